Context: an optimization exercise on an open-source flow, tuned for small area, a short achievable clock period and few clock cycles per item. The choices shown serve that exercise and are no tape-out recipe.
At most, simulation tests tie the RTL to the original design; equivalence was not proved.
The runs stand in the order in which they began. Some may have run side by side, so a run need not build on the results above it, and the first need not be the original design.
The series may have gaps, and a smaller design here may also do less where the tests do not look.
The RTL of run 2 was laid out without a check of its function.
Power figures rest on the tool's default switching activity, not on a simulated workload.

**design/flow/design.v**
```verilog
module rolk_xu (
    input  wire        clk,
    input  wire        rst,           
    input  wire        in_valid,
    output wire        in_ready,
    input  wire [31:0] in_insn,
    input  wire [63:0] in_ga,         
    input  wire [63:0] in_gb,         
    input  wire [63:0] in_gc,         
    input  wire [63:0] in_gd,         
    input  wire [31:0] in_seed,       
    output reg         out_valid,
    output reg         out_illegal,
    output reg  [63:0] out_result
);
    wire [5:0]  op    = in_insn[31:26];
    wire [4:0]  fld_b = in_insn[15:11];
    wire [4:0]  fld_c = in_insn[10:6];
    wire [3:0]  fn_a  = in_insn[3:0];
    wire [4:0]  fn_e  = in_insn[4:0];
    wire [15:0] imm   = in_insn[15:0];
    localparam [3:0] F_ADD = 4'd0,  F_SUB = 4'd1,  F_AND = 4'd2,  F_OR   = 4'd3,
                     F_XOR = 4'd4,  F_SHL = 4'd5,  F_SHR = 4'd6,  F_SAR  = 4'd7,
                     F_ROT = 4'd8,  F_MIN = 4'd9,  F_MAX = 4'd10, F_MUL  = 4'd11,
                     F_POPC = 4'd12, F_CLZ = 4'd13;
    reg [3:0] imm_fn;
    always @(*) begin
        case (op)
            6'h04:   imm_fn = F_ADD;
            6'h05:   imm_fn = F_AND;
            6'h06:   imm_fn = F_OR;
            6'h07:   imm_fn = F_XOR;
            6'h08:   imm_fn = F_SHL;
            6'h09:   imm_fn = F_SHR;
            6'h0A:   imm_fn = F_SAR;
            6'h0B:   imm_fn = F_ROT;
            6'h0C:   imm_fn = F_MIN;
            6'h0D:   imm_fn = F_MAX;
            default: imm_fn = F_MUL;
        endcase
    end
    wire imm_is_shift  = (imm_fn == F_SHL) || (imm_fn == F_SHR) ||
                         (imm_fn == F_SAR) || (imm_fn == F_ROT);
    wire imm_is_signed = (imm_fn == F_ADD) || (imm_fn == F_MIN) ||
                         (imm_fn == F_MAX) || (imm_fn == F_MUL);
    function [63:0] alu;
        input [3:0]  fn;
        input [63:0] x;
        input [63:0] y;
        reg   [5:0]  sh;
        integer      i;
        begin
            sh = y[5:0];
            case (fn)
                F_ADD:  alu = x + y;
                F_SUB:  alu = x - y;
                F_AND:  alu = x & y;
                F_OR:   alu = x | y;
                F_XOR:  alu = x ^ y;
                F_SHL:  alu = x << sh;
                F_SHR:  alu = x >> sh;
                F_SAR:  alu = $signed(x) >>> sh;
                F_ROT:  alu = (x << sh) | (x >> (7'd64 - {1'b0, sh}));
                F_MIN:  alu = ($signed(x) <= $signed(y)) ? x : y;
                F_MAX:  alu = ($signed(x) >= $signed(y)) ? x : y;
                F_POPC: begin
                    alu = 64'd0;
                    for (i = 0; i < 64; i = i + 1)
                        alu = alu + {63'd0, x[i]};
                end
                F_CLZ: begin
                    alu = 64'd64;
                    for (i = 0; i < 64; i = i + 1)
                        if (x[i])
                            alu = 64'd63 - i;
                end
                default: alu = 64'd0;
            endcase
        end
    endfunction
    wire [5:0]  bf_pos  = imm[11:6];
    wire [63:0] bf_mask = {64{1'b1}} >> (6'd63 - imm[5:0]);
    wire [63:0] bfx_val = (in_ga >> bf_pos) & bf_mask;
    wire [63:0] bfi_val = (in_gd & ~(bf_mask << bf_pos)) | ((in_ga & bf_mask) << bf_pos);
    wire [63:0] imm_sext = {{48{imm[15]}}, imm};
    wire [63:0] imm_zext = {48'd0, imm};
    reg        dec_illegal;
    reg        dec_hash;        
    reg [63:0] dec_result;
    always @(*) begin
        dec_illegal = 1'b0;
        dec_hash    = 1'b0;
        dec_result  = 64'd0;
        if (op == 6'h01) begin
            if (in_insn[10:4] != 7'd0 || fn_a > F_CLZ || (fn_a >= F_POPC && fld_b != 5'd0))
                dec_illegal = 1'b1;
            else
                dec_result = alu(fn_a, in_ga, in_gb);
        end else if (op >= 6'h04 && op <= 6'h0E) begin
            if (imm_is_shift && imm[15:6] != 10'd0)
                dec_illegal = 1'b1;
            else
                dec_result = alu(imm_fn, in_ga, imm_is_signed ? imm_sext : imm_zext);
        end else if (op == 6'h0F || op == 6'h10) begin
            if (imm[15:12] != 4'd0)
                dec_illegal = 1'b1;
            else
                dec_result = (op == 6'h0F) ? bfx_val : bfi_val;
        end else if (op >= 6'h11 && op <= 6'h13) begin
            case (op)
                6'h11:   dec_result = in_ga | {32'd0, imm, 16'd0};
                6'h12:   dec_result = in_ga | {16'd0, imm, 32'd0};
                default: dec_result = in_ga | {imm, 48'd0};
            endcase
        end else if (op == 6'h30) begin
            if (fn_e == 5'd0 && fld_c >= 5'd1 && fld_c <= 5'd8)
                dec_hash = 1'b1;
            else if (fn_e == 5'd1 && fld_c <= 5'd1)
                dec_hash = 1'b1;
            else
                dec_illegal = 1'b1;
        end else begin
            dec_illegal = 1'b1;
        end
    end
    wire        dec_mul = !dec_illegal && ((op == 6'h01 && fn_a == F_MUL) || op == 6'h0E);
    wire [63:0] mul_y   = (op == 6'h01) ? in_gb : imm_sext;
    localparam [1:0] M_CRC32C = 2'd0, M_HASH_H = 2'd1, M_HASH_64 = 2'd2, M_MUL = 2'd3;
    reg         busy;
    reg [1:0]   mode;
    reg [4:0]   left;           
    reg [127:0] data;           
    reg [31:0]  crc32;
    reg [63:0]  crc64;
    reg [63:0]  prod;           
    wire [63:0] prod_next = prod + data[127:64] * {56'd0, data[7:0]};
    function [31:0] crc32_byte;
        input [31:0] r;
        input [7:0]  b;
        integer      k;
        begin
            crc32_byte = r ^ {24'd0, b};
            for (k = 0; k < 8; k = k + 1)
                crc32_byte = crc32_byte[0] ? ((crc32_byte >> 1) ^ 32'h82F6_3B78)
                                           : (crc32_byte >> 1);
        end
    endfunction
    function [63:0] crc64_byte;
        input [63:0] r;
        input [7:0]  b;
        integer      k;
        begin
            crc64_byte = r ^ {b, 56'd0};
            for (k = 0; k < 8; k = k + 1)
                crc64_byte = crc64_byte[63] ? ((crc64_byte << 1) ^ 64'h42F0_E1EB_A9EA_3693)
                                            : (crc64_byte << 1);
        end
    endfunction
    wire [31:0] crc32_next = crc32_byte(crc32, data[127:120]);
    wire [63:0] crc64_next = crc64_byte(crc64, data[127:120]);
    assign in_ready = !busy;
    wire   take     = in_valid && in_ready;
    always @(posedge clk) begin
        if (rst) begin
            busy      <= 1'b0;
            out_valid <= 1'b0;
        end else begin
            out_valid <= 1'b0;
            if (take) begin
                if (dec_mul) begin
                    busy <= 1'b1;
                    mode <= M_MUL;
                    left <= 5'd8;
                    data <= {in_ga, mul_y};
                    prod <= 64'd0;
                end else if (dec_hash) begin
                    busy <= 1'b1;
                    if (fn_e == 5'd0) begin
                        mode  <= M_CRC32C;
                        left  <= fld_c;
                        data  <= {in_gb, 64'd0};
                        crc32 <= in_ga[31:0];
                    end else begin
                        mode  <= fld_c[0] ? M_HASH_64 : M_HASH_H;
                        left  <= 5'd16;
                        data  <= {in_ga, in_gb};
                        crc32 <= in_seed;
                        crc64 <= in_gc;
                    end
                end else begin
                    out_valid   <= 1'b1;
                    out_illegal <= dec_illegal;
                    out_result  <= dec_result;
                end
            end else if (busy && mode == M_MUL) begin
                data <= {data[119:64], 8'd0, 8'd0, data[63:8]};
                prod <= prod_next;
                left <= left - 5'd1;
                if (left == 5'd1) begin
                    busy        <= 1'b0;
                    out_valid   <= 1'b1;
                    out_illegal <= 1'b0;
                    out_result  <= prod_next;
                end
            end else if (busy) begin
                data  <= data << 8;
                crc32 <= crc32_next;
                crc64 <= crc64_next;
                left  <= left - 5'd1;
                if (left == 5'd1) begin
                    busy        <= 1'b0;
                    out_valid   <= 1'b1;
                    out_illegal <= 1'b0;
                    case (mode)
                        M_CRC32C: out_result <= {32'd0, crc32_next};
                        M_HASH_H: out_result <= {32'd0, crc32_next ^ 32'hFFFF_FFFF};
                        default:  out_result <= crc64_next;
                    endcase
                end
            end
        end
    end
endmodule
```
**design/flow/run.sh**
```bash
#!/bin/bash
# synth_recipe.tcl (not shown) runs the flow's synth.tcl, then flattens the netlist and writes it again
# the make line also repeats each setting of config.mk as NAME=value (left out here)
make -C /OpenROAD-flow-scripts/flow DESIGN_CONFIG=/design/flow/config.mk WORK_HOME=/design/flow/orfs CLKGATE_MAP_FILE= SYNTH_SCRIPT=/design/flow/synth_recipe.tcl finish
```
**design/flow/config.mk**
```make
export PLATFORM = sky130hd
export DESIGN_NAME = rolk_xu
export DESIGN_NICKNAME = rolk_xu
export VERILOG_FILES = /design/flow/design.v
export SDC_FILE = /design/flow/constraint.sdc
export NUM_CORES = 8
export LEC_CHECK = 0
export CAP_MARGIN = 20
export CORE_MARGIN = 2
export CORE_UTILIZATION = 25
export SLEW_MARGIN = 20
```
**design/flow/constraint.sdc**
```tcl
create_clock -name core_clock -period 10.0 [get_ports {clk}]
set_input_delay 2.0000 -clock core_clock [delete_from_list [all_inputs] [get_ports {clk}]]
set_output_delay 2.0000 -clock core_clock [all_outputs]
set_load 0.01 [all_outputs]
```
==> results.sh, run 1 <==
export IMPL_drt_wl_total_um=860100
export IMPL_syn_inst=13627
export IMPL_htree_levels=2
export IMPL_maxSlewHeadroom=0.09627
export IMPL_io_pins=390
export IMPL_synthArstFlopShare=0
export IMPL_cp_slowest_cell="a221oi_1"
export IMPL_cts_num_sinks=362
export IMPL_synth_edf_count=360
export IMPL_fmax_ghz=0.1067
export IMPL_dieWidth_um=632.9
export IMPL_syn_num_nets=14909
export IMPL_ir_drop_v=0.0007086
export IMPL_port_buffers=379
export IMPL_antenna_found_initial=190
export IMPL_cp_required_ns=10.46
export IMPL_nets=14985
export IMPL_final_area_um2=113700
export IMPL_rsz0062_at_grt="false"
export IMPL_clk_path_buf_depth=3
export IMPL_cts_buffers=47
export IMPL_grt_start_max_net_pins=126
export IMPL_core_rowCount=230
export IMPL_globalRouteTotalUtil=0.4116
export IMPL_fin_skew_ns=0.07951
export IMPL_synthTopCellsByCount="1769 x nand2_1, 1465 x nor2_1, 1355 x a21oi_1"
export IMPL_ys_ff_latch=362
export IMPL_ant_nets=0
export IMPL_grt_first_pass_wirelength_um=1111000
export IMPL_insertion_delay_ns=0.71
export IMPL_worstPathArrival_ns=9.83
export IMPL_cpMostUsedCell="fa_1"
export IMPL_remaining_drc_errors=0
export IMPL_synth_area_leaders="edfxtp_1 11%, fa_1 9.5%, a21oi_1 6.9%, nand2_1 6.7%, ha_1 6.2%"
export IMPL_path_buf_inv=8
export IMPL_vias=126751
export IMPL_yosys_area_top_type="edfxtp_1"
export IMPL_yosys_cell_types_count=108
export IMPL_cts_root_buf="clkbuf_16"
export IMPL_viasPerCell=6.632
export IMPL_drtIter0Drc=23536
export IMPL_tns_ns=0
export IMPL_fin_crit_sh=0.9372
export IMPL_die_h_um=632.9
export IMPL_gp_congestion=1.128
export IMPL_post_cts_buffers=0
export IMPL_post_route_min_period_ns=9.372
export IMPL_critPathLaunchType="input port"
export IMPL_cp_end_kind="flip-flop"
export IMPL_drv_cap=0
export IMPL_path_max_fanout=6
export IMPL_path_clk_slew_ns=0.08
export IMPL_drive_above_1_share=0.1251
export IMPL_dr_pass1_iters=10
export IMPL_post_drt_wl_per_cell_um=45.00
export IMPL_post_cts_resized=0
export IMPL_area_delta_synth_final_pct=14.98
export IMPL_worstSetupPathType="input port to flip-flop"
export IMPL_p_leak_nw=45.22
export IMPL_post_synth_top_count_cell="nand2_1"
export IMPL_netlist_area_um2=98880
export IMPL_critPathTopFamily="adder cells"
export IMPL_slew_violations=0
export IMPL_syn_avg_cell_area_um2=7.256
export IMPL_status="finished clean"
export IMPL_hold_slack_ns=0.5778
export IMPL_dpl_cell_area_um2=111600
export IMPL_hpwl_um=669300
export IMPL_synth_top_area_share=0.1093
export IMPL_power_density_nw_per_um2=117.4
export IMPL_hold_path_class="flip-flop to flip-flop"
export IMPL_worst_pin_slew_ns=1.341
export IMPL_max_stage_delay_ns=0.85
export IMPL_setup_viol=0
export IMPL_initial_core_util=0.2515
export IMPL_total_power_mw=13.35
export IMPL_synth_warnings=1
export IMPL_finalHoldViolCount=0
export IMPL_ys_seq_area_frac=0.1097
export IMPL_final_util=0.2892
export IMPL_grt_pass1_vias=113634
export IMPL_grt_overflow=0
export IMPL_core_um2=393100
export IMPL_die_area_um2=400600
export IMPL_cts_tree="built"
export IMPL_synthFlopType="edfxtp_1"
export IMPL_hold_buffers=0
## metrics by stage
stage / worst slack [ns] / instances
2_1_floorplan: -0.03237 / 13627
3_3_place_gp: 0.1176 / 18859
3_5_place_dp: 0.2074 / 18864
4_1_cts: 0.9354 / 18952
5_1_grt: 0.5909 / 18979
6_report: 0.6279 / 19111
## registers in the layout (all words and copies together) (netlist names)
signal and flops:
out_result 64, prod 64, out_illegal 1, out_valid 1, left 5, mode 2
busy 1, crc32 32, data 128, crc64 64
## layout by cell type, fill, tap and decap left out, drive strengths merged, types with 57 or more instances in the layout
cell type / count
a21oi: 1360
diode: 149
a221o: 72
edfxtp: 360
nor4: 57
nor3: 202
o21bai: 71
nor2: 1468
nand2b: 70
a22oi: 95
nand4: 108
clkdlybuf4s50: 297
inv: 809
o22ai: 210
nand3: 208
xnor2: 272
nor2b: 80
nand2: 1770
xor2: 120
a221oi: 155
o21a: 58
fa: 468
clkbuf: 59
a31oi: 158
buf: 1010
o21ai: 1048
o31ai: 69
and2: 247
mux2: 129
or3: 63
a21o: 146
o211ai: 172
mux4: 261
o221ai: 102
mux2i: 534
ha: 491
a211oi: 195
a211o: 57
## final cells by class
class / instances / area [µm²]
Antenna cell: 149 / 372.9
Inverter: 806 / 3039
Tap cell: 5220 / 6531
Timing Repair Buffer: 1313 / 11030
Clock buffer: 53 / 1199
Clock inverter: 35 / 384.1
Sequential cell: 362 / 10850
Multi-Input combinational cell: 11173 / 80280
Fill cell: 43500 / 279400
## layer usage
metal  GRT usage  share of wire
met5    0.007005         0.0010
met4      0.3298          0.097
met3      0.1728           0.14
met2      0.5491           0.38
met1      0.5114           0.38
## tightest hold or removal path, delay by kind of cell, from the launching register on
family / cells / cell delay (ns)
compound gates: 1 / 0.07
flops: 1 / 0.35
buf+inv: 1 / 0.06
## path summary, 6_finish.rpt
path                           start  cells past startpoint  slack [ns]                       end
setup reg to reg   data[0]$_DFFE_PP_                     23        1.58  out_result[58]$_DFFE_PP_
hold / removal    data[14]$_DFFE_PP_                      2        0.58         data[6]$_DFFE_PP_
hold reg to reg   data[14]$_DFFE_PP_                      2        0.58         data[6]$_DFFE_PP_
setup / recovery           in_ga[53]                     26        0.63   out_result[3]$_DFFE_PP_
## power by group
group          switching [mW]  internal, mW  total (mW)
Clock                   0.853          1.01        1.86
Sequential             0.0369          1.72        1.76
Combinational            6.72          3.01        9.73
Total                    7.61          5.74        13.4
## cell families (layout without fill, tap and decap cells)
logic type,Yosys count,in the layout,synth area share
compound gates,4455,4455,0.2870
simple gates,4442,4442,0.1963
buf+inv,2092,2207,0.08408
fa+ha+maj,960,960,0.1570
mux,924,924,0.1283
xor+xnor,392,392,0.03764
flops,362,362,0.1097
other cells,0,149,0
Testbench counts, summed over its fixed seeds: cycles 25,213, items 8,000.
==> run 2: changes to the inputs <==
==> design/flow/design.v (replaced) <==
module rolk_xu (
    input  wire        clk,
    input  wire        rst,           
    input  wire        in_valid,
    output wire        in_ready,
    input  wire [31:0] in_insn,
    input  wire [63:0] in_ga,
    input  wire [63:0] in_gb,
    input  wire [63:0] in_gc,
    input  wire [63:0] in_gd,
    input  wire [31:0] in_seed,
    output reg         out_valid,
    output reg         out_illegal,
    output reg  [63:0] out_result
);
    function [31:0] c32_t1;
        input [31:0] v;
        begin
            c32_t1[0] = v[0] ^ v[1] ^ v[2] ^ v[3] ^ v[4] ^ v[8];
            c32_t1[1] = v[0] ^ v[1] ^ v[2] ^ v[3] ^ v[4] ^ v[5] ^ v[9];
            c32_t1[2] = v[1] ^ v[2] ^ v[3] ^ v[4] ^ v[5] ^ v[6] ^ v[10];
            c32_t1[3] = v[2] ^ v[3] ^ v[4] ^ v[5] ^ v[6] ^ v[7] ^ v[11];
            c32_t1[4] = v[1] ^ v[2] ^ v[5] ^ v[6] ^ v[7] ^ v[12];
            c32_t1[5] = v[1] ^ v[4] ^ v[6] ^ v[7] ^ v[13];
            c32_t1[6] = v[1] ^ v[3] ^ v[4] ^ v[5] ^ v[7] ^ v[14];
            c32_t1[7] = v[1] ^ v[3] ^ v[5] ^ v[6] ^ v[15];
            c32_t1[8] = v[0] ^ v[2] ^ v[4] ^ v[6] ^ v[7] ^ v[16];
            c32_t1[9] = v[0] ^ v[2] ^ v[4] ^ v[5] ^ v[7] ^ v[17];
            c32_t1[10] = v[2] ^ v[4] ^ v[5] ^ v[6] ^ v[18];
            c32_t1[11] = v[3] ^ v[5] ^ v[6] ^ v[7] ^ v[19];
            c32_t1[12] = v[1] ^ v[2] ^ v[3] ^ v[6] ^ v[7] ^ v[20];
            c32_t1[13] = v[1] ^ v[7] ^ v[21];
            c32_t1[14] = v[1] ^ v[3] ^ v[4] ^ v[22];
            c32_t1[15] = v[0] ^ v[2] ^ v[4] ^ v[5] ^ v[23];
            c32_t1[16] = v[0] ^ v[1] ^ v[3] ^ v[5] ^ v[6] ^ v[24];
            c32_t1[17] = v[0] ^ v[1] ^ v[2] ^ v[4] ^ v[6] ^ v[7] ^ v[25];
            c32_t1[18] = v[4] ^ v[5] ^ v[7] ^ v[26];
            c32_t1[19] = v[0] ^ v[1] ^ v[2] ^ v[3] ^ v[4] ^ v[5] ^ v[6] ^ v[27];
            c32_t1[20] = v[1] ^ v[2] ^ v[3] ^ v[4] ^ v[5] ^ v[6] ^ v[7] ^ v[28];
            c32_t1[21] = v[0] ^ v[1] ^ v[5] ^ v[6] ^ v[7] ^ v[29];
            c32_t1[22] = v[0] ^ v[3] ^ v[4] ^ v[6] ^ v[7] ^ v[30];
            c32_t1[23] = v[2] ^ v[3] ^ v[5] ^ v[7] ^ v[31];
            c32_t1[24] = v[1] ^ v[2] ^ v[6];
            c32_t1[25] = v[0] ^ v[2] ^ v[3] ^ v[7];
            c32_t1[26] = v[2];
            c32_t1[27] = v[3];
            c32_t1[28] = v[0] ^ v[4];
            c32_t1[29] = v[0] ^ v[1] ^ v[5];
            c32_t1[30] = v[0] ^ v[1] ^ v[2] ^ v[6];
            c32_t1[31] = v[0] ^ v[1] ^ v[2] ^ v[3] ^ v[7];
        end
    endfunction
    function [31:0] c32_t2;
        input [31:0] v;
        begin
            c32_t2[0] = v[0] ^ v[4] ^ v[7] ^ v[8] ^ v[9] ^ v[10] ^ v[11] ^ v[12] ^ v[16];
            c32_t2[1] = v[0] ^ v[1] ^ v[5] ^ v[8] ^ v[9] ^ v[10] ^ v[11] ^ v[12] ^ v[13] ^ v[17];
            c32_t2[2] = v[0] ^ v[1] ^ v[2] ^ v[6] ^ v[9] ^ v[10] ^ v[11] ^ v[12] ^ v[13] ^ v[14] ^ v[18];
            c32_t2[3] = v[1] ^ v[2] ^ v[3] ^ v[7] ^ v[10] ^ v[11] ^ v[12] ^ v[13] ^ v[14] ^ v[15] ^ v[19];
            c32_t2[4] = v[0] ^ v[2] ^ v[3] ^ v[7] ^ v[9] ^ v[10] ^ v[13] ^ v[14] ^ v[15] ^ v[20];
            c32_t2[5] = v[0] ^ v[1] ^ v[3] ^ v[7] ^ v[9] ^ v[12] ^ v[14] ^ v[15] ^ v[21];
            c32_t2[6] = v[0] ^ v[1] ^ v[2] ^ v[7] ^ v[9] ^ v[11] ^ v[12] ^ v[13] ^ v[15] ^ v[22];
            c32_t2[7] = v[1] ^ v[2] ^ v[3] ^ v[4] ^ v[7] ^ v[9] ^ v[11] ^ v[13] ^ v[14] ^ v[23];
            c32_t2[8] = v[2] ^ v[3] ^ v[4] ^ v[5] ^ v[8] ^ v[10] ^ v[12] ^ v[14] ^ v[15] ^ v[24];
            c32_t2[9] = v[3] ^ v[5] ^ v[6] ^ v[7] ^ v[8] ^ v[10] ^ v[12] ^ v[13] ^ v[15] ^ v[25];
            c32_t2[10] = v[6] ^ v[10] ^ v[12] ^ v[13] ^ v[14] ^ v[26];
            c32_t2[11] = v[0] ^ v[7] ^ v[11] ^ v[13] ^ v[14] ^ v[15] ^ v[27];
            c32_t2[12] = v[0] ^ v[1] ^ v[4] ^ v[7] ^ v[9] ^ v[10] ^ v[11] ^ v[14] ^ v[15] ^ v[28];
            c32_t2[13] = v[1] ^ v[2] ^ v[4] ^ v[5] ^ v[7] ^ v[9] ^ v[15] ^ v[29];
            c32_t2[14] = v[2] ^ v[3] ^ v[4] ^ v[5] ^ v[6] ^ v[7] ^ v[9] ^ v[11] ^ v[12] ^ v[30];
            c32_t2[15] = v[0] ^ v[3] ^ v[4] ^ v[5] ^ v[6] ^ v[7] ^ v[8] ^ v[10] ^ v[12] ^ v[13] ^ v[31];
            c32_t2[16] = v[1] ^ v[4] ^ v[5] ^ v[6] ^ v[7] ^ v[8] ^ v[9] ^ v[11] ^ v[13] ^ v[14];
            c32_t2[17] = v[0] ^ v[2] ^ v[5] ^ v[6] ^ v[7] ^ v[8] ^ v[9] ^ v[10] ^ v[12] ^ v[14] ^ v[15];
            c32_t2[18] = v[1] ^ v[3] ^ v[4] ^ v[6] ^ v[12] ^ v[13] ^ v[15];
            c32_t2[19] = v[2] ^ v[5] ^ v[8] ^ v[9] ^ v[10] ^ v[11] ^ v[12] ^ v[13] ^ v[14];
            c32_t2[20] = v[3] ^ v[6] ^ v[9] ^ v[10] ^ v[11] ^ v[12] ^ v[13] ^ v[14] ^ v[15];
            c32_t2[21] = v[0] ^ v[8] ^ v[9] ^ v[13] ^ v[14] ^ v[15];
            c32_t2[22] = v[1] ^ v[4] ^ v[7] ^ v[8] ^ v[11] ^ v[12] ^ v[14] ^ v[15];
            c32_t2[23] = v[0] ^ v[2] ^ v[4] ^ v[5] ^ v[7] ^ v[10] ^ v[11] ^ v[13] ^ v[15];
            c32_t2[24] = v[0] ^ v[1] ^ v[3] ^ v[4] ^ v[5] ^ v[6] ^ v[7] ^ v[9] ^ v[10] ^ v[14];
            c32_t2[25] = v[0] ^ v[1] ^ v[2] ^ v[4] ^ v[5] ^ v[6] ^ v[7] ^ v[8] ^ v[10] ^ v[11] ^ v[15];
            c32_t2[26] = v[1] ^ v[2] ^ v[3] ^ v[4] ^ v[5] ^ v[6] ^ v[10];
            c32_t2[27] = v[2] ^ v[3] ^ v[4] ^ v[5] ^ v[6] ^ v[7] ^ v[11];
            c32_t2[28] = v[0] ^ v[3] ^ v[4] ^ v[5] ^ v[6] ^ v[7] ^ v[8] ^ v[12];
            c32_t2[29] = v[1] ^ v[4] ^ v[5] ^ v[6] ^ v[7] ^ v[8] ^ v[9] ^ v[13];
            c32_t2[30] = v[2] ^ v[5] ^ v[6] ^ v[7] ^ v[8] ^ v[9] ^ v[10] ^ v[14];
            c32_t2[31] = v[3] ^ v[6] ^ v[7] ^ v[8] ^ v[9] ^ v[10] ^ v[11] ^ v[15];
        end
    endfunction
    function [63:0] c64_t2;
        input [63:0] v;
        begin
            c64_t2[0] = v[48] ^ v[50] ^ v[52] ^ v[54] ^ v[55] ^ v[56] ^ v[57] ^ v[61] ^ v[62];
            c64_t2[1] = v[48] ^ v[49] ^ v[50] ^ v[51] ^ v[52] ^ v[53] ^ v[54] ^ v[58] ^ v[61] ^ v[63];
            c64_t2[2] = v[49] ^ v[50] ^ v[51] ^ v[52] ^ v[53] ^ v[54] ^ v[55] ^ v[59] ^ v[62];
            c64_t2[3] = v[50] ^ v[51] ^ v[52] ^ v[53] ^ v[54] ^ v[55] ^ v[56] ^ v[60] ^ v[63];
            c64_t2[4] = v[48] ^ v[50] ^ v[51] ^ v[53] ^ v[62];
            c64_t2[5] = v[49] ^ v[51] ^ v[52] ^ v[54] ^ v[63];
            c64_t2[6] = v[50] ^ v[52] ^ v[53] ^ v[55];
            c64_t2[7] = v[48] ^ v[50] ^ v[51] ^ v[52] ^ v[53] ^ v[55] ^ v[57] ^ v[61] ^ v[62];
            c64_t2[8] = v[49] ^ v[51] ^ v[52] ^ v[53] ^ v[54] ^ v[56] ^ v[58] ^ v[62] ^ v[63];
            c64_t2[9] = v[48] ^ v[53] ^ v[56] ^ v[59] ^ v[61] ^ v[62] ^ v[63];
            c64_t2[10] = v[48] ^ v[49] ^ v[50] ^ v[52] ^ v[55] ^ v[56] ^ v[60] ^ v[61] ^ v[63];
            c64_t2[11] = v[49] ^ v[50] ^ v[51] ^ v[53] ^ v[56] ^ v[57] ^ v[61] ^ v[62];
            c64_t2[12] = v[48] ^ v[51] ^ v[55] ^ v[56] ^ v[58] ^ v[61] ^ v[63];
            c64_t2[13] = v[48] ^ v[49] ^ v[50] ^ v[54] ^ v[55] ^ v[59] ^ v[61];
            c64_t2[14] = v[49] ^ v[50] ^ v[51] ^ v[55] ^ v[56] ^ v[60] ^ v[62];
            c64_t2[15] = v[50] ^ v[51] ^ v[52] ^ v[56] ^ v[57] ^ v[61] ^ v[63];
            c64_t2[16] = v[0] ^ v[51] ^ v[52] ^ v[53] ^ v[57] ^ v[58] ^ v[62];
            c64_t2[17] = v[1] ^ v[48] ^ v[50] ^ v[53] ^ v[55] ^ v[56] ^ v[57] ^ v[58] ^ v[59] ^ v[61] ^ v[62] ^ v[63];
            c64_t2[18] = v[2] ^ v[49] ^ v[51] ^ v[54] ^ v[56] ^ v[57] ^ v[58] ^ v[59] ^ v[60] ^ v[62] ^ v[63];
            c64_t2[19] = v[3] ^ v[48] ^ v[54] ^ v[56] ^ v[58] ^ v[59] ^ v[60] ^ v[62] ^ v[63];
            c64_t2[20] = v[4] ^ v[49] ^ v[55] ^ v[57] ^ v[59] ^ v[60] ^ v[61] ^ v[63];
            c64_t2[21] = v[5] ^ v[48] ^ v[52] ^ v[54] ^ v[55] ^ v[57] ^ v[58] ^ v[60];
            c64_t2[22] = v[6] ^ v[48] ^ v[49] ^ v[50] ^ v[52] ^ v[53] ^ v[54] ^ v[57] ^ v[58] ^ v[59] ^ v[62];
            c64_t2[23] = v[7] ^ v[48] ^ v[49] ^ v[51] ^ v[52] ^ v[53] ^ v[56] ^ v[57] ^ v[58] ^ v[59] ^ v[60] ^ v[61] ^ v[62] ^ v[63];
            c64_t2[24] = v[8] ^ v[48] ^ v[49] ^ v[53] ^ v[55] ^ v[56] ^ v[58] ^ v[59] ^ v[60] ^ v[63];
            c64_t2[25] = v[9] ^ v[49] ^ v[50] ^ v[54] ^ v[56] ^ v[57] ^ v[59] ^ v[60] ^ v[61];
            c64_t2[26] = v[10] ^ v[50] ^ v[51] ^ v[55] ^ v[57] ^ v[58] ^ v[60] ^ v[61] ^ v[62];
            c64_t2[27] = v[11] ^ v[48] ^ v[50] ^ v[51] ^ v[54] ^ v[55] ^ v[57] ^ v[58] ^ v[59] ^ v[63];
            c64_t2[28] = v[12] ^ v[49] ^ v[51] ^ v[52] ^ v[55] ^ v[56] ^ v[58] ^ v[59] ^ v[60];
            c64_t2[29] = v[13] ^ v[48] ^ v[53] ^ v[54] ^ v[55] ^ v[59] ^ v[60] ^ v[62];
            c64_t2[30] = v[14] ^ v[49] ^ v[54] ^ v[55] ^ v[56] ^ v[60] ^ v[61] ^ v[63];
            c64_t2[31] = v[15] ^ v[48] ^ v[52] ^ v[54];
            c64_t2[32] = v[16] ^ v[48] ^ v[49] ^ v[50] ^ v[52] ^ v[53] ^ v[54] ^ v[56] ^ v[57] ^ v[61] ^ v[62];
            c64_t2[33] = v[17] ^ v[48] ^ v[49] ^ v[51] ^ v[52] ^ v[53] ^ v[56] ^ v[58] ^ v[61] ^ v[63];
            c64_t2[34] = v[18] ^ v[49] ^ v[50] ^ v[52] ^ v[53] ^ v[54] ^ v[57] ^ v[59] ^ v[62];
            c64_t2[35] = v[19] ^ v[48] ^ v[51] ^ v[52] ^ v[53] ^ v[56] ^ v[57] ^ v[58] ^ v[60] ^ v[61] ^ v[62] ^ v[63];
            c64_t2[36] = v[20] ^ v[49] ^ v[52] ^ v[53] ^ v[54] ^ v[57] ^ v[58] ^ v[59] ^ v[61] ^ v[62] ^ v[63];
            c64_t2[37] = v[21] ^ v[48] ^ v[52] ^ v[53] ^ v[56] ^ v[57] ^ v[58] ^ v[59] ^ v[60] ^ v[61] ^ v[63];
            c64_t2[38] = v[22] ^ v[48] ^ v[49] ^ v[50] ^ v[52] ^ v[53] ^ v[55] ^ v[56] ^ v[58] ^ v[59] ^ v[60];
            c64_t2[39] = v[23] ^ v[48] ^ v[49] ^ v[51] ^ v[52] ^ v[53] ^ v[55] ^ v[59] ^ v[60] ^ v[62];
            c64_t2[40] = v[24] ^ v[48] ^ v[49] ^ v[53] ^ v[55] ^ v[57] ^ v[60] ^ v[62] ^ v[63];
            c64_t2[41] = v[25] ^ v[49] ^ v[50] ^ v[54] ^ v[56] ^ v[58] ^ v[61] ^ v[63];
            c64_t2[42] = v[26] ^ v[50] ^ v[51] ^ v[55] ^ v[57] ^ v[59] ^ v[62];
            c64_t2[43] = v[27] ^ v[51] ^ v[52] ^ v[56] ^ v[58] ^ v[60] ^ v[63];
            c64_t2[44] = v[28] ^ v[52] ^ v[53] ^ v[57] ^ v[59] ^ v[61];
            c64_t2[45] = v[29] ^ v[48] ^ v[50] ^ v[52] ^ v[53] ^ v[55] ^ v[56] ^ v[57] ^ v[58] ^ v[60] ^ v[61];
            c64_t2[46] = v[30] ^ v[48] ^ v[49] ^ v[50] ^ v[51] ^ v[52] ^ v[53] ^ v[55] ^ v[58] ^ v[59];
            c64_t2[47] = v[31] ^ v[48] ^ v[49] ^ v[51] ^ v[53] ^ v[55] ^ v[57] ^ v[59] ^ v[60] ^ v[61] ^ v[62];
            c64_t2[48] = v[32] ^ v[49] ^ v[50] ^ v[52] ^ v[54] ^ v[56] ^ v[58] ^ v[60] ^ v[61] ^ v[62] ^ v[63];
            c64_t2[49] = v[33] ^ v[50] ^ v[51] ^ v[53] ^ v[55] ^ v[57] ^ v[59] ^ v[61] ^ v[62] ^ v[63];
            c64_t2[50] = v[34] ^ v[51] ^ v[52] ^ v[54] ^ v[56] ^ v[58] ^ v[60] ^ v[62] ^ v[63];
            c64_t2[51] = v[35] ^ v[52] ^ v[53] ^ v[55] ^ v[57] ^ v[59] ^ v[61] ^ v[63];
            c64_t2[52] = v[36] ^ v[48] ^ v[50] ^ v[52] ^ v[53] ^ v[55] ^ v[57] ^ v[58] ^ v[60] ^ v[61];
            c64_t2[53] = v[37] ^ v[48] ^ v[49] ^ v[50] ^ v[51] ^ v[52] ^ v[53] ^ v[55] ^ v[57] ^ v[58] ^ v[59];
            c64_t2[54] = v[38] ^ v[48] ^ v[49] ^ v[51] ^ v[53] ^ v[55] ^ v[57] ^ v[58] ^ v[59] ^ v[60] ^ v[61] ^ v[62];
            c64_t2[55] = v[39] ^ v[48] ^ v[49] ^ v[55] ^ v[57] ^ v[58] ^ v[59] ^ v[60] ^ v[63];
            c64_t2[56] = v[40] ^ v[49] ^ v[50] ^ v[56] ^ v[58] ^ v[59] ^ v[60] ^ v[61];
            c64_t2[57] = v[41] ^ v[48] ^ v[51] ^ v[52] ^ v[54] ^ v[55] ^ v[56] ^ v[59] ^ v[60];
            c64_t2[58] = v[42] ^ v[49] ^ v[52] ^ v[53] ^ v[55] ^ v[56] ^ v[57] ^ v[60] ^ v[61];
            c64_t2[59] = v[43] ^ v[50] ^ v[53] ^ v[54] ^ v[56] ^ v[57] ^ v[58] ^ v[61] ^ v[62];
            c64_t2[60] = v[44] ^ v[51] ^ v[54] ^ v[55] ^ v[57] ^ v[58] ^ v[59] ^ v[62] ^ v[63];
            c64_t2[61] = v[45] ^ v[52] ^ v[55] ^ v[56] ^ v[58] ^ v[59] ^ v[60] ^ v[63];
            c64_t2[62] = v[46] ^ v[48] ^ v[50] ^ v[52] ^ v[53] ^ v[54] ^ v[55] ^ v[59] ^ v[60] ^ v[62];
            c64_t2[63] = v[47] ^ v[49] ^ v[51] ^ v[53] ^ v[54] ^ v[55] ^ v[56] ^ v[60] ^ v[61] ^ v[63];
        end
    endfunction
    reg        rdy_q;             
    reg        v_q;               
    reg [31:0] insn_q;
    reg [63:0] ga_q, gb_q;        
    reg [63:0] gc_q, gd_q;        
    reg [31:0] sd_q;              
    assign in_ready = rdy_q;
    wire take = in_valid & rdy_q;
    wire [5:0] in_op = in_insn[31:26];
    wire in_mc = (in_op == 6'h01 && in_insn[3:0] == 4'd11) || in_op == 6'h0E ||
                 (in_op == 6'h30 && (in_insn[0] || in_insn[10:8] != 3'd0 || in_insn[7:6] == 2'd3));
    wire [5:0]  op  = insn_q[31:26];
    wire [3:0]  fn  = insn_q[3:0];
    wire [4:0]  kk  = insn_q[10:6];
    wire [15:0] imm = insn_q[15:0];
    wire op_r   = op == 6'h01;
    wire op_i   = op >= 6'h04 && op <= 6'h0E;
    wire op_bfx = op == 6'h0F;
    wire op_bfi = op == 6'h10;
    wire op_orh = op >= 6'h11 && op <= 6'h13;
    wire op_crc = op == 6'h30;
    wire ill_r  = insn_q[10:4] != 7'd0 || fn > 4'd13 || (fn >= 4'd12 && insn_q[15:11] != 5'd0);
    wire ill_i  = op >= 6'h08 && op <= 6'h0B && imm[15:6] != 10'd0;
    wire ill_bf = imm[15:12] != 4'd0;
    wire d_c32  = op_crc && insn_q[4:0] == 5'd0 && kk >= 5'd1 && kk <= 5'd8;
    wire d_h0   = op_crc && insn_q[4:0] == 5'd1 && kk == 5'd0;
    wire d_h1   = op_crc && insn_q[4:0] == 5'd1 && kk == 5'd1;
    wire illegal = op_r ? ill_r :
                   op_i ? ill_i :
                   (op_bfx || op_bfi) ? ill_bf :
                   op_orh ? 1'b0 :
                   op_crc ? !(d_c32 || d_h0 || d_h1) : 1'b1;
    wire f_add = (op_r && fn == 4'd0) || op == 6'h04;
    wire f_sub = op_r && fn == 4'd1;
    wire f_and = (op_r && fn == 4'd2) || op == 6'h05;
    wire f_or  = (op_r && fn == 4'd3) || op == 6'h06 || op_orh;
    wire f_xor = (op_r && fn == 4'd4) || op == 6'h07;
    wire f_shl = (op_r && fn == 4'd5) || op == 6'h08;
    wire f_shr = (op_r && fn == 4'd6) || op == 6'h09;
    wire f_sar = (op_r && fn == 4'd7) || op == 6'h0A;
    wire f_rot = (op_r && fn == 4'd8) || op == 6'h0B;
    wire f_min = (op_r && fn == 4'd9) || op == 6'h0C;
    wire f_max = (op_r && fn == 4'd10) || op == 6'h0D;
    wire f_pc  = op_r && fn == 4'd12;
    wire f_clz = op_r && fn == 4'd13;
    wire d_mul = (op_r && fn == 4'd11 && !ill_r) || op == 6'h0E;
    wire c_add = f_add || f_sub;
    wire c_mm  = f_min || f_max;
    wire c_sh  = f_shl || f_shr || f_sar || f_rot || op_bfx || op_bfi;
    wire sub   = f_sub || c_mm;
    wire [63:0] x = ga_q;
    wire sext  = op == 6'h04 || op == 6'h0C || op == 6'h0D || op == 6'h0E;
    wire [15:0] ext16 = {16{sext & imm[15]}};
    wire [63:0] immb = {(op == 6'h13) ? imm : ext16,
                        (op == 6'h12) ? imm : ext16,
                        (op == 6'h11) ? imm : ext16,
                        op_orh ? 16'd0 : imm};
    wire [63:0] y = op_r ? gb_q : immb;
    wire [64:0] asum = {1'b0, x} + {1'b0, y ^ {64{sub}}} + {64'd0, sub};
    wire lt = (x[63] ^ y[63]) ? x[63] : ~asum[64];
    wire [63:0] mm = (f_min ? lt : ~lt) ? x : y;
    wire        bf    = op_bfx || op_bfi;
    wire        dir   = f_shr || f_sar || op_bfx;              
    wire [5:0]  amt   = bf ? imm[11:6] : y[5:0];
    wire [63:0] xr    = dir ? {x[62:0], x[63]} : x;
    wire [5:0]  ramt  = amt ^ {6{dir}};
    wire [63:0] r0    = ramt[0] ? {xr[62:0], xr[63]}    : xr;
    wire [63:0] r1    = ramt[1] ? {r0[61:0], r0[63:62]} : r0;
    wire [63:0] r2    = ramt[2] ? {r1[59:0], r1[63:60]} : r1;
    wire [63:0] r3    = ramt[3] ? {r2[55:0], r2[63:56]} : r2;
    wire [63:0] r4    = ramt[4] ? {r3[47:0], r3[63:48]} : r3;
    wire [63:0] rot   = ramt[5] ? {r4[31:0], r4[63:32]} : r4;
    wire [6:0]  hi    = (op_bfi ? {1'b0, imm[11:6]} : 7'd0) + {1'b0, imm[5:0]};
    wire [63:0] ge, le, ge_r;
    genvar gp;
    generate
        for (gp = 0; gp < 64; gp = gp + 1) begin : g_mask
            assign ge[gp]   = gp >= amt;
            assign le[gp]   = gp <= hi;
            assign ge_r[gp] = ge[63 - gp];
        end
    endgenerate
    wire [63:0] m1    = f_rot ? {64{1'b1}} : (dir ? ge_r : ge);
    wire [63:0] m2    = bf ? le : {64{1'b1}};
    wire [63:0] msk   = m1 & m2;
    wire [63:0] fill  = f_sar ? {64{x[63]}} : (op_bfi ? gd_q : 64'd0);
    wire [63:0] shres = (rot & msk) | (fill & ~msk);
    reg [6:0] pc;
    integer p;
    always @(*) begin
        pc = 7'd0;
        for (p = 0; p < 64; p = p + 1)
            pc = pc + {6'd0, x[p]};
    end
    function [2:0] lz4;    
        input [3:0] a;
        begin
            lz4[2]   = a == 4'd0;
            lz4[1:0] = a[3] ? 2'd0 : a[2] ? 2'd1 : a[1] ? 2'd2 : 2'd3;
        end
    endfunction
    reg [2:0] z1 [0:15];
    reg [3:0] z2 [0:7];
    reg [4:0] z3 [0:3];
    reg [5:0] z4 [0:1];
    reg [6:0] clz;
    integer g;
    always @(*) begin
        for (g = 0; g < 16; g = g + 1)
            z1[g] = lz4(x[4*g +: 4]);
        for (g = 0; g < 8; g = g + 1)
            z2[g] = (z1[2*g+1][2] && z1[2*g][2]) ? {1'b1, 3'd0} :
                    z1[2*g+1][2] ? {2'b01, z1[2*g][1:0]} : {2'b00, z1[2*g+1][1:0]};
        for (g = 0; g < 4; g = g + 1)
            z3[g] = (z2[2*g+1][3] && z2[2*g][3]) ? {1'b1, 4'd0} :
                    z2[2*g+1][3] ? {2'b01, z2[2*g][2:0]} : {2'b00, z2[2*g+1][2:0]};
        for (g = 0; g < 2; g = g + 1)
            z4[g] = (z3[2*g+1][4] && z3[2*g][4]) ? {1'b1, 5'd0} :
                    z3[2*g+1][4] ? {2'b01, z3[2*g][3:0]} : {2'b00, z3[2*g+1][3:0]};
        clz = (z4[1][5] && z4[0][5]) ? 7'd64 :
              z4[1][5] ? {2'b01, z4[0][4:0]} : {2'b00, z4[1][4:0]};
    end
    wire [63:0] alu_res = ({64{c_add}} & asum[63:0]) |
                          ({64{f_and}} & (x & y)) |
                          ({64{f_or}}  & (x | y)) |
                          ({64{f_xor}} & (x ^ y)) |
                          ({64{c_mm}}  & mm) |
                          ({64{c_sh}}  & shres) |
                          ({64{f_pc}}  & {57'd0, pc}) |
                          ({64{f_clz}} & {57'd0, clz});
    localparam [1:0] M_MUL = 2'd0, M_C32 = 2'd1, M_H0 = 2'd2, M_H1 = 2'd3;
    reg        busy_q;            
    reg [1:0]  mode_q;
    reg [2:0]  rem_q;             
    reg        odd_q;             
    reg        bprev_q;           
    reg [1:0]  cy_q;              
    wire       first = v_q;
    wire       d_eng = d_mul || d_c32 || d_h0 || d_h1;
    wire [1:0] d_mode = d_mul ? M_MUL : d_c32 ? M_C32 : d_h0 ? M_H0 : M_H1;
    wire [2:0] d_nm1 = d_c32 ? ((kk[3:0] + 4'd1) >> 1) - 3'd1 : 3'd7;    
    wire       eng   = (first && d_eng) || busy_q;
    wire [1:0] mode  = busy_q ? mode_q : d_mode;
    wire       last  = busy_q ? (rem_q == 3'd1) : (d_nm1 == 3'd0);
    wire       oddk  = busy_q ? odd_q : kk[0];
    wire [2:0] rem_after = (first && d_eng) ? d_nm1 : busy_q ? rem_q - 3'd1 : 3'd0;
    wire [63:0] ysrc = busy_q ? gb_q : y;           
    wire [8:0]  yy   = {ysrc[7:0], busy_q & bprev_q};
    wire [63:0] s_in = busy_q ? gc_q : 64'd0;
    wire [63:0] c_in = busy_q ? gd_q : 64'd0;
    wire [1:0]  cy   = busy_q ? cy_q : 2'd0;
    reg  [63:0] row [0:3];
    reg  [3:0]  bneg;
    reg         bone, btwo;
    integer i;
    always @(*) begin
        for (i = 0; i < 4; i = i + 1) begin
            bone    = yy[2*i+1] ^ yy[2*i];
            btwo    = (yy[2*i+2] & ~yy[2*i+1] & ~yy[2*i]) | (~yy[2*i+2] & yy[2*i+1] & yy[2*i]);
            bneg[i] = yy[2*i+2] & ~(yy[2*i+1] & yy[2*i]);
            row[i]  = ((({64{bone}} & x) | ({64{btwo}} & {x[62:0], 1'b0})) ^ {64{bneg[i]}}) << (2*i);
        end
    end
    wire [63:0] row2 = row[2] | {63'd0, cy[0]};
    wire [63:0] row3 = row[3] | {58'd0, bneg[2], 1'b0, bneg[1], cy[1], bneg[0]};
    wire [63:0] a1 = s_in ^ c_in ^ row[0];
    wire [63:0] b1 = ((s_in & c_in) | (s_in & row[0]) | (c_in & row[0])) << 1;
    wire [63:0] a2 = row[1] ^ row2 ^ row3;
    wire [63:0] b2 = ((row[1] & row2) | (row[1] & row3) | (row2 & row3)) << 1;
    wire [63:0] a3 = a1 ^ b1 ^ a2;
    wire [63:0] b3 = ((a1 & b1) | (a1 & a2) | (b1 & a2)) << 1;
    wire [63:0] s4 = a3 ^ b3 ^ b2;
    wire [63:0] c4 = ((a3 & b3) | (a3 & b2) | (b3 & b2)) << 1;
    wire [9:0]  pbyte = {2'd0, s4[7:0]} + {2'd0, c4[7:0]} + {3'd0, bneg[3], 6'd0};
    wire [63:0] mul_prod = {pbyte[7:0], ysrc[63:8]};
    wire [15:0] cdat  = (mode == M_C32) ? gb_q[63:48] : ga_q[63:48];
    wire [31:0] c32s  = (first && d_c32) ? ga_q[31:0] : sd_q;
    wire [31:0] c32_1 = c32_t1(c32s ^ {24'd0, cdat[15:8]});
    wire [31:0] c32_2 = c32_t2(c32s ^ {16'd0, cdat[7:0], cdat[15:8]});
    wire [63:0] c64_2 = c64_t2(gc_q ^ {cdat, 48'd0});
    reg [63:0] eng_res;
    always @(*) begin
        case (mode)
            M_MUL:   eng_res = mul_prod;
            M_C32:   eng_res = {32'd0, oddk ? c32_1 : c32_2};
            M_H0:    eng_res = {32'd0, ~c32_2};
            default: eng_res = c64_2;
        endcase
    end
    always @(posedge clk) begin
        insn_q <= in_insn;
        if (rdy_q) begin
            ga_q <= in_ga;
            gb_q <= in_gb;
            gc_q <= in_gc;
            gd_q <= in_gd;
            sd_q <= in_seed;
        end else begin
            if (mode == M_MUL) begin
                gb_q <= mul_prod;
                gc_q <= {8'd0, s4[63:8]};
                gd_q <= {8'd0, c4[63:8]};
            end else begin
                ga_q <= {ga_q[47:0], gb_q[63:48]};
                gb_q <= {gb_q[47:0], 16'd0};
                gc_q <= c64_2;
            end
            sd_q <= c32_2;
        end
        bprev_q <= ysrc[7];
        cy_q    <= pbyte[9:8];
        if (first) begin
            mode_q <= d_mode;
            odd_q  <= kk[0];
        end
        rem_q <= rem_after;
        out_illegal <= (first && !d_eng) ? illegal : 1'b0;
        out_result  <= (first && !d_eng) ? alu_res : eng_res;
        if (rst) begin
            rdy_q     <= 1'b1;
            v_q       <= 1'b0;
            busy_q    <= 1'b0;
            out_valid <= 1'b0;
        end else begin
            rdy_q     <= take ? !in_mc : (rem_after <= 3'd1);
            v_q       <= take;
            busy_q    <= rem_after != 3'd0;
            out_valid <= (first && !d_eng) || (eng && last);
        end
    end
endmodule
==> run 2 against run 1 <==
  * First-iteration DRC count is 59% lower
  * Core utilization is 0.73 points higher
  * Still clean
  * Critical path type is now flip-flop to flip-flop
  * Die area is 44% lower
  * Hold slack worse by 0.014 ns
  * Largest cell class unchanged
  * Sequential cell count is 26 higher
==> results.sh, run 2 <==
export IMPL_synthArstFlopShare=0
export IMPL_worst_pin_slew_ns=1.356
export IMPL_die_area_um2=222700
export IMPL_globalRouteTotalUtil=0.3207
export IMPL_yosys_cell_types_count=105
export IMPL_initial_core_util=0.2518
export IMPL_antenna_found_initial=51
export IMPL_slew_violations=0
export IMPL_hpwl_um=289200
export IMPL_status="finished clean"
export IMPL_rsz0062_at_grt="false"
export IMPL_path_max_fanout=75
export IMPL_fill_cells=23288
export IMPL_area_delta_synth_final_pct=17.74
export IMPL_gp_congestion=1.125
export IMPL_clk_path_buf_depth=3
export IMPL_vias=58819
export IMPL_die_h_um=471.9
export IMPL_core_um2=217400
export IMPL_yosys_area_top_type="fa_1"
export IMPL_drv_cap=0
export IMPL_synthFlopType="dfxtp_1"
export IMPL_cts_root_buf="clkbuf_16"
export IMPL_cts_tree="built"
export IMPL_ys_seq_area_frac=0.1658
export IMPL_cp_required_ns=10.59
export IMPL_synth_edf_count=131
export IMPL_worstSetupPathType="flip-flop to flip-flop"
export IMPL_post_route_min_period_ns=8.903
export IMPL_grt_overflow=0
export IMPL_ant_nets=0
export IMPL_netlist_area_um2=54740
export IMPL_nets=7693
export IMPL_synth_top_area_share=0.1097
export IMPL_path_clk_slew_ns=0.07
export IMPL_critPathLaunchType="flip-flop"
export IMPL_tns_ns=0
export IMPL_layout_commonest_cell="nand2_1"
export IMPL_core_rowCount=171
export IMPL_hold_buffers=0
export IMPL_io_pins=390
export IMPL_synth_warnings=6
export IMPL_grt_pass1_vias=55796
export IMPL_dieWidth_um=471.9
export IMPL_finalHoldViolCount=0
export IMPL_htree_levels=2
export IMPL_grt_first_pass_wirelength_um=491300
export IMPL_syn_num_nets=7550
export IMPL_hold_path_class="flip-flop to flip-flop"
export IMPL_insertion_delay_ns=0.81
export IMPL_synthTopCellsByCount="610 x nand2_1, 528 x inv_1, 465 x xnor2_1"
export IMPL_fin_skew_ns=0.1208
export IMPL_port_buffers=379
export IMPL_setup_viol=0
export IMPL_fin_crit_sh=0.8903
export IMPL_drtIter0Drc=9543
export IMPL_drt_wl_total_um=371100
export IMPL_post_synth_top_count_cell="nand2_1"
export IMPL_synth_area_leaders="fa_1 11%, dfxtp_1 9.4%, xnor2_1 7.4%, edfxtp_1 7.2%, xor2_1 5.6%"
export IMPL_post_cts_resized=0
export IMPL_fmax_ghz=0.1123
export IMPL_remaining_drc_errors=0
export IMPL_drive_above_1_share=0.1077
export IMPL_syn_inst=6692
export IMPL_post_drt_wl_per_cell_um=37.99
export IMPL_cp_end_kind="flip-flop"
export IMPL_final_cell_mix="608 x nand2_1, 527 x inv_1, 455 x xnor2_1"
export IMPL_viasPerCell=6.020
export IMPL_cts_num_sinks=388
export IMPL_maxSlewHeadroom=0.09064
export IMPL_dr_pass1_iters=9
export IMPL_ys_ff_latch=388
export IMPL_cts_buffers=54
export IMPL_post_cts_buffers=0
export IMPL_syn_avg_cell_area_um2=8.180
export IMPL_worstPathArrival_ns=9.49
export IMPL_grt_start_max_net_pins=151
run 2: cell types whose count changed after synthesis, moves of 229 or more:
cell / before / now
a21oi_1: 1355 / 403
clkbuf_1: 814 / 442
dfxtp_1: 2 / 257
edfxtp_1: 360 / 131
ha_1: 491 / 235
inv_1: 787 / 528
mux2i_1: 534 / 192
nand2_1: 1769 / 610
nor2_1: 1465 / 405
o21ai_0: 1008 / 372
xor2_1: 112 / 350
run 2: metal layers:
layer	vias to the layer above	wire, µm	track usage	part of all wire
li1	23791	-	-	-
met1	29145	139300	0.3916	0.38
met2	4664	149500	0.4526	0.40
met3	1195	44810	0.1099	0.12
met4	24	37240	0.2625	0.10
met5	-	302	0.004759	0.00081
run 2: final cells by class:
type	count	area, µm²	area share
Tap cell	2854	3571	0.05540
Multi-Input combinational cell	5227	41940	0.6508
Sequential cell	388	9086	0.1410
Inverter	528	1982	0.03075
Timing Repair Buffer	636	5837	0.09056
Clock buffer	72	1585	0.02460
Antenna cell	36	90.09	0.001398
Clock inverter	29	356.6	0.005533
run 2: final timing paths:
check                           slack, ns          startpoint  cells after the start                      to
worst max-delay path                 1.10  insn_q[30]$_DFF_P_                     18  out_result[25]$_DFF_P_
worst min-delay path                 0.56    gb_q[40]$_DFF_P_                      2        gb_q[56]$_DFF_P_
worst max register to register       1.10  insn_q[30]$_DFF_P_                     18  out_result[25]$_DFF_P_
worst min register to register       0.56    gb_q[40]$_DFF_P_                      2        gb_q[56]$_DFF_P_
run 2: logic make-up (layout without fill, tap and decap cells):
family,Yosys count,count (layout),share of synthesized area
AOI/OAI and AO/OA,1858,1858,0.2266
xor gates and xnor gates,885,885,0.1542
adders and majority gates,536,536,0.1636
buffers and inverters,1077,1265,0.07623
DFF,388,388,0.1658
muxes,391,391,0.08448
other,0,36,0
and+or+nand+nor,1557,1557,0.1291
run 2: worst max-delay path: stages, from the launching register on:
cell and delay [ns]:
dfxtp_1 0.61, or4b_1 0.78, nor2_1 0.85, buf_4 0.31, a221o_1 0.36, xnor2_1 0.14, ha_1 0.42, nand4_1 0.30
nor4_1 0.86, nand3_1 0.23, a311oi_1 0.83, a221oi_1 0.17, a22o_1 0.29, o31ai_1 0.50, xnor2_2 0.20, buf_12 0.30
o21ai_0 0.14, a211oi_1 1.12, a211oi_1 0.12
run 2: metrics by stage:
stage / worst slack, ns / hold slack, ns / utilization / cell area [µm²] / std cells
2_1_floorplan: 3.184 / 0.4632 / - / 54740 / 6692
3_3_place_gp: 1.922 / 0.5450 / 0.2867 / 62330 / 9629
3_5_place_dp: 1.829 / 0.5501 / 0.2868 / 62350 / 9630
4_1_cts: 1.691 / 0.5618 / 0.2958 / 64290 / 9731
5_1_grt: 1.383 / 0.5945 / 0.2961 / 64370 / 9738
6_report: 1.097 / 0.5636 / 0.2965 / 64450 / 9770
Power of run 2 is left out: the tool's default activity adds up to more than one toggle a clock period on the data nets, which glitch-free logic cannot reach.
==> run 3: changes to the inputs <==
==> design/flow/design.v (replaced) <==
module rolk_xu (
    input  wire        clk,
    input  wire        rst,           
    input  wire        in_valid,
    output wire        in_ready,
    input  wire [31:0] in_insn,
    input  wire [63:0] in_ga,
    input  wire [63:0] in_gb,
    input  wire [63:0] in_gc,
    input  wire [63:0] in_gd,
    input  wire [31:0] in_seed,
    output reg         out_valid,
    output reg         out_illegal,
    output reg  [63:0] out_result
);
    function [63:0] c32_12;
        input [39:0] u;
        reg [82:40] t;
        begin
            t[40] = u[4] ^ u[7];
            t[41] = u[5] ^ u[6];
            t[42] = u[1] ^ u[2];
            t[43] = u[0] ^ u[3];
            t[44] = u[33] ^ u[38];
            t[45] = u[34] ^ u[36];
            t[46] = t[40] ^ t[41];
            t[47] = u[35] ^ u[37];
            t[48] = u[7] ^ u[39];
            t[49] = u[32] ^ t[45];
            t[50] = u[0] ^ t[40];
            t[51] = u[2] ^ u[5];
            t[52] = u[3] ^ u[4];
            t[53] = t[44] ^ t[47];
            t[54] = t[42] ^ t[43];
            t[55] = t[41] ^ t[42];
            t[56] = u[2] ^ u[3];
            t[57] = u[1] ^ u[5];
            t[58] = u[1] ^ t[41];
            t[59] = u[3] ^ u[7];
            t[60] = u[33] ^ u[35];
            t[61] = u[0] ^ t[47];
            t[62] = u[6] ^ t[45];
            t[63] = t[43] ^ t[44];
            t[64] = u[1] ^ u[36];
            t[65] = u[34] ^ u[39];
            t[66] = u[6] ^ t[40];
            t[67] = u[3] ^ t[40];
            t[68] = u[0] ^ u[4];
            t[69] = u[2] ^ u[7];
            t[70] = u[2] ^ t[41];
            t[71] = u[33] ^ t[61];
            t[72] = t[42] ^ t[53];
            t[73] = t[42] ^ t[48];
            t[74] = u[34] ^ t[63];
            t[75] = u[37] ^ t[48];
            t[76] = u[38] ^ u[39];
            t[77] = t[49] ^ t[51];
            t[78] = u[35] ^ t[65];
            t[79] = u[1] ^ u[32];
            t[80] = u[0] ^ t[44];
            t[81] = u[37] ^ u[39];
            t[82] = u[32] ^ u[34];
            c32_12[0] = u[4] ^ u[8] ^ t[54];
            c32_12[1] = u[4] ^ u[5] ^ u[9] ^ t[54];
            c32_12[2] = u[10] ^ t[52] ^ t[55];
            c32_12[3] = u[11] ^ t[46] ^ t[56];
            c32_12[4] = u[7] ^ u[12] ^ t[55];
            c32_12[5] = u[1] ^ u[13] ^ t[66];
            c32_12[6] = u[14] ^ t[57] ^ t[67];
            c32_12[7] = u[3] ^ u[15] ^ t[58];
            c32_12[8] = u[2] ^ u[6] ^ u[16] ^ t[50];
            c32_12[9] = u[17] ^ t[50] ^ t[51];
            c32_12[10] = u[4] ^ u[18] ^ t[70];
            c32_12[11] = u[19] ^ t[41] ^ t[59];
            c32_12[12] = u[6] ^ u[20] ^ t[42] ^ t[59];
            c32_12[13] = u[1] ^ u[7] ^ u[21];
            c32_12[14] = u[1] ^ u[22] ^ t[52];
            c32_12[15] = u[23] ^ t[51] ^ t[68];
            c32_12[16] = u[24] ^ t[43] ^ t[58];
            c32_12[17] = u[6] ^ u[25] ^ t[42] ^ t[50];
            c32_12[18] = u[5] ^ u[26] ^ t[40];
            c32_12[19] = u[4] ^ u[27] ^ t[41] ^ t[54];
            c32_12[20] = u[3] ^ u[28] ^ t[42] ^ t[46];
            c32_12[21] = u[0] ^ u[7] ^ u[29] ^ t[58];
            c32_12[22] = u[30] ^ t[43] ^ t[66];
            c32_12[23] = u[31] ^ t[51] ^ t[59];
            c32_12[24] = u[6] ^ t[42];
            c32_12[25] = t[43] ^ t[69];
            c32_12[26] = u[2];
            c32_12[27] = u[3];
            c32_12[28] = t[68];
            c32_12[29] = u[0] ^ t[57];
            c32_12[30] = u[0] ^ u[6] ^ t[42];
            c32_12[31] = u[7] ^ t[54];
            c32_12[32] = u[16] ^ t[49] ^ t[50] ^ t[60];
            c32_12[33] = u[17] ^ t[49] ^ t[57] ^ t[71];
            c32_12[34] = u[0] ^ u[18] ^ t[62] ^ t[72];
            c32_12[35] = u[3] ^ u[19] ^ u[38] ^ t[45] ^ t[47] ^ t[73];
            c32_12[36] = u[2] ^ u[20] ^ t[74] ^ t[75];
            c32_12[37] = u[21] ^ t[48] ^ t[63] ^ t[64];
            c32_12[38] = u[22] ^ u[36] ^ t[71] ^ t[73];
            c32_12[39] = u[23] ^ t[67] ^ t[72];
            c32_12[40] = u[24] ^ t[52] ^ t[76] ^ t[77];
            c32_12[41] = u[3] ^ u[25] ^ t[41] ^ t[49] ^ t[75];
            c32_12[42] = u[26] ^ u[37] ^ u[38] ^ t[62];
            c32_12[43] = u[27] ^ u[38] ^ t[48] ^ t[61];
            c32_12[44] = u[1] ^ u[28] ^ t[44] ^ t[50] ^ t[78];
            c32_12[45] = u[5] ^ u[29] ^ u[33] ^ u[39] ^ t[40] ^ t[42];
            c32_12[46] = u[30] ^ u[36] ^ t[46] ^ t[56] ^ t[60];
            c32_12[47] = u[31] ^ u[37] ^ t[43] ^ t[46] ^ t[49];
            c32_12[48] = t[46] ^ t[53] ^ t[79];
            c32_12[49] = t[48] ^ t[49] ^ t[70] ^ t[80];
            c32_12[50] = u[6] ^ t[52] ^ t[64] ^ t[81];
            c32_12[51] = t[53] ^ t[77];
            c32_12[52] = u[3] ^ u[39] ^ t[53] ^ t[62];
            c32_12[53] = u[32] ^ t[80] ^ t[81];
            c32_12[54] = u[32] ^ u[35] ^ t[40] ^ t[64] ^ t[76];
            c32_12[55] = t[47] ^ t[50] ^ t[51] ^ t[65];
            c32_12[56] = u[1] ^ t[46] ^ t[74];
            c32_12[57] = u[0] ^ u[32] ^ t[42] ^ t[46] ^ t[78];
            c32_12[58] = u[34] ^ t[52] ^ t[55];
            c32_12[59] = u[35] ^ t[46] ^ t[56];
            c32_12[60] = u[32] ^ u[36] ^ t[43] ^ t[46];
            c32_12[61] = u[33] ^ u[37] ^ t[46] ^ t[79];
            c32_12[62] = t[41] ^ t[44] ^ t[69] ^ t[82];
            c32_12[63] = u[3] ^ u[6] ^ t[48] ^ t[60] ^ t[82];
        end
    endfunction
    function [63:0] c64_t2;
        input [63:0] u;
        reg [111:64] t;
        begin
            t[64] = u[52] ^ u[53];
            t[65] = u[55] ^ u[60];
            t[66] = u[57] ^ u[61];
            t[67] = u[56] ^ u[63];
            t[68] = u[48] ^ u[58];
            t[69] = u[49] ^ u[59];
            t[70] = u[51] ^ u[62];
            t[71] = u[50] ^ u[54];
            t[72] = t[64] ^ t[68];
            t[73] = t[66] ^ t[70];
            t[74] = u[60] ^ t[67];
            t[75] = t[65] ^ t[69];
            t[76] = u[62] ^ t[71];
            t[77] = u[49] ^ u[61];
            t[78] = u[50] ^ u[55];
            t[79] = u[56] ^ t[66];
            t[80] = u[51] ^ t[67];
            t[81] = u[48] ^ u[53];
            t[82] = u[52] ^ u[54];
            t[83] = u[58] ^ t[70];
            t[84] = u[50] ^ t[65];
            t[85] = u[48] ^ t[64];
            t[86] = u[59] ^ u[62];
            t[87] = u[57] ^ t[69];
            t[88] = u[57] ^ u[63];
            t[89] = u[52] ^ u[58];
            t[90] = t[76] ^ t[79];
            t[91] = u[51] ^ t[72];
            t[92] = u[55] ^ t[71];
            t[93] = t[67] ^ t[77];
            t[94] = u[50] ^ u[56];
            t[95] = u[53] ^ t[68];
            t[96] = t[72] ^ t[74];
            t[97] = t[64] ^ t[66];
            t[98] = u[48] ^ u[52];
            t[99] = t[64] ^ t[65];
            t[100] = u[51] ^ t[82];
            t[101] = t[73] ^ t[78];
            t[102] = t[67] ^ t[86];
            t[103] = t[74] ^ t[83];
            t[104] = u[54] ^ t[83];
            t[105] = t[76] ^ t[87];
            t[106] = t[75] ^ t[95];
            t[107] = u[59] ^ t[88];
            t[108] = t[65] ^ t[81];
            t[109] = t[77] ^ t[80];
            t[110] = t[72] ^ t[84];
            t[111] = u[59] ^ u[63];
            c64_t2[0] = u[55] ^ t[90] ^ t[98];
            c64_t2[1] = u[63] ^ t[71] ^ t[77] ^ t[91];
            c64_t2[2] = t[64] ^ t[69] ^ t[70] ^ t[92];
            c64_t2[3] = t[71] ^ t[80] ^ t[99];
            c64_t2[4] = u[50] ^ t[70] ^ t[81];
            c64_t2[5] = u[49] ^ u[63] ^ t[100];
            c64_t2[6] = t[64] ^ t[78];
            c64_t2[7] = t[85] ^ t[101];
            c64_t2[8] = u[49] ^ t[64] ^ t[67] ^ t[104];
            c64_t2[9] = u[61] ^ t[81] ^ t[102];
            c64_t2[10] = t[84] ^ t[93] ^ t[98];
            c64_t2[11] = u[49] ^ u[53] ^ t[73] ^ t[94];
            c64_t2[12] = u[55] ^ u[61] ^ t[68] ^ t[80];
            c64_t2[13] = u[48] ^ u[61] ^ t[69] ^ t[92];
            c64_t2[14] = u[49] ^ u[56] ^ t[70] ^ t[84];
            c64_t2[15] = u[50] ^ u[52] ^ t[66] ^ t[80];
            c64_t2[16] = u[0] ^ u[57] ^ t[64] ^ t[83];
            c64_t2[17] = u[1] ^ t[66] ^ t[78] ^ t[95] ^ t[102];
            c64_t2[18] = u[2] ^ u[54] ^ t[87] ^ t[103];
            c64_t2[19] = u[3] ^ u[54] ^ t[68] ^ t[74] ^ t[86];
            c64_t2[20] = u[4] ^ u[63] ^ t[66] ^ t[75];
            c64_t2[21] = u[5] ^ u[57] ^ t[65] ^ t[68] ^ t[82];
            c64_t2[22] = u[6] ^ t[72] ^ t[105];
            c64_t2[23] = u[7] ^ t[69] ^ t[73] ^ t[96];
            c64_t2[24] = u[8] ^ t[67] ^ t[106];
            c64_t2[25] = u[9] ^ u[60] ^ t[69] ^ t[71] ^ t[79];
            c64_t2[26] = u[10] ^ u[58] ^ t[73] ^ t[84];
            c64_t2[27] = u[11] ^ u[51] ^ t[68] ^ t[92] ^ t[107];
            c64_t2[28] = u[12] ^ u[51] ^ u[56] ^ t[75] ^ t[89];
            c64_t2[29] = u[13] ^ u[54] ^ t[86] ^ t[108];
            c64_t2[30] = u[14] ^ u[54] ^ t[65] ^ t[93];
            c64_t2[31] = u[15] ^ u[48] ^ t[82];
            c64_t2[32] = u[16] ^ u[49] ^ t[85] ^ t[90];
            c64_t2[33] = u[17] ^ t[72] ^ t[109];
            c64_t2[34] = u[18] ^ t[64] ^ t[105];
            c64_t2[35] = u[19] ^ t[73] ^ t[96];
            c64_t2[36] = u[20] ^ u[54] ^ u[58] ^ u[62] ^ u[63] ^ t[69] ^ t[97];
            c64_t2[37] = u[21] ^ u[59] ^ t[66] ^ t[96];
            c64_t2[38] = u[22] ^ t[72] ^ t[75] ^ t[94];
            c64_t2[39] = u[23] ^ t[70] ^ t[75] ^ t[85];
            c64_t2[40] = u[24] ^ u[49] ^ u[62] ^ t[88] ^ t[108];
            c64_t2[41] = u[25] ^ u[58] ^ t[71] ^ t[93];
            c64_t2[42] = u[26] ^ u[57] ^ u[59] ^ t[70] ^ t[78];
            c64_t2[43] = u[27] ^ u[51] ^ t[74] ^ t[89];
            c64_t2[44] = u[28] ^ u[59] ^ t[97];
            c64_t2[45] = u[29] ^ t[79] ^ t[110];
            c64_t2[46] = u[30] ^ t[69] ^ t[78] ^ t[91];
            c64_t2[47] = u[31] ^ t[73] ^ t[75] ^ t[81];
            c64_t2[48] = u[32] ^ t[74] ^ t[76] ^ t[77] ^ t[89];
            c64_t2[49] = u[33] ^ u[53] ^ t[101] ^ t[111];
            c64_t2[50] = u[34] ^ t[82] ^ t[103];
            c64_t2[51] = u[35] ^ u[55] ^ t[97] ^ t[111];
            c64_t2[52] = u[36] ^ t[66] ^ t[110];
            c64_t2[53] = u[37] ^ t[78] ^ t[87] ^ t[91];
            c64_t2[54] = u[38] ^ t[73] ^ t[106];
            c64_t2[55] = u[39] ^ t[68] ^ t[75] ^ t[88];
            c64_t2[56] = u[40] ^ u[58] ^ u[60] ^ u[61] ^ t[69] ^ t[94];
            c64_t2[57] = u[41] ^ u[48] ^ u[56] ^ u[59] ^ t[65] ^ t[100];
            c64_t2[58] = u[42] ^ u[49] ^ t[79] ^ t[99];
            c64_t2[59] = u[43] ^ u[53] ^ u[58] ^ t[90];
            c64_t2[60] = u[44] ^ u[55] ^ t[104] ^ t[107];
            c64_t2[61] = u[45] ^ u[59] ^ t[65] ^ t[67] ^ t[89];
            c64_t2[62] = u[46] ^ u[59] ^ t[65] ^ t[76] ^ t[85];
            c64_t2[63] = u[47] ^ u[53] ^ u[54] ^ t[65] ^ t[109];
        end
    endfunction
    wire [5:0]  w_op  = in_insn[31:26];
    wire [3:0]  w_fn  = in_insn[3:0];
    wire [4:0]  w_k   = in_insn[10:6];
    wire [15:0] w_imm = in_insn[15:0];
    wire w_r    = w_op == 6'h01;
    wire w_i    = w_op >= 6'h04 && w_op <= 6'h0E;
    wire w_bfx  = w_op == 6'h0F;
    wire w_bfi  = w_op == 6'h10;
    wire w_orh  = w_op >= 6'h11 && w_op <= 6'h13;
    wire w_crc  = w_op == 6'h30;
    wire w_ill_r = in_insn[10:4] != 7'd0 || w_fn > 4'd13 || (w_fn >= 4'd12 && in_insn[15:11] != 5'd0);
    wire w_c32  = w_crc && in_insn[4:0] == 5'd0 && w_k >= 5'd1 && w_k <= 5'd8;
    wire w_h0   = w_crc && in_insn[4:0] == 5'd1 && w_k == 5'd0;
    wire w_h1   = w_crc && in_insn[4:0] == 5'd1 && w_k == 5'd1;
    wire w_ill  = w_r ? w_ill_r :
                  w_i ? (w_op >= 6'h08 && w_op <= 6'h0B && w_imm[15:6] != 10'd0) :
                  (w_bfx || w_bfi) ? w_imm[15:12] != 4'd0 :
                  w_orh ? 1'b0 :
                  w_crc ? !(w_c32 || w_h0 || w_h1) : 1'b1;
    wire w_shl = (w_r && w_fn == 4'd5) || w_op == 6'h08;
    wire w_shr = (w_r && w_fn == 4'd6) || w_op == 6'h09;
    wire w_sar = (w_r && w_fn == 4'd7) || w_op == 6'h0A;
    wire w_rot = (w_r && w_fn == 4'd8) || w_op == 6'h0B;
    wire w_min = (w_r && w_fn == 4'd9) || w_op == 6'h0C;
    wire w_max = (w_r && w_fn == 4'd10) || w_op == 6'h0D;
    wire w_mul = (w_r && w_fn == 4'd11) || w_op == 6'h0E;
    wire w_pc  = w_r && w_fn == 4'd12;
    wire w_add = (w_r && w_fn == 4'd0) || (w_r && w_fn == 4'd1) || w_op == 6'h04;
    wire w_and = (w_r && w_fn == 4'd2) || w_op == 6'h05;
    wire w_or  = (w_r && w_fn == 4'd3) || w_op == 6'h06 || w_orh;
    wire w_xor = (w_r && w_fn == 4'd4) || w_op == 6'h07;
    wire w_sh  = w_shl || w_shr || w_sar || w_rot || w_bfx || w_bfi;
    wire w_mm  = w_min || w_max;
    wire w_clz = w_r && w_fn == 4'd13;
    wire w_sub = w_r && w_fn == 4'd1;
    wire w_dir = w_shr || w_sar || w_bfx;
    wire w_eng = !w_ill && (w_mul || w_pc || w_crc);    
    wire w_sext = w_op == 6'h04 || w_op == 6'h0C || w_op == 6'h0D || w_op == 6'h0E;
    wire [15:0] w_ext = {16{w_sext & w_imm[15]}};
    wire [63:0] w_immb = {(w_op == 6'h13) ? w_imm : w_ext,
                          (w_op == 6'h12) ? w_imm : w_ext,
                          (w_op == 6'h11) ? w_imm : w_ext,
                          w_orh ? 16'd0 : w_imm};
    wire w_useimm = w_i || w_orh;
    wire w_hash = w_op == 6'h30 && in_insn[0];
    wire [63:0] w_y = w_bfi ? in_gd : w_useimm ? w_immb : w_hash ? in_ga : in_gb;
    wire [5:0] w_amt = (w_bfx || w_bfi) ? w_imm[11:6] : (w_r ? in_gb[5:0] : w_imm[5:0]);
    wire w_mc = w_mul || w_pc || w_op == 6'h30 && (in_insn[0] || in_insn[10:8] != 3'd0 || in_insn[7:6] == 2'd3);
    reg [47:0] w_pcn;
    integer b;
    always @(*) begin
        for (b = 0; b < 16; b = b + 1)
            w_pcn[3*b +: 3] = {2'd0, in_ga[4*b]} + {2'd0, in_ga[4*b+1]} +
                              {2'd0, in_ga[4*b+2]} + {2'd0, in_ga[4*b+3]};
    end
    function [11:0] booth;
        input [8:0] yy;
        integer k;
        begin
            for (k = 0; k < 4; k = k + 1) begin
                booth[3*k]     = yy[2*k+1] ^ yy[2*k];
                booth[3*k + 1] = (yy[2*k+2] & ~yy[2*k+1] & ~yy[2*k]) | (~yy[2*k+2] & yy[2*k+1] & yy[2*k]);
                booth[3*k + 2] = yy[2*k+2] & ~(yy[2*k+1] & yy[2*k]);
            end
        end
    endfunction
    reg        rdy_q;             
    reg [63:0] ga_q, gb_q;        
    reg [63:0] gc_q;              
    reg [63:0] gd_q;              
    reg [31:0] sd_q;              
    reg        q_alu, q_ill, q_add, q_and, q_or, q_xor, q_sh, q_mm, q_clz;
    reg        q_eng, q_mul, q_c32, q_h0, q_h1, q_pc;
    reg        q_sub, q_dir, q_sar, q_bf, q_bfi, q_all, q_min;
    reg [3:0]  q_nm1;             
    reg        q_odd;
    reg [5:0]  q_amt, q_pos, q_w;
    reg [11:0] q_bc;              
    assign in_ready = rdy_q;
    wire take = in_valid & rdy_q & !rst;
    wire [63:0] x = ga_q;
    wire [63:0] y = gb_q;
    function [63:0] ks_add;
        input [63:0] a, b;
        input        ci;
        reg   [63:0] g, p, gn, pn, c;
        integer k, d;
        begin
            g = a & b;
            p = a ^ b;
            g[0] = g[0] | (p[0] & ci);
            for (d = 1; d < 64; d = d * 2) begin
                gn = g;
                pn = p;
                for (k = d; k < 64; k = k + 1) begin
                    gn[k] = g[k] | (p[k] & g[k - d]);
                    pn[k] = p[k] & p[k - d];
                end
                g = gn;
                p = pn;
            end
            c = {g[62:0], ci};         
            ks_add = a ^ b ^ c;
        end
    endfunction
    wire [63:0] asum = ks_add(x, y ^ {64{q_sub}}, q_sub);
    function lt_s;
        input [63:0] a, b;
        reg   [63:0] gt, eq, gtn, eqn;
        integer k, d;
        begin
            gt = ~a & b;              
            eq = ~(a ^ b);
            gt[63] = a[63] & ~b[63];
            for (d = 1; d < 64; d = d * 2) begin
                gtn = gt;
                eqn = eq;
                for (k = 0; k < 64; k = k + 2 * d) begin
                    gtn[k] = gt[k + d] | (eq[k + d] & gt[k]);
                    eqn[k] = eq[k + d] & eq[k];
                end
                gt = gtn;
                eq = eqn;
            end
            lt_s = gt[0];
        end
    endfunction
    wire        lt   = lt_s(x, y);
    wire [63:0] mm   = (q_min ? lt : !lt) ? x : y;
    wire [63:0] r0    = q_amt[0] ? {x[62:0], x[63]}      : x;
    wire [63:0] r1    = q_amt[1] ? {r0[61:0], r0[63:62]} : r0;
    wire [63:0] r2    = q_amt[2] ? {r1[59:0], r1[63:60]} : r1;
    wire [63:0] r3    = q_amt[3] ? {r2[55:0], r2[63:56]} : r2;
    wire [63:0] r4    = q_amt[4] ? {r3[47:0], r3[63:48]} : r3;
    wire [63:0] rot   = q_amt[5] ? {r4[31:0], r4[63:32]} : r4;
    function [63:0] th_ge;
        input [5:0] a;
        reg [7:0] gh, eh, gl;
        integer k;
        begin
            for (k = 0; k < 8; k = k + 1) begin
                gh[k] = k > a[5:3];
                eh[k] = k == a[5:3];
                gl[k] = k >= a[2:0];
            end
            for (k = 0; k < 64; k = k + 1)
                th_ge[k] = gh[k / 8] | (eh[k / 8] & gl[k % 8]);
        end
    endfunction
    function [63:0] th_le;
        input [5:0] a;
        reg [7:0] lh, eh, ll;
        integer k;
        begin
            for (k = 0; k < 8; k = k + 1) begin
                lh[k] = k < a[5:3];
                eh[k] = k == a[5:3];
                ll[k] = k <= a[2:0];
            end
            for (k = 0; k < 64; k = k + 1)
                th_le[k] = lh[k / 8] | (eh[k / 8] & ll[k % 8]);
        end
    endfunction
    wire [63:0] m1    = q_all ? {64{1'b1}} : (th_ge(q_amt) ^ {64{q_dir}});
    wire [6:0]  hi    = {1'b0, q_pos} + {1'b0, q_w};
    wire [63:0] m2    = (q_bf && !hi[6]) ? th_le(hi[5:0]) : {64{1'b1}};
    wire [63:0] msk   = m1 & m2;
    wire [63:0] fill  = q_sar ? {64{x[63]}} : (q_bfi ? y : 64'd0);
    wire [63:0] shres = (rot & msk) | (fill & ~msk);
    function [2:0] lz4;    
        input [3:0] a;
        begin
            lz4[2]   = a == 4'd0;
            lz4[1:0] = a[3] ? 2'd0 : a[2] ? 2'd1 : a[1] ? 2'd2 : 2'd3;
        end
    endfunction
    reg [2:0] z1 [0:15];
    reg [3:0] z2 [0:7];
    reg [4:0] z3 [0:3];
    reg [5:0] z4 [0:1];
    reg [6:0] clz;
    integer g;
    always @(*) begin
        for (g = 0; g < 16; g = g + 1)
            z1[g] = lz4(x[4*g +: 4]);
        for (g = 0; g < 8; g = g + 1)
            z2[g] = (z1[2*g+1][2] && z1[2*g][2]) ? {1'b1, 3'd0} :
                    z1[2*g+1][2] ? {2'b01, z1[2*g][1:0]} : {2'b00, z1[2*g+1][1:0]};
        for (g = 0; g < 4; g = g + 1)
            z3[g] = (z2[2*g+1][3] && z2[2*g][3]) ? {1'b1, 4'd0} :
                    z2[2*g+1][3] ? {2'b01, z2[2*g][2:0]} : {2'b00, z2[2*g+1][2:0]};
        for (g = 0; g < 2; g = g + 1)
            z4[g] = (z3[2*g+1][4] && z3[2*g][4]) ? {1'b1, 5'd0} :
                    z3[2*g+1][4] ? {2'b01, z3[2*g][3:0]} : {2'b00, z3[2*g+1][3:0]};
        clz = (z4[1][5] && z4[0][5]) ? 7'd64 :
              z4[1][5] ? {2'b01, z4[0][4:0]} : {2'b00, z4[1][4:0]};
    end
    wire [63:0] alu_res = ({64{q_add}} & asum) |
                          ({64{q_and}} & (x & y)) |
                          ({64{q_or}}  & (x | y)) |
                          ({64{q_xor}} & (x ^ y)) |
                          ({64{q_mm}}  & mm) |
                          ({64{q_sh}}  & shres) |
                          ({64{q_clz}} & {57'd0, clz});
    reg        busy_q;            
    reg        mq_mul, mq_c32, mq_h0, mq_h1, mq_pc;
    reg [3:0]  rem_q;             
    reg        odd_q;             
    reg [1:0]  cy_q;              
    wire       m_mul = q_mul | (busy_q & mq_mul);
    wire       m_c32 = q_c32 | (busy_q & mq_c32);
    wire       m_h0  = q_h0  | (busy_q & mq_h0);
    wire       m_h1  = q_h1  | (busy_q & mq_h1);
    wire       m_pc  = q_pc  | (busy_q & mq_pc);
    wire       eng   = q_eng || busy_q;
    wire       last  = busy_q ? (rem_q == 4'd1) : (q_nm1 == 4'd0);
    wire       oddk  = busy_q ? odd_q : q_odd;
    wire [3:0] rem_after = q_eng ? q_nm1 : busy_q ? rem_q - 4'd1 : 4'd0;
    wire [63:0] s_in = busy_q ? gc_q : 64'd0;
    wire [63:0] c_in = busy_q ? gd_q : 64'd0;
    wire [1:0]  cy   = busy_q ? cy_q : 2'd0;
    reg  [63:0] row [0:3];
    reg  [3:0]  bneg;
    integer i;
    always @(*) begin
        for (i = 0; i < 4; i = i + 1) begin
            bneg[i] = q_bc[3*i + 2];
            row[i]  = ((({64{q_bc[3*i]}} & x) | ({64{q_bc[3*i + 1]}} & {x[62:0], 1'b0})) ^ {64{bneg[i]}}) << (2*i);
        end
    end
    wire [63:0] row2 = row[2];
    wire [63:0] row3 = row[3] | {58'd0, bneg[2], 1'b0, bneg[1], 1'b0, bneg[0]};
    wire [63:0] a1 = s_in ^ c_in ^ row[0];
    wire [63:0] b1 = ((s_in & c_in) | (s_in & row[0]) | (c_in & row[0])) << 1;
    wire [63:0] a2 = row[1] ^ row2 ^ row3;
    wire [63:0] b2 = ((row[1] & row2) | (row[1] & row3) | (row2 & row3)) << 1;
    wire [63:0] a3 = a1 ^ b1 ^ a2;
    wire [63:0] b3 = ((a1 & b1) | (a1 & a2) | (b1 & a2)) << 1;
    wire [63:0] s4 = a3 ^ b3 ^ b2;
    wire [63:0] c4 = ((a3 & b3) | (a3 & b2) | (b3 & b2)) << 1;
    reg  [15:0] lo_q;             
    wire [15:0] lo   = busy_q ? lo_q : 16'd0;
    wire [9:0]  rsum = {2'd0, lo[7:0]} + {2'd0, lo[15:9], 1'b0} + {3'd0, lo[8], 4'd0, cy};
    wire [7:0]  pbyte = rsum[7:0];
    wire [63:0] mul_prod = {pbyte, gb_q[63:8]};
    reg [4:0] pc16 [0:3];
    integer n;
    always @(*) begin
        for (n = 0; n < 4; n = n + 1)
            pc16[n] = ({2'd0, gd_q[12*n +: 3]} + {2'd0, gd_q[12*n + 3 +: 3]}) +
                      ({2'd0, gd_q[12*n + 6 +: 3]} + {2'd0, gd_q[12*n + 9 +: 3]});
    end
    wire [6:0] pcnt = ({2'd0, sd_q[4:0]} + {2'd0, sd_q[12:8]}) + ({2'd0, sd_q[20:16]} + {2'd0, sd_q[28:24]});
    wire [15:0] cdat  = gb_q[63:48];
    wire [31:0] c32s  = sd_q;
    wire [31:0] c32_v1 = c32s ^ {24'd0, cdat[15:8]};
    wire [63:0] c32_o = c32_12({c32s[15:8] ^ cdat[7:0], c32_v1});
    wire [31:0] c32_1 = c32_o[31:0];
    wire [31:0] c32_2 = c32_o[63:32];
    wire [63:0] c64_2 = c64_t2(gc_q ^ {cdat, 48'd0});
    wire [63:0] eng_res = ({64{m_mul}} & mul_prod) |
                          ({64{m_c32}} & {32'd0, oddk ? c32_1 : c32_2}) |
                          ({64{m_h0}}  & {32'd0, ~c32_2}) |
                          ({64{m_h1}}  & c64_2) |
                          ({64{m_pc}}  & {57'd0, pcnt});
    always @(posedge clk) begin
        if (rdy_q) begin
            ga_q <= in_ga;
            gb_q <= w_y;
            gc_q <= in_gc;
            gd_q <= w_hash ? in_gb : {16'd0, w_pcn};
            sd_q <= w_c32 ? in_ga[31:0] : in_seed;
            q_bc <= w_r ? booth({in_gb[7:0], 1'b0}) : booth({w_imm[7:0], 1'b0});
        end else begin
            if (m_mul) begin
                gb_q <= mul_prod;
                gc_q <= {8'd0, s4[63:8]};
                gd_q <= {8'd0, c4[63:8]};
            end else begin
                gb_q <= {gb_q[47:0], gd_q[63:48]};
                gd_q <= {gd_q[47:0], 16'd0};
                gc_q <= c64_2;
            end
            sd_q <= m_pc ? {3'd0, pc16[3], 3'd0, pc16[2], 3'd0, pc16[1], 3'd0, pc16[0]} : c32_2;
            q_bc <= booth(gb_q[15:7]);
        end
        cy_q <= rsum[9:8];
        lo_q <= {c4[7:1], bneg[3], s4[7:0]};
        q_alu <= take & !w_eng;
        q_ill <= w_ill;
        q_add <= take & w_add;  q_and <= take & w_and;  q_or <= take & w_or;
        q_xor <= take & w_xor;  q_sh  <= take & w_sh;   q_mm <= take & w_mm;
        q_clz <= take & w_clz;
        q_eng <= take & w_eng;
        q_mul <= take & w_eng & w_mul;
        q_pc  <= take & w_eng & w_pc;
        q_c32 <= take & w_c32;
        q_h0  <= take & w_h0;
        q_h1  <= take & w_h1;
        q_sub <= w_sub;
        q_dir <= w_dir;
        q_sar <= w_sar;
        q_bf  <= w_bfx || w_bfi;
        q_bfi <= w_bfi;
        q_all <= w_rot || (w_dir && w_amt == 6'd0);
        q_min <= w_min;
        q_nm1 <= w_c32 ? ((w_k[3:0] + 4'd1) >> 1) - 4'd1 : w_pc ? 4'd1 : w_mul ? 4'd8 : 4'd7;
        q_odd <= w_k[0];
        q_amt <= w_dir ? 6'd0 - w_amt : w_amt;
        q_pos <= w_bfi ? w_imm[11:6] : 6'd0;
        q_w   <= w_imm[5:0];
        if (q_eng) begin
            mq_mul <= q_mul;
            mq_c32 <= q_c32;
            mq_h0  <= q_h0;
            mq_h1  <= q_h1;
            mq_pc  <= q_pc;
            odd_q  <= q_odd;
        end
        rem_q <= rem_after;
        out_illegal <= q_alu & q_ill;
        out_result  <= alu_res | (eng_res & {64{!q_alu}});
        if (rst) begin
            rdy_q     <= 1'b1;
            busy_q    <= 1'b0;
            out_valid <= 1'b0;
        end else begin
            rdy_q     <= take ? !w_mc : (rem_after <= 4'd1);
            busy_q    <= rem_after != 4'd0;
            out_valid <= q_alu || (eng && last);
        end
    end
endmodule
==> design/flow/flow/run.sh (new file) <==
#!/bin/bash
set -euo pipefail
cd "$(dirname "$0")/.."
bash standard.sh SETUP_SLACK_MARGIN=6.5 \
    "BUFFER_PORTS_ARGS=-buffer_cell sky130_fd_sc_hd__buf_1" finish > make.log 2>&1
==> design/flow/standard.sh (new file) <==
#!/bin/bash
# synth_recipe.tcl (not shown) runs the flow's synth.tcl, then flattens the netlist and writes it again
# the make line also repeats each setting of config.mk as NAME=value (left out here)
make -C /OpenROAD-flow-scripts/flow DESIGN_CONFIG=/design/flow/config.mk WORK_HOME=/design/flow/orfs CLKGATE_MAP_FILE= SYNTH_SCRIPT=/design/flow/synth_recipe.tcl "${@:-finish}"
==> design/flow/config.mk (replaced) <==
export PLATFORM = sky130hd
export DESIGN_NAME = rolk_xu
export DESIGN_NICKNAME = rolk_xu
export VERILOG_FILES = /design/flow/design.v
export SDC_FILE = /design/flow/constraint.sdc
export NUM_CORES = 8
export LEC_CHECK = 0
export ABC_AREA = 1
export CAP_MARGIN = 35
export CORE_MARGIN = 2
export CORE_UTILIZATION = 45
export CTS_BUF_LIST = sky130_fd_sc_hd__clkbuf_4 sky130_fd_sc_hd__clkbuf_8
export GPL_TIMING_DRIVEN = 1
export SLEW_MARGIN = 35
removed: design/flow/run.sh
==> run 3 against run 2 <==
  * Synthesized cell count grew 45%
  * Final cell count is 22% higher
  * Sequential cell count up 52
  * Core utilization up 23 points
  * Maximum frequency up 130%
  * Via count rose by 38%
  * Count of clock-buffer cells in the layout increased by 55
  * Register-to-register slack better by 5.1 ns
==> results.sh, run 3 <==
export IMPL_status="finished clean"
export IMPL_regArea_um2=9627
export IMPL_cts_tree="built"
export IMPL_path_buf_inv=2
export IMPL_worstPathArrival_ns=4.51
export IMPL_grt_pass1_vias=71237
export IMPL_remaining_drc_errors=0
export IMPL_slew_violations=0
export IMPL_syn_inst=9713
export IMPL_fmax_ghz=0.2601
export IMPL_netlist_area_um2=60790
export IMPL_synthFlopType="dfxtp_1"
export IMPL_path_max_fanout=10
export IMPL_die_area_um2=138000
export IMPL_gp_congestion=1.242
export IMPL_synth_top_area_share=0.1678
export IMPL_hold_buffers=0
export IMPL_layout_commonest_cell="nand2_1"
export IMPL_critPathTopFamily="simple AND/OR/NAND/NOR gates"
export IMPL_port_buffers=379
export IMPL_path_clk_slew_ns=0.06
export IMPL_fin_skew_ns=0.09193
export IMPL_cp_slowest_cell="dfxtp_4"
export IMPL_yosys_area_top_type="nand2_1"
export IMPL_synth_compound_area_frac=0.1716
export IMPL_dr_pass1_iters=13
export IMPL_io_pins=390
export IMPL_vias=81344
export IMPL_synth_edf_count=70
export IMPL_synth_fa_ha_area_frac=0.1724
export IMPL_antenna_found_initial=72
export IMPL_worst_pin_slew_ns=1.380
export IMPL_synth_comb_area_leader="simple AND/OR/NAND/NOR gates"
export IMPL_synthSimpleGateAreaFrac=0.3216
export IMPL_nets=11040
export IMPL_post_route_min_period_ns=3.845
export IMPL_synth_area_leaders="nand2_1 17%, dfxtp_1 12%, fa_1 9.7%, nand3_1 9.3%, ha_1 7.6%"
export IMPL_fill_cells=13749
export IMPL_post_drt_wl_per_cell_um=35.93
export IMPL_post_synth_top_count_cell="nand2_1"
export IMPL_rr_worst_depth=16
export IMPL_core_rowCount=134
export IMPL_ys_ff_latch=440
export IMPL_initial_core_util=0.4543
export IMPL_syn_num_nets=10697
export IMPL_synthXorXnorAreaFrac=0.06963
export IMPL_hpwl_um=320400
export IMPL_grt_start_max_net_pins=81
export IMPL_globalRouteTotalUtil=0.5984
export IMPL_rsz0062_at_grt="true"
export IMPL_final_cell_mix="2630 x nand2_1, 1088 x nand3_1, 1055 x inv_1"
export IMPL_maxSlewHeadroom=0.08009
export IMPL_cts_root_buf="clkbuf_8"
export IMPL_yosys_cell_types_count=68
export IMPL_cp_required_ns=10.66
export IMPL_drive_above_1_share=0.1064
export IMPL_finalHoldViolCount=0
export IMPL_htree_levels=3
export IMPL_r2r_start="gb_q[59]$_DFF_P_"
export IMPL_insertion_delay_ns=0.90
export IMPL_multi_input_area_um2=46260
export IMPL_drv_cap=0
export IMPL_dieWidth_um=371.5
export IMPL_clk_path_buf_depth=3
export IMPL_ff2ff_setup_slack_ns=6.16
export IMPL_ant_nets=0
export IMPL_core_um2=133800
export IMPL_critPathLaunchType="flip-flop"
export IMPL_synth_warnings=7
export IMPL_cpMostUsedCell="nand2_1"
export IMPL_fin_crit_sh=0.3845
export IMPL_drtIter0Drc=15661
export IMPL_grt_first_pass_wirelength_um=571700
export IMPL_synthTopCellsByCount="2718 x nand2_1, 1127 x inv_1, 1127 x nand3_1"
export IMPL_grt_overflow=0
export IMPL_max_stage_delay_ns=0.44
export IMPL_worstSetupPathType="flip-flop to flip-flop"
export IMPL_path_depth=16
export IMPL_drt_wl_total_um=429900
export IMPL_reg2reg_to="out_result[28]$_DFF_P_"
export IMPL_tns_ns=0
export IMPL_cts_buffers=87
export IMPL_syn_avg_cell_area_um2=6.258
export IMPL_path_cells="buf_12 -> clkinv_8 -> nand2_1 -> nand2_2 -> nand2_1 -> nand2_4 -> nand2_1 -> nand2_2 -> nand2_1 -> nand4_1 -> nand3_1 -> nand3_4 -> nand2_1 -> nand3_2 -> nor2_1 -> nand2_1"
export IMPL_synth_area_mux_share=0.0001852
export IMPL_die_h_um=371.5
export IMPL_cts_num_sinks=440
export IMPL_crit_start="gb_q[59]$_DFF_P_"
export IMPL_hold_path_class="flip-flop to flip-flop"
export IMPL_ys_seq_area_frac=0.1564
export IMPL_setup_viol=0
export IMPL_viasPerCell=6.799
export IMPL_synthArstFlopShare=0
export IMPL_cp_end_kind="flip-flop"
export IMPL_critPathCapture="out_result[28]$_DFF_P_"
export IMPL_area_delta_synth_final_pct=15.95
## run 3: stage by stage
step | area [µm²] | instances | hold slack [ns] | utilization | setup WS (ns)
CTS | 68170 | 11798 | 0.4198 | 0.5095 | 6.441
global placement | 63500 | 11477 | 0.3996 | 0.4746 | 4.433
global route | 70360 | 11915 | 0.4385 | 0.5259 | 6.236
detailed placement | 63550 | 11478 | 0.3994 | 0.4750 | 4.504
floorplan | 60830 | 9713 | 0.3850 | - | 6.475
finish | 70490 | 11964 | 0.4215 | 0.5268 | 6.155
## run 3: final cells by class
cell class / instances / share of cell area
Tap cell: 1768 / 0.03138
Timing Repair Buffer: 770 / 0.07534
Antenna cell: 66 / 0.002343
Timing Repair inverter: 3 / 0.0003195
Clock buffer: 127 / 0.02222
Clock inverter: 36 / 0.006958
Multi-Input combinational cell: 7570 / 0.6562
Sequential cell: 440 / 0.1366
Inverter: 1184 / 0.06861
## run 3: metal layers
metal	wire length, µm	track usage	part of all wire
met2	156000	0.7785	0.36
met3	79570	0.3713	0.19
met4	55420	0.5483	0.13
met5	1668	0.06329	0.0039
met1	137300	0.6558	0.32
## run 3: what timing repair did
action | in CTS | in global routing
gates resized for setup | 335 | 352
pin swaps | 9 | 39
gates cloned | 9 | 6
setup endpoints to repair | 296 | 196
setup buffers | 148 | 93
## run 3: worst min-delay path: stages, from the launching register on
cell and delay [ns]:
dfxtp_1 0.30, nand2_1 0.04, inv_1 0.04
## run 3: cells by family after synthesis
| family | after synthesis |
|---|---|
| flip-flops | 440 |
| adder cells (fa/ha/maj) | 661 |
| AND/OR/NAND/NOR | 4692 |
| XOR/XNOR | 473 |
| multiplexers | 1 |
| buffers and inverters | 1707 |
| AO/OA/AOI/OAI | 1739 |
## run 3: worst min path at each step
stage	cells past startpoint	to	from	slack (ns)
after global routing	2	out_illegal$_DFF_P_	q_ill$_DFF_P_	0.44
after floorplan	0	lo_q[8]$_DFF_P_	q_bc[11]$_DFF_P_	0.38
final	2	out_illegal$_DFF_P_	q_ill$_DFF_P_	0.42
after CTS	2	out_illegal$_DFF_P_	q_ill$_DFF_P_	0.42
after global placement	2	out_illegal$_DFF_P_	q_ill$_DFF_P_	0.40
after detailed placement	2	out_illegal$_DFF_P_	q_ill$_DFF_P_	0.40
Testbench counts for the RTL of run 3, summed over its fixed seeds: cycles 19,240, items 8,000.
Power of run 3 is not shown: the default activity estimate is doubtful for this run.
==> run 4: changes to the inputs <==
--- a/design/flow/design.v
+++ b/design/flow/design.v
@@ -281,16 +281,35 @@
     wire w_sub = w_r && w_fn == 4'd1;
     wire w_dir = w_shr || w_sar || w_bfx;
     wire w_eng = !w_ill && (w_mul || w_pc || w_crc);    
-    wire w_sext = w_op == 6'h04 || w_op == 6'h0C || w_op == 6'h0D || w_op == 6'h0E;
+    wire w_sext = w_op == 6'h04 || w_op == 6'h0C || w_op == 6'h0D;
     wire [15:0] w_ext = {16{w_sext & w_imm[15]}};
-    wire [63:0] w_immb = {(w_op == 6'h13) ? w_imm : w_ext,
+    wire w_muli = w_op == 6'h0E;
+    wire [63:0] w_immb = {(w_op == 6'h13 || w_muli) ? w_imm : w_ext,
                           (w_op == 6'h12) ? w_imm : w_ext,
                           (w_op == 6'h11) ? w_imm : w_ext,
-                          w_orh ? 16'd0 : w_imm};
+                          (w_orh || w_muli) ? 16'd0 : w_imm};
     wire w_useimm = w_i || w_orh;
     wire w_hash = w_op == 6'h30 && in_insn[0];
     wire [63:0] w_y = w_bfi ? in_gd : w_useimm ? w_immb : w_hash ? in_ga : in_gb;
-    wire [5:0] w_amt = (w_bfx || w_bfi) ? w_imm[11:6] : (w_r ? in_gb[5:0] : w_imm[5:0]);
+    wire [5:0] w_amt  = (w_bfx || w_bfi) ? w_imm[11:6] : (w_r ? in_gb[5:0] : w_imm[5:0]);
+    wire [5:0] w_ramt = w_dir ? 6'd0 - w_amt : w_amt;
+    wire [63:0] w_ys  = w_y ^ {64{w_sub}};
+    wire [63:0] w_yi = {{48{w_imm[15]}}, w_imm};
+    reg [7:0] w_cgt, w_ceq;
+    integer cb;
+    always @(*) begin
+        for (cb = 0; cb < 8; cb = cb + 1) begin
+            if (cb == 7) begin
+                w_cgt[cb] = w_r ? ($signed(in_gb[63:56]) > $signed(in_ga[63:56]))
+                                : ($signed(w_yi[63:56]) > $signed(in_ga[63:56]));
+            end else begin
+                w_cgt[cb] = w_r ? (in_gb[8*cb +: 8] > in_ga[8*cb +: 8])
+                                : (w_yi[8*cb +: 8] > in_ga[8*cb +: 8]);
+            end
+            w_ceq[cb] = w_r ? (in_ga[8*cb +: 8] == in_gb[8*cb +: 8])
+                            : (in_ga[8*cb +: 8] == w_yi[8*cb +: 8]);
+        end
+    end
     wire w_mc = w_mul || w_pc || w_op == 6'h30 && (in_insn[0] || in_insn[10:8] != 3'd0 || in_insn[7:6] == 2'd3);
     reg [47:0] w_pcn;
     integer b;
@@ -321,19 +340,23 @@
     reg [3:0]  q_nm1;             
     reg        q_odd;
     reg [5:0]  q_amt, q_pos, q_w;
+    reg [7:0]  q_cgt, q_ceq;
     reg [11:0] q_bc;              
     assign in_ready = rdy_q;
     wire take = in_valid & rdy_q & !rst;
     wire [63:0] x = ga_q;
     wire [63:0] y = gb_q;
-    function [63:0] ks_add;
-        input [63:0] a, b;
+    wire [63:0] ay = y;               
+    wire [63:0] ag = x & ay;
+    wire [63:0] ap = x ^ ay;
+    function [63:0] ks_carry;       
+        input [63:0] g0, p0;
         input        ci;
-        reg   [63:0] g, p, gn, pn, c;
+        reg   [63:0] g, p, gn, pn;
         integer k, d;
         begin
-            g = a & b;
-            p = a ^ b;
+            g = g0;
+            p = p0;
             g[0] = g[0] | (p[0] & ci);
             for (d = 1; d < 64; d = d * 2) begin
                 gn = g;
@@ -345,33 +368,16 @@
                 g = gn;
                 p = pn;
             end
-            c = {g[62:0], ci};         
-            ks_add = a ^ b ^ c;
+            ks_carry = {g[62:0], ci};
         end
     endfunction
-    wire [63:0] asum = ks_add(x, y ^ {64{q_sub}}, q_sub);
-    function lt_s;
-        input [63:0] a, b;
-        reg   [63:0] gt, eq, gtn, eqn;
-        integer k, d;
-        begin
-            gt = ~a & b;              
-            eq = ~(a ^ b);
-            gt[63] = a[63] & ~b[63];
-            for (d = 1; d < 64; d = d * 2) begin
-                gtn = gt;
-                eqn = eq;
-                for (k = 0; k < 64; k = k + 2 * d) begin
-                    gtn[k] = gt[k + d] | (eq[k + d] & gt[k]);
-                    eqn[k] = eq[k + d] & eq[k];
-                end
-                gt = gtn;
-                eq = eqn;
-            end
-            lt_s = gt[0];
-        end
-    endfunction
-    wire        lt   = lt_s(x, y);
+    wire        acin = q_sub & q_add;
+    wire [63:0] asum = ap ^ ks_carry(ag, ap, acin);
+    wire [3:0]  lt_g1 = {q_cgt[7] | (q_ceq[7] & q_cgt[6]), q_cgt[5] | (q_ceq[5] & q_cgt[4]),
+                         q_cgt[3] | (q_ceq[3] & q_cgt[2]), q_cgt[1] | (q_ceq[1] & q_cgt[0])};
+    wire [3:0]  lt_e1 = {q_ceq[7] & q_ceq[6], q_ceq[5] & q_ceq[4], q_ceq[3] & q_ceq[2], q_ceq[1] & q_ceq[0]};
+    wire [1:0]  lt_g2 = {lt_g1[3] | (lt_e1[3] & lt_g1[2]), lt_g1[1] | (lt_e1[1] & lt_g1[0])};
+    wire        lt    = lt_g2[1] | (lt_e1[3] & lt_e1[2] & lt_g2[0]);
     wire [63:0] mm   = (q_min ? lt : !lt) ? x : y;
     wire [63:0] r0    = q_amt[0] ? {x[62:0], x[63]}      : x;
     wire [63:0] r1    = q_amt[1] ? {r0[61:0], r0[63:62]} : r0;
@@ -379,37 +385,29 @@
     wire [63:0] r3    = q_amt[3] ? {r2[55:0], r2[63:56]} : r2;
     wire [63:0] r4    = q_amt[4] ? {r3[47:0], r3[63:48]} : r3;
     wire [63:0] rot   = q_amt[5] ? {r4[31:0], r4[63:32]} : r4;
-    function [63:0] th_ge;
-        input [5:0] a;
-        reg [7:0] gh, eh, gl;
+    function [63:0] th;
+        input [7:0] h8, e8, l8;
         integer k;
         begin
-            for (k = 0; k < 8; k = k + 1) begin
-                gh[k] = k > a[5:3];
-                eh[k] = k == a[5:3];
-                gl[k] = k >= a[2:0];
-            end
             for (k = 0; k < 64; k = k + 1)
-                th_ge[k] = gh[k / 8] | (eh[k / 8] & gl[k % 8]);
+                th[k] = h8[k / 8] | (e8[k / 8] & l8[k % 8]);
         end
     endfunction
-    function [63:0] th_le;
-        input [5:0] a;
-        reg [7:0] lh, eh, ll;
-        integer k;
-        begin
-            for (k = 0; k < 8; k = k + 1) begin
-                lh[k] = k < a[5:3];
-                eh[k] = k == a[5:3];
-                ll[k] = k <= a[2:0];
-            end
-            for (k = 0; k < 64; k = k + 1)
-                th_le[k] = lh[k / 8] | (eh[k / 8] & ll[k % 8]);
+    reg [7:0] m1h, m1e, m1l, m2h, m2e, m2l;
+    wire [6:0] hi = {1'b0, q_pos} + {1'b0, q_w};
+    integer kk;
+    always @(*) begin
+        for (kk = 0; kk < 8; kk = kk + 1) begin
+            m1h[kk] = q_all | (q_dir ? kk < q_amt[5:3] : kk > q_amt[5:3]);
+            m1e[kk] = kk == q_amt[5:3];
+            m1l[kk] = q_dir ? kk < q_amt[2:0] : kk >= q_amt[2:0];
+            m2h[kk] = !q_bf | hi[6] | (kk < hi[5:3]);
+            m2e[kk] = kk == hi[5:3];
+            m2l[kk] = kk <= hi[2:0];
         end
-    endfunction
-    wire [63:0] m1    = q_all ? {64{1'b1}} : (th_ge(q_amt) ^ {64{q_dir}});
-    wire [6:0]  hi    = {1'b0, q_pos} + {1'b0, q_w};
-    wire [63:0] m2    = (q_bf && !hi[6]) ? th_le(hi[5:0]) : {64{1'b1}};
+    end
+    wire [63:0] m1    = th(m1h, m1e, m1l);
+    wire [63:0] m2    = th(m2h, m2e, m2l);
     wire [63:0] msk   = m1 & m2;
     wire [63:0] fill  = q_sar ? {64{x[63]}} : (q_bfi ? y : 64'd0);
     wire [63:0] shres = (rot & msk) | (fill & ~msk);
@@ -441,10 +439,10 @@
         clz = (z4[1][5] && z4[0][5]) ? 7'd64 :
               z4[1][5] ? {2'b01, z4[0][4:0]} : {2'b00, z4[1][4:0]};
     end
-    wire [63:0] alu_res = ({64{q_add}} & asum) |
-                          ({64{q_and}} & (x & y)) |
-                          ({64{q_or}}  & (x | y)) |
-                          ({64{q_xor}} & (x ^ y)) |
+    wire [63:0] alu_res = ({64{q_add | mul_fin}} & asum) |
+                          ({64{q_and}} & ag) |
+                          ({64{q_or}}  & (ag | ap)) |
+                          ({64{q_xor}} & ap) |
                           ({64{q_mm}}  & mm) |
                           ({64{q_sh}}  & shres) |
                           ({64{q_clz}} & {57'd0, clz});
@@ -452,7 +450,6 @@
     reg        mq_mul, mq_c32, mq_h0, mq_h1, mq_pc;
     reg [3:0]  rem_q;             
     reg        odd_q;             
-    reg [1:0]  cy_q;              
     wire       m_mul = q_mul | (busy_q & mq_mul);
     wire       m_c32 = q_c32 | (busy_q & mq_c32);
     wire       m_h0  = q_h0  | (busy_q & mq_h0);
@@ -462,9 +459,6 @@
     wire       last  = busy_q ? (rem_q == 4'd1) : (q_nm1 == 4'd0);
     wire       oddk  = busy_q ? odd_q : q_odd;
     wire [3:0] rem_after = q_eng ? q_nm1 : busy_q ? rem_q - 4'd1 : 4'd0;
-    wire [63:0] s_in = busy_q ? gc_q : 64'd0;
-    wire [63:0] c_in = busy_q ? gd_q : 64'd0;
-    wire [1:0]  cy   = busy_q ? cy_q : 2'd0;
     reg  [63:0] row [0:3];
     reg  [3:0]  bneg;
     integer i;
@@ -474,6 +468,8 @@
             row[i]  = ((({64{q_bc[3*i]}} & x) | ({64{q_bc[3*i + 1]}} & {x[62:0], 1'b0})) ^ {64{bneg[i]}}) << (2*i);
         end
     end
+    wire [63:0] s_in = {busy_q ? gc_q[55:0] : 56'd0, 1'b0, bneg[3], 6'd0};
+    wire [63:0] c_in = {busy_q ? gd_q[55:0] : 56'd0, 8'd0};
     wire [63:0] row2 = row[2];
     wire [63:0] row3 = row[3] | {58'd0, bneg[2], 1'b0, bneg[1], 1'b0, bneg[0]};
     wire [63:0] a1 = s_in ^ c_in ^ row[0];
@@ -484,11 +480,8 @@
     wire [63:0] b3 = ((a1 & b1) | (a1 & a2) | (b1 & a2)) << 1;
     wire [63:0] s4 = a3 ^ b3 ^ b2;
     wire [63:0] c4 = ((a3 & b3) | (a3 & b2) | (b3 & b2)) << 1;
-    reg  [15:0] lo_q;             
-    wire [15:0] lo   = busy_q ? lo_q : 16'd0;
-    wire [9:0]  rsum = {2'd0, lo[7:0]} + {2'd0, lo[15:9], 1'b0} + {3'd0, lo[8], 4'd0, cy};
-    wire [7:0]  pbyte = rsum[7:0];
-    wire [63:0] mul_prod = {pbyte, gb_q[63:8]};
+    wire        mul_lastc = busy_q & mq_mul & (rem_q == 4'd2);    
+    wire        mul_fin   = busy_q & mq_mul & (rem_q == 4'd1);    
     reg [4:0] pc16 [0:3];
     integer n;
     always @(*) begin
@@ -504,34 +497,36 @@
     wire [31:0] c32_1 = c32_o[31:0];
     wire [31:0] c32_2 = c32_o[63:32];
     wire [63:0] c64_2 = c64_t2(gc_q ^ {cdat, 48'd0});
-    wire [63:0] eng_res = ({64{m_mul}} & mul_prod) |
-                          ({64{m_c32}} & {32'd0, oddk ? c32_1 : c32_2}) |
+    wire [63:0] eng_res = ({64{m_c32}} & {32'd0, oddk ? c32_1 : c32_2}) |
                           ({64{m_h0}}  & {32'd0, ~c32_2}) |
                           ({64{m_h1}}  & c64_2) |
                           ({64{m_pc}}  & {57'd0, pcnt});
     always @(posedge clk) begin
         if (rdy_q) begin
             ga_q <= in_ga;
-            gb_q <= w_y;
+            gb_q <= w_ys;
             gc_q <= in_gc;
             gd_q <= w_hash ? in_gb : {16'd0, w_pcn};
             sd_q <= w_c32 ? in_ga[31:0] : in_seed;
-            q_bc <= w_r ? booth({in_gb[7:0], 1'b0}) : booth({w_imm[7:0], 1'b0});
+            q_bc <= w_r ? booth(in_gb[63:55]) : booth(w_imm[15:7]);
         end else begin
             if (m_mul) begin
-                gb_q <= mul_prod;
-                gc_q <= {8'd0, s4[63:8]};
-                gd_q <= {8'd0, c4[63:8]};
+                if (mul_lastc) begin
+                    ga_q <= s4;
+                    gb_q <= c4;
+                end else begin
+                    gb_q <= {gb_q[55:0], 8'd0};
+                end
+                gc_q <= s4;
+                gd_q <= c4;
             end else begin
                 gb_q <= {gb_q[47:0], gd_q[63:48]};
                 gd_q <= {gd_q[47:0], 16'd0};
                 gc_q <= c64_2;
             end
             sd_q <= m_pc ? {3'd0, pc16[3], 3'd0, pc16[2], 3'd0, pc16[1], 3'd0, pc16[0]} : c32_2;
-            q_bc <= booth(gb_q[15:7]);
+            q_bc <= booth(gb_q[55:47]);
         end
-        cy_q <= rsum[9:8];
-        lo_q <= {c4[7:1], bneg[3], s4[7:0]};
         q_alu <= take & !w_eng;
         q_ill <= w_ill;
         q_add <= take & w_add;  q_and <= take & w_and;  q_or <= take & w_or;
@@ -550,9 +545,11 @@
         q_bfi <= w_bfi;
         q_all <= w_rot || (w_dir && w_amt == 6'd0);
         q_min <= w_min;
-        q_nm1 <= w_c32 ? ((w_k[3:0] + 4'd1) >> 1) - 4'd1 : w_pc ? 4'd1 : w_mul ? 4'd8 : 4'd7;
+        q_nm1 <= w_c32 ? ((w_k[3:0] + 4'd1) >> 1) - 4'd1 : w_pc ? 4'd1 : w_mul ? (w_muli ? 4'd2 : 4'd8) : 4'd7;
         q_odd <= w_k[0];
-        q_amt <= w_dir ? 6'd0 - w_amt : w_amt;
+        q_amt <= w_ramt;
+        q_cgt <= w_cgt;
+        q_ceq <= w_ceq;
         q_pos <= w_bfi ? w_imm[11:6] : 6'd0;
         q_w   <= w_imm[5:0];
         if (q_eng) begin
==> design/flow/flow/run.sh (replaced) <==
#!/bin/bash
set -euo pipefail
cd "$(dirname "$0")/.."
bash standard.sh SETUP_SLACK_MARGIN=6.5 \
    "BUFFER_PORTS_ARGS=-buffer_cell sky130_fd_sc_hd__buf_1" \
    "CTS_ARGS=-sink_clustering_enable -repair_clock_nets -dont_use_dummy_load -sink_clustering_size 14 -sink_clustering_max_diameter 60 -buf_list {sky130_fd_sc_hd__clkbuf_4 sky130_fd_sc_hd__clkbuf_8}" \
    finish > make.log 2>&1
--- a/design/flow/config.mk
+++ b/design/flow/config.mk
@@ -8,7 +8,6 @@
 export ABC_AREA = 1
 export CAP_MARGIN = 35
 export CORE_MARGIN = 2
-export CORE_UTILIZATION = 45
-export CTS_BUF_LIST = sky130_fd_sc_hd__clkbuf_4 sky130_fd_sc_hd__clkbuf_8
+export CORE_UTILIZATION = 35
 export GPL_TIMING_DRIVEN = 1
 export SLEW_MARGIN = 35
==> run 4 against run 3 <==
  * Area after synthesis increased by 1.2%
  * Final cell count up 5.3%
  * Die area is 30% higher
  * Routed wire length is 11% higher
  * Hold slack gained 0.012 ns
  * Design area up 1.8%
  * Register-to-register slack improved by 0.18 ns
  * Sequential cell count fell by 2
  * Largest cell class unchanged
==> results.sh, run 4 <==
export IMPL_status="finished clean"
export IMPL_htree_levels=3
export IMPL_worstPathArrival_ns=4.37
export IMPL_remaining_drc_errors=0
export IMPL_fmax_ghz=0.2730
export IMPL_clk_path_buf_depth=3
export IMPL_synthTopCellsByCount="2624 x nand2_1, 1229 x inv_1, 1218 x nand3_1"
export IMPL_antenna_found_initial=48
export IMPL_synthArstFlopShare=0
export IMPL_synthFlopType="dfxtp_1"
export IMPL_cts_root_buf="clkbuf_8"
export IMPL_drt_wl_total_um=476500
export IMPL_finalHoldViolCount=0
export IMPL_ys_seq_area_frac=0.1539
export IMPL_hold_buffers=0
export IMPL_syn_num_nets=10832
export IMPL_drtIter0Drc=13026
export IMPL_cts_tree="built"
export IMPL_cp_required_ns=10.70
export IMPL_ant_nets=0
export IMPL_critPathLaunchType="flip-flop"
export IMPL_final_cell_mix="2552 x nand2_1, 1200 x nand3_1, 1130 x inv_1"
export IMPL_core_rowCount=153
export IMPL_dr_pass1_iters=9
export IMPL_hpwl_um=372100
export IMPL_drive_above_1_share=0.1181
export IMPL_yosys_area_top_type="nand2_1"
export IMPL_syn_avg_cell_area_um2=6.230
export IMPL_drv_cap=0
export IMPL_fin_crit_sh=0.3663
export IMPL_vias=79456
export IMPL_core_um2=174200
export IMPL_grt_first_pass_wirelength_um=615700
export IMPL_gp_congestion=1.134
export IMPL_post_route_min_period_ns=3.663
export IMPL_rsz0062_at_grt="true"
export IMPL_die_h_um=423.3
export IMPL_worstSetupPathType="flip-flop to flip-flop"
export IMPL_netlist_area_um2=61540
export IMPL_path_clk_slew_ns=0.09
export IMPL_fin_skew_ns=0.1229
export IMPL_cts_num_sinks=438
export IMPL_initial_core_util=0.3533
export IMPL_setup_viol=0
export IMPL_post_synth_top_count_cell="nand2_1"
export IMPL_cts_buffers=68
export IMPL_cp_end_kind="flip-flop"
export IMPL_area_delta_synth_final_pct=16.60
export IMPL_synth_warnings=7
export IMPL_post_drt_wl_per_cell_um=37.82
export IMPL_die_area_um2=179200
export IMPL_slew_violations=0
export IMPL_grt_start_max_net_pins=110
export IMPL_io_pins=390
export IMPL_dieWidth_um=423.3
export IMPL_synth_top_area_share=0.1600
export IMPL_synth_edf_count=70
export IMPL_worst_pin_slew_ns=1.126
export IMPL_hold_path_class="flip-flop to flip-flop"
export IMPL_globalRouteTotalUtil=0.5043
export IMPL_synth_area_leaders="nand2_1 16%, dfxtp_1 12%, nand3_1 9.9%, fa_1 9.1%, inv_1 7.5%"
export IMPL_pre_cts_ws_ns=4.931
export IMPL_grt_overflow=0
export IMPL_layout_commonest_cell="nand2_1"
export IMPL_syn_inst=9878
export IMPL_tns_ns=0
export IMPL_viasPerCell=6.307
export IMPL_fill_cells=19136
export IMPL_maxSlewHeadroom=0.2496
export IMPL_grt_pass1_vias=70832
export IMPL_insertion_delay_ns=0.91
export IMPL_nets=11193
export IMPL_ys_ff_latch=438
export IMPL_path_max_fanout=8
export IMPL_port_buffers=379
export IMPL_yosys_cell_types_count=66
export IMPL_post_route_worst_setup_slack_ns=6.337
[run 4: worst paths after layout]
kind                         start               endpoint  slack, ns  depth (start not counted)
hold reg to reg      q_ill$_DFF_P_    out_illegal$_DFF_P_       0.43                          2
hold / removal       q_ill$_DFF_P_    out_illegal$_DFF_P_       0.43                          2
setup reg to reg  gb_q[55]$_DFF_P_  out_result[3]$_DFF_P_       6.34                         14
setup / recovery  gb_q[55]$_DFF_P_  out_result[3]$_DFF_P_       6.34                         14
[run 4: stage by stage]
step	cells	instance area [µm²]	util	hold slack (ns)
2_1_floorplan	9878	61540	-	0.3905
3_3_place_gp	12224	65130	0.3738	0.4068
3_5_place_dp	12224	65170	0.3741	0.4145
4_1_cts	12449	68970	0.3959	0.4353
5_1_grt	12564	71670	0.4114	0.4612
6_report	12599	71760	0.4119	0.4338
[run 4: critical path, stage by stage (launching register included)]
cell and delay (ns):
dfxtp_1 0.35, buf_8 0.29, clkinv_8 0.20, nand2_1 0.10
nand2_1 0.21, nand2_1 0.19, nand2_4 0.17, xnor2_2 0.36
inv_1 0.20, nand2_1 0.11, nand2_1 0.36, a21oi_2 0.36
nand3_1 0.28, nand2_1 0.14, nand2_1 0.09
[run 4: cells by family (layout without fill, tap and decap cells)]
logic type                 count (synthesis)  count (layout)  share of synthesized area
xor gates and xnor gates                 483             483                    0.07069
other                                      0              37                          0
DFF                                      438             438                     0.1539
muxes                                      2               2                  0.0003456
AOI/OAI and AO/OA                       1933            1933                     0.1853
and+or+nand+nor                         4578            4584                     0.3146
adders and majority gates                631             631                     0.1623
buffers and inverters                   1813            2166                     0.1129
[run 4: timing repair]
item,4_1_cts,5_1_grt
pin swaps,16,83
setup buffers,152,96
gates cloned,5,14
resized for setup,463,419
setup endpoints to repair,401,268
[run 4: cell type report]
cell class | count | area (µm²) | share of cell area
Antenna cell | 37 | 92.59 | 0.001290
Multi-Input combinational cell | 7633 | 47330 | 0.6595
Clock buffer | 68 | 935.9 | 0.01304
Timing Repair inverter | 2 | 13.76 | 0.0001918
Inverter | 1304 | 5358 | 0.07466
Tap cell | 2325 | 2909 | 0.04054
Sequential cell | 438 | 9666 | 0.1347
Timing Repair Buffer | 792 | 5455 | 0.07602
[run 4: routing by layer]
layer | global-route usage | part of all wire
met3 | 0.2171 | 0.14
met4 | 0.4151 | 0.11
met5 | 0 | 0.00080
met2 | 0.6832 | 0.38
met1 | 0.6110 | 0.37
Testbench counts for the RTL of run 4, summed over its fixed seeds: cycles 16,894, items 8,000.
Power of run 4 is not shown: default switching activity piles up to over one toggle a cycle in this logic, so the estimate is an artifact.
==> run 5: changes to the inputs <==
--- a/design/flow/design.v
+++ b/design/flow/design.v
@@ -281,13 +281,13 @@
     wire w_sub = w_r && w_fn == 4'd1;
     wire w_dir = w_shr || w_sar || w_bfx;
     wire w_eng = !w_ill && (w_mul || w_pc || w_crc);    
-    wire w_sext = w_op == 6'h04 || w_op == 6'h0C || w_op == 6'h0D;
+    wire w_sext = w_op == 6'h04 || w_op == 6'h0C || w_op == 6'h0D || w_op == 6'h0E;
     wire [15:0] w_ext = {16{w_sext & w_imm[15]}};
     wire w_muli = w_op == 6'h0E;
-    wire [63:0] w_immb = {(w_op == 6'h13 || w_muli) ? w_imm : w_ext,
+    wire [63:0] w_immb = {(w_op == 6'h13) ? w_imm : w_ext,
                           (w_op == 6'h12) ? w_imm : w_ext,
                           (w_op == 6'h11) ? w_imm : w_ext,
-                          (w_orh || w_muli) ? 16'd0 : w_imm};
+                          w_orh ? 16'd0 : w_imm};
     wire w_useimm = w_i || w_orh;
     wire w_hash = w_op == 6'h30 && in_insn[0];
     wire [63:0] w_y = w_bfi ? in_gd : w_useimm ? w_immb : w_hash ? in_ga : in_gb;
@@ -318,6 +318,29 @@
             w_pcn[3*b +: 3] = {2'd0, in_ga[4*b]} + {2'd0, in_ga[4*b+1]} +
                               {2'd0, in_ga[4*b+2]} + {2'd0, in_ga[4*b+3]};
     end
+    reg [7:0] w_mz;               
+    integer mi;
+    always @(*) begin
+        w_mz[0] = in_gb[7:0] == 8'd0;
+        for (mi = 1; mi < 8; mi = mi + 1)
+            w_mz[mi] = in_gb[8*mi+7 -: 9] == 9'd0 || in_gb[8*mi+7 -: 9] == 9'h1FF;
+    end
+    reg [2:0] mb_top;
+    reg       mb_none;
+    always @(*) begin
+        mb_none = 1'b0;
+        if (!w_mz[7] || !w_mz[6]) mb_top = 3'd6;
+        else if (!w_mz[5])        mb_top = 3'd5;
+        else if (!w_mz[4])        mb_top = 3'd4;
+        else if (!w_mz[3])        mb_top = 3'd3;
+        else if (!w_mz[2])        mb_top = 3'd2;
+        else if (!w_mz[1])        mb_top = 3'd1;
+        else begin
+            mb_top  = 3'd0;
+            mb_none = w_mz[0];
+        end
+    end
+    wire [3:0] w_mulnm1 = (w_muli || mb_none) ? 4'd2 : {1'b0, mb_top} + 4'd2;
     function [11:0] booth;
         input [8:0] yy;
         integer k;
@@ -342,6 +365,7 @@
     reg [5:0]  q_amt, q_pos, q_w;
     reg [7:0]  q_cgt, q_ceq;
     reg [11:0] q_bc;              
+    reg [2:0]  q_mt;              
     assign in_ready = rdy_q;
     wire take = in_valid & rdy_q & !rst;
     wire [63:0] x = ga_q;
@@ -481,6 +505,21 @@
     wire [63:0] s4 = a3 ^ b3 ^ b2;
     wire [63:0] c4 = ((a3 & b3) | (a3 & b2) | (b3 & b2)) << 1;
     wire        mul_lastc = busy_q & mq_mul & (rem_q == 4'd2);    
+    reg  [2:0]  mt_q;
+    wire [2:0]  mt = q_mul ? q_mt : mt_q;                          
+    reg  [8:0]  mwin;
+    always @(*) begin
+        case (mt)
+            3'd0:    mwin = {gb_q[7:0], 1'b0};
+            3'd1:    mwin = gb_q[15:7];
+            3'd2:    mwin = gb_q[23:15];
+            3'd3:    mwin = gb_q[31:23];
+            3'd4:    mwin = gb_q[39:31];
+            3'd5:    mwin = gb_q[47:39];
+            3'd6:    mwin = gb_q[55:47];
+            default: mwin = gb_q[63:55];
+        endcase
+    end
     wire        mul_fin   = busy_q & mq_mul & (rem_q == 4'd1);    
     reg [4:0] pc16 [0:3];
     integer n;
@@ -514,8 +553,6 @@
                 if (mul_lastc) begin
                     ga_q <= s4;
                     gb_q <= c4;
-                end else begin
-                    gb_q <= {gb_q[55:0], 8'd0};
                 end
                 gc_q <= s4;
                 gd_q <= c4;
@@ -525,7 +562,8 @@
                 gc_q <= c64_2;
             end
             sd_q <= m_pc ? {3'd0, pc16[3], 3'd0, pc16[2], 3'd0, pc16[1], 3'd0, pc16[0]} : c32_2;
-            q_bc <= booth(gb_q[55:47]);
+            q_bc <= booth(mwin);
+            mt_q <= mt - 3'd1;
         end
         q_alu <= take & !w_eng;
         q_ill <= w_ill;
@@ -545,9 +583,10 @@
         q_bfi <= w_bfi;
         q_all <= w_rot || (w_dir && w_amt == 6'd0);
         q_min <= w_min;
-        q_nm1 <= w_c32 ? ((w_k[3:0] + 4'd1) >> 1) - 4'd1 : w_pc ? 4'd1 : w_mul ? (w_muli ? 4'd2 : 4'd8) : 4'd7;
+        q_nm1 <= w_c32 ? ((w_k[3:0] + 4'd1) >> 1) - 4'd1 : w_pc ? 4'd1 : w_mul ? w_mulnm1 : 4'd7;
         q_odd <= w_k[0];
         q_amt <= w_ramt;
+        q_mt  <= w_muli ? 3'd0 : mb_top;
         q_cgt <= w_cgt;
         q_ceq <= w_ceq;
         q_pos <= w_bfi ? w_imm[11:6] : 6'd0;
==> run 5 against run 4 <==
  * Core utilization up 0.23 points
  * First-iteration DRC count increased by 0.31%
  * Critical path type unchanged
  * Clock skew increased by 0.032 ns
  * Sequential share of layout area rose by 0.66 points
  * Non-clock buffer count increased by 36
  * Register-to-register slack lost 0.02 ns
  * Hold slack got worse by 0.015 ns
  * Design area up 1.8%
  * Count of clock-buffer cells in the layout stayed put
  * Via count up 1.2%
  * Maximum frequency decreased by 0.52%
  * Critical path depth decreased by 3
  * Critical endpoint is now out_result[27]$_DFF_P_
==> results.sh, run 5 <==
export IMPL_status="finished clean"
export IMPL_cp_end_kind="flip-flop"
export IMPL_netlist_area_um2=62220
export IMPL_drive_above_1_share=0.1118
export IMPL_dr_pass1_iters=7
export IMPL_hold_path_class="flip-flop to flip-flop"
export IMPL_slew_violations=0
export IMPL_antenna_found_initial=38
export IMPL_rsz0062_at_grt="true"
export IMPL_path_clk_slew_ns=0.06
export IMPL_syn_avg_cell_area_um2=6.283
export IMPL_maxSlewHeadroom=0.3114
export IMPL_hold_buffers=0
export IMPL_grt_overflow=0
export IMPL_tns_ns=0
export IMPL_setup_viol=0
export IMPL_ys_seq_area_frac=0.1649
export IMPL_ys_ff_latch=444
export IMPL_remaining_drc_errors=0
export IMPL_vias=80390
export IMPL_die_area_um2=181200
export IMPL_viasPerCell=6.336
export IMPL_yosys_area_top_type="nand2_1"
export IMPL_drt_wl_total_um=474800
export IMPL_post_route_min_period_ns=3.682
export IMPL_post_synth_top_count_cell="nand2_1"
export IMPL_die_h_um=425.6
export IMPL_cts_root_buf="clkbuf_8"
export IMPL_yosys_cell_types_count=58
export IMPL_worstPathArrival_ns=4.26
export IMPL_final_cell_mix="2481 x nand2_1, 1217 x nand3_1, 1093 x inv_1"
export IMPL_clk_path_buf_depth=3
export IMPL_core_um2=176300
export IMPL_grt_pass1_vias=71937
export IMPL_port_buffers=379
export IMPL_area_delta_synth_final_pct=17.35
export IMPL_fill_cells=19262
export IMPL_cts_buffers=68
export IMPL_synth_warnings=7
export IMPL_synthTopCellsByCount="2559 x nand2_1, 1243 x nand3_1, 1169 x inv_1"
export IMPL_regArea_um2=10320
export IMPL_synthArstFlopShare=0
export IMPL_drtIter0Drc=13066
export IMPL_globalRouteTotalUtil=0.4998
export IMPL_fin_crit_sh=0.3682
export IMPL_path_max_fanout=9
export IMPL_grt_first_pass_wirelength_um=617500
export IMPL_synth_top_area_share=0.1544
export IMPL_grt_start_max_net_pins=150
export IMPL_insertion_delay_ns=0.87
export IMPL_htree_levels=3
export IMPL_ant_nets=0
export IMPL_worstSetupPathType="flip-flop to flip-flop"
export IMPL_fin_skew_ns=0.1548
export IMPL_synth_area_leaders="nand2_1 15%, nand3_1 10%, dfxtp_1 9.9%, fa_1 9.0%, ha_1 7.3%"
export IMPL_core_rowCount=154
export IMPL_fmax_ghz=0.2716
export IMPL_syn_num_nets=10867
export IMPL_syn_inst=9904
export IMPL_finalHoldViolCount=0
export IMPL_worst_pin_slew_ns=1.033
export IMPL_drv_cap=0
export IMPL_hold_slack_ns=0.4184
export IMPL_cp_required_ns=10.58
export IMPL_initial_core_util=0.3529
export IMPL_post_drt_wl_per_cell_um=37.43
export IMPL_layout_commonest_cell="nand2_1"
export IMPL_synth_edf_count=137
export IMPL_cts_tree="built"
export IMPL_multi_input_area_um2=47630
export IMPL_cts_num_sinks=444
export IMPL_io_pins=390
export IMPL_hpwl_um=366800
export IMPL_final_cells=12687
export IMPL_synthFlopType="dfxtp_1"
export IMPL_dieWidth_um=425.6
export IMPL_nets=11267
export IMPL_dp_cells=12288
export IMPL_gp_congestion=1.107
export IMPL_critPathLaunchType="flip-flop"
==> run 5: cell count changes after synthesis, sizes merged, moves of 15 or more <==
cell	change
buf	-22
nand3	+24
o2111ai	+15
a22oi	+26
a21oi	+93
nor2	+112
edfxtp	+67
inv	-82
nand2	-81
o211ai	-103
dfxtp	-61
clkbuf	+15
==> run 5: area by class of cell <==
cell class | instances | share of cell area
timing repair buffer | 828 | 0.08532
clock buffer | 68 | 0.01282
multi-input combinational | 7743 | 0.6523
inverter | 1218 | 0.06655
tap | 2340 | 0.04010
antenna | 45 | 0.001542
timing repair inverter | 1 | 0.00006854
sequential | 444 | 0.1413
==> run 5: logic make-up (layout without fill, tap and decap cells) <==
logic type,after synthesis,in the layout,share of synthesized area
flops,444,444,0.1649
xor+xnor,480,480,0.06853
other cells,0,45,0
fa+ha+maj,640,640,0.1624
compound gates,1957,1957,0.1825
buf+inv,1720,2115,0.1048
simple gates,4662,4665,0.3168
mux,1,1,0.0001810
==> run 5: path summary, 6_finish.rpt <==
path / startpoint / endpoint / slack [ns] / cells after the start
setup / recovery: gb_q[57]$_DFFE_PP_ / out_result[27]$_DFF_P_ / 6.32 / 11
hold / removal: q_ill$_DFF_P_ / out_illegal$_DFF_P_ / 0.42 / 2
setup reg to reg: gb_q[57]$_DFFE_PP_ / out_result[27]$_DFF_P_ / 6.32 / 11
hold reg to reg: q_ill$_DFF_P_ / out_illegal$_DFF_P_ / 0.42 / 2
==> run 5: what timing repair did <==
item / CTS / global route
resized for setup: 389 / 365
pin swaps: 16 / 108
gates cloned: 13 / 14
endpoints found under the setup margin: 360 / 229
setup buffers: 181 / 77
==> run 5: stage by stage <==
| stage | area [µm²] | worst slack, ns | utilization |
|---|---|---|---|
| CTS | 70420 | 6.401 | 0.3994 |
| floorplan | 62290 | 6.467 | - |
| finish | 73020 | 6.318 | 0.4142 |
| global route | 72920 | 6.353 | 0.4136 |
| detailed placement | 66130 | 4.469 | 0.3751 |
| global placement | 66030 | 4.458 | 0.3745 |
==> run 5: layer usage <==
metal | track usage | up-vias | wire (µm)
li1 | - | 33704 | -
met5 | 0 | - | 355
met3 | 0.1773 | 1583 | 63390
met1 | 0.6090 | 38646 | 173400
met4 | 0.4305 | 24 | 52660
met2 | 0.6935 | 6433 | 185000
==> run 5: worst max-delay path: stages (launching register included) <==
cell and delay [ns]:
edfxtp_1 0.32, buf_4 0.44, inv_4 0.24, nand2_1 0.13
nand2_1 0.19, xnor2_1 0.70, xor2_1 0.36, nand3_1 0.15
nand3_1 0.29, nand3_1 0.12, nand2_1 0.19, nand3_2 0.23
Testbench counts for the RTL of run 5, summed over its fixed seeds: cycles 15,943, items 8,000.
Power of run 5 is left out for the same reason.
==> run 6: changes to the inputs <==
--- a/design/flow/config.mk
+++ b/design/flow/config.mk
@@ -8,6 +8,6 @@
 export ABC_AREA = 1
 export CAP_MARGIN = 35
 export CORE_MARGIN = 2
-export CORE_UTILIZATION = 35
+export CORE_UTILIZATION = 25
 export GPL_TIMING_DRIVEN = 1
 export SLEW_MARGIN = 35
==> run 6 against run 5 <==
  * Clock skew is 0.044 ns higher
  * Sequential share of layout area hardly changed
  * Hold slack better by 0.026 ns
  * Area after synthesis stayed put
  * First-iteration DRC count is 3.2% higher
  * Maximum frequency is 1.1% lower
  * Critical path depth is 1 higher
  * Count of clock-buffer cells in the layout is 2 lower
  * Global-route usage is 17 points lower
  * Sequential cell count stayed put
  * Register-to-register slack worse by 0.04 ns
==> results.sh, run 6 <==
export IMPL_status="finished clean"
export IMPL_cp_end_kind="flip-flop"
export IMPL_fin_crit_sh=0.3723
export IMPL_tns_ns=0
export IMPL_drive_above_1_share=0.09962
export IMPL_drtIter0Drc=13490
export IMPL_hpwl_um=348000
export IMPL_synthSimpleGateAreaFrac=0.3168
export IMPL_maxSlewHeadroom=0.2391
export IMPL_worst_pin_slew_ns=1.136
export IMPL_core_um2=248000
export IMPL_slew_violations=0
export IMPL_cts_root_buf="clkbuf_8"
export IMPL_worstSetupPathType="flip-flop to flip-flop"
export IMPL_die_h_um=502.9
export IMPL_io_pins=390
export IMPL_area_delta_synth_final_pct=17.01
export IMPL_gp_congestion=1.140
export IMPL_post_route_min_period_ns=3.723
export IMPL_yosys_cell_types_count=58
export IMPL_nets=11214
export IMPL_setup_viol=0
export IMPL_synthFlopType="dfxtp_1"
export IMPL_synth_top_area_share=0.1544
export IMPL_grt_first_pass_wirelength_um=575100
export IMPL_layout_commonest_cell="nand2_1"
export IMPL_initial_core_util=0.2509
export IMPL_path_max_fanout=9
export IMPL_synth_compound_area_frac=0.1825
export IMPL_cts_tree="built"
export IMPL_ant_nets=0
export IMPL_hold_path_class="flip-flop to flip-flop"
export IMPL_synthXorXnorAreaFrac=0.06853
export IMPL_post_synth_top_count_cell="nand2_1"
export IMPL_fmax_ghz=0.2686
export IMPL_synthTopCellsByCount="2559 x nand2_1, 1243 x nand3_1, 1169 x inv_1"
export IMPL_drt_wl_total_um=436000
export IMPL_netlist_area_um2=62220
export IMPL_worstPathArrival_ns=4.42
export IMPL_syn_avg_cell_area_um2=6.283
export IMPL_insertion_delay_ns=0.93
export IMPL_ys_ff_latch=444
export IMPL_final_cell_mix="2462 x nand2_1, 1212 x nand3_1, 1096 x inv_1"
export IMPL_dieWidth_um=502.9
export IMPL_cts_num_sinks=444
export IMPL_synth_edf_count=137
export IMPL_critPathLaunchType="flip-flop"
export IMPL_vias=78168
export IMPL_synth_fa_ha_area_frac=0.1624
export IMPL_drv_cap=0
export IMPL_yosys_area_top_type="nand2_1"
export IMPL_finalHoldViolCount=0
export IMPL_remaining_drc_errors=0
export IMPL_synth_area_leaders="nand2_1 15%, nand3_1 10%, dfxtp_1 9.9%, fa_1 9.0%, ha_1 7.3%"
export IMPL_viasPerCell=5.740
export IMPL_fin_skew_ns=0.1985
export IMPL_hold_buffers=0
export IMPL_syn_inst=9904
export IMPL_dr_pass1_iters=9
export IMPL_antenna_found_initial=51
export IMPL_syn_num_nets=10867
export IMPL_cp_required_ns=10.70
export IMPL_globalRouteTotalUtil=0.3291
export IMPL_grt_pass1_vias=68995
export IMPL_rsz0062_at_grt="true"
export IMPL_synth_comb_area_leader="simple AND/OR/NAND/NOR gates"
export IMPL_synthArstFlopShare=0
export IMPL_ys_seq_area_frac=0.1649
export IMPL_grt_start_max_net_pins=132
export IMPL_path_clk_slew_ns=0.09
export IMPL_core_rowCount=183
export IMPL_die_area_um2=252900
export IMPL_synth_area_mux_share=0.0001810
export IMPL_grt_overflow=0
export IMPL_cts_buffers=66
export IMPL_synth_warnings=7
export IMPL_port_buffers=379
export IMPL_htree_levels=3
export IMPL_clk_path_buf_depth=3
export IMPL_post_drt_wl_per_cell_um=32.02
[run 6: cell counts after synthesis]
Identical to the previous run, type by type.
[run 6: metrics by stage]
step	setup WS [ns]	utilization	instance area [µm²]	hold slack (ns)	std cells
after global placement	4.133	0.2712	67250	0.4247	13276
after CTS	6.309	0.2869	71160	0.4470	13533
final	6.277	0.2936	72800	0.4444	13617
after detailed placement	4.658	0.2715	67320	0.4265	13277
after global routing	6.361	0.2933	72720	0.4547	13583
after floorplan	6.467	-	62290	0.3905	9904
[run 6: final cells by class]
| cell class | count | area [µm²] |
|---|---|---|
| Sequential cell | 444 | 10310 |
| Multi-Input combinational cell | 7743 | 47140 |
| Clock buffer | 66 | 908.4 |
| Fill cell | 27997 | 175200 |
| Timing Repair inverter | 1 | 8.758 |
| Inverter | 1218 | 4868 |
| Antenna cell | 38 | 95.09 |
| Tap cell | 3330 | 4167 |
| Timing Repair Buffer | 777 | 5305 |
[run 6: cells by family after synthesis]
group	Yosys count
AND/OR/NAND/NOR	4662
AO/OA/AOI/OAI	1957
buffers and inverters	1720
adder cells (fa/ha/maj)	640
XOR/XNOR	480
flip-flops	444
multiplexers	1
[run 6: per-layer routing]
| metal | vias up | track usage | part of all wire |
|---|---|---|---|
| li1 | 33590 | - | - |
| met1 | 36996 | 0.4231 | 0.38 |
| met2 | 6257 | 0.4331 | 0.37 |
| met3 | 1289 | 0.1367 | 0.16 |
| met4 | 36 | 0.2404 | 0.091 |
| met5 | - | 0 | 0.00087 |
[run 6: worst paths after layout]
check / endpoint / slack (ns) / cells past startpoint / start
setup / recovery: out_result[27]$_DFF_P_ / 6.28 / 12 / gb_q[63]$_DFFE_PP_
hold reg to reg: mq_h1$_DFFE_PP_ / 0.44 / 0 / q_h1$_DFF_P_
hold / removal: mq_h1$_DFFE_PP_ / 0.44 / 0 / q_h1$_DFF_P_
setup reg to reg: out_result[27]$_DFF_P_ / 6.28 / 12 / gb_q[63]$_DFFE_PP_
[run 6: critical path: stages, from the launching register on]
cell and delay (ns):
edfxtp_1 0.34, buf_4 0.32, inv_4 0.17, nand2_1 0.14, nand2_4 0.16, xnor2_2 0.38, xor2_1 0.57, inv_1 0.23
nand2_1 0.15, nand3_1 0.29, nand3_1 0.19, nand2_1 0.23, nand3_2 0.27
[run 6: repair_timing]
action / CTS / global route
setup buffers: 187 / 40
pin swaps: 4 / 30
setup endpoints to repair: 367 / 274
resized for setup: 359 / 300
gates cloned: 3 / 6
Power of run 6 is left out for the same reason.
==> run 7: changes to the inputs <==
--- a/design/flow/config.mk
+++ b/design/flow/config.mk
@@ -8,6 +8,6 @@
 export ABC_AREA = 1
 export CAP_MARGIN = 35
 export CORE_MARGIN = 2
-export CORE_UTILIZATION = 25
+export CORE_UTILIZATION = 30
 export GPL_TIMING_DRIVEN = 1
 export SLEW_MARGIN = 35
==> run 7 against run 6 <==
  * Critical endpoint is now out_result[46]$_DFF_P_
  * Synthesized cell count unchanged
  * Sequential cell count stayed put
  * Register-to-register slack better by 0.02 ns
==> results.sh, run 7 <==
export IMPL_status="finished clean"
export IMPL_netlist_area_um2=62220
export IMPL_syn_num_nets=10867
export IMPL_yosys_area_top_type="nand2_1"
export IMPL_path_clk_slew_ns=0.09
export IMPL_synthTopCellsByCount="2559 x nand2_1, 1243 x nand3_1, 1169 x inv_1"
export IMPL_route_met3_wl_um=64830
export IMPL_fmax_ghz=0.2699
export IMPL_finalHoldViolCount=0
export IMPL_hpwl_um=346700
export IMPL_critPathLaunchType="flip-flop"
export IMPL_drive_above_1_share=0.1068
export IMPL_cts_root_buf="clkbuf_8"
export IMPL_insertion_delay_ns=0.91
export IMPL_ys_seq_area_frac=0.1649
export IMPL_tns_ns=0
export IMPL_area_delta_synth_final_pct=17.09
export IMPL_synth_area_leaders="nand2_1 15%, nand3_1 10%, dfxtp_1 9.9%, fa_1 9.0%, ha_1 7.3%"
export IMPL_gp_congestion=1.103
export IMPL_vias=78153
export IMPL_worstPathArrival_ns=4.33
export IMPL_cts_tree="built"
export IMPL_grt_overflow=0
export IMPL_synth_top_area_share=0.1544
export IMPL_dieWidth_um=459.4
export IMPL_crit_start="q_add$_DFF_P_"
export IMPL_cp_required_ns=10.63
export IMPL_met1_length_um=164600
export IMPL_path_max_fanout=5
export IMPL_post_route_min_period_ns=3.705
export IMPL_die_h_um=459.4
export IMPL_grt_start_max_net_pins=131
export IMPL_die_area_um2=211100
export IMPL_fin_skew_ns=0.1673
export IMPL_wl_met2_um=168300
export IMPL_port_buffers=379
export IMPL_worstHoldPathCells=0
export IMPL_remaining_drc_errors=0
export IMPL_globalRouteTotalUtil=0.3969
export IMPL_nets=11248
export IMPL_syn_avg_cell_area_um2=6.283
export IMPL_cp_end_kind="flip-flop"
export IMPL_dr_pass1_iters=7
export IMPL_cts_num_sinks=444
export IMPL_slew_violations=0
export IMPL_post_synth_top_count_cell="nand2_1"
export IMPL_grt_first_pass_wirelength_um=578800
export IMPL_setup_viol=0
export IMPL_worst_pin_slew_ns=1.156
export IMPL_antenna_found_initial=39
export IMPL_core_rowCount=167
export IMPL_core_um2=206700
export IMPL_clk_path_buf_depth=3
export IMPL_maxSlewHeadroom=0.2292
export IMPL_final_cell_mix="2456 x nand2_1, 1215 x nand3_1, 1096 x inv_1"
export IMPL_drt_wl_total_um=442200
export IMPL_cts_buffers=66
export IMPL_drtIter0Drc=13323
export IMPL_post_drt_wl_per_cell_um=33.99
export IMPL_hold_path_class="flip-flop to flip-flop"
export IMPL_drv_cap=0
export IMPL_io_pins=390
export IMPL_synth_edf_count=137
export IMPL_grt_pass1_vias=69582
export IMPL_ys_ff_latch=444
export IMPL_syn_inst=9904
export IMPL_rr_worst_depth=19
export IMPL_worstSetupPathType="flip-flop to flip-flop"
export IMPL_worstHoldStart="q_h1$_DFF_P_"
export IMPL_initial_core_util=0.3011
export IMPL_synthArstFlopShare=0
export IMPL_rsz0062_at_grt="true"
export IMPL_r2r_start="q_add$_DFF_P_"
export IMPL_synth_warnings=7
export IMPL_htree_levels=3
export IMPL_viasPerCell=6.007
export IMPL_fin_crit_sh=0.3705
export IMPL_yosys_cell_types_count=58
export IMPL_ant_nets=0
export IMPL_highest_layer="met5"
export IMPL_layout_commonest_cell="nand2_1"
export IMPL_synthFlopType="dfxtp_1"
==> run 7: per-layer routing <==
| metal | vias to the layer above | GRT usage |
|---|---|---|
| met5 | - | 0.01102 |
| li1 | 33642 | - |
| met4 | 28 | 0.3045 |
| met3 | 1475 | 0.1501 |
| met1 | 36896 | 0.5015 |
| met2 | 6112 | 0.5374 |
==> run 7: cells by family (layout without fill, tap and decap cells) <==
group                      after synthesis  after routing  synth area share
AOI/OAI and AO/OA                     1957           1957            0.1825
xor gates and xnor gates               480            480           0.06853
other                                    0             23                 0
muxes                                    1              1         0.0001810
adders and majority gates              640            640            0.1624
DFF                                    444            444            0.1649
and+or+nand+nor                       4662           4664            0.3168
buffers and inverters                 1720           2097            0.1048
==> run 7: worst max-delay path: stages (launching register included) <==
cell and delay [ns]:
dfxtp_1 0.37, nand2_1 0.33, fa_1 0.52, inv_2 0.12, fa_2 0.24, nand3_1 0.13, nand2_4 0.14, nand2_1 0.07
nand2_2 0.18, nand2_1 0.10, nand2_2 0.19, nand2_1 0.10, nand2_1 0.18, nand2_1 0.08, nand2_1 0.11, nand2_1 0.06
nand2_1 0.06, nor2_1 0.07, nor2_4 0.25, nand2_2 0.14
==> run 7: area by class of cell <==
type	instances	area [µm²]
Tap cell	2704	3383
Clock buffer	66	908.4
Timing Repair inverter	5	42.54
Timing Repair Buffer	808	5793
Antenna cell	23	57.56
Fill cell	23013	133800
Multi-Input combinational cell	7742	47470
Inverter	1218	4878
Sequential cell	444	10330
==> run 7: per-stage QoR <==
step / utilization / hold WS, ns / setup slack, ns / instances / area, µm²
finish: 0.3526 / 0.4458 / 6.295 / 13010 / 72860
global route: 0.3524 / 0.4523 / 6.324 / 12993 / 72810
CTS: 0.3420 / 0.4417 / 6.348 / 12923 / 70670
detailed placement: 0.3218 / 0.4255 / 4.767 / 12649 / 66500
global placement: 0.3215 / 0.4198 / 4.424 / 12648 / 66440
floorplan: - / 0.3905 / 6.467 / 9904 / 62290
==> run 7: repair_timing <==
action / 4_1_cts / 5_1_grt
setup endpoints to repair: 337 / 276
resized for setup: 390 / 335
hold buffers: 0 / 0
gates cloned: 6 / 19
pin swaps: 7 / 70
setup buffers: 202 / 45
==> run 7: final timing paths <==
kind / to / slack [ns]
max reg2reg: out_result[46]$_DFF_P_ / 6.30
max: out_result[46]$_DFF_P_ / 6.30
min reg2reg: mq_h1$_DFFE_PP_ / 0.45
min: mq_h1$_DFFE_PP_ / 0.45
Power of run 7 is left out for the same reason.
==> run 8: changes to the inputs <==
==> design/flow/flow/run.sh (replaced) <==
#!/bin/bash
set -euo pipefail
cd "$(dirname "$0")/.."
bash standard.sh SETUP_SLACK_MARGIN=6.6 \
    "BUFFER_PORTS_ARGS=-buffer_cell sky130_fd_sc_hd__buf_1" \
    "CTS_ARGS=-sink_clustering_enable -repair_clock_nets -dont_use_dummy_load -sink_clustering_size 14 -sink_clustering_max_diameter 60 -buf_list {sky130_fd_sc_hd__clkbuf_4 sky130_fd_sc_hd__clkbuf_8}" \
    finish > make.log 2>&1
==> run 8 against run 7 <==
  * Setup slack improved by 0.025 ns
  * First-iteration DRC count decreased by 2.0%
  * Hold slack improved by 0.0019 ns
  * Routed wire length rose by 2.0%
  * Critical path type unchanged
  * Maximum frequency up 0.67%
  * Synthesized cell count did not move
  * Sequential cell count stayed put
  * Die area did not move
  * Still clean
  * Sequential share of layout area decreased by 0.32 points
==> results.sh, run 8 <==
export IMPL_status="finished clean"
export IMPL_cts_tree="built"
export IMPL_drt_wl_total_um=451000
export IMPL_synth_warnings=7
export IMPL_fmax_ghz=0.2717
export IMPL_synthArstFlopShare=0
export IMPL_viasPerCell=6.046
export IMPL_grt_start_max_net_pins=131
export IMPL_syn_avg_cell_area_um2=6.283
export IMPL_syn_num_nets=10867
export IMPL_netlist_area_um2=62220
export IMPL_synthTopCellsByCount="2559 x nand2_1, 1243 x nand3_1, 1169 x inv_1"
export IMPL_grt_overflow=0
export IMPL_yosys_cell_types_count=58
export IMPL_post_route_min_period_ns=3.680
export IMPL_remaining_drc_errors=0
export IMPL_ys_seq_area_frac=0.1649
export IMPL_rr_worst_depth=11
export IMPL_core_rowCount=167
export IMPL_dieWidth_um=459.4
export IMPL_ant_nets=0
export IMPL_layout_commonest_cell="nand2_1"
export IMPL_synth_top_area_share=0.1544
export IMPL_globalRouteTotalUtil=0.4055
export IMPL_worstPathArrival_ns=4.27
export IMPL_fin_crit_sh=0.3680
export IMPL_cts_root_buf="clkbuf_8"
export IMPL_hpwl_um=352100
export IMPL_crit_start="gb_q[34]$_DFFE_PP_"
export IMPL_critPathCapture="out_result[35]$_DFF_P_"
export IMPL_syn_inst=9904
export IMPL_final_cell_mix="2440 x nand2_1, 1203 x nand3_1, 1082 x inv_1"
export IMPL_htree_levels=3
export IMPL_synthFlopType="dfxtp_1"
export IMPL_slew_violations=0
export IMPL_hold_buffers=0
export IMPL_gp_congestion=1.117
export IMPL_clk_path_buf_depth=3
export IMPL_port_buffers=379
export IMPL_finalHoldViolCount=0
export IMPL_hold_slack_ns=0.4477
export IMPL_maxSlewHeadroom=0.2392
export IMPL_fin_skew_ns=0.1922
export IMPL_worst_pin_slew_ns=1.129
export IMPL_grt_first_pass_wirelength_um=591100
export IMPL_area_delta_synth_final_pct=19.84
export IMPL_die_h_um=459.4
export IMPL_io_pins=390
export IMPL_reg2reg_to="out_result[35]$_DFF_P_"
export IMPL_cts_buffers=70
export IMPL_drtIter0Drc=13057
export IMPL_setup_viol=0
export IMPL_antenna_found_initial=51
export IMPL_ys_ff_latch=444
export IMPL_grt_pass1_vias=70612
export IMPL_die_area_um2=211100
export IMPL_final_util=0.3608
export IMPL_nets=11312
export IMPL_ff2ff_setup_slack_ns=6.32
export IMPL_cp_end_kind="flip-flop"
export IMPL_critPathLaunchType="flip-flop"
export IMPL_initial_core_util=0.3011
export IMPL_drive_above_1_share=0.1291
export IMPL_core_um2=206700
export IMPL_worstSetupPathType="flip-flop to flip-flop"
export IMPL_insertion_delay_ns=0.93
export IMPL_rsz0062_at_grt="true"
export IMPL_post_synth_top_count_cell="nand2_1"
export IMPL_post_drt_wl_per_cell_um=34.49
export IMPL_r2r_start="gb_q[34]$_DFFE_PP_"
export IMPL_cts_num_sinks=444
export IMPL_drv_cap=0
export IMPL_synth_area_leaders="nand2_1 15%, nand3_1 10%, dfxtp_1 9.9%, fa_1 9.0%, ha_1 7.3%"
export IMPL_hold_path_class="flip-flop to flip-flop"
export IMPL_path_clk_slew_ns=0.10
export IMPL_tns_ns=0
export IMPL_vias=79057
export IMPL_dr_pass1_iters=17
export IMPL_yosys_area_top_type="nand2_1"
export IMPL_synth_edf_count=137
export IMPL_path_max_fanout=5
export IMPL_cp_required_ns=10.59
## run 8: cells by family (layout without fill, tap and decap cells)
| group | after synthesis | count (layout) | synth area share |
|---|---|---|---|
| AO/OA/AOI/OAI | 1957 | 1957 | 0.1825 |
| XOR/XNOR | 480 | 480 | 0.06853 |
| adder cells (fa/ha/maj) | 640 | 640 | 0.1624 |
| buffers and inverters | 1720 | 2158 | 0.1048 |
| flip-flops | 444 | 444 | 0.1649 |
| multiplexers | 1 | 1 | 0.0001810 |
| other | 0 | 25 | 0 |
| AND/OR/NAND/NOR | 4662 | 4667 | 0.3168 |
## run 8: final cells by class
class	count	area [µm²]
diodes	25	62.56
clock buffers	70	963.4
fillers	22906	132100
inverters	1218	4923
multi-input cells	7745	48520
flip-flops and latches	444	10330
well taps	2704	3383
repair buffers	864	6325
repair inverters	6	52.55
## run 8: worst max-delay path, stage by stage, from the launching register on
cell and delay (ns):
edfxtp_1 0.62, inv_1 0.19, ha_1 0.49, nand2_1 0.23, nor2_2 0.32, nand2_1 0.20, nor2_1 0.42, nand4_1 0.31
nand3b_1 0.20, a21oi_1 0.07, o21ai_0 0.12, nand3_1 0.18
## run 8: worst min path at each step
| stage | start | to | cells past startpoint |
|---|---|---|---|
| finish | q_c32$_DFF_P_ | mq_c32$_DFFE_PP_ | 0 |
| global route | q_c32$_DFF_P_ | mq_c32$_DFFE_PP_ | 0 |
| CTS | q_c32$_DFF_P_ | mq_c32$_DFFE_PP_ | 0 |
| detailed placement | q_c32$_DFF_P_ | mq_c32$_DFFE_PP_ | 0 |
| global placement | q_c32$_DFF_P_ | mq_c32$_DFFE_PP_ | 0 |
| floorplan | q_ill$_DFF_P_ | out_illegal$_DFF_P_ | 2 |
## run 8: what timing repair did
action                                  CTS  global route
setup buffers                           213            88
gates cloned                             13            15
pin swaps                                27           161
gates resized for setup                 520           494
endpoints found under the setup margin  368           267
## run 8: metrics by stage
step	setup slack [ns]	cell area, µm²	cells
after global routing	6.449	74520	13057
after CTS	6.582	71480	12948
after detailed placement	5.147	66580	12652
after floorplan	6.524	62490	9904
after global placement	4.859	66520	12651
final	6.320	74570	13076
## run 8: layer usage
layer,vias up,track usage,wire (µm)
met1,37525,0.5072,167600
li1,33782,-,-
met3,1441,0.1522,64380
met4,38,0.3204,45230
met5,-,0,295
met2,6271,0.5531,173500
Power of run 8 is left out for the same reason.

separate check: timing with driven ports:
How much do the figures lean on ideal ports? The routed layouts below were timed once more, with nothing changed but the port constraints. Step 1, drivers: a clkbuf_16 drives clk and a buf_2 each remaining input, both assumed. Step 2 moves the port delays by t, midway between the first and last clock arrival at a register: inputs arrive t later, outputs are due t later. That takes back most of the time a late clock gives input paths. a / b / c = no drivers / after step 1 / after step 2; a / b = the first two.
run | t, ns | setup slack, ns | worst setup path at the end | slew at the worst register clock pin (ns)
run 1 | 0.732 | 0.628 / 0.669 / -0.063 | input to register | 0.08 / 0.08
run 2 | 0.828 | 1.097 / 1.097 / 1.097 | register to register | 0.07 / 0.07
run 3 | 0.944 | 6.155 / 6.155 / 5.502 | input to register | 0.08 / 0.08
run 4 | 0.939 | 6.337 / 6.337 / 5.590 | input to register | 0.10 / 0.10
run 5 | 0.881 | 6.318 / 6.318 / 5.600 | input to register | 0.10 / 0.10
run 6 | 0.922 | 6.277 / 6.277 / 5.534 | input to register | 0.10 / 0.10
run 7 | 0.917 | 6.295 / 6.295 / 5.594 | input to register | 0.10 / 0.10
run 8 | 0.927 | 6.320 / 6.320 / 5.661 | input to register | 0.10 / 0.10
Met with ideal ports but missed after step 2: setup timing in run 1. The setup slack of run 4, which loses most, moves by 0.000 ns with the drivers and by -0.747 ns with both steps.
